This design comes from an exercise in tuning for small area and a short achievable clock period on the open sky130 flow, not from production work.
RTL that was checked went through simulation tests only; none was proved equivalent to the original.
Runs are listed by start time; runs that overlapped did not see each other's results, and the first one shown may already differ from the original design.
The series may have gaps, and a smaller design here may also do less where the tests do not look.
For runs 2, 3, 12, 22, 24 and 27, only the layout was checked, not whether the RTL still works.
The flow treats the clock pin as an ideal source, which a real chip does not have.

==> flow/design.v <==
module sojor_arbiter (
    input  wire        clk,
    input  wire        rst,         
    input  wire [6:0]  cfg_nth,     
    input  wire [7:0]  req,         
    input  wire [7:0]  live,        
    input  wire [7:0]  withdraw,    
    input  wire [31:0] flits,       
    input  wire        busy,        
    output reg  [7:0]  gnt,         
    output wire [2:0]  park,
    output wire        park_v,
    output wire [2:0]  hold_in,
    output wire        hold_v,
    output wire [3:0]  ratchet,     
    output wire [6:0]  gcount
);
    reg [2:0]  age_q     [0:7];
    reg [11:0] wait_q    [0:7];
    reg [3:0]  ratchet_q [0:7];
    reg [2:0]  park_q;
    reg        park_v_q;
    reg [2:0]  hold_q;
    reg        hold_v_q;
    reg [3:0]  hold_len_q;         
    reg [6:0]  gcount_q;
    reg [2:0]  age_d     [0:7];
    reg [11:0] wait_d    [0:7];
    reg [3:0]  ratchet_d [0:7];
    reg [2:0]  park_d;
    reg        park_v_d;
    reg [2:0]  hold_d;
    reg        hold_v_d;
    reg [3:0]  hold_len_d;
    reg [6:0]  gcount_d;
    wire [7:0] askers = req & live;
    wire [6:0] nth = (cfg_nth < 7'd4)  ? 7'd4 :
                     (cfg_nth > 7'd64) ? 7'd64 : cfg_nth;
    reg  [2:0]  w;             
    reg  [6:0]  gc_next;
    reg  [3:0]  rat_next;
    reg  [2:0]  best_age_i;
    reg  [2:0]  best_wait_i;
    reg         found;
    reg  [5:0]  best_key;
    reg  [11:0] best_wait;
    integer     i;
    always @* begin
        for (i = 0; i < 8; i = i + 1) begin
            age_d[i]     = age_q[i];
            wait_d[i]    = wait_q[i];
            ratchet_d[i] = ratchet_q[i];
        end
        park_d     = park_q;
        park_v_d   = park_v_q;
        hold_d     = hold_q;
        hold_v_d   = hold_v_q;
        hold_len_d = hold_len_q;
        gcount_d   = gcount_q;
        gnt        = 8'd0;
        w          = 3'd0;
        gc_next    = 7'd0;
        rat_next   = 4'd0;
        found      = 1'b0;
        best_key   = 6'd0;
        best_age_i = 3'd0;
        for (i = 0; i < 8; i = i + 1) begin
            if (askers[i] && (!found || {age_q[i], i[2:0]} > best_key)) begin
                found      = 1'b1;
                best_key   = {age_q[i], i[2:0]};
                best_age_i = i[2:0];
            end
        end
        found       = 1'b0;
        best_wait   = 12'd0;
        best_wait_i = 3'd0;
        for (i = 0; i < 8; i = i + 1) begin
            if (askers[i] && (!found || wait_q[i] >= best_wait)) begin
                found       = 1'b1;
                best_wait   = wait_q[i];
                best_wait_i = i[2:0];
            end
        end
        if (busy) begin
            for (i = 0; i < 8; i = i + 1)
                if (askers[i] && wait_q[i] != 12'd4095)
                    wait_d[i] = wait_q[i] + 12'd1;
        end else if (hold_v_q) begin
            for (i = 0; i < 8; i = i + 1)
                if (askers[i] && i[2:0] != hold_q && wait_q[i] != 12'd4095)
                    wait_d[i] = wait_q[i] + 12'd1;
            if (askers[hold_q]) begin
                gnt[hold_q] = 1'b1;
                rat_next = ratchet_q[hold_q] + 4'd1;
                if (rat_next == hold_len_q) begin
                    ratchet_d[hold_q] = 4'd0;
                    hold_v_d = 1'b0;
                    park_d   = hold_q;
                    park_v_d = 1'b1;
                end else begin
                    ratchet_d[hold_q] = rat_next;
                end
            end
        end else if (askers != 8'd0) begin
            if (park_v_q && askers == (8'd1 << park_q)) begin
                w = park_q;                           
            end else begin
                gc_next = gcount_q + 7'd1;
                if (gc_next >= nth) begin
                    gcount_d = 7'd0;
                    w = best_wait_i;
                end else begin
                    gcount_d = gc_next;
                    w = best_age_i;
                end
                for (i = 0; i < 8; i = i + 1)
                    if (askers[i] && i[2:0] != w && age_q[i] != 3'd7)
                        age_d[i] = age_q[i] + 3'd1;
            end
            for (i = 0; i < 8; i = i + 1)
                if (askers[i] && i[2:0] != w && wait_q[i] != 12'd4095)
                    wait_d[i] = wait_q[i] + 12'd1;
            age_d[w]  = 3'd0;
            wait_d[w] = 12'd0;
            if (!withdraw[w]) begin
                gnt[w]   = 1'b1;
                park_d   = w;
                park_v_d = 1'b1;
                if (flits[4*w +: 4] > 4'd1) begin
                    hold_d       = w;
                    hold_v_d     = 1'b1;
                    hold_len_d   = flits[4*w +: 4];
                    ratchet_d[w] = 4'd1;
                end
            end
        end
        if (rst)
            gnt = 8'd0;
    end
    always @(posedge clk) begin
        if (rst) begin
            for (i = 0; i < 8; i = i + 1) begin
                age_q[i]     <= 3'd0;
                wait_q[i]    <= 12'd0;
                ratchet_q[i] <= 4'd0;
            end
            park_q     <= 3'd0;
            park_v_q   <= 1'b0;
            hold_q     <= 3'd0;
            hold_v_q   <= 1'b0;
            hold_len_q <= 4'd0;
            gcount_q   <= 7'd0;
        end else begin
            for (i = 0; i < 8; i = i + 1) begin
                age_q[i]     <= age_d[i];
                wait_q[i]    <= wait_d[i];
                ratchet_q[i] <= ratchet_d[i];
            end
            park_q     <= park_d;
            park_v_q   <= park_v_d;
            hold_q     <= hold_d;
            hold_v_q   <= hold_v_d;
            hold_len_q <= hold_len_d;
            gcount_q   <= gcount_d;
        end
    end
    assign park    = park_q;
    assign park_v  = park_v_q;
    assign hold_in = hold_q;
    assign hold_v  = hold_v_q;
    assign ratchet = hold_v_q ? ratchet_q[hold_q] : 4'd0;
    assign gcount  = gcount_q;
endmodule
==> flow/run.sh <==
#!/bin/bash
# synth_recipe.tcl (not shown) runs the flow's synth.tcl, then flattens the netlist and writes it again
# the make line also repeats each setting of config.mk as NAME=value (left out here)
make -C /OpenROAD-flow-scripts/flow DESIGN_CONFIG=/design/flow/config.mk WORK_HOME=/design/flow/orfs CLKGATE_MAP_FILE= SYNTH_SCRIPT=/design/flow/synth_recipe.tcl finish
==> flow/config.mk <==
export PLATFORM = sky130hd
export DESIGN_NAME = sojor_arbiter
export DESIGN_NICKNAME = sojor_arbiter
export VERILOG_FILES = /design/flow/design.v
export SDC_FILE = /design/flow/constraint.sdc
export NUM_CORES = 4
export LEC_CHECK = 0
export CAP_MARGIN = 20
export CORE_MARGIN = 2
export CORE_UTILIZATION = 40
export SLEW_MARGIN = 20
==> flow/constraint.sdc <==
create_clock -name core_clock -period 28.0 [get_ports {clk}]
set_input_delay 5.6000 -clock core_clock [delete_from_list [all_inputs] [get_ports {clk}]]
set_output_delay 5.6000 -clock core_clock [all_outputs]
set_load 0.01 [all_outputs]
==> reports/metrics.yaml, run 1 <==
io_pins: 93
seq_area_frac_synth_pct: 24.8
yosys.area_share.simple_pct: 23.0
num_rows: 67
area_delta_synth_final_pct: 14.4
setup_tns_ns: 0
synth.area.mux_share_pct: 6.66
num_antenna_cells: 0
cts_tree: "done"
ys.flop_type: "dfxtp_1"
dieArea_sq_um: 36000
place.gp.congestion: 0.923
rsz0062_at_grt: "false"
fmax_mhz: 37.6
yosysWarningCount: 7
report.final.slew_viol_count: 0
synth_comb_area_leader: "simple AND/OR/NAND/NOR gates"
die_w_um: 190
postSynthCellCount: 1768
cts_num_sinks: 171
synth_edf_count: 0
syn-num-nets: 1981
drc_errors: 0
dr.first_iter.drc_count: 1115
fill_cells: 3425
post_drt_via_cell_ratio: 5.87
status: "timing/DRC/antenna clean"
crit_fanout: 27
async_flop_share_pct: 0
tightest_slew_ns: 0.991
final_common_cell: "nand2_1"
final.min_clock_period_ns: 26.63
crit_required_ns: 22.40
path_class: "primary input to primary output"
synth_xor_xnor_area_share_pct: 5.19
max-cap-violations: 0
clock_latency_ns: 0.45
arrival_ns: 21.03
max_stage_delay_ns: 0.63
synth-seq-cells: 171
final_layout_size_suffix_gt1_share_pct: 7.62
fin_skew_ns: 0.0116
cts-root-buf: "clkbuf_16"
wirelength_um: 44000
drt_pass1_iterations: 6
die_h_um: 190
grt_max_degree: 69
grt-ovfl-total: 0
antenna_found_initial: 0
cts_buffers: 17
syn_area_sq_um: 13800
end_kind: "primary output"
relSlewSlack_pct: 33.5
clkTransAtPathRegs_ns: 0.07
numPortBuffers: 92
final_cell_mix: "196 x nand2_1, 171 x nor2_1, 171 x dfxtp_1"
finalSetupViolations: 0
initial_core_util_pct: 40.9
nets: 2037
hp-class: "flop to flop"
grt_pass1_wl_um: 69200
synth.avg_cell_area_sq_um: 7.80
hold_violations: 0
crit_buf_inv: 10
cp_top_family: "compound AO/OA/AOI/OAI gates"
core_sq_um: 33700
ys_types: 90
grtUsageTotal_pct: 24.3
regArea_sq_um: 3420
grt_pass1_vias: 12400
dpl.hpwl_um: 33500
cts_htree_levels: 4
start_kind: "primary input"
multi_input_area_sq_um: 9720
ant_nets: 0
synth_compound_area_share_pct: 21.9
crit_path_top_delay_cell: "clkdlybuf4s50_1"
detail_route.wl_per_cell_um: 19.3
vias: 13400
cts_buffer_depth: 2
synth_fa_ha_area_share_pct: 13.3
fin_crit_sh_pct: 95.1
repair_timing:
item / CTS / global route
setup buffers: 0 / 1
gates resized for setup: 0 / 3
endpoints found under the hold margin: 0 / 0
setup endpoints to repair: 0 / 8
hold buffers: 0 / 0
cell type report:
class | count | share of cell area [%]
timing repair buffer | 110 | 6.70
clock buffer | 19 | 2.87
multi-input combinational | 1423 | 61.6
clock inverter | 13 | 1.13
tap | 448 | 3.55
inverter | 101 | 2.40
sequential | 171 | 21.7
final timing paths:
check                       start         endpoint  slack (ns)  cells after the start
hold reg to reg   ratchet_q[3][0]  ratchet_q[3][0]        0.47                      2
setup / recovery           req[0]           gnt[4]        1.37                     61
hold / removal    ratchet_q[3][0]  ratchet_q[3][0]        0.47                      2
setup reg to reg     wait_q[0][2]     wait_q[7][8]       12.25                     62
state kept, by name, indices dropped and copies added, names as in the netlist:
signal and flops:
age_q 24, gcount_q 7, hold_len_q 4, hold_q 3
hold_v_q 1, park_q 3, park_v_q 1, ratchet_q 32
wait_q 96
worst min-delay path, cell delays in order, from the launching register on:
cell     delay, ns
dfxtp_1       0.33
nand2_1       0.05
o21ai_0       0.06
layer usage:
layer  global-route usage (%)  up-vias  part of all wire, %
li1                         -     6550                    -
met1                     33.1     6383                   46
met2                     39.8      412                   46
met3                     3.98       79                  6.3
met4                     6.80        0                  2.1
met5                        0        -                    0
Yosys cell counts, drive strengths merged, types with 5 or more instances:
cell     instances  area share [%]
mux2            39             3.2
nor3b            8            0.44
a21o            11            0.60
a221oi           6            0.51
and3            21            0.95
ha             147              13
a2111oi         13             1.0
a31o             8            0.51
a32oi            9            0.57
nand2b          13            0.59
o211ai          12            0.76
or2              6            0.27
xnor2           55             3.5
a21oi          146             5.4
and2            28             1.3
a222oi           8            0.58
o211a            5            0.36
inv            101             2.8
clkbuf          56             1.5
nand3           77             2.8
o31ai            9            0.53
nor2b            9            0.41
o21ai           99             3.6
o21a            14            0.77
nor3            53             1.9
nand4           26             1.2
nand4b           9            0.57
nor4            10            0.50
buf             17            0.80
a31oi           22             1.0
mux2i           43             3.1
dfxtp          171              25
xor2            24             1.5
a22oi            8            0.44
a211oi          11            0.64
o41ai            5            0.37
or3             25             1.1
nor2           172             4.8
nand2          197             5.4
a311oi          27             1.8
stage by stage:
stage | setup WS (ns) | cells | hold slack, ns | area [sq um] | utilization [%]
global route | 0.194 | 2285 | 0.492 | 15800 | 46.8
global placement | 0.568 | 2250 | 0.436 | 15100 | 44.8
detailed placement | 0.126 | 2250 | 0.453 | 15100 | 44.8
CTS | 0.122 | 2282 | 0.469 | 15700 | 46.7
finish | 1.37 | 2285 | 0.468 | 15800 | 46.8
floorplan | 2.93 | 1768 | 0.424 | 13800 | -
logic make-up (layout without fill, tap and decap cells):
| kind of cell | count (synthesis) | count (layout) |
|---|---|---|
| xor gates and xnor gates | 80 | 80 |
| DFF | 171 | 171 |
| muxes | 84 | 84 |
| and+or+nand+nor | 667 | 667 |
| buffers and inverters | 174 | 243 |
| adders and majority gates | 147 | 147 |
| AOI/OAI and AO/OA | 445 | 445 |
Power of run 1 is not shown: the default activity estimate is doubtful for this run.
==> run 2, diff against run 1 <==
==> flow/design.v (replaced) <==
module sojor_arbiter (
    input  wire        clk,
    input  wire        rst,         
    input  wire [6:0]  cfg_nth,     
    input  wire [7:0]  req,         
    input  wire [7:0]  live,        
    input  wire [7:0]  withdraw,    
    input  wire [31:0] flits,       
    input  wire        busy,        
    output reg  [7:0]  gnt,         
    output wire [2:0]  park,
    output wire        park_v,
    output wire [2:0]  hold_in,
    output wire        hold_v,
    output wire [3:0]  ratchet,     
    output wire [6:0]  gcount
);
    reg [2:0]  age_q  [0:7];
    reg [11:0] wait_q [0:7];
    reg [3:0]  rat_q;              
    reg [3:0]  len_q;              
    reg [2:0]  park_q;
    reg        park_v_q;
    reg [5:0]  gc_q;
    wire [7:0] ask     = req & live;
    wire       hv      = |rat_q;
    wire [7:0] park_oh = 8'd1 << park_q;
    wire       arb     = ~busy & ~hv;        
    wire [95:0] wait_v;
    wire [23:0] age_v;
    genvar gi;
    generate
        for (gi = 0; gi < 8; gi = gi + 1) begin : g_v
            assign wait_v[12*gi +: 12] = wait_q[gi];
            assign age_v[3*gi +: 3]    = age_q[gi];
        end
    endgenerate
    wire [7:0] wa, ww;
    sa_pick #(3)  u_pick_age  (.ask(ask), .v(age_v),  .win(wa));
    sa_pick #(12) u_pick_wait (.ask(ask), .v(wait_v), .win(ww));
    wire [6:0] nth = (cfg_nth < 7'd4)  ? 7'd4 :
                     (cfg_nth > 7'd64) ? 7'd64 : cfg_nth;
    wire [6:0] gc_inc = {1'b0, gc_q} + 7'd1;
    wire       hit    = gc_inc >= nth;
    wire [7:0] w_oh   = hit ? ww : wa;       
    wire       fw     = park_v_q && ask == park_oh;
    wire [7:0] g_arb  = w_oh & ~withdraw;    
    always @* begin
        if (rst || busy)
            gnt = 8'd0;
        else if (hv)
            gnt = ask & park_oh;
        else
            gnt = g_arb;
    end
    integer i;
    reg [2:0] g_idx;
    reg [3:0] g_flits;
    always @* begin
        g_idx   = 3'd0;
        g_flits = 4'd0;
        for (i = 0; i < 8; i = i + 1)
            if (g_arb[i]) begin
                g_idx   = g_idx | i[2:0];
                g_flits = g_flits | flits[4*i +: 4];
            end
    end
    wire       granted = |g_arb;
    wire [3:0] rat_inc = rat_q + 4'd1;
    always @(posedge clk) begin
        if (rst) begin
            for (i = 0; i < 8; i = i + 1) begin
                age_q[i]  <= 3'd0;
                wait_q[i] <= 12'd0;
            end
            rat_q    <= 4'd0;
            len_q    <= 4'd0;
            park_q   <= 3'd0;
            park_v_q <= 1'b0;
            gc_q     <= 6'd0;
        end else begin
            for (i = 0; i < 8; i = i + 1) begin
                if (ask[i]) begin
                    if (arb && w_oh[i])
                        wait_q[i] <= 12'd0;
                    else if (!(!busy && hv && park_q == i[2:0]) &&
                             wait_q[i] != 12'd4095)
                        wait_q[i] <= wait_q[i] + 12'd1;
                    if (arb) begin
                        if (w_oh[i])
                            age_q[i] <= 3'd0;
                        else if (age_q[i] != 3'd7)
                            age_q[i] <= age_q[i] + 3'd1;
                    end
                end
            end
            if (arb && ask != 8'd0 && !fw)
                gc_q <= hit ? 6'd0 : gc_inc[5:0];
            if (arb && granted) begin
                park_q   <= g_idx;
                park_v_q <= 1'b1;
                if (g_flits > 4'd1) begin
                    rat_q <= 4'd1;
                    len_q <= g_flits;
                end
            end
            if (!busy && hv && (ask & park_oh) != 8'd0)
                rat_q <= (rat_inc == len_q) ? 4'd0 : rat_inc;
        end
    end
    assign park    = park_q;
    assign park_v  = park_v_q;
    assign hold_in = park_q;
    assign hold_v  = hv;
    assign ratchet = rat_q;
    assign gcount  = {1'b0, gc_q};
endmodule
module sa_pick #(parameter W = 12) (
    input  wire [7:0]     ask,
    input  wire [8*W-1:0] v,
    output wire [7:0]     win
);
    function ge(input [W-1:0] a, input [W-1:0] b);
        integer k;
        reg r;
        begin
            r = 1'b1;
            for (k = 0; k < W; k = k + 1)
                r = (a[k] & ~b[k]) | (a[k] & r) | (~b[k] & r);
            ge = r;
        end
    endfunction
    wire [W-1:0] v0 = v[0*W +: W], v1 = v[1*W +: W], v2 = v[2*W +: W],
                 v3 = v[3*W +: W], v4 = v[4*W +: W], v5 = v[5*W +: W],
                 v6 = v[6*W +: W], v7 = v[7*W +: W];
    wire c10 = ge(v1, v0), c20 = ge(v2, v0), c21 = ge(v2, v1);
    wire c43 = ge(v4, v3), c53 = ge(v5, v3), c54 = ge(v5, v4);
    wire c76 = ge(v7, v6);
    wire [7:0] p;
    assign p[0] = ask[0] & (~ask[1] | ~c10) & (~ask[2] | ~c20);
    assign p[1] = ask[1] & (~ask[0] |  c10) & (~ask[2] | ~c21);
    assign p[2] = ask[2] & (~ask[0] |  c20) & (~ask[1] |  c21);
    assign p[3] = ask[3] & (~ask[4] | ~c43) & (~ask[5] | ~c53);
    assign p[4] = ask[4] & (~ask[3] |  c43) & (~ask[5] | ~c54);
    assign p[5] = ask[5] & (~ask[3] |  c53) & (~ask[4] |  c54);
    assign p[6] = ask[6] & (~ask[7] | ~c76);
    assign p[7] = ask[7] & (~ask[6] |  c76);
    wire any_a = |ask[2:0], any_b = |ask[5:3], any_c = |ask[7:6];
    wire [W-1:0] va = ({W{p[0]}} & v0) | ({W{p[1]}} & v1) | ({W{p[2]}} & v2);
    wire [W-1:0] vb = ({W{p[3]}} & v3) | ({W{p[4]}} & v4) | ({W{p[5]}} & v5);
    wire [W-1:0] vc = ({W{p[6]}} & v6) | ({W{p[7]}} & v7);
    wire cba = ge(vb, va), cca = ge(vc, va), ccb = ge(vc, vb);
    wire sel_a = any_a & ~(any_b & cba) & ~(any_c & cca);
    wire sel_b = any_b & cba & ~(any_c & ccb);
    wire sel_c = any_c & cca & ccb;
    assign win = p & {{2{sel_c}}, {3{sel_b}}, {3{sel_a}}};
endmodule
==> run 2 against run 1 <==
Against the previous run:
- still clean
- critical path depth shrank 43
- via count shrank 8.9%
- sequential cell count shrank 33
- worst setup slack gained 10 ns
- largest cell class unchanged
- highest routed layer unchanged
==> reports/metrics.yaml, run 2 <==
status: "timing/DRC/antenna clean"  # unchanged
synth.area.top_cells: "dfxtp_1 24%, nor2_1 7.0%, xnor2_1 6.0%"  # was dfxtp_1 25%, ha_1 13%, nand2_1 5.3%
synth-seq-cells: 138  # was 171
cp_top_family: "compound AO/OA/AOI/OAI gates"  # unchanged
report.final.slew_viol_count: 0  # unchanged
syn-num-nets: 1669  # was 1981
dpl.hpwl_um: 32500  # was 33500 um
final_cells: 2016  # was 2285
grt-ovfl-total: 0  # unchanged
setup_tns_ns: 0  # unchanged
top_regs: "wait_q: 96 flops, age_q: 24 flops, gc_q: 6 flops"  # was wait_q: 96 flops, ratchet_q: 32 flops, age_q: 24 flops
place.gp.congestion: 0.954  # was 0.923
final_cell_mix: "217 x nor2_1, 138 x dfxtp_1, 134 x nand2_1"  # was 196 x nand2_1, 171 x nor2_1, 171 x dfxtp_1
rrSetupSlack_ns: 21.99  # was 12.25 ns
reg2reg_depth: 16  # was 62
io_pins: 93  # unchanged
finalSetupViolations: 0  # unchanged
crit_path_top_delay_cell: "clkdlybuf4s50_1"  # unchanged
initial_core_util_pct: 40.6  # was 40.9%
cts_buffer_depth: 2  # unchanged
die_w_um: 175  # was 190 um
detail_route.wl_per_cell_um: 20.6  # was 19.3 um
top_register: "wait_q"  # unchanged
placed_area_sq_um: 12800  # was 15100 sq um
cts_buffers: 17  # unchanged
hp-class: "flop to flop"  # unchanged
post_cts_resized: 0  # unchanged
dpl.cell_count: 1982  # was 2250
cp_num_cells: 18  # was 61
fmax_mhz: 60.5  # was 37.6 MHz
start_kind: "primary input"  # unchanged
crit_fanout: 21  # was 27
drt_pass1_iterations: 5  # was 6
async_flop_share_pct: 0  # unchanged
final.min_clock_period_ns: 16.52  # was 26.63 ns
grt_max_degree: 39  # was 69
numPortBuffers: 91  # was 92
core_sq_um: 28700  # was 33700 sq um
cts_htree_levels: 4  # unchanged
max_stage_delay_ns: 0.56  # was 0.63 ns
fin_skew_ns: 0.0108  # was 0.0116 ns
nets: 1727  # was 2037
post_drt_via_cell_ratio: 6.06  # was 5.87
ys_types: 102  # was 90
tightest_slew_ns: 1.16  # was 0.991 ns
num_antenna_cells: 0  # unchanged
synth.most_common_cell: "nor2_1"  # was nand2_1
regArea_sq_um: 2760  # was 3420 sq um
dieArea_sq_um: 30500  # was 36000 sq um
crit_end: "gnt[4]"  # unchanged
relSlewSlack_pct: 22.9  # was 33.5%
die_h_um: 175  # was 190 um
vias: 12200  # was 13400
area_delta_synth_final_pct: 15.0  # was 14.4%
postCtsSetupBuffers: 0  # unchanged
ant_nets: 0  # unchanged
end_kind: "primary output"  # unchanged
timing.rr.start: "wait_q[1][1]"  # was wait_q[0][2]
synth_edf_count: 0  # unchanged
path_class: "primary input to primary output"  # unchanged
antenna_found_initial: 0  # unchanged
yosysWarningCount: 5  # was 7
crit_start: "live[6]"  # was req[0]
grt_pass1_vias: 11600  # was 12400
crit_buf_inv: 4  # was 10
syn_area_sq_um: 11700  # was 13800 sq um
cts_num_sinks: 138  # was 171
synth_top_area_share_pct: 23.7  # was 24.8%
cts_tree: "done"  # unchanged
rsz0062_at_grt: "false"  # unchanged
arrival_ns: 10.92  # was 21.03 ns
cts-root-buf: "clkbuf_16"  # unchanged
fill_cells: 2910  # was 3425
multi_input_area_sq_um: 8190  # was 9720 sq um
dr.first_iter.drc_count: 1088  # was 1115
seq_area_frac_synth_pct: 23.7  # was 24.8%
synth.avg_cell_area_sq_um: 7.47  # was 7.80 sq um
reg2reg_to: "wait_q[1][9]"  # was wait_q[7][8]
fin_crit_sh_pct: 59.0  # was 95.1%
postSynthCellCount: 1561  # was 1768
synth_commonest_cells: "217 x nor2_1, 138 x dfxtp_1, 134 x nand2_1"  # was 196 x nand2_1, 171 x dfxtp_1, 171 x nor2_1
synth_top_area_cell: "dfxtp_1"  # unchanged
clock_latency_ns: 0.44  # was 0.45 ns
hold_violations: 0  # unchanged
num_rows: 62  # was 67
largest_reg_flops: 96  # unchanged
ys.flop_type: "dfxtp_1"  # unchanged
grtUsageTotal_pct: 27.5  # was 24.3%
max-cap-violations: 0  # unchanged
grt_pass1_wl_um: 66300  # was 69200 um
finalInstanceArea_sq_um: 13400  # was 15800 sq um
drc_errors: 0  # unchanged
final_common_cell: "nor2_1"  # was nand2_1
cp_cell_sequence: "clkdlybuf4s50_1 -> nand2_1 -> clkinv_1 -> o221ai_1 -> or4_1 -> nor4_2 -> nor4_2 -> buf_4 -> a22oi_2 -> o31ai_1 -> maj3_1 -> o221ai_1 -> a21oi_2 -> a211oi_2 -> a32oi_1 -> or3_1 -> a21oi_1 -> clkdlybuf4s50_1"
clkTransAtPathRegs_ns: 0.07  # about the same
wirelength_um: 41400  # was 44000 um
ctsHoldBuffers: 0  # unchanged
final_layout_size_suffix_gt1_share_pct: 5.94  # was 7.62%
crit_required_ns: 22.40  # about the same
run 2: changes by cell type after synthesis, moves of 30 or more:
cell,change
ha_1,-105
nand2b_1,+37
nor2b_1,+38
nand2_1,-62
o21ai_0,-50
nand3_1,-30
nor2_1,+46
mux2_2,-38
a21oi_1,-94
dfxtp_1,-33
mux2i_1,-30
run 2: worst min path at each step:
stage / endpoint / cells past startpoint / slack, ns / from
5_1_grt: len_q[3] / 1 / 0.51 / len_q[3]
3_5_place_dp: park_v_q / 2 / 0.47 / park_v_q
3_3_place_gp: park_v_q / 2 / 0.47 / park_v_q
6_report: park_v_q / 2 / 0.48 / park_v_q
2_1_floorplan: len_q[3] / 1 / 0.45 / len_q[3]
4_1_cts: park_v_q / 2 / 0.48 / park_v_q
run 2: final cells by class:
class                   instances  area share [%]
clock buffers                  19            3.30
flip-flops and latches        138            20.6
well taps                     384            3.58
repair buffers                106            7.61
multi-input cells            1251            61.0
inverters                     105            2.94
clock inverters                13           0.914
run 2: cells by family after synthesis:
group	Yosys count	share of synthesized area, %
simple gates	688	29.4
flops	138	23.7
buf+inv	172	6.16
compound gates	390	26.1
other cells	1	0.0322
xor+xnor	97	7.29
mux	14	1.21
fa+ha+maj	61	6.17
run 2: stage by stage:
step | worst slack (ns) | util (%) | hold slack [ns]
2_1_floorplan | 13.32 | - | 0.452
3_3_place_gp | 11.66 | 44.7 | 0.473
3_5_place_dp | 11.53 | 44.7 | 0.474
4_1_cts | 11.51 | 46.7 | 0.484
5_1_grt | 11.06 | 46.7 | 0.507
6_report | 11.48 | 46.7 | 0.480
run 2: layer usage:
layer  GRT usage, %  routed length (um)  vias up
met5              0                   0        -
met4           10.2                1460        0
met3           4.72                2740       88
met2           44.1               18800      452
met1           36.9               18500     5833
li1               -                   -     5854
run 2: worst register-to-register path: cells and delay by family (launching register included):
kind	cells	cell delay, ns
adders and majority gates	1	0.32
AOI/OAI and AO/OA	10	3.44
DFF	1	0.55
and+or+nand+nor	5	1.62
Power of run 2 is not shown: the default activity estimate is doubtful for this run.
==> run 3, diff against run 2 <==
--- a/flow/config.mk
+++ b/flow/config.mk
@@ -6,4 +6,5 @@
 export NUM_CORES = 4
 export LEC_CHECK = 0
+export ABC_AREA = 1
 export CAP_MARGIN = 20
 export CORE_MARGIN = 2
==> run 3 against run 2 <==
Against the previous run:
- clock skew is 0.00065 ns higher
- hold slack better by 0.0076 ns
- final cell count is 12% higher
- via count is 0.70% lower
==> reports/metrics.yaml, run 3 <==
synth_top_area_cell: "dfxtp_1"  # unchanged
cts_buffer_depth: 2  # unchanged
report.final.slew_viol_count: 0  # unchanged
core_sq_um: 27600  # was 28700 sq um
arrival_ns: 9.62  # was 10.92 ns
rsz0062_at_grt: "false"  # unchanged
cts_htree_levels: 4  # unchanged
num_rows: 61  # was 62
cts_buffers: 17  # unchanged
final.min_clock_period_ns: 15.22  # was 16.52 ns
hold_violations: 0  # unchanged
synth_top_area_share_pct: 24.9  # was 23.7%
yosysWarningCount: 5  # unchanged
start_kind: "primary input"  # unchanged
postSynthCellCount: 1777  # was 1561
reg2reg_depth: 36  # was 16
ant_nets: 0  # unchanged
largest_reg_flops: 96  # unchanged
final_cell_mix: "339 x nand2_1, 257 x inv_1, 190 x nor2_1"  # was 217 x nor2_1, 138 x dfxtp_1, 134 x nand2_1
dpl.hpwl_um: 27600  # was 32500 um
final_layout_size_suffix_gt1_share_pct: 9.81  # was 5.94%
grt-ovfl-total: 0  # unchanged
nets: 1971  # was 1727
max-cap-violations: 0  # unchanged
wirelength_um: 35500  # was 41400 um
initial_core_util_pct: 40.3  # was 40.6%
crit_fanout: 17  # was 21
synth.area.top_cells: "dfxtp_1 25%, nand2_1 11%, inv_1 8.7%"  # was dfxtp_1 24%, nor2_1 7.0%, xnor2_1 6.0%
setup_tns_ns: 0  # unchanged
cts_tree: "done"  # unchanged
max_stage_delay_ns: 0.59  # was 0.56 ns
status: "timing/DRC/antenna clean"  # unchanged
syn_area_sq_um: 11100  # was 11700 sq um
ctsHoldBuffers: 0  # unchanged
crit_start: "cfg_nth[5]"  # was live[6]
ys.flop_type: "dfxtp_1"  # unchanged
synth.avg_cell_area_sq_um: 6.26  # was 7.47 sq um
die_h_um: 171  # was 175 um
postCtsSetupBuffers: 0  # unchanged
numPortBuffers: 91  # unchanged
post_drt_via_cell_ratio: 5.39  # was 6.06
io_pins: 93  # unchanged
relSlewSlack_pct: 25.9  # was 22.9%
seq_area_frac_synth_pct: 24.9  # was 23.7%
grt_pass1_wl_um: 57100  # was 66300 um
post_cts_resized: 0  # unchanged
detail_route.wl_per_cell_um: 15.7  # was 20.6 um
grt_pass1_vias: 11300  # was 11600
top_regs: "wait_q: 96 flops, age_q: 24 flops, gc_q: 6 flops"  # unchanged
area_delta_synth_final_pct: 16.3  # was 15.0%
num_antenna_cells: 0  # unchanged
grt_max_degree: 58  # was 39
grtUsageTotal_pct: 24.8  # was 27.5%
vias: 12100  # was 12200
end_kind: "primary output"  # unchanged
crit_end: "gnt[7]"  # was gnt[4]
drc_errors: 0  # unchanged
finalSetupViolations: 0  # unchanged
die_w_um: 171  # was 175 um
fin_crit_sh_pct: 54.3  # was 59.0%
async_flop_share_pct: 0  # unchanged
top_register: "wait_q"  # unchanged
crit_required_ns: 22.40  # about the same
dieArea_sq_um: 29100  # was 30500 sq um
final_common_cell: "nand2_1"  # was nor2_1
hp-class: "flop to flop"  # unchanged
fmax_mhz: 65.7  # was 60.5 MHz
synth_commonest_cells: "339 x nand2_1, 257 x inv_1, 190 x nor2_1"  # was 217 x nor2_1, 138 x dfxtp_1, 134 x nand2_1
crit_path_top_delay_cell: "and3_1"  # was clkdlybuf4s50_1
clock_latency_ns: 0.44  # about the same
dr.first_iter.drc_count: 843  # was 1088
reg2reg_to: "wait_q[6][11]"  # was wait_q[1][9]
antenna_found_initial: 0  # unchanged
cp_cell_sequence: "clkdlybuf4s50_1 -> nor4_1 -> inv_1 -> o31ai_1 -> o21ai_0 -> ha_1 -> a21oi_1 -> o21ai_0 -> nand4_1 -> and3_1 -> nand2_1 -> nand2_4 -> nand2_2 -> a21oi_1 -> clkdlybuf4s50_1"  # was clkdlybuf4s50_1 -> nand2_1 -> clkinv_1 -> o221ai_1 -> or4_1 -> nor4_2 -> nor4_2 -> buf_4 -> a22oi_2 -> o31ai_1 -> maj3_1 -> o221ai_1 -> a21oi_2 -> a211oi_2 -> a32oi_1 -> or3_1 -> a21oi_1 -> clkdlybuf4s50_1
clkTransAtPathRegs_ns: 0.06  # was 0.07 ns
rrSetupSlack_ns: 23.51  # was 21.99 ns
synth_edf_count: 0  # unchanged
tightest_slew_ns: 1.11  # was 1.16 ns
path_class: "primary input to primary output"  # unchanged
timing.rr.start: "wait_q[2][0]"  # was wait_q[1][1]
ys_types: 67  # was 102
drt_pass1_iterations: 5  # unchanged
fin_skew_ns: 0.0115  # was 0.0108 ns
synth-seq-cells: 138  # unchanged
cts-root-buf: "clkbuf_16"  # unchanged
syn-num-nets: 1885  # was 1669
cts_num_sinks: 138  # unchanged
synth.most_common_cell: "nand2_1"  # was nor2_1
place.gp.congestion: 0.945  # was 0.954
[run 3: layer usage]
layer / part of all wire, % / vias up / track usage (%)
met2: 46 / 374 / 40.7
li1: - / 6181 / -
met4: 1.9 / 0 / 7.54
met5: 0 / - / 0
met1: 46 / 5543 / 33.0
met3: 6.2 / 43 / 4.40
[run 3: how the worst min path moves through the flow]
stage               endpoint  startpoint  slack (ns)  cells past startpoint
detailed placement  len_q[1]    len_q[1]        0.47                      2
CTS                 len_q[1]    len_q[1]        0.48                      2
finish              len_q[1]    len_q[1]        0.49                      2
global placement    len_q[1]    len_q[1]        0.46                      2
global route        len_q[1]    len_q[1]        0.52                      2
floorplan           len_q[1]    len_q[1]        0.45                      2
[run 3: critical path, delay by kind of cell]
family	cells	cell delay (ns)
and+or+nand+nor	6	1.60
buffers and inverters	3	1.10
AOI/OAI and AO/OA	5	0.98
adders and majority gates	1	0.34
[run 3: cells by family (layout without fill, tap and decap cells)]
family,count (synthesis),in the layout,share of synthesized area (%)
compound gates,361,361,19.8
xor+xnor,18,18,1.42
fa+ha+maj,44,44,4.91
buf+inv,347,445,12.1
flops,138,138,24.9
other cells,1,1,0.0337
simple gates,868,868,36.9
[run 3: layout make-up]
| cell class | count | area [sq um] |
|---|---|---|
| Sequential cell | 138 | 2760 |
| Clock inverter | 8 | 96.3 |
| Multi-Input combinational cell | 1292 | 7010 |
| Inverter | 320 | 1200 |
| Timing Repair Buffer | 94 | 928 |
| Clock buffer | 23 | 458 |
| Fill cell | 2912 | 14600 |
| Tap cell | 378 | 473 |
[run 3: through the flow]
step	hold WS (ns)	utilization (%)	cell area, sq um	instances	setup slack [ns]
finish	0.487	46.9	12900	2253	12.78
global placement	0.465	44.9	12400	2222	12.92
floorplan	0.451	-	11100	1777	14.05
CTS	0.484	46.9	12900	2253	12.76
detailed placement	0.474	44.9	12400	2222	12.78
global route	0.520	46.9	12900	2253	12.35
Power of run 3 is not shown: the default activity estimate is doubtful for this run.
==> run 4, diff against run 3 <==
--- a/flow/design.v
+++ b/flow/design.v
@@ -68,10 +68,24 @@
     wire       granted = |g_arb;
     wire [3:0] rat_inc = rat_q + 4'd1;
+    wire [7:0] w_clr  = {8{arb}} & w_oh;                        
+    wire [7:0] hold_k = {8{~busy & hv}} & park_oh;              
+    wire [7:0] w_inc  = ask & ~w_clr & ~hold_k;
+    wire [7:0] a_inc  = {8{arb}} & ask & ~w_oh;
+    wire [95:0] wait_d;
+    wire [23:0] age_d;
+    generate
+        for (gi = 0; gi < 8; gi = gi + 1) begin : g_cnt
+            sa_count #(12) u_wait (.q(wait_q[gi]), .inc(w_inc[gi]), .clr(rst | w_clr[gi]),
+                                   .d(wait_d[12*gi +: 12]));
+            sa_count #(3)  u_age  (.q(age_q[gi]),  .inc(a_inc[gi]), .clr(rst | w_clr[gi]),
+                                   .d(age_d[3*gi +: 3]));
+        end
+    endgenerate
     always @(posedge clk) begin
+        for (i = 0; i < 8; i = i + 1) begin
+            wait_q[i] <= wait_d[12*i +: 12];
+            age_q[i]  <= age_d[3*i +: 3];
+        end
         if (rst) begin
-            for (i = 0; i < 8; i = i + 1) begin
-                age_q[i]  <= 3'd0;
-                wait_q[i] <= 12'd0;
-            end
             rat_q    <= 4'd0;
             len_q    <= 4'd0;
@@ -80,19 +94,4 @@
             gc_q     <= 6'd0;
         end else begin
-            for (i = 0; i < 8; i = i + 1) begin
-                if (ask[i]) begin
-                    if (arb && w_oh[i])
-                        wait_q[i] <= 12'd0;
-                    else if (!(!busy && hv && park_q == i[2:0]) &&
-                             wait_q[i] != 12'd4095)
-                        wait_q[i] <= wait_q[i] + 12'd1;
-                    if (arb) begin
-                        if (w_oh[i])
-                            age_q[i] <= 3'd0;
-                        else if (age_q[i] != 3'd7)
-                            age_q[i] <= age_q[i] + 3'd1;
-                    end
-                end
-            end
             if (arb && ask != 8'd0 && !fw)
                 gc_q <= hit ? 6'd0 : gc_inc[5:0];
@@ -156,2 +155,18 @@
     assign win = p & {{2{sel_c}}, {3{sel_b}}, {3{sel_a}}};
 endmodule
+module sa_count #(parameter W = 12) (
+    input  wire [W-1:0] q,
+    input  wire         inc,
+    input  wire         clr,
+    output wire [W-1:0] d
+);
+    wire [W:0] c;
+    assign c[0] = inc & ~&q;
+    genvar k;
+    generate
+        for (k = 0; k < W; k = k + 1) begin : g_k
+            assign d[k]   = ~clr & (q[k] ^ c[k]);
+            assign c[k+1] = q[k] & c[k];
+        end
+    endgenerate
+endmodule
--- a/flow/config.mk
+++ b/flow/config.mk
@@ -10,3 +10,4 @@
 export CORE_MARGIN = 2
 export CORE_UTILIZATION = 40
+export CTS_BUF_LIST = sky130_fd_sc_hd__clkbuf_4 sky130_fd_sc_hd__clkbuf_8
 export SLEW_MARGIN = 20
==> run 4 against run 3 <==
Against the previous run:
- non-clock buffer count increased by 1
- final cell count decreased by 8.8%
- register-to-register slack got worse by 1.8 ns
- synthesized cell count decreased by 8.9%
- highest routed layer unchanged
==> reports/metrics.yaml, run 4 <==
async_flop_share_pct: 0  # unchanged
postSynthCellCount: 1619  # was 1777
rsz0062_at_grt: "false"  # unchanged
nets: 1895  # was 1971
synth.area.top_cells: "dfxtp_1 26%, ha_1 14%, inv_1 12%"  # was dfxtp_1 25%, nand2_1 11%, inv_1 8.7%
drc_errors: 0  # unchanged
path_common_cell: "nand2_1"
grtUsageTotal_pct: 22.5  # was 24.8%
max-cap-violations: 0  # unchanged
synth_top_area_cell: "dfxtp_1"  # unchanged
rrSetupSlack_ns: 21.75  # was 23.51 ns
crit_buf_inv: 5  # was 3
synth_top_area_share_pct: 26.0  # was 24.9%
dpl.hpwl_um: 24500  # was 27600 um
relSlewSlack_pct: 28.2  # was 25.9%
initial_core_util_pct: 40.8  # was 40.3%
status: "timing/DRC/antenna clean"  # unchanged
path_class: "primary input to primary output"  # unchanged
final_common_cell: "inv_1"  # was nand2_1
final.min_clock_period_ns: 15.17  # was 15.22 ns
cts_buffer_depth: 2  # unchanged
synth.avg_cell_area_sq_um: 6.57  # was 6.26 sq um
hold_path_startpoint: "len_q[1]"  # unchanged
final_layout_size_suffix_gt1_share_pct: 7.03  # was 9.81%
crit_fanout: 12  # was 17
grt_pass1_wl_um: 50900  # was 57100 um
die_h_um: 167  # was 171 um
synth-seq-cells: 138  # unchanged
fin_crit_sh_pct: 54.2  # was 54.3%
fill_cells: 2737  # was 2912
ys_types: 54  # was 67
post_drt_via_cell_ratio: 5.14  # was 5.39
grt_pass1_vias: 9714  # was 11300
crit_start: "live[4]"  # was cfg_nth[5]
dr.first_iter.drc_count: 839  # was 843
setup_tns_ns: 0  # unchanged
io_pins: 93  # unchanged
arrival_ns: 9.57  # was 9.62 ns
num_rows: 59  # was 61
hp-class: "flop to flop"  # unchanged
cts_htree_levels: 4  # unchanged
crit_path_top_delay_cell: "clkdlybuf4s50_1"  # was and3_1
largest_reg_flops: 96  # unchanged
clock_latency_ns: 0.48  # was 0.44 ns
post_cts_resized: 0  # unchanged
report.final.slew_viol_count: 0  # unchanged
cts_tree: "done"  # unchanged
reg2reg_to: "wait_q[0][11]"  # was wait_q[6][11]
core_sq_um: 26100  # was 27600 sq um
fin_skew_ns: 0.0204  # was 0.0115 ns
numPortBuffers: 91  # unchanged
ys.flop_type: "dfxtp_1"  # unchanged
vias: 10600  # was 12100
dieArea_sq_um: 27900  # was 29100 sq um
postCtsSetupBuffers: 0  # unchanged
timing.rr.start: "wait_q[3][1]"  # was wait_q[2][0]
hold_violations: 0  # unchanged
yosysWarningCount: 7  # was 5
synth_edf_count: 0  # unchanged
wirelength_um: 31300  # was 35500 um
synth_commonest_cells: "333 x inv_1, 285 x nand2_1, 229 x nor2_1"  # was 339 x nand2_1, 257 x inv_1, 190 x nor2_1
detail_route.wl_per_cell_um: 15.2  # was 15.7 um
syn-num-nets: 1807  # was 1885
crit_required_ns: 22.40  # about the same
cp_cell_sequence: "clkdlybuf4s50_1 -> nand2_1 -> inv_1 -> nand3_2 -> nand3_2 -> nor2_1 -> nor3_1 -> inv_1 -> a22o_1 -> inv_2 -> nand2_1 -> nand2_1 -> nand2_2 -> nand2_2 -> nand4_2 -> nand2_2 -> nand2_1 -> a21oi_1 -> clkdlybuf4s50_1"  # was clkdlybuf4s50_1 -> nor4_1 -> inv_1 -> o31ai_1 -> o21ai_0 -> ha_1 -> a21oi_1 -> o21ai_0 -> nand4_1 -> and3_1 -> nand2_1 -> nand2_4 -> nand2_2 -> a21oi_1 -> clkdlybuf4s50_1
top_regs: "wait_q: 96 flops, age_q: 24 flops, gc_q: 6 flops"  # unchanged
fin_ws_ns: 12.83  # was 12.78 ns
clkTransAtPathRegs_ns: 0.11  # was 0.06 ns
ant_nets: 0  # unchanged
grt_max_degree: 19  # was 58
syn_area_sq_um: 10600  # was 11100 sq um
synth.most_common_cell: "inv_1"  # was nand2_1
final_cell_mix: "333 x inv_1, 285 x nand2_1, 229 x nor2_1"  # was 339 x nand2_1, 257 x inv_1, 190 x nor2_1
cp_top_family: "simple AND/OR/NAND/NOR gates"  # unchanged
tightest_slew_ns: 1.07  # was 1.11 ns
place.gp.congestion: 0.919  # was 0.945
post-place-ws_ns: 12.82  # was 12.78 ns
start_kind: "primary input"  # unchanged
holdPathStages: 2  # unchanged
finalSetupViolations: 0  # unchanged
grt-ovfl-total: 0  # unchanged
cts_buffers: 17  # unchanged
fmax_mhz: 65.9  # was 65.7 MHz
num_antenna_cells: 0  # unchanged
area_delta_synth_final_pct: 15.5  # was 16.3%
cts-root-buf: "clkbuf_8"  # was clkbuf_16
antenna_found_initial: 0  # unchanged
top_register: "wait_q"  # unchanged
max_stage_delay_ns: 0.59  # about the same
end_kind: "primary output"  # unchanged
ctsHoldBuffers: 0  # unchanged
drt_pass1_iterations: 6  # was 5
hold_end: "len_q[1]"  # unchanged
die_w_um: 167  # was 171 um
cts_num_sinks: 138  # unchanged
seq_area_frac_synth_pct: 26.0  # was 24.9%
reg2reg_depth: 40  # was 36
==> run 4: cell count changes after synthesis, sizes merged, moves of 7 or more <==
cell | previous run | this run
nor3 | 113 | 33
xnor2 | 4 | 19
nand2 | 387 | 316
a31oi | 22 | 4
a211oi | 35 | 4
nor2 | 201 | 233
xor2 | 14 | 7
inv | 312 | 359
a21oi | 109 | 38
ha | 42 | 122
nand3 | 92 | 63
nor4 | 11 | 18
o21ai | 78 | 58
==> run 4: worst max path at each step <==
stage,endpoint,slack (ns),cells after the start
6_report,gnt[0],12.83,19
5_1_grt,gnt[0],12.51,19
4_1_cts,gnt[2],12.82,19
3_5_place_dp,gnt[2],12.82,19
3_3_place_gp,gnt[2],12.92,19
2_1_floorplan,gnt[3],14.41,14
==> run 4: layout make-up <==
| type | count | area [sq um] | area share (%) |
|---|---|---|---|
| Tap cell | 335 | 419 | 3.41 |
| Sequential cell | 138 | 2760 | 22.5 |
| Clock buffer | 17 | 234 | 1.91 |
| Multi-Input combinational cell | 1091 | 6370 | 51.9 |
| Timing Repair Buffer | 95 | 941 | 7.66 |
| Clock inverter | 15 | 180 | 1.47 |
| Inverter | 364 | 1370 | 11.1 |
==> run 4: metrics by stage <==
stage / area, sq um / cells / util, % / hold slack [ns]
after floorplan: 10600 / 1619 / - / 0.451
after global placement: 11900 / 2023 / 45.5 / 0.467
after detailed placement: 11900 / 2023 / 45.5 / 0.467
after CTS: 12300 / 2055 / 47.1 / 0.483
after global routing: 12300 / 2055 / 47.1 / 0.515
final: 12300 / 2055 / 47.1 / 0.482
==> run 4: logic make-up after synthesis <==
group / share of synthesized area (%)
adder cells (fa/ha/maj): 14.5
other: 0.0353
XOR/XNOR: 2.14
buffers and inverters: 14.1
AO/OA/AOI/OAI: 12.6
AND/OR/NAND/NOR: 30.6
flip-flops: 26.0
==> run 4: metal layers <==
layer	global-route usage (%)	vias to the layer above	share of wire (%)
li1	-	5415	-
met1	31.4	4779	47
met2	36.7	331	45
met3	3.18	40	5.9
met4	5.17	0	1.5
met5	0	-	0
==> run 4: worst reg2reg max path, delay by kind of cell, from the launching register on <==
kind	cells	cell delay, ns
AOI/OAI and AO/OA	3	0.54
xor gates and xnor gates	1	0.13
adders and majority gates	11	2.24
buffers and inverters	3	0.29
DFF	1	0.42
and+or+nand+nor	22	2.51
Power of run 4 is not shown: the default activity estimate is doubtful for this run.
==> run 5, diff against run 4 <==
--- a/flow/config.mk
+++ b/flow/config.mk
@@ -10,4 +10,3 @@
 export CORE_MARGIN = 2
 export CORE_UTILIZATION = 40
-export CTS_BUF_LIST = sky130_fd_sc_hd__clkbuf_4 sky130_fd_sc_hd__clkbuf_8
 export SLEW_MARGIN = 20
==> run 5 against run 4 <==
Against the previous run:
- still clean on timing, DRC and antenna
- hold slack got worse by 0.0046 ns
- sequential cell count is the same
- die area stayed put
- fmax down 0.40%
- largest cell class unchanged
==> reports/metrics.yaml, run 5 <==
synth_edf_count: 0  # unchanged
clock_latency_ns: 0.45  # was 0.48 ns
hold_violations: 0  # unchanged
max_stage_delay_ns: 0.60  # was 0.59 ns
cts-root-buf: "clkbuf_16"  # was clkbuf_8
syn-num-nets: 1807  # unchanged
fmax_mhz: 65.7  # was 65.9 MHz
num_rows: 59  # unchanged
antenna_found_initial: 0  # unchanged
synth_top_area_share_pct: 26.0  # unchanged
ys_types: 54  # unchanged
synth_commonest_cells: "333 x inv_1, 285 x nand2_1, 229 x nor2_1"  # unchanged
final_common_cell: "inv_1"  # unchanged
path_class: "primary input to primary output"  # unchanged
end_kind: "primary output"  # unchanged
start_kind: "primary input"  # unchanged
post_cts_resized: 0  # unchanged
die_w_um: 167  # unchanged
wl_met2_um: 14100  # was 14200 um
grt_pass1_wl_um: 51000  # was 50900 um
report.final.slew_viol_count: 0  # unchanged
crit_required_ns: 22.40  # about the same
final.min_clock_period_ns: 15.23  # was 15.17 ns
synth-seq-cells: 138  # unchanged
io_pins: 93  # unchanged
synth.most_common_cell: "inv_1"  # unchanged
initial_core_util_pct: 40.8  # unchanged
top_register: "wait_q"  # unchanged
ctsHoldBuffers: 0  # unchanged
fill_cells: 2707  # was 2737
dpl.hpwl_um: 24500  # unchanged
wirelength_um: 31500  # was 31300 um
path_common_cell: "nand2_1"  # unchanged
top_regs: "wait_q: 96 flops, age_q: 24 flops, gc_q: 6 flops"  # unchanged
ant_nets: 0  # unchanged
dr_wl_met3_um: 2030  # was 1860 um
dr.max_layer_used: "met4"  # unchanged
regArea_sq_um: 2760  # unchanged
largest_reg_flops: 96  # unchanged
place.gp.congestion: 0.919  # unchanged
grt_pass1_vias: 9763  # was 9714
hold_path_startpoint: "len_q[1]"  # unchanged
seq_area_frac_synth_pct: 26.0  # unchanged
multi_input_area_sq_um: 6370  # unchanged
syn_area_sq_um: 10600  # unchanged
grt-ovfl-total: 0  # unchanged
hp-class: "flop to flop"  # unchanged
grt_max_degree: 19  # unchanged
async_flop_share_pct: 0  # unchanged
core_sq_um: 26100  # unchanged
cp_cell_sequence: "clkdlybuf4s50_1 -> nand2_1 -> inv_1 -> nand3_2 -> nand3_2 -> nor2_1 -> nor3_1 -> inv_1 -> a22o_1 -> inv_2 -> nand2_1 -> nand2_1 -> nand2_2 -> nand2_2 -> nand4_2 -> nand2_2 -> nand2_1 -> a21oi_1 -> clkdlybuf4s50_1"  # unchanged
detail_route.wl_per_cell_um: 15.3  # was 15.2 um
timing.rr.start: "wait_q[3][1]"  # unchanged
vias: 10700  # was 10600
cts_buffer_depth: 2  # unchanged
synth_top_area_cell: "dfxtp_1"  # unchanged
dieArea_sq_um: 27900  # unchanged
setup_tns_ns: 0  # unchanged
crit_fanout: 12  # unchanged
cts_htree_levels: 4  # unchanged
area_delta_synth_final_pct: 17.3  # was 15.5%
cts_tree: "done"  # unchanged
synth.area.top_cells: "dfxtp_1 26%, ha_1 14%, inv_1 12%"  # unchanged
postSynthCellCount: 1619  # unchanged
crit_start: "live[4]"  # unchanged
fin_skew_ns: 0.0147  # was 0.0204 ns
final_layout_size_suffix_gt1_share_pct: 7.03  # unchanged
clkTransAtPathRegs_ns: 0.08  # was 0.11 ns
cts_buffers: 17  # unchanged
drc_errors: 0  # unchanged
max-cap-violations: 0  # unchanged
ys.flop_type: "dfxtp_1"  # unchanged
yosysWarningCount: 7  # unchanged
relSlewSlack_pct: 28.3  # was 28.2%
rsz0062_at_grt: "false"  # unchanged
numPortBuffers: 91  # unchanged
arrival_ns: 9.63  # was 9.57 ns
die_h_um: 167  # unchanged
status: "timing/DRC/antenna clean"  # unchanged
post_drt_via_cell_ratio: 5.19  # was 5.14
final_cell_mix: "333 x inv_1, 285 x nand2_1, 229 x nor2_1"  # unchanged
cts_num_sinks: 138  # unchanged
drt_pass1_iterations: 6  # unchanged
dr.first_iter.drc_count: 935  # was 839
fin_crit_sh_pct: 54.4  # was 54.2%
grtUsageTotal_pct: 22.6  # was 22.5%
crit_path_top_delay_cell: "nor3_1"  # was clkdlybuf4s50_1
nets: 1895  # unchanged
finalSetupViolations: 0  # unchanged
routedLengthMet1_um: 14700  # was 14900 um
tightest_slew_ns: 1.07  # about the same
postCtsSetupBuffers: 0  # unchanged
synth.avg_cell_area_sq_um: 6.57  # unchanged
num_antenna_cells: 0  # unchanged
## run 5: final timing paths
path         slack (ns)            end  cells past startpoint
max               12.77         gnt[0]                     19
min                0.48       len_q[1]                      2
max reg2reg       21.70  wait_q[0][11]                     40
min reg2reg        0.48       len_q[1]                      2
## run 5: worst max-delay path: cells and delay by family
| kind | cells | cell delay, ns |
|---|---|---|
| AO/OA/AOI/OAI | 2 | 0.37 |
| buffers and inverters | 5 | 1.61 |
| AND/OR/NAND/NOR | 12 | 2.03 |
## run 5: logic make-up after synthesis
kind of cell	count (synthesis)	share of synthesized area [%]
flops	138	26.0
other cells	1	0.0353
buf+inv	390	14.1
xor+xnor	26	2.14
simple gates	721	30.6
compound gates	219	12.6
fa+ha+maj	124	14.5
## run 5: cell type report
class | count | area share [%]
multi-input combinational | 1091 | 51.1
clock inverter | 15 | 1.45
inverter | 364 | 11.0
sequential | 138 | 22.2
clock buffer | 17 | 3.41
tap | 335 | 3.36
timing repair buffer | 95 | 7.55
## run 5: routing by layer
layer	up-vias	GRT usage (%)
met4	0	6.52
met2	379	36.5
met3	50	3.26
met5	-	0
li1	5419	-
met1	4810	31.3
## run 5: stage by stage
stage / hold slack (ns) / util, % / setup WS (ns) / std cells / instance area, sq um
after floorplan: 0.451 / - / 14.41 / 1619 / 10600
after global placement: 0.467 / 45.5 / 12.92 / 2023 / 11900
after detailed placement: 0.467 / 45.5 / 12.82 / 2023 / 11900
after CTS: 0.479 / 47.8 / 12.82 / 2055 / 12500
after global routing: 0.510 / 47.8 / 12.51 / 2055 / 12500
final: 0.478 / 47.8 / 12.77 / 2055 / 12500
Power of run 5 is not shown: the default activity estimate is doubtful for this run.
==> run 6, diff against run 5 <==
==> flow/flow/run.sh (new file) <==
#!/bin/bash
# Own layout flow: the standard flow, with plain buffers (buf_2) on the
# ports in place of the delay buffers buffer_ports picks by default.
set -euo pipefail
export BUFFER_PORTS_ARGS="-buffer_cell sky130_fd_sc_hd__buf_2"
bash standard.sh > standard.log 2>&1
==> flow/standard.sh (new file) <==
#!/bin/bash
# synth_recipe.tcl (not shown) runs the flow's synth.tcl, then flattens the netlist and writes it again
# the make line also repeats each setting of config.mk as NAME=value (left out here)
make -C /OpenROAD-flow-scripts/flow DESIGN_CONFIG=/design/flow/config.mk WORK_HOME=/design/flow/orfs CLKGATE_MAP_FILE= SYNTH_SCRIPT=/design/flow/synth_recipe.tcl "${@:-finish}"
removed: flow/run.sh
==> run 6 against run 5 <==
Against the previous run:
- still clean on timing, DRC and antenna
- hold slack barely moved
- first-iteration DRC count shrank 6.4%
- sequential share of layout area up 0.88 points
- routed wire length shrank 1.6%
- utilization down 1.8 points
- final cell count did not move
- clock-buffer cell count up 1
- synthesized area did not move
- die area unchanged
- design area is 3.8% lower
- critical endpoint unchanged
==> reports/metrics.yaml, run 6 <==
postCtsSetupBuffers: 0  # unchanged
post_drt_via_cell_ratio: 5.19  # about the same
fill_cells: 2710  # was 2707
core_sq_um: 26100  # unchanged
grt_pass1_wl_um: 50300  # was 51000 um
detail_route.wl_per_cell_um: 15.1  # was 15.3 um
clock_latency_ns: 0.45  # about the same
synth-seq-cells: 138  # unchanged
drt_pass1_iterations: 5  # was 6
seq_area_frac_synth_pct: 26.0  # unchanged
ys.flop_type: "dfxtp_1"  # unchanged
cts-root-buf: "clkbuf_16"  # unchanged
cts_num_sinks: 138  # unchanged
final.min_clock_period_ns: 14.47  # was 15.23 ns
path_class: "primary input to primary output"  # unchanged
cts_buffers: 17  # unchanged
hold_violations: 0  # unchanged
crit_required_ns: 22.40  # about the same
fmax_mhz: 69.1  # was 65.7 MHz
grt_max_degree: 19  # unchanged
start_kind: "primary input"  # unchanged
arrival_ns: 8.87  # was 9.63 ns
die_w_um: 167  # unchanged
clkTransAtPathRegs_ns: 0.07  # was 0.08 ns
finalSetupViolations: 0  # unchanged
cts_htree_levels: 4  # unchanged
crit_fanout: 9  # was 12
cts_buffer_depth: 2  # unchanged
relSlewSlack_pct: 40.7  # was 28.3%
reg2reg_depth: 47  # was 40
largest_reg_flops: 96  # unchanged
cts_tree: "done"  # unchanged
num_antenna_cells: 0  # unchanged
vias: 10700  # about the same
post_cts_resized: 0  # unchanged
tightest_slew_ns: 0.886  # was 1.07 ns
status: "timing/DRC/antenna clean"  # unchanged
max-cap-violations: 0  # unchanged
final_layout_size_suffix_gt1_share_pct: 12.3  # was 7.03%
die_h_um: 167  # unchanged
synth_commonest_cells: "333 x inv_1, 285 x nand2_1, 229 x nor2_1"  # unchanged
postSynthCellCount: 1619  # unchanged
ctsHoldBuffers: 0  # unchanged
synth.most_common_cell: "inv_1"  # unchanged
grtUsageTotal_pct: 22.3  # was 22.6%
rsz0062_at_grt: "false"  # unchanged
fin_crit_sh_pct: 51.7  # was 54.4%
place.gp.congestion: 0.975  # was 0.919
dr.first_iter.drc_count: 875  # was 935
synth_top_area_cell: "dfxtp_1"  # unchanged
final_common_cell: "inv_1"  # unchanged
hp-class: "flop to flop"  # unchanged
synth.avg_cell_area_sq_um: 6.57  # unchanged
ant_nets: 0  # unchanged
nets: 1895  # unchanged
antenna_found_initial: 0  # unchanged
num_rows: 59  # unchanged
holdPathStages: 2  # unchanged
numPortBuffers: 91  # unchanged
dieArea_sq_um: 27900  # unchanged
fin_skew_ns: 0.0115  # was 0.0147 ns
syn_area_sq_um: 10600  # unchanged
top_register: "wait_q"  # unchanged
io_pins: 93  # unchanged
syn-num-nets: 1807  # unchanged
drc_errors: 0  # unchanged
report.final.slew_viol_count: 0  # unchanged
async_flop_share_pct: 0  # unchanged
top_regs: "wait_q: 96 flops, age_q: 24 flops, gc_q: 6 flops"  # unchanged
synth_top_area_share_pct: 26.0  # unchanged
initial_core_util_pct: 40.8  # unchanged
wirelength_um: 31000  # was 31500 um
area_delta_synth_final_pct: 12.8  # was 17.3%
grt-ovfl-total: 0  # unchanged
ys_types: 54  # unchanged
grt_pass1_vias: 9861  # was 9763
end_kind: "primary output"  # unchanged
setup_tns_ns: 0  # unchanged
final_cell_mix: "333 x inv_1, 285 x nand2_1, 229 x nor2_1"  # unchanged
dpl.hpwl_um: 24300  # was 24500 um
yosysWarningCount: 7  # unchanged
synth_edf_count: 0  # unchanged
synth.area.top_cells: "dfxtp_1 26%, ha_1 14%, inv_1 12%"  # unchanged
==> run 6: critical path, stage by stage <==
cell and delay, ns:
buf_2 0.09, nand2_1 0.20, clkinv_1 0.32, nand3_1 0.27
nor2_1 0.07, nor3_1 0.44, o21bai_1 0.18, o21a_1 0.14
maj3_1 0.14, nor2_1 0.07, or3_1 0.38, nor2_1 0.13
nand2_1 0.08, nand2_2 0.24, nand2_1 0.13, a21oi_1 0.20
buf_2 0.17
==> run 6: cell type report <==
type	instances	area, sq um	area share, %
tap	335	419	3.50
sequential	138	2760	23.0
inverter	364	1370	11.4
clock buffer	18	429	3.58
multi-input combinational	1091	6370	53.1
clock inverter	14	155	1.29
timing repair buffer	95	485	4.05
==> run 6: kinds of logic (layout without fill, tap and decap cells) <==
family	count (synthesis)	after routing	share of synthesized area, %
buffers and inverters	390	491	14.1
adders and majority gates	124	124	14.5
and+or+nand+nor	721	721	30.6
AOI/OAI and AO/OA	219	219	12.6
xor gates and xnor gates	26	26	2.14
other	1	1	0.0353
DFF	138	138	26.0
==> run 6: path summary, 6_finish.rpt <==
kind | start | endpoint | slack, ns
hold / removal | len_q[3] | len_q[3] | 0.48
setup / recovery | req[5] | gnt[0] | 13.53
hold reg to reg | len_q[3] | len_q[3] | 0.48
setup reg to reg | wait_q[7][2] | wait_q[7][11] | 21.98
==> run 6: layer usage <==
metal | global-route usage, % | vias to the layer above | part of all wire [%]
li1 | - | 5419 | -
met4 | 7.01 | 0 | 1.9
met2 | 36.2 | 367 | 44
met5 | 0 | - | 0
met1 | 29.9 | 4836 | 47
met3 | 4.23 | 48 | 6.5
==> run 6: per-stage QoR <==
step	cells	cell area [sq um]	setup slack (ns)	util [%]	hold slack [ns]
after floorplan	1619	10600	14.41	-	0.451
after global placement	2023	11400	13.74	43.8	0.469
after detailed placement	2023	11400	13.67	43.8	0.466
after CTS	2055	12000	13.66	46.0	0.476
after global routing	2055	12000	13.39	46.0	0.508
final	2055	12000	13.53	46.0	0.478
Power of run 6 is not shown: the default activity estimate is doubtful for this run.
==> run 7, diff against run 6 <==
==> flow/flow/run.sh (replaced) <==
#!/bin/bash
# Own layout flow: the standard flow, with plain buffers (buf_1) on the
# ports in place of the delay buffers buffer_ports picks by default.
set -euo pipefail
export BUFFER_PORTS_ARGS="-buffer_cell sky130_fd_sc_hd__buf_1"
bash standard.sh > standard.log 2>&1
--- a/flow/config.mk
+++ b/flow/config.mk
@@ -10,3 +10,4 @@
 export CORE_MARGIN = 2
 export CORE_UTILIZATION = 40
+export CTS_BUF_LIST = sky130_fd_sc_hd__clkbuf_4 sky130_fd_sc_hd__clkbuf_8
 export SLEW_MARGIN = 20
==> run 7 against run 6 <==
Against the previous run:
- register-to-register slack worse by 0.04 ns
- global-route usage shrank 0.60 points
- first-iteration DRC count down 20%
- highest routed layer unchanged
- critical path depth up 1
- critical path type unchanged
- via count is 1.3% lower
- design area decreased by 2.6%
- synthesized area stayed put
- clock-buffer cell count rose by 1
- worst setup slack better by 0.11 ns
==> reports/metrics.yaml, run 7 <==
rrSetupSlack_ns: 21.94  # was 21.98 ns
detail_route.wl_per_cell_um: 14.7  # was 15.1 um
die_w_um: 167  # unchanged
cts_num_sinks: 138  # unchanged
timing.rr.start: "wait_q[4][2]"  # was wait_q[7][2]
syn_area_sq_um: 10600  # unchanged
fin_skew_ns: 0.0166  # was 0.0115 ns
synth.area.mux_share_pct: 0  # unchanged
finalInstanceArea_sq_um: 11700  # was 12000 sq um
synth_edf_count: 0  # unchanged
async_flop_share_pct: 0  # unchanged
cts_htree_levels: 4  # unchanged
arrival_ns: 8.76  # was 8.87 ns
syn-num-nets: 1807  # unchanged
synth.avg_cell_area_sq_um: 6.57  # unchanged
final_common_cell: "inv_1"  # unchanged
start_kind: "primary input"  # unchanged
area_delta_synth_final_pct: 9.88  # was 12.8%
reg2reg_to: "wait_q[0][11]"  # was wait_q[7][11]
numPortBuffers: 91  # unchanged
relSlewSlack_pct: 40.7  # about the same
clkTransAtPathRegs_ns: 0.09  # was 0.07 ns
grt_max_degree: 19  # unchanged
path_class: "primary input to primary output"  # unchanged
ant_nets: 0  # unchanged
cts_buffer_depth: 2  # unchanged
post_cts_resized: 0  # unchanged
postCtsSetupBuffers: 0  # unchanged
crit_start: "req[3]"  # was req[5]
cp_cell_sequence: "buf_1 -> nand2_1 -> inv_1 -> a21oi_1 -> o21ai_0 -> nor2_1 -> nor3_1 -> o21bai_1 -> o21a_1 -> maj3_1 -> nor2_1 -> or3_1 -> nor2_1 -> nand2_1 -> nand2_2 -> nand2_1 -> a21oi_1 -> buf_1"  # was buf_2 -> nand2_1 -> clkinv_1 -> nand3_1 -> nor2_1 -> nor3_1 -> o21bai_1 -> o21a_1 -> maj3_1 -> nor2_1 -> or3_1 -> nor2_1 -> nand2_1 -> nand2_2 -> nand2_1 -> a21oi_1 -> buf_2
core_sq_um: 26100  # unchanged
top_regs: "wait_q: 96 flops, age_q: 24 flops, gc_q: 6 flops"  # unchanged
num_rows: 59  # unchanged
report.final.slew_viol_count: 0  # unchanged
top_register: "wait_q"  # unchanged
dpl.hpwl_um: 24000  # was 24300 um
final.min_clock_period_ns: 14.36  # was 14.47 ns
cts_tree: "done"  # unchanged
synth.most_common_cell: "inv_1"  # unchanged
ctsHoldBuffers: 0  # unchanged
setup_tns_ns: 0  # unchanged
clock_latency_ns: 0.47  # was 0.45 ns
dr.first_iter.drc_count: 696  # was 875
grt_pass1_wl_um: 49100  # was 50300 um
wirelength_um: 30100  # was 31000 um
rsz0062_at_grt: "false"  # unchanged
placed_area_sq_um: 11300  # was 11400 sq um
synth_comb_area_leader: "simple AND/OR/NAND/NOR gates"  # unchanged
dieArea_sq_um: 27900  # unchanged
tightest_slew_ns: 0.881  # was 0.886 ns
ys_types: 54  # unchanged
finalSetupViolations: 0  # unchanged
crit_required_ns: 22.40  # about the same
synth_compound_area_share_pct: 12.6  # unchanged
grtUsageTotal_pct: 21.7  # was 22.3%
num_antenna_cells: 0  # unchanged
crit_path_top_delay_cell: "inv_1"  # was nor3_1
fin_ws_ns: 13.64  # was 13.53 ns
initial_core_util_pct: 40.8  # unchanged
largest_reg_flops: 96  # unchanged
antenna_found_initial: 0  # unchanged
drc_errors: 0  # unchanged
synth_top_area_share_pct: 26.0  # unchanged
yosys.area_share.simple_pct: 30.6  # unchanged
yosysWarningCount: 7  # unchanged
cts-root-buf: "clkbuf_8"  # was clkbuf_16
hold_violations: 0  # unchanged
cp_num_cells: 18  # was 17
place.gp.congestion: 0.947  # was 0.975
seq_area_frac_synth_pct: 26.0  # unchanged
nets: 1895  # unchanged
final_layout_size_suffix_gt1_share_pct: 7.09  # was 12.3%
vias: 10500  # was 10700
hp-class: "flop to flop"  # unchanged
synth_xor_xnor_area_share_pct: 2.14  # unchanged
final_cell_mix: "333 x inv_1, 285 x nand2_1, 228 x nor2_1"  # was 333 x inv_1, 285 x nand2_1, 229 x nor2_1
post-place-ws_ns: 13.72  # was 13.67 ns
drt_pass1_iterations: 5  # unchanged
end_kind: "primary output"  # unchanged
reg2reg_depth: 49  # was 47
max_stage_delay_ns: 0.38  # was 0.44 ns
die_h_um: 167  # unchanged
crit_buf_inv: 3  # unchanged
cp_top_family: "simple AND/OR/NAND/NOR gates"  # unchanged
grt-ovfl-total: 0  # unchanged
synth_top_area_cell: "dfxtp_1"  # unchanged
synth_commonest_cells: "333 x inv_1, 285 x nand2_1, 229 x nor2_1"  # unchanged
fmax_mhz: 69.7  # was 69.1 MHz
max-cap-violations: 0  # unchanged
synth.area.top_cells: "dfxtp_1 26%, ha_1 14%, inv_1 12%"  # unchanged
post_drt_via_cell_ratio: 5.12  # was 5.19
grt_pass1_vias: 9750  # was 9861
fin_crit_sh_pct: 51.3  # was 51.7%
crit_end: "gnt[0]"  # unchanged
postSynthCellCount: 1619  # unchanged
cts_buffers: 17  # unchanged
status: "timing/DRC/antenna clean"  # unchanged
io_pins: 93  # unchanged
crit_fanout: 12  # was 9
synth_fa_ha_area_share_pct: 14.5  # unchanged
ys.flop_type: "dfxtp_1"  # unchanged
synth-seq-cells: 138  # unchanged
-- run 7: cell counts after synthesis --
No cell type changed its count.
-- run 7: metrics by stage --
step | util (%) | hold WS, ns | instances
after floorplan | - | 0.451 | 1619
after global placement | 43.3 | 0.469 | 2023
after detailed placement | 43.3 | 0.470 | 2023
after CTS | 44.8 | 0.483 | 2055
after global routing | 44.8 | 0.501 | 2055
final | 44.8 | 0.481 | 2055
-- run 7: layout make-up --
cell class,count,area (sq um)
Multi-Input combinational cell,1091,6370
Sequential cell,138,2760
Inverter,364,1370
Tap cell,335,419
Timing Repair Buffer,95,372
Clock inverter,13,124
Fill cell,2745,14400
Clock buffer,19,262
-- run 7: logic make-up (layout without fill, tap and decap cells) --
logic type | count (synthesis) | after routing
fa+ha+maj | 124 | 124
simple gates | 721 | 721
other cells | 1 | 1
compound gates | 219 | 219
xor+xnor | 26 | 26
buf+inv | 390 | 491
flops | 138 | 138
-- run 7: worst min-delay path by stage --
stage,from,end,cells after the start
floorplan,len_q[3],len_q[3],2
global placement,len_q[1],len_q[1],2
detailed placement,len_q[3],len_q[3],2
CTS,len_q[3],len_q[3],2
global route,len_q[1],len_q[1],2
finish,len_q[1],len_q[1],2
-- run 7: per-layer routing --
metal	global-route usage, %	part of all wire (%)	vias to the layer above	wire length, um
li1	-	-	5426	-
met1	29.9	48	4755	14500
met2	34.6	44	305	13300
met3	3.66	5.8	45	1740
met4	6.71	1.9	0	573
met5	0	0	-	0
-- run 7: worst register-to-register path: cells and delay by family, from the launching register on --
family | cells | cell delay, ns
fa+ha+maj | 11 | 2.29
buf+inv | 3 | 0.18
flops | 1 | 0.46
compound gates | 2 | 0.32
simple gates | 32 | 2.59
xor+xnor | 1 | 0.14
Power of run 7 is not shown: the default activity estimate is doubtful for this run.
==> run 8, diff against run 7 <==
==> flow/flow/run.sh (replaced) <==
#!/bin/bash
# Own layout flow: the standard flow with two changes.
# 1. Synthesis is the standard one except for the ABC script used to map the
#    logic (flow/map.abc, an area-oriented mapping); registers are untouched.
# 2. Ports get plain buffers (buf_1) in place of the delay buffers that
#    buffer_ports picks by default.
# Each tool's output goes to a log file in this folder.
set -euo pipefail
W=$(pwd)
# synthesis script: synth_recipe.tcl with ABC's script replaced
{
  head -n 1 synth_recipe.tcl
  cat <<'EOT'
proc abc {args} {
  set i [lsearch -exact $args -script]
  if {$i >= 0} { set args [lreplace $args $i [expr {$i + 1}]] }
  set i [lsearch -exact $args -D]
  if {$i >= 0} { set args [lreplace $args $i [expr {$i + 1}]] }
  yosys abc -script $::env(FLOW_ABC_SCRIPT) {*}$args
}
EOT
  tail -n +2 synth_recipe.tcl
} > own_synth.tcl
export FLOW_ABC_SCRIPT=$W/flow/map.abc
sed "s|synth_recipe.tcl|own_synth.tcl|g" standard.sh > own_synth.sh
bash own_synth.sh synth > synth.log 2>&1
export BUFFER_PORTS_ARGS="-buffer_cell sky130_fd_sc_hd__buf_1"
bash standard.sh > standard.log 2>&1
==> flow/flow/map.abc (new file) <==
strash; &get -n; &fraig -x; &put; scorr; dc2; strash; &get -n; &syn2; &dch -f; &nf; &put
==> run 8 against run 7 <==
Against the previous run:
- still clean on timing, DRC and antenna
- via count down 16%
- clock skew up 0.0037 ns
- synthesized area down 14%
- sequential cell count unchanged
- register-to-register slack worse by 1.8 ns
- first-iteration DRC count up 33%
- worst setup slack worse by 1.0 ns
- sequential share of layout area up 3.1 points
- clock-buffer cell count up 1
- critical path type unchanged
==> reports/metrics.yaml, run 8 <==
initial_core_util_pct: 40.6  # was 40.8%
final_layout_size_suffix_gt1_share_pct: 3.31  # was 7.09%
hold_path_startpoint: "len_q[1]"  # unchanged
ctsHoldBuffers: 0  # unchanged
post_drt_via_cell_ratio: 6.01  # was 5.12
clock_latency_ns: 0.47  # about the same
holdPathStages: 2  # unchanged
ys.flop_type: "dfxtp_1"  # unchanged
cts_htree_levels: 4  # unchanged
status: "timing/DRC/antenna clean"  # unchanged
post_cts_resized: 0  # unchanged
synth.area.top_cells: "dfxtp_1 30%, ha_1 17%, and2_0 7.7%"  # was dfxtp_1 26%, ha_1 14%, inv_1 12%
synth_xor_xnor_area_share_pct: 2.49  # was 2.14%
grtUsageTotal_pct: 22.6  # was 21.7%
hp-class: "flop to flop"  # unchanged
yosysWarningCount: 7  # unchanged
final_cells: 1465  # was 2055
top_register: "wait_q"  # unchanged
yosys.area_share.simple_pct: 21.3  # was 30.6%
fmax_mhz: 65.1  # was 69.7 MHz
synth_commonest_cells: "138 x dfxtp_1, 122 x ha_1, 113 x and2_0"  # was 333 x inv_1, 285 x nand2_1, 229 x nor2_1
cts_tree: "done"  # unchanged
report.final.slew_viol_count: 0  # unchanged
reg2reg_depth: 34  # was 49
synth_compound_area_share_pct: 24.2  # was 12.6%
ant_nets: 0  # unchanged
relSlewSlack_pct: 35.0  # was 40.7%
antenna_found_initial: 0  # unchanged
die_h_um: 155  # was 167 um
synth.avg_cell_area_sq_um: 8.68  # was 6.57 sq um
synth.most_common_cell: "dfxtp_1"  # was inv_1
drt_pass1_iterations: 9  # was 5
synth_comb_area_leader: "compound AO/OA/AOI/OAI gates"  # was simple AND/OR/NAND/NOR gates
cts_num_sinks: 138  # unchanged
top_regs: "wait_q: 96 flops, age_q: 24 flops, gc_q: 6 flops"  # unchanged
postCtsSetupBuffers: 0  # unchanged
synth_top_area_cell: "dfxtp_1"  # unchanged
async_flop_share_pct: 0  # unchanged
crit_required_ns: 22.40  # about the same
path_class: "primary input to primary output"  # unchanged
vias: 8804  # was 10500
crit_fanout: 15  # was 12
drc_errors: 0  # unchanged
largest_reg_flops: 96  # unchanged
grt-ovfl-total: 0  # unchanged
arrival_ns: 9.77  # was 8.76 ns
final_cell_mix: "138 x dfxtp_1, 122 x ha_1, 113 x and2_0"  # was 333 x inv_1, 285 x nand2_1, 228 x nor2_1
grt_max_degree: 44  # was 19
timing.rr.start: "wait_q[1][1]"  # was wait_q[4][2]
grt_pass1_wl_um: 43300  # was 49100 um
dpl.hpwl_um: 20800  # was 24000 um
syn-num-nets: 1243  # was 1807
area_delta_synth_final_pct: 12.6  # was 9.88%
final_core_util_pct: 45.7  # was 44.8%
core_sq_um: 22600  # was 26100 sq um
synth.area.mux_share_pct: 0.219  # was 0%
start_kind: "primary input"  # unchanged
rsz0062_at_grt: "false"  # unchanged
seq_area_frac_synth_pct: 30.2  # was 26.0%
clkTransAtPathRegs_ns: 0.09  # about the same
fill_cells: 2262  # was 2745
cts-root-buf: "clkbuf_8"  # unchanged
crit_start: "req[1]"  # was req[3]
fin_crit_sh_pct: 54.9  # was 51.3%
cts_buffers: 17  # unchanged
die_w_um: 155  # was 167 um
finalSetupViolations: 0  # unchanged
wirelength_um: 27300  # was 30100 um
max-cap-violations: 0  # unchanged
synth_fa_ha_area_share_pct: 17.8  # was 14.5%
detail_route.wl_per_cell_um: 18.7  # was 14.7 um
num_antenna_cells: 0  # unchanged
end_kind: "primary output"  # unchanged
ys_types: 49  # was 54
numPortBuffers: 91  # unchanged
synth_top_area_share_pct: 30.2  # was 26.0%
dr.first_iter.drc_count: 923  # was 696
dieArea_sq_um: 24100  # was 27900 sq um
tightest_slew_ns: 0.966  # was 0.881 ns
setup_tns_ns: 0  # unchanged
postSynthCellCount: 1055  # was 1619
hold_violations: 0  # unchanged
num_rows: 55  # was 59
place.gp.congestion: 0.978  # was 0.947
dpl.cell_count: 1434  # was 2023
synth_edf_count: 0  # unchanged
cts_buffer_depth: 2  # unchanged
fin_skew_ns: 0.0204  # was 0.0166 ns
syn_area_sq_um: 9160  # was 10600 sq um
synth-seq-cells: 138  # unchanged
final.min_clock_period_ns: 15.37  # was 14.36 ns
io_pins: 93  # unchanged
final_common_cell: "dfxtp_1"  # was inv_1
grt_pass1_vias: 8054  # was 9750
nets: 1356  # was 1895
-- run 8: changes by cell type after synthesis, moves of 82 or more --
| cell | previous run | this run |
|---|---|---|
| inv_1 | 333 | 0 |
| nand2_1 | 285 | 49 |
| nor2_1 | 229 | 83 |
| and2_0 | 0 | 113 |
| clkinv_1 | 5 | 87 |
-- run 8: layout make-up --
cell class	count	area (sq um)	share of cell area [%]
Clock inverter	11	173	1.67
Clock buffer	20	256	2.49
Inverter	87	327	3.17
Sequential cell	138	2760	26.8
Tap cell	285	357	3.46
Multi-Input combinational cell	826	6040	58.6
Timing Repair Buffer	98	395	3.84
-- run 8: path summary, 6_finish.rpt --
kind / to / slack (ns)
worst min-delay path: len_q[1] / 0.53
worst max-delay path: gnt[3] / 12.63
worst min register to register: len_q[1] / 0.53
worst max register to register: wait_q[3][11] / 20.12
-- run 8: logic make-up after synthesis --
kind of cell,count (synthesis)
xor+xnor,26
flops,138
compound gates,295
buf+inv,91
simple gates,370
other cells,1
fa+ha+maj,132
mux,2
-- run 8: worst max-delay path, stage by stage --
cell	delay (ns)
buf_1	0.06
nand2_1	0.21
clkinv_1	0.16
o221a_1	0.20
nor3_1	0.06
buf_4	0.20
a222oi_1	0.57
nor2b_1	0.10
o31a_1	0.29
o21ai_0	0.17
a21oi_1	0.09
o221ai_1	0.18
a21oi_1	0.10
o31ai_1	0.33
o2111ai_1	0.26
o22a_1	0.28
nor2_1	0.54
nor2_1	0.08
nor2_1	0.12
buf_1	0.16
-- run 8: through the flow --
| step | area [sq um] | hold WS, ns | worst slack, ns |
|---|---|---|---|
| global route | 10300 | 0.573 | 12.32 |
| detailed placement | 9880 | 0.510 | 12.76 |
| floorplan | 9160 | 0.485 | 13.06 |
| CTS | 10300 | 0.533 | 12.73 |
| global placement | 9880 | 0.510 | 12.86 |
| finish | 10300 | 0.527 | 12.63 |
-- run 8: per-layer routing --
layer	up-vias	GRT usage, %	wire length, um
li1	4249	-	-
met4	0	9.26	839
met5	-	0	0
met1	4084	30.7	12600
met2	400	35.7	12000
met3	71	3.90	1940
Power of run 8 is not shown: the default activity estimate is doubtful for this run.
==> run 9, diff against run 8 <==
==> flow/flow/map.abc (replaced) <==
strash; &get -n; &fraig -x; &put; scorr; dc2; dretime; strash; &get -n; &dch -f; &nf; &put
==> run 9 against run 8 <==
Against the previous run:
- non-clock buffer count down 4
- utilization down 0.41 points
- worst setup slack got worse by 0.21 ns
- first-iteration DRC count is 12% lower
- critical path depth shrank 3
- largest cell class unchanged
- highest routed layer unchanged
==> reports/metrics.yaml, run 9 <==
place.gp.congestion: 0.899  # was 0.978
grt_pass1_wl_um: 44100  # was 43300 um
top_register: "wait_q"  # unchanged
final_cell_mix: "138 x dfxtp_1, 122 x ha_1, 118 x and2_0"  # was 138 x dfxtp_1, 122 x ha_1, 113 x and2_0
synth_top_area_share_pct: 29.3  # was 30.2%
vias: 9070  # was 8804
yosys.area_share.simple_pct: 22.3  # was 21.3%
num_rows: 56  # was 55
fmax_mhz: 64.2  # was 65.1 MHz
synth_comb_area_leader: "compound AO/OA/AOI/OAI gates"  # unchanged
final_layout_size_suffix_gt1_share_pct: 2.91  # was 3.31%
synth_edf_count: 0  # unchanged
finalSetupViolations: 0  # unchanged
synth_compound_area_share_pct: 24.1  # was 24.2%
area_delta_synth_final_pct: 11.8  # was 12.6%
seq_area_frac_synth_pct: 29.3  # was 30.2%
setup_tns_ns: 0  # unchanged
synth_top_area_cell: "dfxtp_1"  # unchanged
cts-root-buf: "clkbuf_8"  # unchanged
dr.first_iter.drc_count: 812  # was 923
crit_fanout: 9  # was 15
regArea_sq_um: 2760  # unchanged
crit_path_top_delay_cell: "a21oi_1"  # was a222oi_1
dpl.hpwl_um: 21800  # was 20800 um
crit_required_ns: 22.40  # about the same
arrival_ns: 9.98  # was 9.77 ns
grt_pass1_vias: 8382  # was 8054
final.min_clock_period_ns: 15.58  # was 15.37 ns
die_h_um: 157  # was 155 um
hp-class: "flop to flop"  # unchanged
cts_buffer_depth: 2  # unchanged
yosysWarningCount: 7  # unchanged
initial_core_util_pct: 40.5  # was 40.6%
drc_errors: 0  # unchanged
gr-usage-met3_pct: 3.96  # was 3.90%
top_regs: "wait_q: 96 flops, age_q: 24 flops, gc_q: 6 flops"  # unchanged
synth_fa_ha_area_share_pct: 17.6  # was 17.8%
detail_route.wl_per_cell_um: 18.1  # was 18.7 um
num_antenna_cells: 0  # unchanged
io_pins: 93  # unchanged
fin_crit_sh_pct: 55.6  # was 54.9%
end_kind: "primary output"  # unchanged
path_class: "primary input to primary output"  # unchanged
post_drt_via_cell_ratio: 5.84  # was 6.01
antenna_found_initial: 0  # unchanged
synth_xor_xnor_area_share_pct: 2.42  # was 2.49%
fill_cells: 2375  # was 2262
core_sq_um: 23300  # was 22600 sq um
synth.area.mux_share_pct: 0  # was 0.219%
cts_htree_levels: 4  # unchanged
grt_max_degree: 44  # unchanged
clkTransAtPathRegs_ns: 0.09  # about the same
dieArea_sq_um: 24800  # was 24100 sq um
rsz0062_at_grt: "false"  # unchanged
cp_cell_sequence: "buf_1 -> nand2_1 -> o21ai_0 -> nor2_1 -> a222oi_1 -> a221oi_1 -> o211ai_1 -> a21oi_1 -> o21ai_0 -> a21oi_1 -> o21a_1 -> a211o_1 -> nand3b_1 -> a21oi_1 -> nor2_1 -> nor2_1 -> buf_1"  # was buf_1 -> nand2_1 -> clkinv_1 -> o221a_1 -> nor3_1 -> buf_4 -> a222oi_1 -> nor2b_1 -> o31a_1 -> o21ai_0 -> a21oi_1 -> o221ai_1 -> a21oi_1 -> o31ai_1 -> o2111ai_1 -> o22a_1 -> nor2_1 -> nor2_1 -> nor2_1 -> buf_1
synth.avg_cell_area_sq_um: 8.46  # was 8.68 sq um
tightest_slew_ns: 1.05  # was 0.966 ns
relSlewSlack_pct: 30.0  # was 35.0%
whs_ns: 0.482  # was 0.527 ns
ys.flop_type: "dfxtp_1"  # unchanged
syn-num-nets: 1301  # was 1243
wirelength_um: 28100  # was 27300 um
ant_nets: 0  # unchanged
grt-busiest-layer: "met2"  # unchanged
postSynthCellCount: 1113  # was 1055
max_stage_delay_ns: 0.67  # was 0.57 ns
ys_types: 56  # was 49
syn_area_sq_um: 9420  # was 9160 sq um
max-cap-violations: 0  # unchanged
use_met1_pct: 28.8  # was 30.7%
largest_reg_flops: 96  # unchanged
use_met2_pct: 39.3  # was 35.7%
numPortBuffers: 91  # unchanged
status: "timing/DRC/antenna clean"  # unchanged
final_common_cell: "dfxtp_1"  # unchanged
synth_commonest_cells: "138 x dfxtp_1, 122 x ha_1, 118 x and2_0"  # was 138 x dfxtp_1, 122 x ha_1, 113 x and2_0
synth.area.top_cells: "dfxtp_1 29%, ha_1 16%, and2_0 7.8%"  # was dfxtp_1 30%, ha_1 17%, and2_0 7.7%
async_flop_share_pct: 0  # unchanged
fin_skew_ns: 0.0161  # was 0.0204 ns
grtUsageTotal_pct: 22.6  # about the same
grt-ovfl-total: 0  # unchanged
multi_input_area_sq_um: 6260  # was 6040 sq um
cts_num_sinks: 138  # unchanged
cts_buffers: 17  # unchanged
postCtsSetupBuffers: 0  # unchanged
drt_pass1_iterations: 7  # was 9
die_w_um: 157  # was 155 um
post_cts_resized: 0  # unchanged
cts_tree: "done"  # unchanged
synth-seq-cells: 138  # unchanged
nets: 1410  # was 1356
synth.most_common_cell: "dfxtp_1"  # unchanged
report.final.slew_viol_count: 0  # unchanged
clock_latency_ns: 0.47  # about the same
hold_violations: 0  # unchanged
ctsHoldBuffers: 0  # unchanged
start_kind: "primary input"  # unchanged
[run 9: cell count changes in the layout (fill, tap and decap cells not counted), moves of 9 or more]
cell	previous run	this run
a222oi_1	38	15
nor2_1	83	63
a21oi_1	26	45
nand2_1	49	67
a22o_1	19	8
clkinv_1	87	98
and3_1	10	19
[run 9: metal layers]
layer | part of all wire, % | vias to the layer above
met5 | 0 | -
met4 | 2.1 | 0
met3 | 5.9 | 55
met2 | 48 | 319
met1 | 44 | 4285
li1 | - | 4411
[run 9: layout make-up]
| cell class | instances | area share, % |
|---|---|---|
| repair buffers | 94 | 3.47 |
| clock buffers | 18 | 2.29 |
| inverters | 98 | 3.49 |
| clock inverters | 14 | 1.28 |
| multi-input cells | 873 | 59.4 |
| flip-flops and latches | 138 | 26.2 |
| well taps | 319 | 3.79 |
[run 9: per-stage QoR]
stage,util (%),std cells,instance area (sq um),setup slack [ns]
4_1_cts,45.3,1554,10500,12.51
2_1_floorplan,-,1113,9420,13.49
5_1_grt,45.3,1554,10500,11.95
3_3_place_gp,43.6,1522,10200,12.69
6_report,45.3,1554,10500,12.42
3_5_place_dp,43.6,1522,10200,12.56
[run 9: path summary, 6_finish.rpt]
check,depth (start not counted),start,to,slack [ns]
min,2,len_q[0],len_q[0],0.48
max reg2reg,33,wait_q[0][2],wait_q[3][11],19.88
min reg2reg,2,len_q[0],len_q[0],0.48
max,17,req[0],gnt[4],12.42
[run 9: cell families after synthesis]
kind of cell | count (synthesis)
XOR/XNOR | 26
buffers and inverters | 102
adder cells (fa/ha/maj) | 135
flip-flops | 138
AND/OR/NAND/NOR | 394
AO/OA/AOI/OAI | 317
other | 1
[run 9: critical path, delay by kind of cell]
kind / cells / cell delay (ns)
AOI/OAI and AO/OA: 10 / 3.15
buffers and inverters: 2 / 0.24
and+or+nand+nor: 5 / 0.97
Power of run 9 is not shown: the default activity estimate is doubtful for this run.
==> run 10, diff against run 9 <==
--- a/flow/flow/run.sh
+++ b/flow/flow/run.sh
@@ -1,9 +1,10 @@
 #!/bin/bash
-# Own layout flow: the standard flow with two changes.
-# 1. Synthesis is the standard one except for the ABC script used to map the
+# Own layout flow: the standard flow with three changes.
+# 1. Synthesis is the standard one except for the ABC script that maps the
 #    logic (flow/map.abc, an area-oriented mapping); registers are untouched.
 # 2. Ports get plain buffers (buf_1) in place of the delay buffers that
 #    buffer_ports picks by default.
-# Each tool's output goes to a log file in this folder.
+# 3. After CTS, flow/post_cts.tcl upsizes cells on the slowest paths a little.
+# Each tool's output goes to a log file of its own in this folder.
 set -euo pipefail
 W=$(pwd)
@@ -26,3 +27,4 @@
 bash own_synth.sh synth > synth.log 2>&1
 export BUFFER_PORTS_ARGS="-buffer_cell sky130_fd_sc_hd__buf_1"
+export POST_CTS_TCL=$W/flow/post_cts.tcl
 bash standard.sh > standard.log 2>&1
==> flow/flow/post_cts.tcl (new file) <==
# Upsize cells (and swap pins) on the slowest paths, aiming a little above the
# worst slack after CTS, then legalize the placement again.
log_cmd estimate_parasitics -placement
set wns [worst_slack -max]
set margin [expr {$wns + 0.7}]
puts "post_cts: worst slack $wns, sizing to margin $margin"
log_cmd repair_timing -setup -setup_margin $margin -sequence "sizeup,swap" -verbose
set result [catch { detailed_placement } msg]
if { $result != 0 } {
  error "Detailed placement failed after post-CTS sizing: $msg"
}
check_placement -verbose
log_cmd estimate_parasitics -placement
puts "post_cts: worst slack now [worst_slack -max]"
==> run 10 against run 9 <==
Against the previous run:
- critical path depth rose by 1
- hold slack barely moved
- final cell count unchanged
- clock skew down 0.0017 ns
- via count hardly changed
- synthesized area did not move
- global-route usage up 0.093 points
==> reports/metrics.yaml, run 10 <==
status: "timing/DRC/antenna clean"  # unchanged
dr.first_iter.drc_count: 754  # was 812
seq_area_frac_synth_pct: 29.3  # unchanged
top_register: "wait_q"  # unchanged
hold_violations: 0  # unchanged
ys.flop_type: "dfxtp_1"  # unchanged
setup_tns_ns: 0  # unchanged
final.min_clock_period_ns: 14.86  # was 15.58 ns
relSlewSlack_pct: 39.1  # was 30.0%
max-cap-violations: 0  # unchanged
synth_commonest_cells: "138 x dfxtp_1, 122 x ha_1, 118 x and2_0"  # unchanged
place.gp.congestion: 0.899  # unchanged
ant_nets: 0  # unchanged
post_drt_via_cell_ratio: 5.84  # about the same
post-place-ws_ns: 12.56  # unchanged
synth_top_area_cell: "dfxtp_1"  # unchanged
fin_skew_ns: 0.0144  # was 0.0161 ns
dr_wl_met3_um: 1680  # was 1670 um
path_class: "primary input to primary output"  # unchanged
grt_pass1_vias: 8430  # was 8382
end_kind: "primary output"  # unchanged
holdPathStages: 2  # unchanged
tightest_slew_ns: 0.910  # was 1.05 ns
synth.area.top_cells: "dfxtp_1 29%, ha_1 16%, and2_0 7.8%"  # unchanged
rsz0062_at_grt: "false"  # unchanged
syn-num-nets: 1301  # unchanged
synth.avg_cell_area_sq_um: 8.46  # unchanged
clkTransAtPathRegs_ns: 0.09  # about the same
crit_required_ns: 22.40  # about the same
nets: 1410  # unchanged
cts_num_sinks: 138  # unchanged
synth-seq-cells: 138  # unchanged
vias: 9072  # was 9070
wl_met2_um: 13300  # was 13400 um
grtUsageTotal_pct: 22.7  # was 22.6%
final_common_cell: "dfxtp_1"  # unchanged
final_core_util_pct: 45.7  # was 45.3%
wirelength_um: 28200  # was 28100 um
initial_core_util_pct: 40.5  # unchanged
fin_ws_ns: 13.14  # was 12.42 ns
crit_fanout: 8  # was 9
reg2reg_depth: 33  # unchanged
num_rows: 56  # unchanged
dieArea_sq_um: 24800  # unchanged
dr.max_layer_used: "met4"  # unchanged
fill_cells: 2376  # was 2375
synth.most_common_cell: "dfxtp_1"  # unchanged
numPortBuffers: 91  # unchanged
fmax_mhz: 67.3  # was 64.2 MHz
placed_area_sq_um: 10200  # unchanged
die_w_um: 157  # unchanged
arrival_ns: 9.26  # was 9.98 ns
core_sq_um: 23300  # unchanged
report.final.slew_viol_count: 0  # unchanged
syn_area_sq_um: 9420  # unchanged
drc_errors: 0  # unchanged
routedLengthMet1_um: 12500  # about the same
clock_latency_ns: 0.47  # about the same
fin_crit_sh_pct: 53.1  # was 55.6%
start_kind: "primary input"  # unchanged
dpl.hpwl_um: 21800  # unchanged
synth_top_area_share_pct: 29.3  # unchanged
io_pins: 93  # unchanged
grt_pass1_wl_um: 44300  # was 44100 um
hp-class: "flop to flop"  # unchanged
grt_max_degree: 44  # unchanged
yosysWarningCount: 7  # unchanged
cts_tree: "done"  # unchanged
drt_pass1_iterations: 5  # was 7
area_delta_synth_final_pct: 13.0  # was 11.8%
top_regs: "wait_q: 96 flops, age_q: 24 flops, gc_q: 6 flops"  # unchanged
finalSetupViolations: 0  # unchanged
ys_types: 56  # unchanged
async_flop_share_pct: 0  # unchanged
final_cell_mix: "138 x dfxtp_1, 122 x ha_1, 114 x and2_0"  # was 138 x dfxtp_1, 122 x ha_1, 118 x and2_0
num_antenna_cells: 0  # unchanged
finalInstanceArea_sq_um: 10600  # was 10500 sq um
antenna_found_initial: 0  # unchanged
largest_reg_flops: 96  # unchanged
grt-ovfl-total: 0  # unchanged
detail_route.wl_per_cell_um: 18.2  # was 18.1 um
die_h_um: 157  # unchanged
final_layout_size_suffix_gt1_share_pct: 5.02  # was 2.91%
postSynthCellCount: 1113  # unchanged
synth_edf_count: 0  # unchanged
[run 10: metal layers]
layer	global-route usage, %	up-vias
met3	4.05	60
li1	-	4411
met5	0	-
met4	6.93	0
met1	28.8	4274
met2	39.3	327
[run 10: path summary, 6_finish.rpt]
path	slack, ns	start	end
setup / recovery	13.14	req[5]	gnt[4]
hold / removal	0.48	len_q[0]	len_q[0]
setup reg to reg	20.38	wait_q[0][2]	wait_q[4][11]
hold reg to reg	0.48	len_q[0]	len_q[0]
[run 10: cell families (layout without fill, tap and decap cells)]
family,Yosys count,in the layout,share of synthesized area (%)
adder cells (fa/ha/maj),135,135,17.6
AND/OR/NAND/NOR,394,394,22.3
XOR/XNOR,26,26,2.42
AO/OA/AOI/OAI,317,317,24.1
flip-flops,138,138,29.3
other,1,1,0.0398
buffers and inverters,102,224,4.22
[run 10: stage by stage]
stage	hold slack (ns)	instances
floorplan	0.433	1113
global placement	0.460	1522
detailed placement	0.465	1522
global route	0.527	1554
finish	0.482	1554
[run 10: critical path, stage by stage]
cell and delay (ns):
buf_1 0.07, nand2_1 0.15, clkinv_1 0.26, a21oi_1 0.36
a32oi_1 0.20, a21bo_1 0.23, a221o_1 0.33, a31o_1 0.18
a21o_1 0.15, a21o_1 0.16, a21oi_1 0.12, o22ai_1 0.15
a211o_1 0.37, nand3b_1 0.24, a21oi_4 0.32, nor2_1 0.08
nor2_1 0.11, buf_1 0.18
[run 10: area by class of cell]
cell class	count	area (sq um)	share of cell area, %
clock buffer	18	241	2.27
tap	319	399	3.75
multi-input combinational	873	6370	59.9
sequential	138	2760	26.0
clock inverter	14	135	1.27
timing repair buffer	94	365	3.43
inverter	98	368	3.46
Power of run 10 is not shown: the default activity estimate is doubtful for this run.
==> run 11, diff against run 10 <==
==> flow/flow/map.abc (replaced) <==
strash; &get -n; &fraig -x; &put; scorr; dc2; strash; &get -n; &syn2; &dch -f; &nf; &put
==> run 11 against run 10 <==
Against the previous run:
- still clean on timing, DRC and antenna
- synthesized area is 2.8% lower
- clock-buffer cell count is 2 higher
- synthesized cell count is 5.2% lower
- first-iteration DRC count is 28% higher
- non-clock buffer count is 4 higher
- hold slack better by 0.047 ns
- utilization is 0.61 points higher
- global-route usage is 0.061 points higher
- critical path depth is 1 higher
==> reports/metrics.yaml, run 11 <==
relSlewSlack_pct: 35.7  # was 39.1%
drc_errors: 0  # unchanged
final.min_clock_period_ns: 14.76  # was 14.86 ns
cts_num_sinks: 138  # unchanged
largest_reg_flops: 96  # unchanged
dpl.hpwl_um: 20800  # was 21800 um
synth_edf_count: 0  # unchanged
seq_area_frac_synth_pct: 30.2  # was 29.3%
fmax_mhz: 67.8  # was 67.3 MHz
ys_types: 49  # was 56
fin_skew_ns: 0.0203  # was 0.0144 ns
nets: 1356  # was 1410
post_drt_via_cell_ratio: 6.05  # was 5.84
dr.first_iter.drc_count: 965  # was 754
crit_path_top_delay_cell: "a222oi_1"  # was a211o_1
hold_end: "len_q[1]"  # was len_q[0]
final_cell_mix: "138 x dfxtp_1, 122 x ha_1, 112 x and2_0"  # was 138 x dfxtp_1, 122 x ha_1, 114 x and2_0
die_h_um: 155  # was 157 um
final_layout_size_suffix_gt1_share_pct: 6.78  # was 5.02%
synth_top_area_cell: "dfxtp_1"  # unchanged
timing.rr.start: "wait_q[1][1]"  # was wait_q[0][2]
place.gp.congestion: 0.978  # was 0.899
grt_pass1_wl_um: 43600  # was 44300 um
syn_area_sq_um: 9160  # was 9420 sq um
arrival_ns: 9.16  # was 9.26 ns
rsz0062_at_grt: "false"  # unchanged
antenna_found_initial: 0  # unchanged
path_class: "primary input to primary output"  # unchanged
wirelength_um: 27400  # was 28200 um
core_sq_um: 22600  # was 23300 sq um
top_regs: "wait_q: 96 flops, age_q: 24 flops, gc_q: 6 flops"  # unchanged
reg2reg_depth: 34  # was 33
num_rows: 55  # was 56
synth.area.top_cells: "dfxtp_1 30%, ha_1 17%, and2_0 7.7%"  # was dfxtp_1 29%, ha_1 16%, and2_0 7.8%
grt_max_degree: 44  # unchanged
crit_buf_inv: 4  # was 3
synth_commonest_cells: "138 x dfxtp_1, 122 x ha_1, 113 x and2_0"  # was 138 x dfxtp_1, 122 x ha_1, 118 x and2_0
status: "timing/DRC/antenna clean"  # unchanged
synth.most_common_cell: "dfxtp_1"  # unchanged
postSynthCellCount: 1055  # was 1113
crit_fanout: 17  # was 8
end_kind: "primary output"  # unchanged
report.final.slew_viol_count: 0  # unchanged
max_stage_delay_ns: 0.63  # was 0.37 ns
die_w_um: 155  # was 157 um
cp_top_family: "compound AO/OA/AOI/OAI gates"  # unchanged
clock_latency_ns: 0.47  # about the same
clkTransAtPathRegs_ns: 0.09  # about the same
top_register: "wait_q"  # unchanged
drt_pass1_iterations: 9  # was 5
synth.avg_cell_area_sq_um: 8.68  # was 8.46 sq um
numPortBuffers: 91  # unchanged
dieArea_sq_um: 24100  # was 24800 sq um
area_delta_synth_final_pct: 14.3  # was 13.0%
grtUsageTotal_pct: 22.8  # was 22.7%
synth-seq-cells: 138  # unchanged
cp_cell_sequence: "buf_1 -> nand2_1 -> clkinv_1 -> a221oi_1 -> buf_4 -> a222oi_1 -> nor2b_1 -> o31a_1 -> o21ai_1 -> a21oi_1 -> o221ai_1 -> a21oi_1 -> o31ai_2 -> o2111ai_2 -> o22a_1 -> nor2_4 -> nor2_1 -> nor2_1 -> buf_2"  # was buf_1 -> nand2_1 -> clkinv_1 -> a21oi_1 -> a32oi_1 -> a21bo_1 -> a221o_1 -> a31o_1 -> a21o_1 -> a21o_1 -> a21oi_1 -> o22ai_1 -> a211o_1 -> nand3b_1 -> a21oi_4 -> nor2_1 -> nor2_1 -> buf_1
grt-ovfl-total: 0  # unchanged
tightest_slew_ns: 0.956  # was 0.910 ns
fin_crit_sh_pct: 52.7  # was 53.1%
crit_required_ns: 22.40  # about the same
setup_tns_ns: 0  # unchanged
rrSetupSlack_ns: 20.33  # was 20.38 ns
ant_nets: 0  # unchanged
synth_top_area_share_pct: 30.2  # was 29.3%
num_antenna_cells: 0  # unchanged
ys.flop_type: "dfxtp_1"  # unchanged
cts_tree: "done"  # unchanged
vias: 8857  # was 9072
async_flop_share_pct: 0  # unchanged
final_common_cell: "dfxtp_1"  # unchanged
hold_violations: 0  # unchanged
detail_route.wl_per_cell_um: 18.7  # was 18.2 um
finalSetupViolations: 0  # unchanged
holdPathStages: 2  # unchanged
max-cap-violations: 0  # unchanged
reg2reg_to: "wait_q[5][11]"  # was wait_q[4][11]
io_pins: 93  # unchanged
yosysWarningCount: 7  # unchanged
initial_core_util_pct: 40.6  # was 40.5%
hp-class: "flop to flop"  # unchanged
syn-num-nets: 1243  # was 1301
grt_pass1_vias: 8105  # was 8430
hold_path_startpoint: "len_q[1]"  # was len_q[0]
start_kind: "primary input"  # unchanged
## run 11: how the worst max path moves through the flow
stage	startpoint	to	cells after the start
after floorplan	req[4]	gnt[3]	16
after global placement	req[1]	gnt[3]	20
after detailed placement	req[1]	gnt[3]	20
after global routing	live[0]	gnt[3]	19
final	req[2]	gnt[3]	19
## run 11: worst reg2reg max path: cells and delay by family (launching register included)
family | cells | cell delay (ns)
fa+ha+maj | 11 | 2.26
flops | 1 | 0.51
xor+xnor | 1 | 0.13
compound gates | 15 | 3.67
simple gates | 6 | 0.81
buf+inv | 1 | 0.20
## run 11: metrics by stage
| step | instance area (sq um) | util [%] | cells | hold WS (ns) | worst slack, ns |
|---|---|---|---|---|---|
| 6_report | 10500 | 46.4 | 1465 | 0.529 | 13.24 |
| 5_1_grt | 10500 | 46.4 | 1465 | 0.573 | 12.93 |
| 3_5_place_dp | 9880 | 43.8 | 1434 | 0.510 | 12.76 |
| 3_3_place_gp | 9880 | 43.8 | 1434 | 0.510 | 12.86 |
| 2_1_floorplan | 9160 | - | 1055 | 0.485 | 13.06 |
## run 11: per-layer routing
metal,GRT usage (%),wire (um),part of all wire [%]
met5,0,0,0
met4,8.87,793,2.9
met3,3.70,1890,6.9
met2,36.2,12200,44
met1,31.0,12600,46
## run 11: area by class of cell
| class | count | area, sq um |
|---|---|---|
| Tap cell | 285 | 357 |
| Clock buffer | 20 | 256 |
| Sequential cell | 138 | 2760 |
| Multi-Input combinational cell | 826 | 6180 |
| Fill cell | 2253 | 12100 |
| Inverter | 87 | 329 |
| Clock inverter | 11 | 173 |
| Timing Repair Buffer | 98 | 403 |
## run 11: kinds of logic after synthesis
| group | count (synthesis) | share of synthesized area, % |
|---|---|---|
| simple gates | 370 | 21.3 |
| compound gates | 295 | 24.2 |
| flops | 138 | 30.2 |
| fa+ha+maj | 132 | 17.8 |
| buf+inv | 91 | 3.89 |
| xor+xnor | 26 | 2.49 |
| mux | 2 | 0.219 |
| other cells | 1 | 0.0409 |
Power of run 11 is not shown: the default activity estimate is doubtful for this run.
==> run 12, diff against run 11 <==
--- a/flow/design.v
+++ b/flow/design.v
@@ -37,10 +37,11 @@
     endgenerate
     wire [7:0] wa, ww;
-    sa_pick #(3)  u_pick_age  (.ask(ask), .v(age_v),  .win(wa));
+    sa_pick_elim #(3) u_pick_age (.ask(ask), .v(age_v), .win(wa));
     sa_pick #(12) u_pick_wait (.ask(ask), .v(wait_v), .win(ww));
-    wire [6:0] nth = (cfg_nth < 7'd4)  ? 7'd4 :
-                     (cfg_nth > 7'd64) ? 7'd64 : cfg_nth;
-    wire [6:0] gc_inc = {1'b0, gc_q} + 7'd1;
-    wire       hit    = gc_inc >= nth;
+    wire [6:0] gp     = {1'b0, gc_q} + 7'd1;
+    wire       hit    = cfg_nth[6]          ? gp[6] :
+                        cfg_nth[5:2] == 4'd0 ? gp >= 7'd4 :
+                                               gp >= {1'b0, cfg_nth[5:0]};
+    wire [6:0] gc_inc = gp;
     wire [7:0] w_oh   = hit ? ww : wa;       
     wire       fw     = park_v_q && ask == park_oh;
@@ -61,5 +62,5 @@
         g_flits = 4'd0;
         for (i = 0; i < 8; i = i + 1)
-            if (g_arb[i]) begin
+            if (w_oh[i]) begin
                 g_idx   = g_idx | i[2:0];
                 g_flits = g_flits | flits[4*i +: 4];
@@ -171,2 +172,28 @@
     endgenerate
 endmodule
+module sa_pick_elim #(parameter W = 3) (
+    input  wire [7:0]     ask,
+    input  wire [8*W-1:0] v,
+    output wire [7:0]     win
+);
+    reg [7:0] c, b;
+    reg       any;
+    integer   k, i;
+    always @* begin
+        c = ask;
+        for (k = W - 1; k >= 0; k = k - 1) begin
+            for (i = 0; i < 8; i = i + 1)
+                b[i] = v[W*i + k];
+            any = |(c & b);
+            c   = c & (b | {8{~any}});
+        end
+    end
+    assign win[7] = c[7];
+    assign win[6] = c[6] & ~c[7];
+    assign win[5] = c[5] & ~|c[7:6];
+    assign win[4] = c[4] & ~|c[7:5];
+    assign win[3] = c[3] & ~|c[7:4];
+    assign win[2] = c[2] & ~|c[7:3];
+    assign win[1] = c[1] & ~|c[7:2];
+    assign win[0] = c[0] & ~|c[7:1];
+endmodule
==> flow/flow/map.abc (replaced) <==
strash; &get -n; &fraig -x; &put; scorr; dc2; dretime; strash; &get -n; &dch -f; &nf; &put
==> run 12 against run 11 <==
Against the previous run:
- still clean
- hold slack worse by 0.039 ns
- critical path depth grew 1
- clock skew shrank 0.00096 ns
- utilization is 0.25 points lower
- sequential cell count did not move
- worst setup slack got worse by 0.40 ns
- fmax down 2.6%
==> reports/metrics.yaml, run 12 <==
fin_crit_sh_pct: 54.1  # was 52.7%
final.min_clock_period_ns: 15.16  # was 14.76 ns
final_layout_size_suffix_gt1_share_pct: 4.45  # was 6.78%
grt_pass1_vias: 7959  # was 8105
fin_skew_ns: 0.0193  # was 0.0203 ns
yosys.area_share.simple_pct: 24.8  # was 21.3%
max-cap-violations: 0  # unchanged
top_regs: "wait_q: 96 flops, age_q: 24 flops, gc_q: 6 flops"  # unchanged
synth.area.mux_share_pct: 0  # was 0.219%
numPortBuffers: 91  # unchanged
synth_top_area_share_pct: 29.8  # was 30.2%
die_w_um: 156  # was 155 um
syn-num-nets: 1275  # was 1243
crit_fanout: 11  # was 17
final_cell_mix: "138 x dfxtp_1, 122 x ha_1, 118 x and2_0"  # was 138 x dfxtp_1, 122 x ha_1, 112 x and2_0
hold_violations: 0  # unchanged
place.gp.congestion: 0.922  # was 0.978
vias: 8729  # was 8857
multi_input_area_sq_um: 6170  # was 6180 sq um
finalSetupViolations: 0  # unchanged
synth.area.top_cells: "dfxtp_1 30%, ha_1 16%, and2_0 8.0%"  # was dfxtp_1 30%, ha_1 17%, and2_0 7.7%
drt_pass1_iterations: 8  # was 9
io_pins: 93  # unchanged
synth_edf_count: 0  # unchanged
yosysWarningCount: 7  # unchanged
core_sq_um: 22700  # was 22600 sq um
whs_ns: 0.490  # was 0.529 ns
fmax_mhz: 66.0  # was 67.8 MHz
fill_cells: 2268  # was 2253
crit_required_ns: 22.40  # about the same
ys.flop_type: "dfxtp_1"  # unchanged
wirelength_um: 27600  # was 27400 um
arrival_ns: 9.56  # was 9.16 ns
num_rows: 55  # unchanged
synth_fa_ha_area_share_pct: 16.7  # was 17.8%
async_flop_share_pct: 0  # unchanged
initial_core_util_pct: 40.8  # was 40.6%
clkTransAtPathRegs_ns: 0.09  # about the same
final_cells: 1499  # was 1465
grt_max_degree: 42  # was 44
grt-ovfl-total: 0  # unchanged
hp-class: "flop to flop"  # unchanged
cts_num_sinks: 138  # unchanged
postSynthCellCount: 1087  # was 1055
antenna_found_initial: 0  # unchanged
tightest_slew_ns: 0.980  # was 0.956 ns
final_common_cell: "dfxtp_1"  # unchanged
path_class: "primary input to primary output"  # unchanged
drc_errors: 0  # unchanged
die_h_um: 156  # was 155 um
dieArea_sq_um: 24400  # was 24100 sq um
end_kind: "primary output"  # unchanged
clock_latency_ns: 0.47  # about the same
report.final.slew_viol_count: 0  # unchanged
dr.first_iter.drc_count: 707  # was 965
synth_compound_area_share_pct: 22.3  # was 24.2%
regArea_sq_um: 2760  # unchanged
ant_nets: 0  # unchanged
synth_comb_area_leader: "simple AND/OR/NAND/NOR gates"  # was compound AO/OA/AOI/OAI gates
rsz0062_at_grt: "false"  # unchanged
dpl.hpwl_um: 21400  # was 20800 um
setup_tns_ns: 0  # unchanged
detail_route.wl_per_cell_um: 18.4  # was 18.7 um
cts_tree: "done"  # unchanged
top_register: "wait_q"  # unchanged
grt_pass1_wl_um: 43400  # was 43600 um
synth-seq-cells: 138  # unchanged
synth_commonest_cells: "138 x dfxtp_1, 122 x ha_1, 119 x and2_0"  # was 138 x dfxtp_1, 122 x ha_1, 113 x and2_0
seq_area_frac_synth_pct: 29.8  # was 30.2%
synth.most_common_cell: "dfxtp_1"  # unchanged
synth_xor_xnor_area_share_pct: 2.46  # was 2.49%
relSlewSlack_pct: 34.4  # was 35.7%
area_delta_synth_final_pct: 13.0  # was 14.3%
grtUsageTotal_pct: 22.8  # about the same
post_drt_via_cell_ratio: 5.82  # was 6.05
synth.avg_cell_area_sq_um: 8.52  # was 8.68 sq um
status: "timing/DRC/antenna clean"  # unchanged
largest_reg_flops: 96  # unchanged
ys_types: 57  # was 49
syn_area_sq_um: 9260  # was 9160 sq um
start_kind: "primary input"  # unchanged
num_antenna_cells: 0  # unchanged
nets: 1390  # was 1356
synth_top_area_cell: "dfxtp_1"  # unchanged
dpl.cell_count: 1468  # was 1434
==> run 12: cell types whose count changed in the layout (fill, tap and decap cells not counted), sizes merged, moves of 10 or more <==
cell and delta:
a22o -14, nor2 -25, a222oi -25, nand2b +13, nor3b +10, nand2 +21
==> run 12: cell type report <==
cell class | instances | share of cell area, %
clock inverters | 14 | 1.91
flip-flops and latches | 138 | 26.4
clock buffers | 17 | 2.23
well taps | 285 | 3.41
multi-input cells | 858 | 59.0
repair buffers | 100 | 3.92
inverters | 87 | 3.16
==> run 12: worst paths after layout <==
path / from / endpoint / slack [ns] / depth (start not counted)
worst min register to register: len_q[3] / len_q[3] / 0.49 / 2
worst max-delay path: req[6] / gnt[0] / 12.84 / 20
worst max register to register: wait_q[5][1] / wait_q[3][11] / 19.85 / 34
worst min-delay path: len_q[3] / len_q[3] / 0.49 / 2
==> run 12: critical path, cell delays in order <==
cell	delay, ns
buf_1	0.07
nand2_1	0.15
inv_2	0.16
a222oi_1	0.15
and4_4	0.26
nor2_1	0.09
nor2_1	0.06
a222oi_1	0.36
nand2_1	0.14
nor2_4	0.20
o221a_1	0.23
a222oi_1	0.08
and4_2	0.29
o21ai_1	0.29
nand3_1	0.16
nand4b_1	0.23
o32a_1	0.49
o21ai_0	0.20
o211a_1	0.16
buf_1	0.16
==> run 12: cells by family (layout without fill, tap and decap cells) <==
group | count (synthesis) | in the layout
DFF | 138 | 138
xor gates and xnor gates | 26 | 26
and+or+nand+nor | 421 | 421
adders and majority gates | 124 | 124
AOI/OAI and AO/OA | 286 | 286
other | 1 | 1
buffers and inverters | 91 | 218
==> run 12: per-stage QoR <==
step	cell area, sq um	worst slack, ns	util (%)
after floorplan	9260	13.08	-
after global placement	10000	12.29	44.0
after detailed placement	10000	12.20	44.0
after global routing	10500	12.49	46.1
final	10500	12.84	46.1
==> run 12: routing by layer <==
layer | global-route usage (%) | vias up | share of wire [%]
li1 | - | 4317 | -
met1 | 29.3 | 4033 | 45
met2 | 38.3 | 327 | 46
met3 | 3.78 | 52 | 5.6
met4 | 8.56 | 0 | 2.6
met5 | 0 | - | 0
Power of run 12 is not shown: the default activity estimate is doubtful for this run.
==> run 13, diff against run 12 <==
--- a/flow/design.v
+++ b/flow/design.v
@@ -37,5 +37,5 @@
     endgenerate
     wire [7:0] wa, ww;
-    sa_pick_elim #(3) u_pick_age (.ask(ask), .v(age_v), .win(wa));
+    sa_pick #(3)  u_pick_age  (.ask(ask), .v(age_v),  .win(wa));
     sa_pick #(12) u_pick_wait (.ask(ask), .v(wait_v), .win(ww));
     wire [6:0] gp     = {1'b0, gc_q} + 7'd1;
@@ -172,28 +172,2 @@
     endgenerate
 endmodule
-module sa_pick_elim #(parameter W = 3) (
-    input  wire [7:0]     ask,
-    input  wire [8*W-1:0] v,
-    output wire [7:0]     win
-);
-    reg [7:0] c, b;
-    reg       any;
-    integer   k, i;
-    always @* begin
-        c = ask;
-        for (k = W - 1; k >= 0; k = k - 1) begin
-            for (i = 0; i < 8; i = i + 1)
-                b[i] = v[W*i + k];
-            any = |(c & b);
-            c   = c & (b | {8{~any}});
-        end
-    end
-    assign win[7] = c[7];
-    assign win[6] = c[6] & ~c[7];
-    assign win[5] = c[5] & ~|c[7:6];
-    assign win[4] = c[4] & ~|c[7:5];
-    assign win[3] = c[3] & ~|c[7:4];
-    assign win[2] = c[2] & ~|c[7:3];
-    assign win[1] = c[1] & ~|c[7:2];
-    assign win[0] = c[0] & ~|c[7:1];
-endmodule
==> run 13 against run 12 <==
Against the previous run:
- still clean
- sequential cell count did not move
- fmax rose by 1.9%
- register-to-register slack improved by 0.28 ns
- synthesized cell count rose by 1.8%
- critical path type unchanged
==> reports/metrics.yaml, run 13 <==
area_delta_synth_final_pct: 12.8  # was 13.0%
dieArea_sq_um: 24700  # was 24400 sq um
ys.flop_type: "dfxtp_1"  # unchanged
yosys.area_share.simple_pct: 23.6  # was 24.8%
drc_errors: 0  # unchanged
dr.first_iter.drc_count: 737  # was 707
synth_fa_ha_area_share_pct: 18.0  # was 16.7%
num_antenna_cells: 0  # unchanged
top_regs: "wait_q: 96 flops, age_q: 24 flops, gc_q: 6 flops"  # unchanged
synth_edf_count: 0  # unchanged
crit_required_ns: 22.40  # about the same
final_common_cell: "dfxtp_1"  # unchanged
cts_tree: "done"  # unchanged
fin_skew_ns: 0.0179  # was 0.0193 ns
status: "timing/DRC/antenna clean"  # unchanged
ys_types: 53  # was 57
core_sq_um: 22800  # was 22700 sq um
arrival_ns: 9.28  # was 9.56 ns
place.gp.congestion: 0.972  # was 0.922
synth.most_common_cell: "dfxtp_1"  # unchanged
ant_nets: 0  # unchanged
tightest_slew_ns: 1.02  # was 0.980 ns
end_kind: "primary output"  # unchanged
grt_pass1_wl_um: 43800  # was 43400 um
vias: 8945  # was 8729
final_cell_mix: "138 x dfxtp_1, 122 x ha_1, 117 x and2_0"  # was 138 x dfxtp_1, 122 x ha_1, 118 x and2_0
yosysWarningCount: 7  # unchanged
relSlewSlack_pct: 31.4  # was 34.4%
async_flop_share_pct: 0  # unchanged
rsz0062_at_grt: "false"  # unchanged
hold_violations: 0  # unchanged
grtUsageTotal_pct: 22.5  # was 22.8%
postSynthCellCount: 1107  # was 1087
synth-seq-cells: 138  # unchanged
final.min_clock_period_ns: 14.88  # was 15.16 ns
seq_area_frac_synth_pct: 29.5  # was 29.8%
die_w_um: 157  # was 156 um
synth.avg_cell_area_sq_um: 8.46  # was 8.52 sq um
synth_top_area_share_pct: 29.5  # was 29.8%
syn-num-nets: 1295  # was 1275
clkTransAtPathRegs_ns: 0.09  # about the same
initial_core_util_pct: 41.0  # was 40.8%
grt_max_degree: 44  # was 42
crit_fanout: 11  # unchanged
numPortBuffers: 91  # unchanged
grt_pass1_vias: 8209  # was 7959
die_h_um: 157  # was 156 um
syn_area_sq_um: 9370  # was 9260 sq um
synth_compound_area_share_pct: 22.3  # about the same
wirelength_um: 27300  # was 27600 um
clock_latency_ns: 0.47  # about the same
nets: 1411  # was 1390
top_register: "wait_q"  # unchanged
start_kind: "primary input"  # unchanged
antenna_found_initial: 0  # unchanged
post_drt_via_cell_ratio: 5.77  # was 5.82
synth_comb_area_leader: "simple AND/OR/NAND/NOR gates"  # unchanged
hp-class: "flop to flop"  # unchanged
fmax_mhz: 67.2  # was 66.0 MHz
largest_reg_flops: 96  # unchanged
detail_route.wl_per_cell_um: 17.6  # was 18.4 um
synth_top_area_cell: "dfxtp_1"  # unchanged
fin_crit_sh_pct: 53.1  # was 54.1%
path_class: "primary input to primary output"  # unchanged
synth.area.mux_share_pct: 0  # unchanged
final_layout_size_suffix_gt1_share_pct: 4.77  # was 4.45%
drt_pass1_iterations: 9  # was 8
synth_xor_xnor_area_share_pct: 2.43  # was 2.46%
num_rows: 55  # unchanged
dpl.hpwl_um: 21000  # was 21400 um
grt-ovfl-total: 0  # unchanged
rrSetupSlack_ns: 20.13  # was 19.85 ns
finalSetupViolations: 0  # unchanged
synth_commonest_cells: "138 x dfxtp_1, 122 x ha_1, 119 x and2_0"  # unchanged
report.final.slew_viol_count: 0  # unchanged
io_pins: 93  # unchanged
setup_tns_ns: 0  # unchanged
cts_num_sinks: 138  # unchanged
synth.area.top_cells: "dfxtp_1 29%, ha_1 16%, and2_0 7.9%"  # was dfxtp_1 30%, ha_1 16%, and2_0 8.0%
max-cap-violations: 0  # unchanged
[run 13: cell count changes after synthesis, sizes merged, moves of 6 or more]
cell,before,now
nand2,70,88
maj3,2,16
nand2b,32,21
o21ai,32,21
clkinv,87,95
a21oi,34,41
nor2,58,51
o31a,7,1
o31ai,8,14
[run 13: worst paths after layout]
kind | start | end | depth (start not counted)
worst max-delay path | req[1] | gnt[5] | 17
worst min register to register | len_q[2] | len_q[2] | 2
worst min-delay path | len_q[2] | len_q[2] | 2
worst max register to register | wait_q[3][2] | wait_q[7][11] | 34
[run 13: area by class of cell]
| type | count | area (sq um) |
|---|---|---|
| clock buffer | 18 | 241 |
| multi-input combinational | 870 | 6260 |
| inverter | 95 | 360 |
| fill | 2361 | 12300 |
| sequential | 138 | 2760 |
| timing repair buffer | 101 | 419 |
| clock inverter | 14 | 129 |
| tap | 313 | 392 |
[run 13: metal layers]
metal	GRT usage (%)	vias up	share of wire [%]
met2	36.1	346	45
met5	0	-	0
li1	-	4399	-
met4	5.93	0	1.8
met1	30.5	4156	47
met3	5.12	44	6.7
[run 13: kinds of logic after synthesis]
group / Yosys count
AND/OR/NAND/NOR: 418
AO/OA/AOI/OAI: 287
adder cells (fa/ha/maj): 138
flip-flops: 138
buffers and inverters: 99
XOR/XNOR: 26
other: 1
[run 13: critical path: stages]
cell and delay, ns:
buf_1 0.06, nand2_1 0.22, o31ai_2 0.45, nor2_2 0.17
a222oi_1 0.61, a221o_1 0.27, a21oi_1 0.06, o21ai_0 0.17
a21oi_1 0.08, o21ai_0 0.17, a32o_1 0.17, nand2_1 0.13
o31ai_1 0.29, buf_4 0.24, a21oi_1 0.09, nor3_1 0.28
buf_1 0.19
[run 13: per-stage QoR]
| stage | cell area, sq um | hold slack [ns] | utilization, % | setup WS [ns] | instances |
|---|---|---|---|---|---|
| after global placement | 10100 | 0.457 | 44.4 | 12.67 | 1517 |
| after floorplan | 9370 | 0.438 | - | 13.01 | 1107 |
| final | 10600 | 0.470 | 46.2 | 13.12 | 1549 |
| after detailed placement | 10100 | 0.461 | 44.4 | 12.56 | 1517 |
| after global routing | 10600 | 0.487 | 46.2 | 12.82 | 1549 |
Power of run 13 is not shown: the default activity estimate is doubtful for this run.
==> run 14, diff against run 13 <==
==> flow/flow/map.abc (replaced) <==
strash; &get -n; &fraig -x; &put; scorr; dc2; strash; &get -n; &syn3; &dch -f; &nf; &put
==> run 14 against run 13 <==
Against the previous run:
- worst setup slack worse by 0.021 ns
- final cell count is 3.4% lower
- synthesized area is 0.63% lower
- first-iteration DRC count is 32% higher
- register-to-register slack worse by 0.12 ns
- sequential cell count stayed put
- utilization is 0.29 points lower
- clock-buffer cell count is 1 higher
- global-route usage is 0.22 points higher
- routed wire length is 1.1% higher
==> reports/metrics.yaml, run 14 <==
place.gp.congestion: 0.930  # was 0.972
io_pins: 93  # unchanged
synth_commonest_cells: "138 x dfxtp_1, 122 x ha_1, 119 x and2_0"  # unchanged
setup_tns_ns: 0  # unchanged
seq_area_frac_synth_pct: 29.7  # was 29.5%
placed_area_sq_um: 10000  # was 10100 sq um
ant_nets: 0  # unchanged
final_cell_mix: "138 x dfxtp_1, 122 x ha_1, 113 x and2_0"  # was 138 x dfxtp_1, 122 x ha_1, 117 x and2_0
dr.first_iter.drc_count: 974  # was 737
largest_reg_flops: 96  # unchanged
arrival_ns: 9.30  # was 9.28 ns
final_layout_size_suffix_gt1_share_pct: 4.62  # was 4.77%
synth.most_common_cell: "dfxtp_1"  # unchanged
cts_tree: "done"  # unchanged
detail_route.wl_per_cell_um: 18.4  # was 17.6 um
initial_core_util_pct: 41.0  # about the same
postSynthCellCount: 1086  # was 1107
wirelength_um: 27600  # was 27300 um
final_common_cell: "dfxtp_1"  # unchanged
yosysWarningCount: 7  # unchanged
crit_required_ns: 22.40  # about the same
holdPathStages: 2  # unchanged
fin_skew_ns: 0.0139  # was 0.0179 ns
post_drt_via_cell_ratio: 5.96  # was 5.77
numPortBuffers: 91  # unchanged
clock_latency_ns: 0.45  # was 0.47 ns
synth_top_area_share_pct: 29.7  # was 29.5%
relSlewSlack_pct: 36.8  # was 31.4%
core_sq_um: 22700  # was 22800 sq um
tightest_slew_ns: 0.924  # was 1.02 ns
finalInstanceArea_sq_um: 10400  # was 10600 sq um
grt_max_degree: 44  # unchanged
clkTransAtPathRegs_ns: 0.08  # was 0.09 ns
crit_fanout: 14  # was 11
synth.area.top_cells: "dfxtp_1 30%, ha_1 16%, and2_0 8.0%"  # was dfxtp_1 29%, ha_1 16%, and2_0 7.9%
reg2reg_to: "wait_q[0][11]"  # was wait_q[7][11]
dieArea_sq_um: 24500  # was 24700 sq um
antenna_found_initial: 0  # unchanged
timing.rr.start: "wait_q[1][1]"  # was wait_q[3][2]
reg2reg_depth: 34  # unchanged
path_class: "primary input to primary output"  # unchanged
ys.flop_type: "dfxtp_1"  # unchanged
status: "timing/DRC/antenna clean"  # unchanged
top_regs: "wait_q: 96 flops, age_q: 24 flops, gc_q: 6 flops"  # unchanged
syn_area_sq_um: 9310  # was 9370 sq um
synth-seq-cells: 138  # unchanged
cts_num_sinks: 138  # unchanged
max-cap-violations: 0  # unchanged
hp-class: "flop to flop"  # unchanged
rrSetupSlack_ns: 20.01  # was 20.13 ns
report.final.slew_viol_count: 0  # unchanged
syn-num-nets: 1274  # was 1295
async_flop_share_pct: 0  # unchanged
nets: 1387  # was 1411
end_kind: "primary output"  # unchanged
start_kind: "primary input"  # unchanged
ys_types: 54  # was 53
synth.avg_cell_area_sq_um: 8.57  # was 8.46 sq um
top_register: "wait_q"  # unchanged
synth_edf_count: 0  # unchanged
hold_end: "gc_q[4]"  # was len_q[2]
grt_pass1_vias: 8134  # was 8209
drc_errors: 0  # unchanged
dpl.hpwl_um: 21800  # was 21000 um
num_antenna_cells: 0  # unchanged
die_h_um: 157  # about the same
rsz0062_at_grt: "false"  # unchanged
hold_path_startpoint: "gc_q[4]"  # was len_q[2]
grt-ovfl-total: 0  # unchanged
num_rows: 55  # unchanged
finalSetupViolations: 0  # unchanged
vias: 8915  # was 8945
grt_pass1_wl_um: 43900  # was 43800 um
area_delta_synth_final_pct: 12.1  # was 12.8%
whs_ns: 0.524  # was 0.470 ns
die_w_um: 157  # about the same
dpl.cell_count: 1465  # was 1517
fin_crit_sh_pct: 53.2  # was 53.1%
synth_top_area_cell: "dfxtp_1"  # unchanged
final.min_clock_period_ns: 14.90  # was 14.88 ns
fmax_mhz: 67.1  # was 67.2 MHz
drt_pass1_iterations: 8  # was 9
final_cells: 1496  # was 1549
grtUsageTotal_pct: 22.7  # was 22.5%
hold_violations: 0  # unchanged
## run 14: changes by cell type in the layout (fill, tap and decap cells not counted), moves of 6 or more
cell      delta
nand2_1     -24
maj3_1      -10
a21oi_1      -8
o21ai_0     +15
nor3_1      -12
a222oi_1    +16
o22ai_1     -11
a22oi_1     +12
nor4_1       -6
nor2_1      +11
o221ai_1     +6
a221o_1      -7
## run 14: worst max-delay path, cell delays in order
cell      delay, ns
buf_1          0.06
nand2_1        0.16
a21oi_1        0.15
o21ai_0        0.12
and2_2         0.31
a22o_1         0.31
a31oi_1        0.20
o221ai_1       0.15
a222oi_1       0.29
o221ai_1       0.17
a21oi_1        0.15
o21ai_0        0.10
a31oi_1        0.26
o21ai_0        0.29
o31ai_2        0.38
buf_4          0.24
a21oi_1        0.08
nor2_1         0.11
buf_1          0.17
## run 14: worst max-delay path by stage
stage                     slack [ns]   start  depth (start not counted)      to
after floorplan                13.28  req[1]                         14  gnt[2]
after global placement         12.67  req[1]                         16  gnt[4]
after detailed placement       12.55  req[1]                         16  gnt[4]
after global routing           12.76  req[5]                         17  gnt[4]
final                          13.10  req[6]                         19  gnt[2]
## run 14: cell families after synthesis
kind of cell | count (synthesis) | share of synthesized area [%]
buf+inv | 98 | 4.11
compound gates | 310 | 24.6
fa+ha+maj | 128 | 17.0
other cells | 1 | 0.0403
xor+xnor | 26 | 2.45
mux | 1 | 0.108
simple gates | 384 | 22.0
flops | 138 | 29.7
## run 14: final cells by class
type	instances	area, sq um
timing repair buffer	98	397
clock inverter	12	91.3
clock buffer	19	262
sequential	138	2760
tap	285	357
fill	2306	12300
multi-input combinational	850	6210
inverter	94	355
## run 14: per-layer routing
layer | vias up | track usage, % | wire [um]
li1 | 4361 | - | -
met1 | 4204 | 32.2 | 12800
met2 | 309 | 34.8 | 12100
met3 | 41 | 4.35 | 2060
met4 | 0 | 7.08 | 579
met5 | - | 0 | 0
## run 14: stage by stage
step           setup slack, ns  utilization (%)
6_report                 13.10             46.0
5_1_grt                  12.76             46.0
3_5_place_dp             12.55             44.2
3_3_place_gp             12.67             44.2
2_1_floorplan            13.28                -
Power of run 14 is not shown: the default activity estimate is doubtful for this run.
==> run 15, diff against run 14 <==
==> flow/flow/map.abc (replaced) <==
strash; &get -n; &fraig -x; &put; scorr; dc2; strash; &get -n; &syn2; &dch -f; &nf -R 1000; &put
==> run 15 against run 14 <==
Against the previous run:
- non-clock buffer count grew 2
- final cell count decreased by 0.80%
- global-route usage shrank 0.78 points
- clock skew is 0.0061 ns higher
- critical path type unchanged
- register-to-register slack worse by 0.32 ns
- still clean on timing, DRC and antenna
- fmax shrank 1.2%
- worst setup slack got worse by 0.18 ns
==> reports/metrics.yaml, run 15 <==
status: "timing/DRC/antenna clean"  # unchanged
cts_num_sinks: 138  # unchanged
top_register: "wait_q"  # unchanged
synth_commonest_cells: "138 x dfxtp_1, 122 x ha_1, 113 x and2_0"  # was 138 x dfxtp_1, 122 x ha_1, 119 x and2_0
clkTransAtPathRegs_ns: 0.09  # was 0.08 ns
crit_path_top_delay_cell: "a222oi_1"  # was o31ai_2
yosysWarningCount: 7  # unchanged
place.gp.congestion: 0.913  # was 0.930
final_common_cell: "dfxtp_1"  # unchanged
die_h_um: 155  # was 157 um
fin_skew_ns: 0.0199  # was 0.0139 ns
grtUsageTotal_pct: 21.9  # was 22.7%
numPortBuffers: 91  # unchanged
dieArea_sq_um: 24000  # was 24500 sq um
synth_top_area_cell: "dfxtp_1"  # unchanged
synth.most_common_cell: "dfxtp_1"  # unchanged
path_common_cell: "a21oi_1"
start_kind: "primary input"  # unchanged
report.final.slew_viol_count: 0  # unchanged
antenna_found_initial: 0  # unchanged
clock_latency_ns: 0.47  # was 0.45 ns
synth.area.top_cells: "dfxtp_1 30%, ha_1 17%, and2_0 7.8%"  # was dfxtp_1 30%, ha_1 16%, and2_0 8.0%
area_delta_synth_final_pct: 14.0  # was 12.1%
synth_edf_count: 0  # unchanged
crit_buf_inv: 5  # was 3
postSynthCellCount: 1071  # was 1086
ys_types: 46  # was 54
detail_route.wl_per_cell_um: 17.6  # was 18.4 um
crit_fanout: 12  # was 14
cts_tree: "done"  # unchanged
syn_area_sq_um: 9100  # was 9310 sq um
fin_crit_sh_pct: 53.9  # was 53.2%
max-cap-violations: 0  # unchanged
num_rows: 55  # unchanged
grt_pass1_vias: 8166  # was 8134
ys.flop_type: "dfxtp_1"  # unchanged
dpl.hpwl_um: 20200  # was 21800 um
post_drt_via_cell_ratio: 5.83  # was 5.96
crit_required_ns: 22.40  # about the same
die_w_um: 155  # was 157 um
final_layout_size_suffix_gt1_share_pct: 5.42  # was 4.62%
hp-class: "flop to flop"  # unchanged
placed_area_sq_um: 9840  # was 10000 sq um
num_antenna_cells: 0  # unchanged
final.min_clock_period_ns: 15.08  # was 14.90 ns
core_sq_um: 22500  # was 22700 sq um
tightest_slew_ns: 1.02  # was 0.924 ns
syn-num-nets: 1259  # was 1274
drc_errors: 0  # unchanged
largest_reg_flops: 96  # unchanged
nets: 1374  # was 1387
whs_ns: 0.513  # was 0.524 ns
cp_cell_sequence: "buf_1 -> nand2_2 -> inv_4 -> a221oi_2 -> buf_4 -> a222oi_1 -> nor3_1 -> o21ai_1 -> a21oi_1 -> maj3_2 -> maj3_2 -> o21ai_1 -> o221ai_1 -> a21oi_1 -> o221ai_1 -> a21oi_2 -> o211ai_1 -> inv_2 -> a22oi_2 -> or2_0 -> a21oi_1 -> buf_2"  # was buf_1 -> nand2_1 -> a21oi_1 -> o21ai_0 -> and2_2 -> a22o_1 -> a31oi_1 -> o221ai_1 -> a222oi_1 -> o221ai_1 -> a21oi_1 -> o21ai_0 -> a31oi_1 -> o21ai_0 -> o31ai_2 -> buf_4 -> a21oi_1 -> nor2_1 -> buf_1
vias: 8650  # was 8915
arrival_ns: 9.48  # was 9.30 ns
final_core_util_pct: 46.1  # was 46.0%
rsz0062_at_grt: "false"  # unchanged
fmax_mhz: 66.3  # was 67.1 MHz
setup_tns_ns: 0  # unchanged
grt_max_degree: 44  # unchanged
synth-seq-cells: 138  # unchanged
top_regs: "wait_q: 96 flops, age_q: 24 flops, gc_q: 6 flops"  # unchanged
async_flop_share_pct: 0  # unchanged
relSlewSlack_pct: 32.3  # was 36.8%
initial_core_util_pct: 40.4  # was 41.0%
grt_pass1_wl_um: 42300  # was 43900 um
cp_top_family: "compound AO/OA/AOI/OAI gates"  # unchanged
finalSetupViolations: 0  # unchanged
end_kind: "primary output"  # unchanged
synth.avg_cell_area_sq_um: 8.50  # was 8.57 sq um
finalInstanceArea_sq_um: 10400  # about the same
path_class: "primary input to primary output"  # unchanged
grt-ovfl-total: 0  # unchanged
ant_nets: 0  # unchanged
seq_area_frac_synth_pct: 30.4  # was 29.7%
drt_pass1_iterations: 13  # was 8
final_cell_mix: "138 x dfxtp_1, 122 x ha_1, 113 x and2_0"  # unchanged
hold_violations: 0  # unchanged
io_pins: 93  # unchanged
synth_top_area_share_pct: 30.4  # was 29.7%
dr.first_iter.drc_count: 782  # was 974
max_stage_delay_ns: 0.55  # was 0.38 ns
wirelength_um: 26100  # was 27600 um
run 15: cell count changes after synthesis, moves of 10 or more:
cell	previous run	this run
a222oi_1	34	24
o22ai_1	31	44
nand2_1	65	81
nor4_1	9	19
a22oi_1	54	38
a221oi_1	10	34
nor2b_1	15	4
a21oi_1	35	47
run 15: tightest hold or removal path, cell delays in order (launching register included):
cell	delay, ns
dfxtp_1	0.35
nand2_1	0.07
a21oi_1	0.05
run 15: final timing paths:
| kind | start | to | slack [ns] | depth (start not counted) |
|---|---|---|---|---|
| worst max-delay path | live[0] | gnt[4] | 12.92 | 22 |
| worst max register to register | wait_q[0][1] | wait_q[5][11] | 19.69 | 43 |
| worst min-delay path | gc_q[4] | gc_q[4] | 0.51 | 2 |
| worst min register to register | gc_q[4] | gc_q[4] | 0.51 | 2 |
run 15: layer usage:
metal	global-route usage, %	vias to the layer above	routed length, um
met2	38.1	314	12300
met1	27.4	3998	11700
met4	8.29	0	770
met5	0	-	0
met3	3.39	59	1230
li1	-	4279	-
run 15: cells by family after synthesis:
| logic type | synth area share, % |
|---|---|
| and+or+nand+nor | 22.4 |
| adders and majority gates | 17.8 |
| buffers and inverters | 4.29 |
| muxes | 0.220 |
| AOI/OAI and AO/OA | 22.4 |
| DFF | 30.4 |
| other | 0.0412 |
| xor gates and xnor gates | 2.50 |
run 15: layout make-up:
cell class	count	area, sq um
Inverter	96	365
Clock inverter	14	241
Multi-Input combinational cell	833	6000
Tap cell	285	357
Sequential cell	138	2760
Clock buffer	18	241
Timing Repair Buffer	100	413
Fill cell	2216	12100
run 15: stage by stage:
step / setup WS (ns) / instances
floorplan: 12.80 / 1071
global placement: 12.65 / 1452
detailed placement: 12.51 / 1452
global route: 12.56 / 1484
finish: 12.92 / 1484
Power of run 15 is not shown: the default activity estimate is doubtful for this run.
==> run 16, diff against run 15 <==
--- a/flow/design.v
+++ b/flow/design.v
@@ -23,4 +23,14 @@
     reg        park_v_q;
     reg [5:0]  gc_q;
+    function ge7(input [6:0] a, input [6:0] b);
+        integer k;
+        reg r;
+        begin
+            r = 1'b1;
+            for (k = 0; k < 7; k = k + 1)
+                r = (a[k] & ~b[k]) | (a[k] & r) | (~b[k] & r);
+            ge7 = r;
+        end
+    endfunction
     wire [7:0] ask     = req & live;
     wire       hv      = |rat_q;
@@ -40,7 +50,6 @@
     sa_pick #(12) u_pick_wait (.ask(ask), .v(wait_v), .win(ww));
     wire [6:0] gp     = {1'b0, gc_q} + 7'd1;
-    wire       hit    = cfg_nth[6]          ? gp[6] :
-                        cfg_nth[5:2] == 4'd0 ? gp >= 7'd4 :
-                                               gp >= {1'b0, cfg_nth[5:0]};
+    wire [6:0] thr    = {cfg_nth[6], cfg_nth[5:0] & {6{~cfg_nth[6]}}};
+    wire       hit    = ge7(gp, thr) & (|gp[6:2]);
     wire [6:0] gc_inc = gp;
     wire [7:0] w_oh   = hit ? ww : wa;       
@@ -88,7 +97,8 @@
             age_q[i]  <= age_d[3*i +: 3];
         end
+        if (arb && granted && g_flits > 4'd1)
+            len_q <= g_flits;
         if (rst) begin
             rat_q    <= 4'd0;
-            len_q    <= 4'd0;
             park_q   <= 3'd0;
             park_v_q <= 1'b0;
@@ -100,8 +110,6 @@
                 park_q   <= g_idx;
                 park_v_q <= 1'b1;
-                if (g_flits > 4'd1) begin
+                if (g_flits > 4'd1)
                     rat_q <= 4'd1;
-                    len_q <= g_flits;
-                end
             end
             if (!busy && hv && (ask & park_oh) != 8'd0)
==> flow/flow/map.abc (replaced) <==
strash; &get -n; &fraig -x; &put; scorr; dc2; strash; &get -n; &syn2; &dch -f; &nf; &put
==> run 16 against run 15 <==
Against the previous run:
- still clean
- sequential share of layout area rose by 0.22 points
- utilization about the same
- fmax up 2.6%
- clock skew down 0.0053 ns
- clock-buffer cell count unchanged
- final cell count fell by 1.0%
- sequential cell count stayed put
- critical endpoint is now gnt[0]
- largest cell class unchanged
==> reports/metrics.yaml, run 16 <==
status: "timing/DRC/antenna clean"  # unchanged
clock_latency_ns: 0.46  # was 0.47 ns
grt_max_degree: 40  # was 44
nets: 1353  # was 1374
crit_path_top_delay_cell: "a222oi_1"  # unchanged
core_sq_um: 22600  # was 22500 sq um
grtUsageTotal_pct: 22.6  # was 21.9%
detail_route.wl_per_cell_um: 18.3  # was 17.6 um
reg2reg_depth: 35  # was 43
top_register: "wait_q"  # unchanged
num_antenna_cells: 0  # unchanged
clkTransAtPathRegs_ns: 0.09  # about the same
cp_cell_sequence: "buf_1 -> nand2_2 -> inv_4 -> o221ai_4 -> o211a_4 -> a222oi_1 -> nand2b_1 -> a31oi_1 -> o21ai_1 -> a21oi_1 -> o21ai_1 -> a222oi_1 -> a2bb2oi_2 -> nor2_4 -> o41ai_2 -> buf_4 -> a21oi_1 -> nor2_1 -> clkbuf_2"  # was buf_1 -> nand2_2 -> inv_4 -> a221oi_2 -> buf_4 -> a222oi_1 -> nor3_1 -> o21ai_1 -> a21oi_1 -> maj3_2 -> maj3_2 -> o21ai_1 -> o221ai_1 -> a21oi_1 -> o221ai_1 -> a21oi_2 -> o211ai_1 -> inv_2 -> a22oi_2 -> or2_0 -> a21oi_1 -> buf_2
post_drt_via_cell_ratio: 5.95  # was 5.83
async_flop_share_pct: 0  # unchanged
synth_top_area_cell: "dfxtp_1"  # unchanged
initial_core_util_pct: 40.7  # was 40.4%
seq_area_frac_synth_pct: 30.4  # about the same
synth_commonest_cells: "134 x dfxtp_1, 119 x and2_0, 115 x ha_1"  # was 138 x dfxtp_1, 122 x ha_1, 113 x and2_0
reg2reg_to: "wait_q[0][11]"  # was wait_q[5][11]
report.final.slew_viol_count: 0  # unchanged
max_stage_delay_ns: 0.65  # was 0.55 ns
grt-ovfl-total: 0  # unchanged
max-cap-violations: 0  # unchanged
dieArea_sq_um: 24300  # was 24000 sq um
top_regs: "wait_q: 96 flops, age_q: 24 flops, gc_q: 6 flops"  # unchanged
synth-seq-cells: 138  # unchanged
ys_types: 52  # was 46
final_layout_size_suffix_gt1_share_pct: 5.83  # was 5.42%
tightest_slew_ns: 1.10  # was 1.02 ns
hold_end: "park_v_q"  # was gc_q[4]
largest_reg_flops: 96  # unchanged
drt_pass1_iterations: 9  # was 13
final_common_cell: "dfxtp_1"  # unchanged
hold_violations: 0  # unchanged
drc_errors: 0  # unchanged
fin_skew_ns: 0.0146  # was 0.0199 ns
syn-num-nets: 1240  # was 1259
dpl.hpwl_um: 20600  # was 20200 um
path_class: "primary input to primary output"  # unchanged
placed_area_sq_um: 9960  # was 9840 sq um
yosysWarningCount: 7  # unchanged
grt_pass1_vias: 8147  # was 8166
cts_num_sinks: 138  # unchanged
numPortBuffers: 91  # unchanged
crit_start: "req[3]"  # was live[0]
fmax_mhz: 68.0  # was 66.3 MHz
hold_path_startpoint: "park_v_q"  # was gc_q[4]
fill_cells: 2251  # was 2216
finalSetupViolations: 0  # unchanged
io_pins: 93  # unchanged
whs_ns: 0.510  # was 0.513 ns
wirelength_um: 26900  # was 26100 um
synth_edf_count: 4  # was 0
synth.most_common_cell: "dfxtp_1"  # unchanged
arrival_ns: 9.10  # was 9.48 ns
rsz0062_at_grt: "false"  # unchanged
die_w_um: 156  # was 155 um
die_h_um: 156  # was 155 um
antenna_found_initial: 0  # unchanged
ys.flop_type: "dfxtp_1"  # unchanged
start_kind: "primary input"  # unchanged
crit_fanout: 15  # was 12
final.min_clock_period_ns: 14.70  # was 15.08 ns
crit_required_ns: 22.40  # about the same
vias: 8747  # was 8650
cts_tree: "done"  # unchanged
dr.first_iter.drc_count: 858  # was 782
end_kind: "primary output"  # unchanged
area_delta_synth_final_pct: 13.4  # was 14.0%
hp-class: "flop to flop"  # unchanged
rrSetupSlack_ns: 19.90  # was 19.69 ns
fin_crit_sh_pct: 52.5  # was 53.9%
grt_pass1_wl_um: 43900  # was 42300 um
synth.avg_cell_area_sq_um: 8.70  # was 8.50 sq um
holdPathStages: 2  # unchanged
synth_top_area_share_pct: 29.1  # was 30.4%
timing.rr.start: "wait_q[3][2]"  # was wait_q[0][1]
syn_area_sq_um: 9210  # was 9100 sq um
synth.area.top_cells: "dfxtp_1 29%, ha_1 16%, and2_0 8.1%"  # was dfxtp_1 30%, ha_1 17%, and2_0 7.8%
place.gp.congestion: 0.868  # was 0.913
num_rows: 55  # unchanged
finalInstanceArea_sq_um: 10400  # about the same
ant_nets: 0  # unchanged
final_cell_mix: "134 x dfxtp_1, 119 x and2_0, 115 x ha_1"  # was 138 x dfxtp_1, 122 x ha_1, 113 x and2_0
setup_tns_ns: 0  # unchanged
postSynthCellCount: 1059  # was 1071
relSlewSlack_pct: 26.7  # was 32.3%
==> run 16: metal layers <==
layer	global-route usage, %	share of wire [%]	up-vias	wire length [um]
li1	-	-	4278	-
met1	30.7	46	4140	12500
met2	36.4	46	297	12300
met3	4.72	6.4	32	1720
met4	6.47	1.5	0	390
met5	0	0	-	0
==> run 16: cells by family (layout without fill, tap and decap cells) <==
kind of cell / Yosys count / after routing / synth area share, %
AOI/OAI and AO/OA: 311 / 311 / 25.2
buffers and inverters: 104 / 229 / 4.40
adders and majority gates: 124 / 124 / 16.6
other: 1 / 1 / 0.0407
DFF: 138 / 138 / 30.4
and+or+nand+nor: 355 / 355 / 20.8
xor gates and xnor gates: 26 / 26 / 2.47
==> run 16: worst max-delay path: cells and delay by family <==
family | cells | cell delay (ns)
AO/OA/AOI/OAI | 11 | 2.49
buffers and inverters | 4 | 0.58
AND/OR/NAND/NOR | 4 | 0.41
==> run 16: cell type report <==
type                       count  area, sq um  share of cell area (%)
tap                          285          357                    3.41
clock inverter                13          145                    1.39
inverter                     100          378                    3.62
multi-input combinational    817         6120                    58.6
sequential                   138         2800                    26.8
timing repair buffer          98          399                    3.82
clock buffer                  18          241                    2.31
==> run 16: how the worst max path moves through the flow <==
stage,end,slack [ns],cells after the start
6_report,gnt[0],13.30,19
3_3_place_gp,gnt[5],12.87,18
5_1_grt,gnt[1],12.95,19
3_5_place_dp,gnt[7],12.85,17
2_1_floorplan,gnt[2],12.81,15
==> run 16: per-stage QoR <==
step | util [%] | std cells | setup slack [ns]
6_report | 46.1 | 1469 | 13.30
5_1_grt | 46.1 | 1469 | 12.95
3_5_place_dp | 44.0 | 1438 | 12.85
3_3_place_gp | 44.0 | 1438 | 12.87
2_1_floorplan | - | 1059 | 12.81
Power of run 16 is not shown: the default activity estimate is doubtful for this run.
==> run 17, diff against run 16 <==
==> flow/flow/map.abc (replaced) <==
strash; &get -n; &fraig -x; &put; scorr; dc2; strash; &get -n; &syn3; &dch -f; &nf; &put
==> run 17 against run 16 <==
Against the previous run:
- clock skew grew 0.0017 ns
- utilization up 0.78 points
- non-clock buffer count up 2
- clock-buffer cell count down 1
- critical path depth unchanged
- design area up 1.7%
- worst setup slack worse by 0.19 ns
- synthesized area increased by 0.33%
- fmax is 1.3% lower
- sequential cell count unchanged
==> reports/metrics.yaml, run 17 <==
status: "timing/DRC/antenna clean"  # unchanged
final.min_clock_period_ns: 14.89  # was 14.70 ns
synth.area.mux_share_pct: 0.108  # was 0%
report.final.slew_viol_count: 0  # unchanged
top_register: "wait_q"  # unchanged
grt-busiest-layer: "met2"  # unchanged
dr.first_iter.drc_count: 947  # was 858
io_pins: 93  # unchanged
vias: 8729  # was 8747
synth-seq-cells: 138  # unchanged
crit_required_ns: 22.40  # about the same
synth_top_area_cell: "dfxtp_1"  # unchanged
rsz0062_at_grt: "false"  # unchanged
clkTransAtPathRegs_ns: 0.08  # was 0.09 ns
yosysWarningCount: 7  # unchanged
wirelength_um: 26900  # about the same
fin_crit_sh_pct: 53.2  # was 52.5%
ys_types: 55  # was 52
cts_num_sinks: 138  # unchanged
tightest_slew_ns: 0.838  # was 1.10 ns
hold_violations: 0  # unchanged
synth.area.top_cells: "dfxtp_1 29%, ha_1 16%, and2_0 8.3%"  # was dfxtp_1 29%, ha_1 16%, and2_0 8.1%
synth.most_common_cell: "dfxtp_1"  # unchanged
end_kind: "primary output"  # unchanged
synth_compound_area_share_pct: 23.4  # was 25.2%
finalSetupViolations: 0  # unchanged
final_common_cell: "dfxtp_1"  # unchanged
cts_tree: "done"  # unchanged
arrival_ns: 9.29  # was 9.10 ns
use_met1_pct: 31.4  # was 30.7%
ys.flop_type: "dfxtp_1"  # unchanged
synth_top_area_share_pct: 29.0  # was 29.1%
clock_latency_ns: 0.46  # about the same
drt_pass1_iterations: 7  # was 9
synth.avg_cell_area_sq_um: 8.72  # was 8.70 sq um
async_flop_share_pct: 0  # unchanged
detail_route.wl_per_cell_um: 18.2  # was 18.3 um
synth_comb_area_leader: "compound AO/OA/AOI/OAI gates"  # unchanged
path_class: "primary input to primary output"  # unchanged
die_w_um: 156  # about the same
place.gp.congestion: 0.974  # was 0.868
grt_pass1_vias: 8164  # was 8147
top_regs: "wait_q: 96 flops, age_q: 24 flops, gc_q: 6 flops"  # unchanged
max_stage_delay_ns: 0.38  # was 0.65 ns
dieArea_sq_um: 24300  # about the same
yosys.area_share.simple_pct: 22.4  # was 20.8%
max-cap-violations: 0  # unchanged
relSlewSlack_pct: 43.9  # was 26.7%
die_h_um: 156  # about the same
antenna_found_initial: 1  # was 0
fin_skew_ns: 0.0163  # was 0.0146 ns
start_kind: "primary input"  # unchanged
grtUsageTotal_pct: 22.6  # about the same
initial_core_util_pct: 40.8  # was 40.7%
dpl.hpwl_um: 20700  # was 20600 um
ant_nets: 0  # unchanged
grt_pass1_wl_um: 43700  # was 43900 um
final_cell_mix: "134 x dfxtp_1, 122 x and2_0, 115 x ha_1"  # was 134 x dfxtp_1, 119 x and2_0, 115 x ha_1
hp-class: "flop to flop"  # unchanged
nets: 1356  # was 1353
synth_edf_count: 4  # unchanged
fmax_mhz: 67.1  # was 68.0 MHz
synth_xor_xnor_area_share_pct: 2.46  # was 2.47%
setup_tns_ns: 0  # unchanged
num_antenna_cells: 0  # unchanged
post_drt_via_cell_ratio: 5.93  # was 5.95
syn-num-nets: 1241  # was 1240
syn_area_sq_um: 9240  # was 9210 sq um
grt-ovfl-total: 0  # unchanged
synth_commonest_cells: "134 x dfxtp_1, 122 x and2_0, 115 x ha_1"  # was 134 x dfxtp_1, 119 x and2_0, 115 x ha_1
crit_fanout: 16  # was 15
synth_fa_ha_area_share_pct: 17.1  # was 16.6%
grt_max_degree: 40  # unchanged
core_sq_um: 22600  # unchanged
use_met2_pct: 36.3  # was 36.4%
rrSetupSlack_ns: 19.97  # was 19.90 ns
numPortBuffers: 91  # unchanged
largest_reg_flops: 96  # unchanged
gr-usage-met3_pct: 3.53  # was 4.72%
num_rows: 55  # unchanged
drc_errors: 0  # unchanged
path_common_cell: "a221o_1"
postSynthCellCount: 1060  # was 1059
seq_area_frac_synth_pct: 30.3  # was 30.4%
crit_path_top_delay_cell: "a221o_1"  # was a222oi_1
area_delta_synth_final_pct: 14.9  # was 13.4%
final_layout_size_suffix_gt1_share_pct: 6.82  # was 5.83%
cp_cell_sequence: "buf_1 -> nand2_4 -> clkinvlp_4 -> a221oi_2 -> buf_4 -> a211o_1 -> o22ai_1 -> a221o_1 -> a221o_1 -> a222oi_1 -> o221ai_1 -> a2bb2oi_1 -> o21a_2 -> or4b_4 -> o22ai_2 -> buf_6 -> a21oi_2 -> nor2_1 -> buf_2"  # was buf_1 -> nand2_2 -> inv_4 -> o221ai_4 -> o211a_4 -> a222oi_1 -> nand2b_1 -> a31oi_1 -> o21ai_1 -> a21oi_1 -> o21ai_1 -> a222oi_1 -> a2bb2oi_2 -> nor2_4 -> o41ai_2 -> buf_4 -> a21oi_1 -> nor2_1 -> clkbuf_2
-- run 17: changes by cell type in the layout (fill, tap and decap cells not counted), sizes merged, moves of 5 or more --
cell and delta:
nor2 +8, a31o -6, a21oi -12, nor4 +10, clkinv -10, nor3 +10, maj3 +5, nand2b +10
a22oi +6, nor3b -5, nand2 -9, inv +6
-- run 17: cells by family after synthesis --
group                    count (synthesis)
AO/OA/AOI/OAI                          286
XOR/XNOR                                26
adder cells (fa/ha/maj)                129
buffers and inverters                   99
flip-flops                             138
multiplexers                             1
other                                    1
AND/OR/NAND/NOR                        380
-- run 17: final timing paths --
check          startpoint             to  cells after the start
min              park_v_q       park_v_q                      2
max reg2reg  wait_q[5][3]  wait_q[1][11]                     33
min reg2reg      park_v_q       park_v_q                      2
max               live[5]         gnt[1]                     19
-- run 17: critical path: cells and delay by family --
family                 cells  cell delay (ns)
AND/OR/NAND/NOR            3             0.39
AO/OA/AOI/OAI             11             2.40
buffers and inverters      5             0.91
-- run 17: layout make-up --
| class | count | area, sq um |
|---|---|---|
| Inverter | 95 | 363 |
| Fill cell | 2270 | 12000 |
| Sequential cell | 138 | 2800 |
| Timing Repair Buffer | 100 | 424 |
| Clock buffer | 17 | 234 |
| Tap cell | 285 | 357 |
| Multi-Input combinational cell | 823 | 6240 |
| Clock inverter | 15 | 203 |
-- run 17: through the flow --
step | setup slack, ns | hold WS (ns) | util, % | instance area [sq um] | std cells
global placement | 12.84 | 0.504 | 44.1 | 9980 | 1441
global route | 12.93 | 0.574 | 46.9 | 10600 | 1473
finish | 13.11 | 0.514 | 46.9 | 10600 | 1473
detailed placement | 12.72 | 0.509 | 44.1 | 9980 | 1441
floorplan | 12.91 | 0.514 | - | 9240 | 1060
-- run 17: routing by layer --
layer	routed length [um]	vias up
met1	12700	4130
li1	-	4295
met4	507	0
met2	12000	268
met3	1680	36
met5	0	-
Power of run 17 is not shown: the default activity estimate is doubtful for this run.
==> run 18, diff against run 17 <==
==> flow/flow/map.abc (replaced) <==
strash; &get -n; &fraig -x; &put; scorr; dc2; strash; &get -n; &syn2; &dch -f; &nf; &put
--- a/flow/config.mk
+++ b/flow/config.mk
@@ -6,8 +6,8 @@
 export NUM_CORES = 4
 export LEC_CHECK = 0
-export ABC_AREA = 1
 export CAP_MARGIN = 20
 export CORE_MARGIN = 2
 export CORE_UTILIZATION = 40
 export CTS_BUF_LIST = sky130_fd_sc_hd__clkbuf_4 sky130_fd_sc_hd__clkbuf_8
+export CTS_CLUSTER_SIZE = 24
 export SLEW_MARGIN = 20
==> run 18 against run 17 <==
Against the previous run:
- still clean
- die area shrank 0.32%
- sequential cell count is the same
- clock skew shrank 0.0017 ns
- fmax grew 1.3%
- first-iteration DRC count shrank 9.4%
- routed wire length grew 0.13%
- synthesized cell count is essentially flat
- clock-buffer cell count grew 1
- hold slack lost 0.0049 ns
==> reports/metrics.yaml, run 18 <==
status: "timing/DRC/antenna clean"  # unchanged
dr.first_iter.drc_count: 858  # was 947
clock_latency_ns: 0.46  # about the same
rsz0062_at_grt: "false"  # unchanged
synth-seq-cells: 138  # unchanged
seq_area_frac_synth_pct: 30.4  # was 30.3%
fin_ws_ns: 13.30  # was 13.11 ns
cp_cell_sequence: "buf_1 -> nand2_2 -> inv_4 -> o221ai_4 -> o211a_4 -> a222oi_1 -> nand2b_1 -> a31oi_1 -> o21ai_1 -> a21oi_1 -> o21ai_1 -> a222oi_1 -> a2bb2oi_2 -> nor2_4 -> o41ai_2 -> buf_4 -> a21oi_1 -> nor2_1 -> clkbuf_2"  # was buf_1 -> nand2_4 -> clkinvlp_4 -> a221oi_2 -> buf_4 -> a211o_1 -> o22ai_1 -> a221o_1 -> a221o_1 -> a222oi_1 -> o221ai_1 -> a2bb2oi_1 -> o21a_2 -> or4b_4 -> o22ai_2 -> buf_6 -> a21oi_2 -> nor2_1 -> buf_2
tightest_slew_ns: 1.10  # was 0.838 ns
grt_pass1_vias: 8147  # was 8164
async_flop_share_pct: 0  # unchanged
ys.flop_type: "dfxtp_1"  # unchanged
crit_buf_inv: 4  # was 5
io_pins: 93  # unchanged
dpl.hpwl_um: 20600  # was 20700 um
area_delta_synth_final_pct: 13.4  # was 14.9%
synth_top_area_cell: "dfxtp_1"  # unchanged
top_register: "wait_q"  # unchanged
synth_commonest_cells: "134 x dfxtp_1, 119 x and2_0, 115 x ha_1"  # was 134 x dfxtp_1, 122 x and2_0, 115 x ha_1
multi_input_area_sq_um: 6120  # was 6240 sq um
num_antenna_cells: 0  # unchanged
nets: 1353  # was 1356
timing.rr.start: "wait_q[3][2]"  # was wait_q[5][3]
post-place-ws_ns: 12.85  # was 12.72 ns
synth.area.top_cells: "dfxtp_1 29%, ha_1 16%, and2_0 8.1%"  # was dfxtp_1 29%, ha_1 16%, and2_0 8.3%
clkTransAtPathRegs_ns: 0.09  # was 0.08 ns
crit_path_top_delay_cell: "a222oi_1"  # was a221o_1
max_stage_delay_ns: 0.65  # was 0.38 ns
syn_area_sq_um: 9210  # was 9240 sq um
cts_num_sinks: 138  # unchanged
antenna_found_initial: 0  # was 1
final_cell_mix: "134 x dfxtp_1, 119 x and2_0, 115 x ha_1"  # was 134 x dfxtp_1, 122 x and2_0, 115 x ha_1
largest_reg_flops: 96  # unchanged
top_regs: "wait_q: 96 flops, age_q: 24 flops, gc_q: 6 flops"  # unchanged
regArea_sq_um: 2800  # unchanged
whs_ns: 0.510  # was 0.514 ns
dieArea_sq_um: 24300  # about the same
fin_crit_sh_pct: 52.5  # was 53.2%
grtUsageTotal_pct: 22.6  # about the same
report.final.slew_viol_count: 0  # unchanged
drt_pass1_iterations: 9  # was 7
core_sq_um: 22600  # unchanged
cp_top_family: "compound AO/OA/AOI/OAI gates"  # unchanged
final_core_util_pct: 46.1  # was 46.9%
crit_start: "req[3]"  # was live[5]
end_kind: "primary output"  # unchanged
relSlewSlack_pct: 26.7  # was 43.9%
vias: 8747  # was 8729
crit_fanout: 15  # was 16
drc_errors: 0  # unchanged
max-cap-violations: 0  # unchanged
crit_required_ns: 22.40  # about the same
initial_core_util_pct: 40.7  # was 40.8%
num_rows: 55  # unchanged
die_h_um: 156  # about the same
ant_nets: 0  # unchanged
fill_cells: 2251  # was 2270
numPortBuffers: 91  # unchanged
ys_types: 52  # was 55
hp-class: "flop to flop"  # unchanged
syn-num-nets: 1240  # was 1241
detail_route.wl_per_cell_um: 18.3  # was 18.2 um
post_drt_via_cell_ratio: 5.95  # was 5.93
cts_tree: "done"  # unchanged
place.gp.congestion: 0.868  # was 0.974
wirelength_um: 26900  # about the same
fmax_mhz: 68.0  # was 67.1 MHz
grt_pass1_wl_um: 43900  # was 43700 um
hold_violations: 0  # unchanged
setup_tns_ns: 0  # unchanged
grt-ovfl-total: 0  # unchanged
path_class: "primary input to primary output"  # unchanged
postSynthCellCount: 1059  # was 1060
grt_max_degree: 40  # unchanged
start_kind: "primary input"  # unchanged
synth_top_area_share_pct: 29.1  # was 29.0%
yosysWarningCount: 7  # unchanged
synth.most_common_cell: "dfxtp_1"  # unchanged
hold_path_startpoint: "park_v_q"  # unchanged
arrival_ns: 9.10  # was 9.29 ns
final_layout_size_suffix_gt1_share_pct: 5.83  # was 6.82%
finalSetupViolations: 0  # unchanged
fin_skew_ns: 0.0146  # was 0.0163 ns
final_common_cell: "dfxtp_1"  # unchanged
synth.avg_cell_area_sq_um: 8.70  # was 8.72 sq um
final.min_clock_period_ns: 14.70  # was 14.89 ns
die_w_um: 156  # about the same
synth_edf_count: 4  # unchanged
-- run 18: area by class of cell --
class                           count  area share (%)
Timing Repair Buffer               98            3.82
Sequential cell                   138            26.8
Tap cell                          285            3.41
Clock buffer                       18            2.31
Inverter                          100            3.62
Multi-Input combinational cell    817            58.6
Clock inverter                     13            1.39
-- run 18: final timing paths --
path                                      end  slack [ns]  depth (start not counted)
worst max register to register  wait_q[0][11]       19.90                         35
worst min-delay path                 park_v_q        0.51                          2
worst max-delay path                   gnt[0]       13.30                         19
worst min register to register       park_v_q        0.51                          2
-- run 18: cell families (layout without fill, tap and decap cells) --
kind of cell             after synthesis  after routing  synth area share (%)
adder cells (fa/ha/maj)              124            124                  16.6
flip-flops                           138            138                  30.4
AO/OA/AOI/OAI                        311            311                  25.2
XOR/XNOR                              26             26                  2.47
buffers and inverters                104            229                  4.40
other                                  1              1                0.0407
AND/OR/NAND/NOR                      355            355                  20.8
-- run 18: through the flow --
stage               area [sq um]  std cells
floorplan                   9210       1059
finish                     10400       1469
global route               10400       1469
global placement            9960       1438
detailed placement          9960       1438
-- run 18: worst min-delay path, cell delays in order (launching register included) --
cell and delay (ns):
dfxtp_1 0.36, clkinv_1 0.06, a21oi_1 0.05
-- run 18: routing by layer --
metal	GRT usage (%)	vias to the layer above	share of wire, %
li1	-	4278	-
met1	30.7	4140	46
met2	36.4	297	46
met3	4.72	32	6.4
met4	6.47	0	1.5
met5	0	-	0
Power of run 18 is not shown: the default activity estimate is doubtful for this run.
==> run 19, diff against run 18 <==
--- a/flow/flow/run.sh
+++ b/flow/flow/run.sh
@@ -1,6 +1,7 @@
 #!/bin/bash
 # Own layout flow: the standard flow with three changes.
-# 1. Synthesis is the standard one except for the ABC script that maps the
-#    logic (flow/map.abc, an area-oriented mapping); registers are untouched.
+# 1. Synthesis is the standard one except for how the logic is mapped: no
+#    half/full adder extraction before ABC, and ABC's script is flow/map.abc
+#    (an area-oriented mapping). Registers are untouched.
 # 2. Ports get plain buffers (buf_1) in place of the delay buffers that
 #    buffer_ports picks by default.
@@ -24,5 +25,5 @@
 } > own_synth.tcl
 export FLOW_ABC_SCRIPT=$W/flow/map.abc
-sed "s|synth_recipe.tcl|own_synth.tcl|g" standard.sh > own_synth.sh
+sed -e "s|synth_recipe.tcl|own_synth.tcl|g" -e "s|^make -C |make ADDER_MAP_FILE= -C |" standard.sh > own_synth.sh
 bash own_synth.sh synth > synth.log 2>&1
 export BUFFER_PORTS_ARGS="-buffer_cell sky130_fd_sc_hd__buf_1"
==> flow/flow/map.abc (replaced) <==
strash; &get -n; &fraig -x; &put; scorr; dc2; dretime; strash; &get -n; &dch -f; &nf; &put
--- a/flow/config.mk
+++ b/flow/config.mk
@@ -10,4 +10,3 @@
 export CORE_UTILIZATION = 40
 export CTS_BUF_LIST = sky130_fd_sc_hd__clkbuf_4 sky130_fd_sc_hd__clkbuf_8
-export CTS_CLUSTER_SIZE = 24
 export SLEW_MARGIN = 20
==> run 19 against run 18 <==
Against the previous run:
- worst setup slack worse by 0.18 ns
- die area down 4.6%
- synthesized cell count rose by 12%
- utilization about the same
- design area shrank 4.1%
- first-iteration DRC count rose by 13%
- register-to-register slack improved by 1.7 ns
- routed wire length grew 13%
- final cell count is 8.5% higher
- fmax decreased by 1.2%
- sequential share of layout area grew 1.2 points
- clock-buffer cell count grew 2
==> reports/metrics.yaml, run 19 <==
final_common_cell: "dfxtp_1"  # unchanged
rsz0062_at_grt: "false"  # unchanged
vias: 9797  # was 8747
final.min_clock_period_ns: 14.88  # was 14.70 ns
top_register: "wait_q"  # unchanged
fin_crit_sh_pct: 53.1  # was 52.5%
place.gp.congestion: 0.967  # was 0.868
drc_errors: 0  # unchanged
start_kind: "primary input"  # unchanged
path_class: "primary input to primary output"  # unchanged
relSlewSlack_pct: 45.0  # was 26.7%
grtUsageTotal_pct: 25.6  # was 22.6%
hp-class: "flop to flop"  # unchanged
ys_types: 61  # was 52
report.final.slew_viol_count: 0  # unchanged
dr.first_iter.drc_count: 973  # was 858
initial_core_util_pct: 40.5  # was 40.7%
setup_tns_ns: 0  # unchanged
io_pins: 93  # unchanged
tightest_slew_ns: 0.823  # was 1.10 ns
syn_area_sq_um: 8770  # was 9210 sq um
seq_area_frac_synth_pct: 31.9  # was 30.4%
end_kind: "primary output"  # unchanged
multi_input_area_sq_um: 5680  # was 6120 sq um
nets: 1367  # was 1353
yosysWarningCount: 7  # unchanged
grt_pass1_vias: 9005  # was 8147
crit_fanout: 13  # was 15
drt_pass1_iterations: 8  # was 9
num_rows: 54  # was 55
cts_tree: "done"  # unchanged
wirelength_um: 30300  # was 26900 um
clock_latency_ns: 0.46  # about the same
core_sq_um: 21700  # was 22600 sq um
final_layout_size_suffix_gt1_share_pct: 4.57  # was 5.83%
final_cell_mix: "134 x dfxtp_1, 117 x a21oi_1, 110 x nand2_1"  # was 134 x dfxtp_1, 119 x and2_0, 115 x ha_1
async_flop_share_pct: 0  # unchanged
fill_cells: 2235  # was 2251
holdPathStages: 2  # unchanged
ys.flop_type: "dfxtp_1"  # unchanged
arrival_ns: 9.28  # was 9.10 ns
reg2reg_depth: 23  # was 35
num_antenna_cells: 0  # unchanged
max-cap-violations: 0  # unchanged
grt_pass1_wl_um: 48500  # was 43900 um
synth.most_common_cell: "dfxtp_1"  # unchanged
largest_reg_flops: 96  # unchanged
crit_required_ns: 22.40  # about the same
synth.avg_cell_area_sq_um: 7.42  # was 8.70 sq um
postSynthCellCount: 1183  # was 1059
cts_num_sinks: 138  # unchanged
regArea_sq_um: 2800  # unchanged
synth_edf_count: 4  # unchanged
detail_route.wl_per_cell_um: 19.0  # was 18.3 um
die_w_um: 152  # was 156 um
fin_skew_ns: 0.0163  # was 0.0146 ns
grt_max_degree: 34  # was 40
clkTransAtPathRegs_ns: 0.08  # was 0.09 ns
synth_top_area_cell: "dfxtp_1"  # unchanged
syn-num-nets: 1249  # was 1240
ant_nets: 0  # unchanged
area_delta_synth_final_pct: 14.1  # was 13.4%
post_drt_via_cell_ratio: 6.15  # was 5.95
hold_violations: 0  # unchanged
fmax_mhz: 67.2  # was 68.0 MHz
die_h_um: 152  # was 156 um
status: "timing/DRC/antenna clean"  # unchanged
antenna_found_initial: 0  # unchanged
synth-seq-cells: 138  # unchanged
synth.area.top_cells: "dfxtp_1 31%, a21oi_1 6.7%, nand2_1 4.8%"  # was dfxtp_1 29%, ha_1 16%, and2_0 8.1%
top_regs: "wait_q: 96 flops, age_q: 24 flops, gc_q: 6 flops"  # unchanged
dpl.hpwl_um: 22500  # was 20600 um
finalSetupViolations: 0  # unchanged
numPortBuffers: 91  # unchanged
synth_top_area_share_pct: 30.6  # was 29.1%
grt-ovfl-total: 0  # unchanged
synth_commonest_cells: "134 x dfxtp_1, 117 x a21oi_1, 112 x nand2_1"  # was 134 x dfxtp_1, 119 x and2_0, 115 x ha_1
dieArea_sq_um: 23100  # was 24300 sq um
run 19: worst paths after layout:
check / from / endpoint / slack, ns
hold / removal: gc_q[4] / gc_q[4] / 0.49
hold reg to reg: gc_q[4] / gc_q[4] / 0.49
setup reg to reg: wait_q[5][3] / len_q[3] / 21.62
setup / recovery: req[6] / gnt[1] / 13.12
run 19: cell type report:
type	instances	area share [%]
multi-input combinational	957	56.8
sequential	138	28.0
timing repair buffer	103	4.31
tap	280	3.50
inverter	84	3.15
clock buffer	20	2.63
clock inverter	12	1.63
run 19: kinds of logic after synthesis:
group                    Yosys count  synth area share [%]
AND/OR/NAND/NOR                  481                  27.3
AO/OA/AOI/OAI                    446                  33.7
flip-flops                       138                  31.9
buffers and inverters             88                  3.94
XOR/XNOR                          18                  1.80
adder cells (fa/ha/maj)           11                  1.25
other                              1                0.0427
run 19: stage by stage:
stage / utilization (%) / setup WS [ns] / hold slack (ns) / instance area (sq um) / std cells
after global routing: 46.2 / 12.78 / 0.546 / 10000 / 1594
final: 46.2 / 13.12 / 0.495 / 10000 / 1594
after floorplan: - / 13.06 / 0.465 / 8770 / 1183
after detailed placement: 44.0 / 12.47 / 0.485 / 9540 / 1562
after global placement: 44.0 / 12.55 / 0.485 / 9540 / 1562
run 19: worst max-delay path: stages:
cell	delay [ns]
buf_1	0.08
and2_1	0.48
a31oi_4	0.30
a32o_1	0.35
a21oi_1	0.15
o221ai_1	0.14
a211o_1	0.27
a31o_1	0.18
a21o_1	0.15
a21oi_1	0.12
o22a_1	0.23
o211ai_1	0.14
o21ai_1	0.16
buf_4	0.23
a21oi_1	0.09
a2111oi_0	0.39
buf_1	0.20
run 19: routing by layer:
metal  vias up  part of all wire (%)  global-route usage, %  wire length, um
li1       4746                     -                      -                -
met1      4574                    45                   34.4            13500
met2       421                    45                   41.5            13800
met3        56                   7.5                   4.36             2290
met4         0                   2.4                   8.81              741
met5         -                     0                      0                0
Power of run 19 is not shown: the default activity estimate is doubtful for this run.
==> run 20, diff against run 19 <==
==> flow/flow/map.abc (replaced) <==
strash; &get -n; &fraig -x; &put; scorr; dc2; strash; &get -n; &syn2; &dch -f; &nf -R 1000; &put
==> run 20 against run 19 <==
Against the previous run:
- routed wire length is 11% lower
- synthesized area is 3.4% lower
- critical path type unchanged
- critical endpoint is now gnt[5]
- design area is 2.8% lower
- first-iteration DRC count is 8.8% lower
==> reports/metrics.yaml, run 20 <==
initial_core_util_pct: 40.6  # was 40.5%
syn_area_sq_um: 8480  # was 8770 sq um
rsz0062_at_grt: "false"  # unchanged
synth.area.top_cells: "dfxtp_1 32%, nor2_1 7.7%, a21oi_1 5.3%"  # was dfxtp_1 31%, a21oi_1 6.7%, nand2_1 4.8%
synth_edf_count: 4  # unchanged
synth-seq-cells: 138  # unchanged
die_h_um: 150  # was 152 um
synth_commonest_cells: "175 x nor2_1, 134 x dfxtp_1, 102 x clkinv_1"  # was 134 x dfxtp_1, 117 x a21oi_1, 112 x nand2_1
fmax_mhz: 65.1  # was 67.2 MHz
clock_latency_ns: 0.46  # about the same
fill_cells: 2164  # was 2235
drc_errors: 0  # unchanged
synth.most_common_cell: "nor2_1"  # was dfxtp_1
end_kind: "primary output"  # unchanged
path_class: "primary input to primary output"  # unchanged
grt_pass1_vias: 8216  # was 9005
clkTransAtPathRegs_ns: 0.08  # about the same
final_common_cell: "nor2_1"  # was dfxtp_1
fin_crit_sh_pct: 54.9  # was 53.1%
ys.flop_type: "dfxtp_1"  # unchanged
grt-ovfl-total: 0  # unchanged
start_kind: "primary input"  # unchanged
path_common_cell: "nor2_1"  # was a21oi_1
postSynthCellCount: 1128  # was 1183
cts_num_sinks: 138  # unchanged
finalSetupViolations: 0  # unchanged
drt_pass1_iterations: 8  # unchanged
crit_required_ns: 22.40  # about the same
core_sq_um: 20900  # was 21700 sq um
num_rows: 53  # was 54
vias: 9247  # was 9797
crit_buf_inv: 2  # was 3
final_layout_size_suffix_gt1_share_pct: 5.16  # was 4.57%
syn-num-nets: 1194  # was 1249
fin_ws_ns: 12.63  # was 13.12 ns
max-cap-violations: 0  # unchanged
largest_reg_flops: 96  # unchanged
place.gp.congestion: 0.980  # was 0.967
seq_area_frac_synth_pct: 33.1  # was 31.9%
report.final.slew_viol_count: 0  # unchanged
arrival_ns: 9.77  # was 9.28 ns
final_cells: 1534  # was 1594
setup_tns_ns: 0  # unchanged
crit_path_top_delay_cell: "a222oi_1"  # was and2_1
die_w_um: 150  # was 152 um
async_flop_share_pct: 0  # unchanged
multi_input_area_sq_um: 5350  # was 5680 sq um
regArea_sq_um: 2800  # unchanged
max_stage_delay_ns: 0.50  # was 0.48 ns
ys_types: 55  # was 61
dpl.cell_count: 1502  # was 1562
synth_top_area_cell: "dfxtp_1"  # unchanged
numPortBuffers: 91  # unchanged
synth.avg_cell_area_sq_um: 7.51  # was 7.42 sq um
tightest_slew_ns: 0.984  # was 0.823 ns
status: "timing/DRC/antenna clean"  # unchanged
grt_max_degree: 26  # was 34
num_antenna_cells: 0  # unchanged
grt_pass1_wl_um: 42800  # was 48500 um
dpl.hpwl_um: 20200  # was 22500 um
area_delta_synth_final_pct: 14.8  # was 14.1%
nets: 1312  # was 1367
antenna_found_initial: 0  # unchanged
hp-class: "flop to flop"  # unchanged
io_pins: 93  # unchanged
cp_top_family: "compound AO/OA/AOI/OAI gates"  # unchanged
hold_violations: 0  # unchanged
top_regs: "wait_q: 96 flops, age_q: 24 flops, gc_q: 6 flops"  # unchanged
top_register: "wait_q"  # unchanged
final_cell_mix: "173 x nor2_1, 134 x dfxtp_1, 101 x clkinv_1"  # was 134 x dfxtp_1, 117 x a21oi_1, 110 x nand2_1
wirelength_um: 26900  # was 30300 um
synth_top_area_share_pct: 31.6  # was 30.6%
ant_nets: 0  # unchanged
crit_fanout: 12  # was 13
yosysWarningCount: 7  # unchanged
dr.first_iter.drc_count: 887  # was 973
post_drt_via_cell_ratio: 6.03  # was 6.15
cp_cell_sequence: "buf_1 -> nand2_4 -> o221a_4 -> a222oi_1 -> nor2_1 -> maj3_1 -> maj3_1 -> o22ai_1 -> nand2b_1 -> a221o_1 -> o221a_1 -> a221oi_1 -> nor2_1 -> a221oi_1 -> nor2_1 -> o21ai_1 -> or3_4 -> nor4_2 -> a21oi_2 -> or2_0 -> a21oi_1 -> clkbuf_2"  # was buf_1 -> and2_1 -> a31oi_4 -> a32o_1 -> a21oi_1 -> o221ai_1 -> a211o_1 -> a31o_1 -> a21o_1 -> a21oi_1 -> o22a_1 -> o211ai_1 -> o21ai_1 -> buf_4 -> a21oi_1 -> a2111oi_0 -> buf_1
grtUsageTotal_pct: 24.0  # was 25.6%
final.min_clock_period_ns: 15.37  # was 14.88 ns
relSlewSlack_pct: 34.4  # was 45.0%
post-place-ws_ns: 12.06  # was 12.47 ns
dieArea_sq_um: 22400  # was 23100 sq um
fin_skew_ns: 0.0128  # was 0.0163 ns
cts_tree: "done"  # unchanged
detail_route.wl_per_cell_um: 17.5  # was 19.0 um
## run 20: worst paths after layout
path,cells past startpoint,from,slack (ns),endpoint
min reg2reg,2,age_q[7][2],0.49,age_q[7][2]
max,22,req[2],12.63,gnt[5]
min,2,age_q[7][2],0.49,age_q[7][2]
max reg2reg,39,wait_q[5][0],20.38,rat_q[2]
## run 20: through the flow
stage               instance area, sq um  hold WS, ns  utilization, %
detailed placement                  9230        0.480            44.2
floorplan                           8480        0.450               -
finish                              9730        0.488            46.6
global placement                    9220        0.472            44.2
global route                        9730        0.522            46.6
## run 20: tightest hold or removal path: cells and delay by family (launching register included)
kind / cells / cell delay [ns]
flops: 1 / 0.33
buf+inv: 1 / 0.06
compound gates: 1 / 0.05
## run 20: cell families (layout without fill, tap and decap cells)
group	after synthesis	in the layout	synth area share, %
AND/OR/NAND/NOR	470	470	26.6
AO/OA/AOI/OAI	350	350	28.7
flip-flops	138	138	33.1
buffers and inverters	106	237	4.87
XOR/XNOR	48	48	4.96
adder cells (fa/ha/maj)	13	13	1.53
multiplexers	2	2	0.236
other	1	1	0.0442
## run 20: cell type report
type / count / area share, %
multi-input combinational: 884 / 55.0
sequential: 138 / 28.8
timing repair buffer: 103 / 4.47
inverter: 102 / 3.93
tap: 275 / 3.54
clock buffer: 19 / 2.69
clock inverter: 13 / 1.59
## run 20: layer usage
metal	track usage, %	vias up	part of all wire, %
met5	0	-	0
met4	6.76	0	1.7
met3	3.96	37	6.9
met2	38.7	374	46
met1	33.0	4324	45
li1	-	4512	-
Power of run 20 is not shown: the default activity estimate is doubtful for this run.
==> run 21, diff against run 20 <==
==> flow/flow/map.abc (replaced) <==
strash; &get -n; &fraig -x; &put; scorr; dc2; strash; &get -n; &syn2; &dch -f; &nf; &put
==> run 21 against run 20 <==
Against the previous run:
- synthesized area is 3.1% higher
- synthesized cell count is 1.1% higher
- clock skew rose by 0.0016 ns
- global-route usage increased by 1.5 points
- routed wire length is 10% higher
- largest cell class unchanged
==> reports/metrics.yaml, run 21 <==
status: "timing/DRC/antenna clean"  # unchanged
rsz0062_at_grt: "false"  # unchanged
max-cap-violations: 0  # unchanged
final_layout_size_suffix_gt1_share_pct: 5.58  # was 5.16%
syn_area_sq_um: 8740  # was 8480 sq um
largest_reg_flops: 96  # unchanged
tightest_slew_ns: 1.04  # was 0.984 ns
cp_top_family: "compound AO/OA/AOI/OAI gates"  # unchanged
arrival_ns: 9.11  # was 9.77 ns
end_kind: "primary output"  # unchanged
reg2reg_to: "len_q[3]"  # was rat_q[2]
drt_pass1_iterations: 9  # was 8
syn-num-nets: 1206  # was 1194
crit_start: "req[1]"  # was req[2]
synth-seq-cells: 138  # unchanged
yosysWarningCount: 7  # unchanged
nets: 1326  # was 1312
io_pins: 93  # unchanged
top_regs: "wait_q: 96 flops, age_q: 24 flops, gc_q: 6 flops"  # unchanged
report.final.slew_viol_count: 0  # unchanged
die_h_um: 152  # was 150 um
holdPathStages: 2  # unchanged
cp_cell_sequence: "buf_1 -> nand2_1 -> o221a_2 -> a222oi_1 -> clkinv_1 -> o22ai_1 -> a21oi_1 -> o21ai_1 -> a222oi_1 -> a2bb2oi_2 -> nor4_4 -> a22oi_2 -> o21ai_1 -> and3_1 -> clkbuf_2"  # was buf_1 -> nand2_4 -> o221a_4 -> a222oi_1 -> nor2_1 -> maj3_1 -> maj3_1 -> o22ai_1 -> nand2b_1 -> a221o_1 -> o221a_1 -> a221oi_1 -> nor2_1 -> a221oi_1 -> nor2_1 -> o21ai_1 -> or3_4 -> nor4_2 -> a21oi_2 -> or2_0 -> a21oi_1 -> clkbuf_2
synth_commonest_cells: "134 x dfxtp_1, 130 x nor2_1, 97 x clkinv_1"  # was 175 x nor2_1, 134 x dfxtp_1, 102 x clkinv_1
hold_end: "age_q[6][2]"  # was age_q[7][2]
area_delta_synth_final_pct: 14.7  # was 14.8%
synth_edf_count: 4  # unchanged
crit_required_ns: 22.40  # about the same
core_sq_um: 21600  # was 20900 sq um
cts_tree: "done"  # unchanged
fin_skew_ns: 0.0144  # was 0.0128 ns
path_class: "primary input to primary output"  # unchanged
final.min_clock_period_ns: 14.71  # was 15.37 ns
antenna_found_initial: 0  # unchanged
drc_errors: 0  # unchanged
clock_latency_ns: 0.48  # was 0.46 ns
place.gp.congestion: 0.919  # was 0.980
initial_core_util_pct: 40.4  # was 40.6%
clkTransAtPathRegs_ns: 0.09  # was 0.08 ns
detail_route.wl_per_cell_um: 19.1  # was 17.5 um
grtUsageTotal_pct: 25.5  # was 24.0%
ys.flop_type: "dfxtp_1"  # unchanged
hold_path_startpoint: "age_q[6][2]"  # was age_q[7][2]
final_common_cell: "dfxtp_1"  # was nor2_1
num_rows: 54  # was 53
reg2reg_depth: 23  # was 39
cts_num_sinks: 138  # unchanged
rrSetupSlack_ns: 21.28  # was 20.38 ns
top_register: "wait_q"  # unchanged
final_cell_mix: "134 x dfxtp_1, 129 x nor2_1, 97 x clkinv_1"  # was 173 x nor2_1, 134 x dfxtp_1, 101 x clkinv_1
grt-ovfl-total: 0  # unchanged
postSynthCellCount: 1140  # was 1128
seq_area_frac_synth_pct: 32.1  # was 33.1%
synth_top_area_share_pct: 30.7  # was 31.6%
die_w_um: 152  # was 150 um
relSlewSlack_pct: 30.9  # was 34.4%
vias: 9694  # was 9247
synth.most_common_cell: "dfxtp_1"  # was nor2_1
crit_fanout: 15  # was 12
synth_top_area_cell: "dfxtp_1"  # unchanged
synth.avg_cell_area_sq_um: 7.67  # was 7.51 sq um
numPortBuffers: 91  # unchanged
timing.rr.start: "wait_q[3][2]"  # was wait_q[5][0]
crit_path_top_delay_cell: "a222oi_1"  # unchanged
wirelength_um: 29600  # was 26900 um
dieArea_sq_um: 23000  # was 22400 sq um
synth.area.top_cells: "dfxtp_1 31%, nor2_1 5.6%, a21oi_1 4.5%"  # was dfxtp_1 32%, nor2_1 7.7%, a21oi_1 5.3%
ant_nets: 0  # unchanged
finalSetupViolations: 0  # unchanged
grt_max_degree: 27  # was 26
crit_buf_inv: 3  # was 2
hold_violations: 0  # unchanged
fin_crit_sh_pct: 52.5  # was 54.9%
num_antenna_cells: 0  # unchanged
dpl.hpwl_um: 21800  # was 20200 um
fmax_mhz: 68.0  # was 65.1 MHz
post_drt_via_cell_ratio: 6.25  # was 6.03
ys_types: 59  # was 55
async_flop_share_pct: 0  # unchanged
grt_pass1_vias: 9143  # was 8216
max_stage_delay_ns: 0.60  # was 0.50 ns
dr.first_iter.drc_count: 1195  # was 887
start_kind: "primary input"  # unchanged
setup_tns_ns: 0  # unchanged
grt_pass1_wl_um: 48400  # was 42800 um
hp-class: "flop to flop"  # unchanged
run 21: cell type report:
cell class	instances	area [sq um]
fillers	2220	11600
multi-input cells	901	5640
flip-flops and latches	138	2800
repair buffers	105	454
inverters	97	364
well taps	280	350
clock buffers	19	249
clock inverters	12	166
run 21: routing by layer:
| layer | GRT usage (%) | routed length, um | up-vias |
|---|---|---|---|
| met4 | 8.50 | 753 | 0 |
| li1 | - | - | 4619 |
| met3 | 4.65 | 2400 | 64 |
| met2 | 40.8 | 13300 | 436 |
| met5 | 0 | 0 | - |
| met1 | 34.9 | 13100 | 4575 |
run 21: worst max path at each step:
stage | slack [ns] | endpoint | depth (start not counted)
finish | 13.29 | gnt[4] | 15
detailed placement | 12.74 | gnt[5] | 16
global route | 12.90 | gnt[1] | 18
floorplan | 12.95 | gnt[2] | 14
global placement | 12.91 | gnt[4] | 16
run 21: through the flow:
stage               area (sq um)  setup slack, ns  utilization [%]  hold WS [ns]  instances
floorplan                   8740            12.95                -         0.449       1140
global placement            9520            12.91             44.0         0.479       1521
detailed placement          9520            12.74             44.0         0.481       1521
global route               10000            12.90             46.4         0.525       1552
finish                     10000            13.29             46.4         0.504       1552
run 21: cells by family after synthesis:
| logic type | after synthesis | synth area share [%] |
|---|---|---|
| adders and majority gates | 6 | 0.687 |
| other | 1 | 0.0429 |
| buffers and inverters | 101 | 4.51 |
| and+or+nand+nor | 449 | 25.7 |
| DFF | 138 | 32.1 |
| xor gates and xnor gates | 45 | 4.51 |
| AOI/OAI and AO/OA | 400 | 32.5 |
run 21: worst register-to-register path: cells and delay by family (launching register included):
| family | cells | cell delay [ns] |
|---|---|---|
| and+or+nand+nor | 2 | 0.29 |
| buffers and inverters | 3 | 0.72 |
| DFF | 1 | 0.44 |
| AOI/OAI and AO/OA | 18 | 4.98 |
Power of run 21 is not shown: the default activity estimate is doubtful for this run.
==> run 22, diff against run 21 <==
--- a/flow/design.v
+++ b/flow/design.v
@@ -47,5 +47,5 @@
     endgenerate
     wire [7:0] wa, ww;
-    sa_pick #(3)  u_pick_age  (.ask(ask), .v(age_v),  .win(wa));
+    sa_pick_elim #(3) u_pick_age (.ask(ask), .v(age_v), .win(wa));
     sa_pick #(12) u_pick_wait (.ask(ask), .v(wait_v), .win(ww));
     wire [6:0] gp     = {1'b0, gc_q} + 7'd1;
@@ -180,2 +180,28 @@
     endgenerate
 endmodule
+module sa_pick_elim #(parameter W = 3) (
+    input  wire [7:0]     ask,
+    input  wire [8*W-1:0] v,
+    output wire [7:0]     win
+);
+    reg [7:0] c, b;
+    reg       any;
+    integer   k, i;
+    always @* begin
+        c = ask;
+        for (k = W - 1; k >= 0; k = k - 1) begin
+            for (i = 0; i < 8; i = i + 1)
+                b[i] = v[W*i + k];
+            any = |(c & b);
+            c   = c & (b | {8{~any}});
+        end
+    end
+    assign win[7] = c[7];
+    assign win[6] = c[6] & ~c[7];
+    assign win[5] = c[5] & ~|c[7:6];
+    assign win[4] = c[4] & ~|c[7:5];
+    assign win[3] = c[3] & ~|c[7:4];
+    assign win[2] = c[2] & ~|c[7:3];
+    assign win[1] = c[1] & ~|c[7:2];
+    assign win[0] = c[0] & ~|c[7:1];
+endmodule
==> run 22 against run 21 <==
Against the previous run:
- still clean on timing, DRC and antenna
- sequential cell count did not move
- final cell count fell by 3.0%
- routed wire length fell by 7.8%
- clock-buffer cell count rose by 1
- critical path type unchanged
==> reports/metrics.yaml, run 22 <==
finalSetupViolations: 0  # unchanged
postSynthCellCount: 1099  # was 1140
dr.first_iter.drc_count: 1029  # was 1195
die_h_um: 150  # was 152 um
core_sq_um: 20900  # was 21600 sq um
fmax_mhz: 65.6  # was 68.0 MHz
setup_tns_ns: 0  # unchanged
antenna_found_initial: 0  # unchanged
async_flop_share_pct: 0  # unchanged
report.final.slew_viol_count: 0  # unchanged
nets: 1283  # was 1326
reg2reg_to: "wait_q[5][10]"  # was len_q[3]
cts_num_sinks: 138  # unchanged
synth_top_area_cell: "dfxtp_1"  # unchanged
final_cell_mix: "134 x dfxtp_1, 120 x nor2_1, 91 x buf_1"  # was 134 x dfxtp_1, 129 x nor2_1, 97 x clkinv_1
grt-ovfl-total: 0  # unchanged
synth_top_area_share_pct: 31.7  # was 30.7%
synth_commonest_cells: "134 x dfxtp_1, 120 x nor2_1, 79 x nand2_1"  # was 134 x dfxtp_1, 130 x nor2_1, 97 x clkinv_1
max-cap-violations: 0  # unchanged
timing.rr.start: "wait_q[3][2]"  # unchanged
top_register: "wait_q"  # unchanged
num_antenna_cells: 0  # unchanged
syn_area_sq_um: 8470  # was 8740 sq um
hp-class: "flop to flop"  # unchanged
fill_cells: 2171  # was 2220
grt_max_degree: 26  # was 27
ant_nets: 0  # unchanged
numPortBuffers: 91  # unchanged
dieArea_sq_um: 22400  # was 23000 sq um
crit_required_ns: 22.40  # about the same
yosysWarningCount: 7  # unchanged
clock_latency_ns: 0.47  # was 0.48 ns
place.gp.congestion: 0.894  # was 0.919
wirelength_um: 27300  # was 29600 um
final.min_clock_period_ns: 15.25  # was 14.71 ns
die_w_um: 150  # was 152 um
area_delta_synth_final_pct: 13.9  # was 14.7%
synth_edf_count: 4  # unchanged
synth-seq-cells: 138  # unchanged
top_regs: "wait_q: 96 flops, age_q: 24 flops, gc_q: 6 flops"  # unchanged
status: "timing/DRC/antenna clean"  # unchanged
vias: 9178  # was 9694
cts_tree: "done"  # unchanged
end_kind: "primary output"  # unchanged
ys.flop_type: "dfxtp_1"  # unchanged
initial_core_util_pct: 40.5  # was 40.4%
arrival_ns: 9.64  # was 9.11 ns
reg2reg_depth: 25  # was 23
seq_area_frac_synth_pct: 33.1  # was 32.1%
start_kind: "primary input"  # unchanged
largest_reg_flops: 96  # unchanged
synth.avg_cell_area_sq_um: 7.71  # was 7.67 sq um
syn-num-nets: 1165  # was 1206
crit_fanout: 15  # unchanged
synth.area.top_cells: "dfxtp_1 32%, nor2_1 5.3%, a21oi_1 4.2%"  # was dfxtp_1 31%, nor2_1 5.6%, a21oi_1 4.5%
hold_violations: 0  # unchanged
rsz0062_at_grt: "false"  # unchanged
num_rows: 53  # was 54
fin_crit_sh_pct: 54.4  # was 52.5%
drt_pass1_iterations: 10  # was 9
final_common_cell: "dfxtp_1"  # unchanged
clkTransAtPathRegs_ns: 0.08  # was 0.09 ns
fin_skew_ns: 0.0139  # was 0.0144 ns
relSlewSlack_pct: 27.4  # was 30.9%
grtUsageTotal_pct: 24.7  # was 25.5%
grt_pass1_wl_um: 43700  # was 48400 um
synth.most_common_cell: "dfxtp_1"  # unchanged
crit_end: "gnt[1]"  # was gnt[4]
tightest_slew_ns: 1.06  # was 1.04 ns
grt_pass1_vias: 8207  # was 9143
detail_route.wl_per_cell_um: 18.1  # was 19.1 um
rrSetupSlack_ns: 21.05  # was 21.28 ns
final_layout_size_suffix_gt1_share_pct: 4.31  # was 5.58%
dpl.hpwl_um: 20600  # was 21800 um
crit_start: "req[3]"  # was req[1]
io_pins: 93  # unchanged
drc_errors: 0  # unchanged
ys_types: 54  # was 59
post_drt_via_cell_ratio: 6.10  # was 6.25
path_class: "primary input to primary output"  # unchanged
-- run 22: cell types whose count changed after synthesis, moves of 5 or more --
cell	before	now
a31oi_1	19	11
nor3b_1	22	17
nor4_1	14	20
nor2_1	130	120
nand2b_1	26	39
a21oi_1	78	71
a22o_1	24	17
a211oi_1	12	17
nand3_1	27	36
maj3_1	6	0
nand2_1	72	79
clkinv_1	97	77
-- run 22: cell families after synthesis --
group,after synthesis,share of synthesized area (%)
simple gates,461,27.1
xor+xnor,46,4.76
buf+inv,81,3.77
other cells,1,0.0443
compound gates,372,31.2
flops,138,33.1
-- run 22: metrics by stage --
stage	setup slack, ns	std cells	util, %	instance area, sq um	hold slack [ns]
floorplan	13.02	1099	-	8470	0.448
global placement	12.21	1473	44.1	9220	0.466
finish	12.76	1505	46.2	9650	0.492
global route	12.37	1505	46.2	9650	0.520
detailed placement	12.20	1473	44.1	9220	0.484
-- run 22: worst min-delay path by stage --
stage | depth (start not counted) | from | slack (ns) | to
floorplan | 2 | age_q[6][2] | 0.45 | age_q[6][2]
global placement | 2 | age_q[2][2] | 0.47 | age_q[2][2]
detailed placement | 2 | age_q[2][2] | 0.48 | age_q[2][2]
global route | 2 | age_q[6][2] | 0.52 | age_q[6][2]
finish | 2 | gc_q[3] | 0.49 | gc_q[3]
-- run 22: per-layer routing --
metal	vias up	share of wire (%)	track usage (%)
met5	-	0	0
met4	0	1.9	7.38
met3	36	6.4	3.96
met2	338	46	40.1
met1	4330	46	33.9
li1	4474	-	-
-- run 22: final cells by class --
cell class / instances / area [sq um] / area share [%]
multi-input cells: 880 / 5400 / 56.0
flip-flops and latches: 138 / 2800 / 29.1
repair buffers: 103 / 432 / 4.47
well taps: 275 / 344 / 3.57
inverters: 77 / 289 / 3.00
clock buffers: 20 / 263 / 2.72
clock inverters: 12 / 115 / 1.19
-- run 22: worst max-delay path, cell delays in order --
cell	delay (ns)
buf_1	0.08
and2_0	0.29
o221a_1	0.25
a211oi_1	0.05
buf_4	0.21
a222oi_1	0.60
clkinv_1	0.21
a21oi_1	0.16
o21ai_0	0.09
a21oi_1	0.14
o21ai_0	0.12
a222oi_1	0.32
o2bb2ai_1	0.17
a221oi_2	0.48
o2bb2ai_1	0.19
buf_4	0.22
nand2b_1	0.09
a21oi_1	0.19
buf_1	0.17
Power of run 22 is not shown: the default activity estimate is doubtful for this run.
==> run 23, diff against run 22 <==
--- a/flow/design.v
+++ b/flow/design.v
@@ -47,5 +47,5 @@
     endgenerate
     wire [7:0] wa, ww;
-    sa_pick_elim #(3) u_pick_age (.ask(ask), .v(age_v), .win(wa));
+    sa_pick #(3)  u_pick_age  (.ask(ask), .v(age_v),  .win(wa));
     sa_pick #(12) u_pick_wait (.ask(ask), .v(wait_v), .win(ww));
     wire [6:0] gp     = {1'b0, gc_q} + 7'd1;
@@ -180,28 +180,2 @@
     endgenerate
 endmodule
-module sa_pick_elim #(parameter W = 3) (
-    input  wire [7:0]     ask,
-    input  wire [8*W-1:0] v,
-    output wire [7:0]     win
-);
-    reg [7:0] c, b;
-    reg       any;
-    integer   k, i;
-    always @* begin
-        c = ask;
-        for (k = W - 1; k >= 0; k = k - 1) begin
-            for (i = 0; i < 8; i = i + 1)
-                b[i] = v[W*i + k];
-            any = |(c & b);
-            c   = c & (b | {8{~any}});
-        end
-    end
-    assign win[7] = c[7];
-    assign win[6] = c[6] & ~c[7];
-    assign win[5] = c[5] & ~|c[7:6];
-    assign win[4] = c[4] & ~|c[7:5];
-    assign win[3] = c[3] & ~|c[7:4];
-    assign win[2] = c[2] & ~|c[7:3];
-    assign win[1] = c[1] & ~|c[7:2];
-    assign win[0] = c[0] & ~|c[7:1];
-endmodule
--- a/flow/config.mk
+++ b/flow/config.mk
@@ -10,3 +10,4 @@
 export CORE_UTILIZATION = 40
 export CTS_BUF_LIST = sky130_fd_sc_hd__clkbuf_4 sky130_fd_sc_hd__clkbuf_8
+export PLACE_DENSITY = 0.8
 export SLEW_MARGIN = 20
==> run 23 against run 22 <==
Against the previous run:
- worst setup slack gained 0.34 ns
- fmax is 2.3% higher
- synthesized area rose by 3.2%
- sequential share of layout area decreased by 0.91 points
==> reports/metrics.yaml, run 23 <==
dr.first_iter.drc_count: 1412  # was 1029
crit_buf_inv: 3  # was 5
num_antenna_cells: 0  # unchanged
seq_area_frac_synth_pct: 32.1  # was 33.1%
synth_commonest_cells: "134 x dfxtp_1, 130 x nor2_1, 97 x clkinv_1"  # was 134 x dfxtp_1, 120 x nor2_1, 79 x nand2_1
relSlewSlack_pct: 27.4  # about the same
end_kind: "primary output"  # unchanged
grt-ovfl-total: 0  # unchanged
nets: 1326  # was 1283
hp-class: "flop to flop"  # unchanged
synth_top_area_cell: "dfxtp_1"  # unchanged
fin_skew_ns: 0.0145  # was 0.0139 ns
holdPathStages: 2  # unchanged
hold_path_startpoint: "age_q[6][2]"  # was gc_q[3]
crit_path_top_delay_cell: "a222oi_1"  # unchanged
reg2reg_depth: 23  # was 25
crit_start: "req[0]"  # was req[3]
syn-num-nets: 1206  # was 1165
grt_pass1_vias: 8902  # was 8207
cp_top_family: "compound AO/OA/AOI/OAI gates"  # unchanged
timing.rr.start: "wait_q[3][2]"  # unchanged
die_w_um: 152  # was 150 um
detail_route.wl_per_cell_um: 18.2  # was 18.1 um
dpl.hpwl_um: 21500  # was 20600 um
finalInstanceArea_sq_um: 9960  # was 9650 sq um
top_regs: "wait_q: 96 flops, age_q: 24 flops, gc_q: 6 flops"  # unchanged
fin_crit_sh_pct: 53.2  # was 54.4%
max_stage_delay_ns: 0.73  # was 0.60 ns
synth_top_area_share_pct: 30.7  # was 31.7%
io_pins: 93  # unchanged
largest_reg_flops: 96  # unchanged
status: "timing/DRC/antenna clean"  # unchanged
ys_types: 59  # was 54
cts_num_sinks: 138  # unchanged
ant_nets: 0  # unchanged
final_common_cell: "dfxtp_1"  # unchanged
num_rows: 54  # was 53
tightest_slew_ns: 1.09  # was 1.06 ns
final_cell_mix: "134 x dfxtp_1, 130 x nor2_1, 97 x clkinv_1"  # was 134 x dfxtp_1, 120 x nor2_1, 91 x buf_1
area_delta_synth_final_pct: 13.9  # about the same
cp_num_cells: 18  # was 19
vias: 9838  # was 9178
grtUsageTotal_pct: 23.7  # was 24.7%
clkTransAtPathRegs_ns: 0.07  # was 0.08 ns
final.min_clock_period_ns: 14.91  # was 15.25 ns
setup_tns_ns: 0  # unchanged
synth.avg_cell_area_sq_um: 7.67  # was 7.71 sq um
postSynthCellCount: 1140  # was 1099
finalSetupViolations: 0  # unchanged
cp_cell_sequence: "buf_1 -> nand2_1 -> a211oi_2 -> a211oi_2 -> buf_4 -> a222oi_1 -> nand2b_1 -> a31oi_1 -> o21ai_1 -> a21oi_1 -> o21ai_1 -> a222oi_1 -> a2bb2oi_2 -> nor4_4 -> a22oi_2 -> o21ai_0 -> and3_1 -> buf_1"  # was buf_1 -> and2_0 -> o221a_1 -> a211oi_1 -> buf_4 -> a222oi_1 -> clkinv_1 -> a21oi_1 -> o21ai_0 -> a21oi_1 -> o21ai_0 -> a222oi_1 -> o2bb2ai_1 -> a221oi_2 -> o2bb2ai_1 -> buf_4 -> nand2b_1 -> a21oi_1 -> buf_1
synth.area.top_cells: "dfxtp_1 31%, nor2_1 5.6%, a21oi_1 4.5%"  # was dfxtp_1 32%, nor2_1 5.3%, a21oi_1 4.2%
antenna_found_initial: 0  # unchanged
die_h_um: 152  # was 150 um
grt_max_degree: 27  # was 26
cts_tree: "done"  # unchanged
crit_fanout: 13  # was 15
numPortBuffers: 91  # unchanged
synth-seq-cells: 138  # unchanged
fmax_mhz: 67.1  # was 65.6 MHz
start_kind: "primary input"  # unchanged
final_layout_size_suffix_gt1_share_pct: 5.27  # was 4.31%
grt_pass1_wl_um: 45400  # was 43700 um
drt_pass1_iterations: 9  # was 10
initial_core_util_pct: 40.4  # was 40.5%
top_register: "wait_q"  # unchanged
reg2reg_to: "len_q[0]"  # was wait_q[5][10]
clock_latency_ns: 0.47  # about the same
rsz0062_at_grt: "false"  # unchanged
post_drt_via_cell_ratio: 6.34  # was 6.10
rrSetupSlack_ns: 21.39  # was 21.05 ns
report.final.slew_viol_count: 0  # unchanged
path_class: "primary input to primary output"  # unchanged
wirelength_um: 28300  # was 27300 um
synth_edf_count: 4  # unchanged
hold_end: "age_q[6][2]"  # was gc_q[3]
yosysWarningCount: 7  # unchanged
synth.most_common_cell: "dfxtp_1"  # unchanged
placed_area_sq_um: 9510  # was 9220 sq um
crit_required_ns: 22.40  # about the same
dieArea_sq_um: 23000  # was 22400 sq um
max-cap-violations: 0  # unchanged
hold_violations: 0  # unchanged
arrival_ns: 9.31  # was 9.64 ns
syn_area_sq_um: 8740  # was 8470 sq um
async_flop_share_pct: 0  # unchanged
ys.flop_type: "dfxtp_1"  # unchanged
place.gp.congestion: 1.10  # was 0.894
core_sq_um: 21600  # was 20900 sq um
fill_cells: 2108  # was 2171
drc_errors: 0  # unchanged
-- run 23: changes by cell type after synthesis, sizes merged, moves of 7 or more --
cell,delta
a21oi,+7
a22o,+7
a31oi,+8
clkinv,+20
nand2,-7
nand2b,-13
nand3,-9
nor2,+10
-- run 23: cell families after synthesis --
logic type,Yosys count,share of synthesized area (%)
AOI/OAI and AO/OA,400,32.5
xor gates and xnor gates,45,4.51
adders and majority gates,6,0.687
buffers and inverters,101,4.51
DFF,138,32.1
other,1,0.0429
and+or+nand+nor,449,25.7
-- run 23: worst max path at each step --
stage	endpoint	slack, ns
floorplan	gnt[2]	12.95
global placement	gnt[4]	12.87
detailed placement	gnt[4]	12.66
global route	gnt[4]	12.94
finish	gnt[4]	13.09
-- run 23: final cells by class --
| class | count | area, sq um | share of cell area, % |
|---|---|---|---|
| clock buffers | 20 | 275 | 2.76 |
| repair buffers | 105 | 452 | 4.54 |
| inverters | 97 | 364 | 3.66 |
| clock inverters | 11 | 97.6 | 0.980 |
| flip-flops and latches | 138 | 2800 | 28.1 |
| well taps | 280 | 350 | 3.52 |
| multi-input cells | 901 | 5620 | 56.4 |
-- run 23: stage by stage --
step	hold slack (ns)	setup slack, ns	std cells	util, %
2_1_floorplan	0.449	12.95	1140	-
3_3_place_gp	0.474	12.87	1521	44.0
3_5_place_dp	0.475	12.66	1521	44.0
5_1_grt	0.530	12.94	1552	46.1
6_report	0.490	13.09	1552	46.1
-- run 23: worst register-to-register path, cell delays in order, from the launching register on --
cell	delay, ns
dfxtp_1	0.44
clkinv_1	0.18
a221oi_1	0.31
o21bai_1	0.13
a222oi_1	0.23
o221ai_1	0.21
a222oi_1	0.35
a2bb2oi_1	0.31
a221oi_2	0.14
buf_4	0.22
a222oi_1	0.59
clkinv_1	0.21
a21oi_1	0.18
o21ai_1	0.09
a21oi_1	0.13
o21ai_1	0.09
a222oi_1	0.29
a2bb2oi_2	0.23
nor4_4	0.09
a22o_1	0.37
a222oi_1	0.40
nand4_1	0.22
o31ai_1	0.63
clkinv_1	0.30
-- run 23: per-layer routing --
metal	GRT usage, %	routed length [um]	up-vias
li1	-	-	4624
met1	31.1	12000	4604
met2	37.7	12800	524
met3	4.65	2450	86
met4	10.9	1080	0
met5	0	0	-
Power of run 23 is not shown: the default activity estimate is doubtful for this run.
==> run 24, diff against run 23 <==
--- a/flow/design.v
+++ b/flow/design.v
@@ -47,5 +47,5 @@
     endgenerate
     wire [7:0] wa, ww;
-    sa_pick #(3)  u_pick_age  (.ask(ask), .v(age_v),  .win(wa));
+    sa_pick_elim #(3) u_pick_age (.ask(ask), .v(age_v), .win(wa));
     sa_pick #(12) u_pick_wait (.ask(ask), .v(wait_v), .win(ww));
     wire [6:0] gp     = {1'b0, gc_q} + 7'd1;
@@ -180,2 +180,28 @@
     endgenerate
 endmodule
+module sa_pick_elim #(parameter W = 3) (
+    input  wire [7:0]     ask,
+    input  wire [8*W-1:0] v,
+    output wire [7:0]     win
+);
+    reg [7:0] c, b;
+    reg       any;
+    integer   k, i;
+    always @* begin
+        c = ask;
+        for (k = W - 1; k >= 0; k = k - 1) begin
+            for (i = 0; i < 8; i = i + 1)
+                b[i] = v[W*i + k];
+            any = |(c & b);
+            c   = c & (b | {8{~any}});
+        end
+    end
+    assign win[7] = c[7];
+    assign win[6] = c[6] & ~c[7];
+    assign win[5] = c[5] & ~|c[7:6];
+    assign win[4] = c[4] & ~|c[7:5];
+    assign win[3] = c[3] & ~|c[7:4];
+    assign win[2] = c[2] & ~|c[7:3];
+    assign win[1] = c[1] & ~|c[7:2];
+    assign win[0] = c[0] & ~|c[7:1];
+endmodule
--- a/flow/flow/run.sh
+++ b/flow/flow/run.sh
@@ -1,4 +1,4 @@
 #!/bin/bash
-# Own layout flow: the standard flow with three changes.
+# Own layout flow: the standard flow with four changes.
 # 1. Synthesis is the standard one except for how the logic is mapped: no
 #    half/full adder extraction before ABC, and ABC's script is flow/map.abc
@@ -6,5 +6,6 @@
 # 2. Ports get plain buffers (buf_1) in place of the delay buffers that
 #    buffer_ports picks by default.
-# 3. After CTS, flow/post_cts.tcl upsizes cells on the slowest paths a little.
+# 3. CTS adds no dummy load cells to the clock tree.
+# 4. After CTS, flow/post_cts.tcl upsizes cells on the slowest paths a little.
 # Each tool's output goes to a log file of its own in this folder.
 set -euo pipefail
@@ -29,3 +30,4 @@
 export BUFFER_PORTS_ARGS="-buffer_cell sky130_fd_sc_hd__buf_1"
 export POST_CTS_TCL=$W/flow/post_cts.tcl
+export CTS_ARGS="-sink_clustering_enable -repair_clock_nets -buf_list {sky130_fd_sc_hd__clkbuf_4 sky130_fd_sc_hd__clkbuf_8} -dont_use_dummy_load"
 bash standard.sh > standard.log 2>&1
--- a/flow/config.mk
+++ b/flow/config.mk
@@ -10,4 +10,3 @@
 export CORE_UTILIZATION = 40
 export CTS_BUF_LIST = sky130_fd_sc_hd__clkbuf_4 sky130_fd_sc_hd__clkbuf_8
-export PLACE_DENSITY = 0.8
 export SLEW_MARGIN = 20
==> run 24 against run 23 <==
Against the previous run:
- first-iteration DRC count is 32% lower
- sequential cell count unchanged
- final cell count decreased by 4.0%
- non-clock buffer count down 2
- clock-buffer cell count shrank 3
- routed wire length decreased by 3.8%
- register-to-register slack worse by 0.38 ns
- utilization decreased by 0.55 points
- synthesized cell count is 3.6% lower
- die area fell by 3.0%
- hold slack hardly changed
==> reports/metrics.yaml, run 24 <==
status: "timing/DRC/antenna clean"  # unchanged
wirelength_um: 27200  # was 28300 um
arrival_ns: 9.63  # was 9.31 ns
crit_start: "req[3]"  # was req[0]
ys_types: 54  # was 59
final.min_clock_period_ns: 15.23  # was 14.91 ns
hold_violations: 0  # unchanged
drt_pass1_iterations: 8  # was 9
syn-num-nets: 1165  # was 1206
top_register: "wait_q"  # unchanged
core_sq_um: 20900  # was 21600 sq um
final_common_cell: "dfxtp_1"  # unchanged
yosysWarningCount: 7  # unchanged
die_h_um: 150  # was 152 um
place.gp.congestion: 0.894  # was 1.10
cts_num_sinks: 138  # unchanged
synth.area.top_cells: "dfxtp_1 32%, nor2_1 5.3%, a21oi_1 4.2%"  # was dfxtp_1 31%, nor2_1 5.6%, a21oi_1 4.5%
fmax_mhz: 65.7  # was 67.1 MHz
hold_path_startpoint: "gc_q[3]"  # was age_q[6][2]
num_rows: 53  # was 54
placed_area_sq_um: 9220  # was 9510 sq um
synth.most_common_cell: "dfxtp_1"  # unchanged
tightest_slew_ns: 1.17  # was 1.09 ns
setup_tns_ns: 0  # unchanged
dpl.hpwl_um: 20600  # was 21500 um
fin_skew_ns: 0.0231  # was 0.0145 ns
io_pins: 93  # unchanged
finalSetupViolations: 0  # unchanged
start_kind: "primary input"  # unchanged
synth.avg_cell_area_sq_um: 7.71  # was 7.67 sq um
synth_top_area_cell: "dfxtp_1"  # unchanged
grtUsageTotal_pct: 24.6  # was 23.7%
clkTransAtPathRegs_ns: 0.06  # was 0.07 ns
hp-class: "flop to flop"  # unchanged
final_cell_mix: "134 x dfxtp_1, 120 x nor2_1, 91 x buf_1"  # was 134 x dfxtp_1, 130 x nor2_1, 97 x clkinv_1
timing.rr.start: "wait_q[3][2]"  # unchanged
dr.first_iter.drc_count: 966  # was 1412
synth_edf_count: 4  # unchanged
top_regs: "wait_q: 96 flops, age_q: 24 flops, gc_q: 6 flops"  # unchanged
largest_reg_flops: 96  # unchanged
drc_errors: 0  # unchanged
antenna_found_initial: 0  # unchanged
syn_area_sq_um: 8470  # was 8740 sq um
nets: 1283  # was 1326
die_w_um: 150  # was 152 um
initial_core_util_pct: 40.5  # was 40.4%
grt_pass1_wl_um: 43700  # was 45400 um
end_kind: "primary output"  # unchanged
area_delta_synth_final_pct: 12.2  # was 13.9%
relSlewSlack_pct: 19.9  # was 27.4%
postSynthCellCount: 1099  # was 1140
num_antenna_cells: 0  # unchanged
grt_max_degree: 26  # was 27
dieArea_sq_um: 22400  # was 23000 sq um
final_cells: 1490  # was 1552
synth_commonest_cells: "134 x dfxtp_1, 120 x nor2_1, 79 x nand2_1"  # was 134 x dfxtp_1, 130 x nor2_1, 97 x clkinv_1
finalInstanceArea_sq_um: 9510  # was 9960 sq um
vias: 9140  # was 9838
path_class: "primary input to primary output"  # unchanged
grt_pass1_vias: 8199  # was 8902
final_layout_size_suffix_gt1_share_pct: 3.21  # was 5.27%
dpl.cell_count: 1473  # was 1521
report.final.slew_viol_count: 0  # unchanged
numPortBuffers: 91  # unchanged
max-cap-violations: 0  # unchanged
whs_ns: 0.489  # was 0.490 ns
synth_top_area_share_pct: 31.7  # was 30.7%
clock_latency_ns: 0.45  # was 0.47 ns
ys.flop_type: "dfxtp_1"  # unchanged
crit_fanout: 3  # was 13
fin_crit_sh_pct: 54.4  # was 53.2%
detail_route.wl_per_cell_um: 18.3  # was 18.2 um
ant_nets: 0  # unchanged
seq_area_frac_synth_pct: 33.1  # was 32.1%
post_drt_via_cell_ratio: 6.13  # was 6.34
rsz0062_at_grt: "false"  # unchanged
grt-ovfl-total: 0  # unchanged
cts_tree: "done"  # unchanged
synth-seq-cells: 138  # unchanged
async_flop_share_pct: 0  # unchanged
crit_required_ns: 22.40  # about the same
==> run 24: through the flow <==
stage          setup WS [ns]  utilization [%]
2_1_floorplan          13.02                -
3_3_place_gp           12.21             44.1
3_5_place_dp           12.20             44.1
5_1_grt                12.41             45.5
6_report               12.77             45.5
==> run 24: critical path, stage by stage <==
cell and delay (ns):
buf_1 0.08, and2_0 0.24, o221a_1 0.17, a2111oi_0 0.99
a221oi_1 0.21, a22oi_1 0.25, a21oi_1 0.09, o21ai_0 0.22
a21oi_1 0.11, o21ai_0 0.19, a21oi_1 0.12, o21ai_0 0.17
nand4b_1 0.20, o22ai_1 0.43, nand2b_1 0.15, a21oi_1 0.23
buf_1 0.18
==> run 24: routing by layer <==
layer	up-vias	track usage, %	part of all wire [%]
met3	34	4.12	6.3
met2	331	40.2	46
met5	-	0	0
li1	4456	-	-
met1	4319	33.8	46
met4	0	6.24	1.5
==> run 24: area by class of cell <==
| type | instances | area [sq um] |
|---|---|---|
| tap | 275 | 344 |
| multi-input combinational | 880 | 5400 |
| fill | 2192 | 11400 |
| sequential | 138 | 2800 |
| clock buffer | 17 | 234 |
| timing repair buffer | 103 | 432 |
| inverter | 77 | 289 |
==> run 24: cell families (layout without fill, tap and decap cells) <==
family	Yosys count	count (layout)	share of synthesized area (%)
simple gates	461	461	27.1
compound gates	372	372	31.2
flops	138	138	33.1
buf+inv	81	197	3.77
xor+xnor	46	46	4.76
other cells	1	1	0.0443
==> run 24: final timing paths <==
| kind | end | slack, ns | cells past startpoint |
|---|---|---|---|
| setup / recovery | gnt[5] | 12.77 | 17 |
| hold / removal | gc_q[3] | 0.49 | 2 |
| setup reg to reg | wait_q[5][10] | 21.01 | 25 |
| hold reg to reg | gc_q[3] | 0.49 | 2 |
Power of run 24 is not shown: the default activity estimate is doubtful for this run.
==> run 25, diff against run 24 <==
--- a/flow/design.v
+++ b/flow/design.v
@@ -47,5 +47,5 @@
     endgenerate
     wire [7:0] wa, ww;
-    sa_pick_elim #(3) u_pick_age (.ask(ask), .v(age_v), .win(wa));
+    sa_pick #(3)  u_pick_age  (.ask(ask), .v(age_v),  .win(wa));
     sa_pick #(12) u_pick_wait (.ask(ask), .v(wait_v), .win(ww));
     wire [6:0] gp     = {1'b0, gc_q} + 7'd1;
@@ -180,28 +180,2 @@
     endgenerate
 endmodule
-module sa_pick_elim #(parameter W = 3) (
-    input  wire [7:0]     ask,
-    input  wire [8*W-1:0] v,
-    output wire [7:0]     win
-);
-    reg [7:0] c, b;
-    reg       any;
-    integer   k, i;
-    always @* begin
-        c = ask;
-        for (k = W - 1; k >= 0; k = k - 1) begin
-            for (i = 0; i < 8; i = i + 1)
-                b[i] = v[W*i + k];
-            any = |(c & b);
-            c   = c & (b | {8{~any}});
-        end
-    end
-    assign win[7] = c[7];
-    assign win[6] = c[6] & ~c[7];
-    assign win[5] = c[5] & ~|c[7:6];
-    assign win[4] = c[4] & ~|c[7:5];
-    assign win[3] = c[3] & ~|c[7:4];
-    assign win[2] = c[2] & ~|c[7:3];
-    assign win[1] = c[1] & ~|c[7:2];
-    assign win[0] = c[0] & ~|c[7:1];
-endmodule
==> run 25 against run 24 <==
Against the previous run:
- first-iteration DRC count rose by 28%
- sequential share of layout area is 1.0 points lower
- register-to-register slack better by 0.28 ns
- hold slack improved by 0.0072 ns
- synthesized cell count increased by 3.7%
- global-route usage increased by 0.84 points
- critical path depth down 1
- clock skew rose by 0.0015 ns
- fmax is 3.5% higher
- design area up 3.6%
- worst setup slack improved by 0.51 ns
- non-clock buffer count up 2
- still clean on timing, DRC and antenna
==> reports/metrics.yaml, run 25 <==
synth.avg_cell_area_sq_um: 7.67  # was 7.71 sq um
wirelength_um: 29600  # was 27200 um
dr.first_iter.drc_count: 1240  # was 966
relSlewSlack_pct: 28.4  # was 19.9%
vias: 9685  # was 9140
seq_area_frac_synth_pct: 32.1  # was 33.1%
drt_pass1_iterations: 10  # was 8
arrival_ns: 9.12  # was 9.63 ns
top_regs: "wait_q: 96 flops, age_q: 24 flops, gc_q: 6 flops"  # unchanged
clock_latency_ns: 0.46  # was 0.45 ns
syn-num-nets: 1206  # was 1165
fin_crit_sh_pct: 52.6  # was 54.4%
num_antenna_cells: 0  # unchanged
hold_path_startpoint: "age_q[7][2]"  # was gc_q[3]
ys_types: 59  # was 54
reg2reg_depth: 23  # was 25
dpl.hpwl_um: 21800  # was 20600 um
hp-class: "flop to flop"  # unchanged
report.final.slew_viol_count: 0  # unchanged
postSynthCellCount: 1140  # was 1099
end_kind: "primary output"  # unchanged
drc_errors: 0  # unchanged
fin_skew_ns: 0.0246  # was 0.0231 ns
dieArea_sq_um: 23000  # was 22400 sq um
area_delta_synth_final_pct: 12.6  # was 12.2%
post_drt_via_cell_ratio: 6.30  # was 6.13
cts_tree: "done"  # unchanged
detail_route.wl_per_cell_um: 19.2  # was 18.3 um
async_flop_share_pct: 0  # unchanged
multi_input_area_sq_um: 5640  # was 5400 sq um
holdPathStages: 2  # unchanged
start_kind: "primary input"  # unchanged
die_h_um: 152  # was 150 um
synth_top_area_share_pct: 30.7  # was 31.7%
synth_top_area_cell: "dfxtp_1"  # unchanged
ys.flop_type: "dfxtp_1"  # unchanged
numPortBuffers: 91  # unchanged
crit_required_ns: 22.40  # about the same
grt-ovfl-total: 0  # unchanged
place.gp.congestion: 0.919  # was 0.894
grt_pass1_vias: 9082  # was 8199
fill_cells: 2239  # was 2192
syn_area_sq_um: 8740  # was 8470 sq um
final_common_cell: "dfxtp_1"  # unchanged
synth_edf_count: 4  # unchanged
max-cap-violations: 0  # unchanged
synth-seq-cells: 138  # unchanged
yosysWarningCount: 7  # unchanged
path_class: "primary input to primary output"  # unchanged
synth.area.top_cells: "dfxtp_1 31%, nor2_1 5.6%, a21oi_1 4.5%"  # was dfxtp_1 32%, nor2_1 5.3%, a21oi_1 4.2%
ant_nets: 0  # unchanged
synth.most_common_cell: "dfxtp_1"  # unchanged
num_rows: 54  # was 53
finalSetupViolations: 0  # unchanged
rsz0062_at_grt: "false"  # unchanged
grt_pass1_wl_um: 48300  # was 43700 um
fmax_mhz: 67.9  # was 65.7 MHz
clkTransAtPathRegs_ns: 0.09  # was 0.06 ns
grtUsageTotal_pct: 25.5  # was 24.6%
hold_end: "age_q[7][2]"  # was gc_q[3]
io_pins: 93  # unchanged
core_sq_um: 21600  # was 20900 sq um
final_cell_mix: "134 x dfxtp_1, 129 x nor2_1, 97 x clkinv_1"  # was 134 x dfxtp_1, 120 x nor2_1, 91 x buf_1
top_register: "wait_q"  # unchanged
synth_commonest_cells: "134 x dfxtp_1, 130 x nor2_1, 97 x clkinv_1"  # was 134 x dfxtp_1, 120 x nor2_1, 79 x nand2_1
final_layout_size_suffix_gt1_share_pct: 4.53  # was 3.21%
regArea_sq_um: 2800  # unchanged
nets: 1326  # was 1283
timing.rr.start: "wait_q[3][2]"  # unchanged
tightest_slew_ns: 1.07  # was 1.17 ns
final.min_clock_period_ns: 14.72  # was 15.23 ns
antenna_found_initial: 0  # unchanged
hold_violations: 0  # unchanged
reg2reg_to: "len_q[3]"  # was wait_q[5][10]
grt_max_degree: 27  # was 26
crit_fanout: 13  # was 3
largest_reg_flops: 96  # unchanged
cts_num_sinks: 138  # unchanged
status: "timing/DRC/antenna clean"  # unchanged
rrSetupSlack_ns: 21.29  # was 21.01 ns
setup_tns_ns: 0  # unchanged
initial_core_util_pct: 40.4  # was 40.5%
die_w_um: 152  # was 150 um
==> run 25: worst max-delay path, cell delays in order <==
cell and delay (ns):
buf_1 0.08, and2_0 0.54, o21a_1 0.53, a22o_1 0.29
a22oi_1 0.11, a21oi_1 0.18, o21ai_0 0.11, a21oi_1 0.13
o21ai_0 0.10, a21o_1 0.20, a21oi_1 0.29, nor4_4 0.10
a22oi_2 0.40, o21ai_1 0.14, and3_1 0.18, clkbuf_2 0.13
==> run 25: stage by stage <==
step / instances / setup WS (ns) / cell area [sq um] / utilization, % / hold slack (ns)
after floorplan: 1140 / 12.95 / 8740 / - / 0.449
after detailed placement: 1521 / 12.74 / 9520 / 44.0 / 0.481
after global routing: 1538 / 12.90 / 9840 / 45.5 / 0.525
final: 1538 / 13.28 / 9840 / 45.5 / 0.497
after global placement: 1521 / 12.91 / 9520 / 44.0 / 0.479
==> run 25: cell type report <==
| class | count | share of cell area (%) |
|---|---|---|
| multi-input combinational | 901 | 57.3 |
| inverter | 97 | 3.70 |
| tap | 280 | 3.56 |
| clock buffer | 17 | 2.38 |
| timing repair buffer | 105 | 4.61 |
| sequential | 138 | 28.5 |
==> run 25: layer usage <==
layer  wire (um)  vias up  GRT usage (%)
met3        2320       69           4.68
met1       13300     4588           35.2
met4         822        0           7.48
met5           0        -              0
li1            -     4608              -
met2       13200      420           40.6
==> run 25: cells by family (layout without fill, tap and decap cells) <==
group / count (synthesis) / after routing / synth area share, %
simple gates: 449 / 449 / 25.7
buf+inv: 101 / 219 / 4.51
compound gates: 400 / 400 / 32.5
xor+xnor: 45 / 45 / 4.51
fa+ha+maj: 6 / 6 / 0.687
flops: 138 / 138 / 32.1
other cells: 1 / 1 / 0.0429
==> run 25: how the worst max path moves through the flow <==
stage | startpoint | end | slack (ns) | cells past startpoint
2_1_floorplan | req[0] | gnt[2] | 12.95 | 14
3_3_place_gp | req[5] | gnt[4] | 12.91 | 16
3_5_place_dp | req[5] | gnt[5] | 12.74 | 16
5_1_grt | live[4] | gnt[1] | 12.90 | 18
6_report | req[7] | gnt[5] | 13.28 | 16
Power of run 25 is not shown: the default activity estimate is doubtful for this run.
==> run 26, diff against run 25 <==
--- a/flow/config.mk
+++ b/flow/config.mk
@@ -10,3 +10,4 @@
 export CORE_UTILIZATION = 40
 export CTS_BUF_LIST = sky130_fd_sc_hd__clkbuf_4 sky130_fd_sc_hd__clkbuf_8
+export GPL_TIMING_DRIVEN = 0
 export SLEW_MARGIN = 20
==> run 26 against run 25 <==
Against the previous run:
- routed wire length down 4.3%
- clock-buffer cell count unchanged
- clock skew up 0.0074 ns
- sequential share of layout area down 0.12 points
==> reports/metrics.yaml, run 26 <==
status: "timing/DRC/antenna clean"  # unchanged
regArea_sq_um: 2800  # unchanged
grt_pass1_vias: 8606  # was 9082
numPortBuffers: 91  # unchanged
largest_reg_flops: 96  # unchanged
num_antenna_cells: 0  # unchanged
synth.area.top_cells: "dfxtp_1 31%, nor2_1 5.6%, a21oi_1 4.5%"  # unchanged
syn_area_sq_um: 8740  # unchanged
ant_nets: 0  # unchanged
num_rows: 54  # unchanged
hold_violations: 0  # unchanged
yosysWarningCount: 7  # unchanged
synth_edf_count: 4  # unchanged
area_delta_synth_final_pct: 13.1  # was 12.6%
syn-num-nets: 1206  # unchanged
grtUsageTotal_pct: 24.0  # was 25.5%
synth_commonest_cells: "134 x dfxtp_1, 130 x nor2_1, 97 x clkinv_1"  # unchanged
report.final.slew_viol_count: 0  # unchanged
wirelength_um: 28300  # was 29600 um
synth.avg_cell_area_sq_um: 7.67  # unchanged
crit_required_ns: 22.40  # about the same
die_h_um: 152  # unchanged
whs_ns: 0.490  # was 0.497 ns
grt_pass1_wl_um: 45700  # was 48300 um
die_w_um: 152  # unchanged
cp_cell_sequence: "buf_1 -> and2_0 -> a21oi_1 -> a22o_1 -> a22oi_1 -> a21oi_1 -> o21ai_0 -> a21oi_1 -> o21ai_0 -> a21o_1 -> a21oi_1 -> nor4_4 -> a22oi_1 -> o21ai_0 -> and3_1 -> buf_1"  # was buf_1 -> and2_0 -> o21a_1 -> a22o_1 -> a22oi_1 -> a21oi_1 -> o21ai_0 -> a21oi_1 -> o21ai_0 -> a21o_1 -> a21oi_1 -> nor4_4 -> a22oi_2 -> o21ai_1 -> and3_1 -> clkbuf_2
synth.area.mux_share_pct: 0  # unchanged
fill_cells: 2230  # was 2239
synth_fa_ha_area_share_pct: 0.687  # unchanged
dpl.cell_count: 1520  # was 1521
drt_pass1_iterations: 9  # was 10
async_flop_share_pct: 0  # unchanged
clock_latency_ns: 0.47  # was 0.46 ns
path_common_cell: "a21oi_1"  # unchanged
multi_input_area_sq_um: 5680  # was 5640 sq um
dr.first_iter.drc_count: 1280  # was 1240
final_cell_mix: "134 x dfxtp_1, 129 x nor2_1, 97 x clkinv_1"  # unchanged
synth-seq-cells: 138  # unchanged
cts_tree: "done"  # unchanged
seq_area_frac_synth_pct: 32.1  # unchanged
hp-class: "flop to flop"  # unchanged
grt_max_degree: 27  # unchanged
ys_types: 59  # unchanged
synth_comb_area_leader: "compound AO/OA/AOI/OAI gates"  # unchanged
dieArea_sq_um: 23000  # unchanged
setup_tns_ns: 0  # unchanged
start_kind: "primary input"  # unchanged
grt-ovfl-total: 0  # unchanged
yosys.area_share.simple_pct: 25.7  # unchanged
io_pins: 93  # unchanged
arrival_ns: 9.71  # was 9.12 ns
synth_compound_area_share_pct: 32.5  # unchanged
finalSetupViolations: 0  # unchanged
fmax_mhz: 65.3  # was 67.9 MHz
max_stage_delay_ns: 0.84  # was 0.54 ns
synth_top_area_share_pct: 30.7  # unchanged
relSlewSlack_pct: 19.7  # was 28.4%
end_kind: "primary output"  # unchanged
synth_xor_xnor_area_share_pct: 4.51  # unchanged
initial_core_util_pct: 40.4  # unchanged
cts_num_sinks: 138  # unchanged
rsz0062_at_grt: "false"  # unchanged
crit_fanout: 13  # unchanged
synth.most_common_cell: "dfxtp_1"  # unchanged
final.min_clock_period_ns: 15.31  # was 14.72 ns
fin_crit_sh_pct: 54.7  # was 52.6%
final_core_util_pct: 45.7  # was 45.5%
top_register: "wait_q"  # unchanged
fin_skew_ns: 0.0320  # was 0.0246 ns
tightest_slew_ns: 1.20  # was 1.07 ns
final_cells: 1539  # was 1538
dpl.hpwl_um: 21300  # was 21800 um
final_layout_size_suffix_gt1_share_pct: 4.21  # was 4.53%
detail_route.wl_per_cell_um: 18.4  # was 19.2 um
crit_path_top_delay_cell: "a21oi_1"  # was and2_0
post_drt_via_cell_ratio: 6.20  # was 6.30
place.gp.congestion: 0.885  # was 0.919
clkTransAtPathRegs_ns: 0.07  # was 0.09 ns
vias: 9538  # was 9685
drc_errors: 0  # unchanged
postSynthCellCount: 1140  # unchanged
nets: 1327  # was 1326
final_common_cell: "dfxtp_1"  # unchanged
max-cap-violations: 0  # unchanged
top_regs: "wait_q: 96 flops, age_q: 24 flops, gc_q: 6 flops"  # unchanged
synth_top_area_cell: "dfxtp_1"  # unchanged
antenna_found_initial: 0  # unchanged
path_class: "primary input to primary output"  # unchanged
core_sq_um: 21600  # unchanged
ys.flop_type: "dfxtp_1"  # unchanged
[run 26: worst max-delay path, delay by kind of cell]
family	cells	cell delay, ns
AND/OR/NAND/NOR	3	0.61
buffers and inverters	2	0.20
AO/OA/AOI/OAI	11	3.28
[run 26: worst paths after layout]
path	startpoint	end	slack (ns)	depth (start not counted)
min	age_q[6][2]	age_q[6][2]	0.49	2
max	req[7]	gnt[4]	12.69	16
min reg2reg	age_q[6][2]	age_q[6][2]	0.49	2
max reg2reg	wait_q[3][2]	len_q[2]	21.17	23
[run 26: area by class of cell]
type	count	share of cell area, %
tap	280	3.54
inverter	97	3.68
clock buffer	17	2.37
timing repair buffer	102	4.32
multi-input combinational	901	57.4
buffer	4	0.304
sequential	138	28.4
[run 26: logic make-up (layout without fill, tap and decap cells)]
logic type,Yosys count,in the layout
DFF,138,138
other,1,1
adders and majority gates,6,6
AOI/OAI and AO/OA,400,400
and+or+nand+nor,449,449
xor gates and xnor gates,45,45
buffers and inverters,101,220
[run 26: per-layer routing]
metal | part of all wire [%] | GRT usage (%) | up-vias
met3 | 7.6 | 4.22 | 33
met2 | 44 | 37.3 | 357
met1 | 46 | 34.2 | 4516
met4 | 1.9 | 7.30 | 0
li1 | - | - | 4632
met5 | 0 | 0 | -
[run 26: through the flow]
stage	area, sq um	setup slack, ns
after floorplan	8740	12.95
after global placement	9430	10.82
after detailed placement	9560	12.21
after global routing	9880	12.49
final	9880	12.69
Power of run 26 is not shown: the default activity estimate is doubtful for this run.
==> run 27, diff against run 26 <==
--- a/flow/design.v
+++ b/flow/design.v
@@ -47,5 +47,5 @@
     endgenerate
     wire [7:0] wa, ww;
-    sa_pick #(3)  u_pick_age  (.ask(ask), .v(age_v),  .win(wa));
+    sa_pick_elim #(3) u_pick_age (.ask(ask), .v(age_v), .win(wa));
     sa_pick #(12) u_pick_wait (.ask(ask), .v(wait_v), .win(ww));
     wire [6:0] gp     = {1'b0, gc_q} + 7'd1;
@@ -180,2 +180,28 @@
     endgenerate
 endmodule
+module sa_pick_elim #(parameter W = 3) (
+    input  wire [7:0]     ask,
+    input  wire [8*W-1:0] v,
+    output wire [7:0]     win
+);
+    reg [7:0] c, b;
+    reg       any;
+    integer   k, i;
+    always @* begin
+        c = ask;
+        for (k = W - 1; k >= 0; k = k - 1) begin
+            for (i = 0; i < 8; i = i + 1)
+                b[i] = v[W*i + k];
+            any = |(c & b);
+            c   = c & (b | {8{~any}});
+        end
+    end
+    assign win[7] = c[7];
+    assign win[6] = c[6] & ~c[7];
+    assign win[5] = c[5] & ~|c[7:6];
+    assign win[4] = c[4] & ~|c[7:5];
+    assign win[3] = c[3] & ~|c[7:4];
+    assign win[2] = c[2] & ~|c[7:3];
+    assign win[1] = c[1] & ~|c[7:2];
+    assign win[0] = c[0] & ~|c[7:1];
+endmodule
==> flow/flow/map.abc (replaced) <==
strash; &get -n; &fraig -x; &put; scorr; dc2; dretime; strash; &get -n; &dch -f; &nf; &put
--- a/flow/config.mk
+++ b/flow/config.mk
@@ -10,4 +10,3 @@
 export CORE_UTILIZATION = 40
 export CTS_BUF_LIST = sky130_fd_sc_hd__clkbuf_4 sky130_fd_sc_hd__clkbuf_8
-export GPL_TIMING_DRIVEN = 0
 export SLEW_MARGIN = 20
==> run 27 against run 26 <==
Against the previous run:
- die area down 1.5%
- first-iteration DRC count down 31%
- via count up 0.65%
- worst setup slack worse by 0.70 ns
- utilization down 0.14 points
- highest routed layer unchanged
- sequential share of layout area up 0.81 points
- fmax down 4.4%
- clock-buffer cell count unchanged
- synthesized area down 1.5%
- synthesized cell count up 3.0%
- routed wire length up 4.8%
- final cell count up 1.6%
==> reports/metrics.yaml, run 27 <==
crit_required_ns: 22.40  # about the same
top_register: "wait_q"  # unchanged
grt-ovfl-total: 0  # unchanged
tightest_slew_ns: 1.10  # was 1.20 ns
path_class: "primary input to primary output"  # unchanged
hold_violations: 0  # unchanged
grtUsageTotal_pct: 25.9  # was 24.0%
grt_pass1_wl_um: 45700  # unchanged
fin_skew_ns: 0.0317  # was 0.0320 ns
path_common_cell: "nor2_1"  # was a21oi_1
hp-class: "flop to flop"  # unchanged
ys.flop_type: "dfxtp_1"  # unchanged
finalSetupViolations: 0  # unchanged
vias: 9600  # was 9538
initial_core_util_pct: 40.8  # was 40.4%
cts_num_sinks: 138  # unchanged
grt_max_degree: 23  # was 27
wirelength_um: 29700  # was 28300 um
report.final.slew_viol_count: 0  # unchanged
post_drt_via_cell_ratio: 6.14  # was 6.20
io_pins: 93  # unchanged
final_common_cell: "dfxtp_1"  # unchanged
syn-num-nets: 1240  # was 1206
dieArea_sq_um: 22700  # was 23000 sq um
yosysWarningCount: 7  # unchanged
num_antenna_cells: 0  # unchanged
synth_commonest_cells: "134 x dfxtp_1, 125 x nor2_1, 106 x a21oi_1"  # was 134 x dfxtp_1, 130 x nor2_1, 97 x clkinv_1
status: "timing/DRC/antenna clean"  # unchanged
synth_edf_count: 4  # unchanged
crit_buf_inv: 3  # was 2
detail_route.wl_per_cell_um: 19.0  # was 18.4 um
setup_tns_ns: 0  # unchanged
num_rows: 53  # was 54
relSlewSlack_pct: 25.8  # was 19.7%
hold_path_startpoint: "age_q[7][2]"  # was age_q[6][2]
final_core_util_pct: 45.6  # was 45.7%
cp_top_family: "compound AO/OA/AOI/OAI gates"  # unchanged
syn_area_sq_um: 8610  # was 8740 sq um
fin_crit_sh_pct: 57.2  # was 54.7%
synth.avg_cell_area_sq_um: 7.33  # was 7.67 sq um
arrival_ns: 10.41  # was 9.71 ns
ant_nets: 0  # unchanged
drc_errors: 0  # unchanged
end_kind: "primary output"  # unchanged
crit_path_top_delay_cell: "nor3_1"  # was a21oi_1
start_kind: "primary input"  # unchanged
die_w_um: 151  # was 152 um
final.min_clock_period_ns: 16.01  # was 15.31 ns
placed_area_sq_um: 9360  # was 9560 sq um
synth_top_area_cell: "dfxtp_1"  # unchanged
ys_types: 60  # was 59
whs_ns: 0.502  # was 0.490 ns
clock_latency_ns: 0.45  # was 0.47 ns
synth.most_common_cell: "dfxtp_1"  # unchanged
final_layout_size_suffix_gt1_share_pct: 2.48  # was 4.21%
crit_fanout: 11  # was 13
antenna_found_initial: 0  # unchanged
timing.rr.start: "wait_q[3][1]"  # was wait_q[3][2]
top_regs: "wait_q: 96 flops, age_q: 24 flops, gc_q: 6 flops"  # unchanged
numPortBuffers: 91  # unchanged
grt_pass1_vias: 8381  # was 8606
cp_cell_sequence: "buf_1 -> and2_0 -> buf_4 -> a222oi_1 -> nand3_1 -> a211oi_2 -> nor2_1 -> nor2_1 -> a22oi_1 -> nand3_1 -> a211oi_1 -> o21a_1 -> a22oi_1 -> nand2_1 -> nor3_1 -> nor2_1 -> o21ai_1 -> o21a_1 -> nand2b_1 -> a21oi_1 -> buf_1"  # was buf_1 -> and2_0 -> a21oi_1 -> a22o_1 -> a22oi_1 -> a21oi_1 -> o21ai_0 -> a21oi_1 -> o21ai_0 -> a21o_1 -> a21oi_1 -> nor4_4 -> a22oi_1 -> o21ai_0 -> and3_1 -> buf_1
clkTransAtPathRegs_ns: 0.07  # about the same
max_stage_delay_ns: 0.62  # was 0.84 ns
fmax_mhz: 62.5  # was 65.3 MHz
crit_start: "req[5]"  # was req[7]
synth.area.top_cells: "dfxtp_1 31%, a21oi_1 6.2%, o21ai_0 5.6%"  # was dfxtp_1 31%, nor2_1 5.6%, a21oi_1 4.5%
drt_pass1_iterations: 8  # was 9
seq_area_frac_synth_pct: 32.6  # was 32.1%
postSynthCellCount: 1174  # was 1140
dr.first_iter.drc_count: 883  # was 1280
finalInstanceArea_sq_um: 9610  # was 9880 sq um
max-cap-violations: 0  # unchanged
synth-seq-cells: 138  # unchanged
place.gp.congestion: 0.929  # was 0.885
final_cell_mix: "134 x dfxtp_1, 124 x nor2_1, 106 x a21oi_1"  # was 134 x dfxtp_1, 129 x nor2_1, 97 x clkinv_1
cts_tree: "done"  # unchanged
die_h_um: 151  # was 152 um
rsz0062_at_grt: "false"  # unchanged
async_flop_share_pct: 0  # unchanged
dpl.hpwl_um: 22500  # was 21300 um
nets: 1357  # was 1327
area_delta_synth_final_pct: 11.6  # was 13.1%
largest_reg_flops: 96  # unchanged
synth_top_area_share_pct: 31.2  # was 30.7%
core_sq_um: 21100  # was 21600 sq um
==> run 27: changes by cell type after synthesis, sizes merged, moves of 9 or more <==
| cell | before | now |
|---|---|---|
| a21oi | 78 | 106 |
| clkinv | 97 | 88 |
| nand2 | 72 | 100 |
| nor3b | 22 | 8 |
| a221oi | 17 | 4 |
| o21ai | 48 | 96 |
| and2 | 23 | 35 |
| a22oi | 33 | 24 |
| and3 | 19 | 29 |
| a222oi | 35 | 18 |
| xnor2 | 39 | 14 |
==> run 27: area by class of cell <==
class                           count  area (sq um)
Clock buffer                       17           234
Fill cell                        2222         11500
Inverter                           88           330
Multi-Input combinational cell    944          5480
Sequential cell                   138          2800
Tap cell                          275           344
Timing Repair Buffer              102           424
==> run 27: metal layers <==
metal	vias to the layer above	GRT usage [%]	part of all wire (%)
met5	-	0	0
met4	0	7.34	2.1
met3	48	5.70	7.9
met2	382	39.8	44
met1	4491	36.5	46
li1	4679	-	-
==> run 27: kinds of logic (layout without fill, tap and decap cells) <==
kind of cell / after synthesis / after routing / share of synthesized area (%)
DFF: 138 / 138 / 32.6
xor gates and xnor gates: 16 / 16 / 1.63
other: 1 / 1 / 0.0436
AOI/OAI and AO/OA: 435 / 435 / 33.0
adders and majority gates: 6 / 6 / 0.698
and+or+nand+nor: 486 / 486 / 27.9
buffers and inverters: 92 / 207 / 4.19
==> run 27: tightest hold or removal path, delay by kind of cell, from the launching register on <==
family	cells	cell delay (ns)
AOI/OAI and AO/OA	1	0.05
DFF	1	0.35
buffers and inverters	1	0.06
==> run 27: metrics by stage <==
step	worst slack [ns]	std cells
floorplan	12.61	1174
global placement	11.49	1547
detailed placement	11.38	1547
global route	11.40	1564
finish	11.99	1564
==> run 27: final timing paths <==
| check | end | slack, ns | cells after the start |
|---|---|---|---|
| worst max-delay path | gnt[7] | 11.99 | 21 |
| worst max register to register | rat_q[1] | 20.93 | 23 |
| worst min-delay path | age_q[7][2] | 0.50 | 2 |
| worst min register to register | age_q[7][2] | 0.50 | 2 |
Power of run 27 is not shown: the default activity estimate is doubtful for this run.
==> run 28, diff against run 27 <==
--- a/flow/design.v
+++ b/flow/design.v
@@ -47,5 +47,5 @@
     endgenerate
     wire [7:0] wa, ww;
-    sa_pick_elim #(3) u_pick_age (.ask(ask), .v(age_v), .win(wa));
+    sa_pick #(3)  u_pick_age  (.ask(ask), .v(age_v),  .win(wa));
     sa_pick #(12) u_pick_wait (.ask(ask), .v(wait_v), .win(ww));
     wire [6:0] gp     = {1'b0, gc_q} + 7'd1;
@@ -180,28 +180,2 @@
     endgenerate
 endmodule
-module sa_pick_elim #(parameter W = 3) (
-    input  wire [7:0]     ask,
-    input  wire [8*W-1:0] v,
-    output wire [7:0]     win
-);
-    reg [7:0] c, b;
-    reg       any;
-    integer   k, i;
-    always @* begin
-        c = ask;
-        for (k = W - 1; k >= 0; k = k - 1) begin
-            for (i = 0; i < 8; i = i + 1)
-                b[i] = v[W*i + k];
-            any = |(c & b);
-            c   = c & (b | {8{~any}});
-        end
-    end
-    assign win[7] = c[7];
-    assign win[6] = c[6] & ~c[7];
-    assign win[5] = c[5] & ~|c[7:6];
-    assign win[4] = c[4] & ~|c[7:5];
-    assign win[3] = c[3] & ~|c[7:4];
-    assign win[2] = c[2] & ~|c[7:3];
-    assign win[1] = c[1] & ~|c[7:2];
-    assign win[0] = c[0] & ~|c[7:1];
-endmodule
==> flow/flow/map.abc (replaced) <==
strash; &get -n; &fraig -x; &put; scorr; dc2; strash; &get -n; &syn3; &dch -f; &nf; &put
==> run 28 against run 27 <==
Against the previous run:
- worst setup slack gained 1.1 ns
- fmax grew 7.2%
- still clean
- highest routed layer unchanged
- critical endpoint is now gnt[6]
- via count grew 0.45%
- critical path depth shrank 3
==> reports/metrics.yaml, run 28 <==
post-place-ws_ns: 12.51  # was 11.38 ns
syn-num-nets: 1244  # was 1240
crit_required_ns: 22.40  # about the same
max_stage_delay_ns: 0.70  # was 0.62 ns
area_delta_synth_final_pct: 12.7  # was 11.6%
die_w_um: 153  # was 151 um
grt_pass1_wl_um: 46300  # was 45700 um
status: "timing/DRC/antenna clean"  # unchanged
fin_crit_sh_pct: 53.3  # was 57.2%
grt_max_degree: 28  # was 23
synth.most_common_cell: "nor2_1"  # was dfxtp_1
final.min_clock_period_ns: 14.93  # was 16.01 ns
ys_types: 57  # was 60
syn_area_sq_um: 8830  # was 8610 sq um
final_cell_mix: "140 x nor2_1, 134 x dfxtp_1, 95 x clkinv_1"  # was 134 x dfxtp_1, 124 x nor2_1, 106 x a21oi_1
cp_cell_sequence: "buf_1 -> nand2_1 -> or3_1 -> and2_2 -> a222oi_1 -> nand2b_1 -> o21ai_0 -> o221ai_1 -> a222oi_1 -> o221ai_1 -> a22oi_1 -> nor3b_2 -> a22oi_1 -> buf_4 -> nor2_2 -> a21oi_1 -> nor3_1 -> clkbuf_2"  # was buf_1 -> and2_0 -> buf_4 -> a222oi_1 -> nand3_1 -> a211oi_2 -> nor2_1 -> nor2_1 -> a22oi_1 -> nand3_1 -> a211oi_1 -> o21a_1 -> a22oi_1 -> nand2_1 -> nor3_1 -> nor2_1 -> o21ai_1 -> o21a_1 -> nand2b_1 -> a21oi_1 -> buf_1
vias: 9643  # was 9600
hold_path_startpoint: "park_v_q"  # was age_q[7][2]
clkTransAtPathRegs_ns: 0.07  # about the same
dr.first_iter.drc_count: 1004  # was 883
fmax_mhz: 67.0  # was 62.5 MHz
max-cap-violations: 0  # unchanged
tightest_slew_ns: 0.939  # was 1.10 ns
ys.flop_type: "dfxtp_1"  # unchanged
initial_core_util_pct: 40.6  # was 40.8%
start_kind: "primary input"  # unchanged
postSynthCellCount: 1178  # was 1174
fill_cells: 2306  # was 2222
ant_nets: 0  # unchanged
grt_pass1_vias: 8716  # was 8381
hp-class: "flop to flop"  # unchanged
largest_reg_flops: 96  # unchanged
seq_area_frac_synth_pct: 31.7  # was 32.6%
holdPathStages: 2  # unchanged
top_register: "wait_q"  # unchanged
rsz0062_at_grt: "false"  # unchanged
yosysWarningCount: 7  # unchanged
cts_tree: "done"  # unchanged
detail_route.wl_per_cell_um: 18.6  # was 19.0 um
grtUsageTotal_pct: 24.5  # was 25.9%
synth.avg_cell_area_sq_um: 7.49  # was 7.33 sq um
top_regs: "wait_q: 96 flops, age_q: 24 flops, gc_q: 6 flops"  # unchanged
drt_pass1_iterations: 6  # was 8
synth_edf_count: 4  # unchanged
fin_skew_ns: 0.0286  # was 0.0317 ns
finalSetupViolations: 0  # unchanged
multi_input_area_sq_um: 5800  # was 5480 sq um
final_core_util_pct: 45.7  # was 45.6%
clock_latency_ns: 0.46  # was 0.45 ns
place.gp.congestion: 0.946  # was 0.929
regArea_sq_um: 2800  # unchanged
arrival_ns: 9.33  # was 10.41 ns
relSlewSlack_pct: 37.4  # was 25.8%
numPortBuffers: 91  # unchanged
reg2reg_to: "len_q[0]"  # was rat_q[1]
report.final.slew_viol_count: 0  # unchanged
num_antenna_cells: 0  # unchanged
hold_violations: 0  # unchanged
crit_path_top_delay_cell: "a222oi_1"  # was nor3_1
rrSetupSlack_ns: 21.26  # was 20.93 ns
nets: 1358  # was 1357
die_h_um: 153  # was 151 um
wirelength_um: 29200  # was 29700 um
path_class: "primary input to primary output"  # unchanged
io_pins: 93  # unchanged
setup_tns_ns: 0  # unchanged
synth_commonest_cells: "143 x nor2_1, 134 x dfxtp_1, 95 x clkinv_1"  # was 134 x dfxtp_1, 125 x nor2_1, 106 x a21oi_1
timing.rr.start: "wait_q[4][1]"  # was wait_q[3][1]
dpl.hpwl_um: 22200  # was 22500 um
core_sq_um: 21800  # was 21100 sq um
num_rows: 54  # was 53
end_kind: "primary output"  # unchanged
fin_ws_ns: 13.07  # was 11.99 ns
async_flop_share_pct: 0  # unchanged
synth_top_area_cell: "dfxtp_1"  # unchanged
synth.area.top_cells: "dfxtp_1 30%, nor2_1 6.1%, a21oi_1 4.9%"  # was dfxtp_1 31%, a21oi_1 6.2%, o21ai_0 5.6%
crit_fanout: 12  # was 11
synth_top_area_share_pct: 30.4  # was 31.2%
drc_errors: 0  # unchanged
grt-ovfl-total: 0  # unchanged
cts_num_sinks: 138  # unchanged
final_layout_size_suffix_gt1_share_pct: 4.34  # was 2.48%
hold_end: "park_v_q"  # was age_q[7][2]
dieArea_sq_um: 23300  # was 22700 sq um
antenna_found_initial: 0  # unchanged
synth-seq-cells: 138  # unchanged
post_drt_via_cell_ratio: 6.14  # about the same
reg2reg_depth: 22  # was 23
final_common_cell: "nor2_1"  # was dfxtp_1
## run 28: changes by cell type after synthesis, moves of 15 or more
cell	delta
o21ai_0	-54
xnor2_1	+18
a21oi_1	-20
a222oi_1	+15
nor3_1	+17
nor2_1	+18
a22oi_1	+24
nor3b_1	+15
## run 28: area by class of cell
class                      count  share of cell area [%]
clock buffer                  17                    2.35
inverter                      95                    3.58
multi-input combinational    941                    58.3
sequential                   138                    28.2
tap                          280                    3.52
timing repair buffer          99                    4.05
## run 28: logic make-up after synthesis
logic type                 Yosys count  share of synthesized area (%)
AOI/OAI and AO/OA                  388                           31.1
xor gates and xnor gates            37                           3.67
adders and majority gates            6                          0.680
buffers and inverters               99                           4.38
DFF                                138                           31.7
other                                1                         0.0425
and+or+nand+nor                    509                           28.4
## run 28: worst max-delay path by stage
| stage | start | to | slack, ns | cells after the start |
|---|---|---|---|---|
| floorplan | req[0] | gnt[1] | 13.20 | 15 |
| global placement | req[5] | gnt[6] | 12.65 | 18 |
| detailed placement | live[5] | gnt[6] | 12.51 | 18 |
| global route | req[2] | gnt[6] | 12.83 | 18 |
| finish | req[2] | gnt[6] | 13.07 | 18 |
## run 28: routing by layer
metal / wire [um] / track usage [%] / share of wire, %
met2: 13100 / 38.8 / 45
met5: 0 / 0 / 0
met4: 955 / 10.2 / 3.3
met1: 12900 / 32.3 / 44
met3: 2220 / 5.15 / 7.6
## run 28: critical path: cells and delay by family
kind	cells	cell delay, ns
compound gates	8	1.63
simple gates	7	1.65
buf+inv	3	0.44
## run 28: stage by stage
step | hold WS, ns | std cells | instance area [sq um]
3_5_place_dp | 0.507 | 1553 | 9560
2_1_floorplan | 0.470 | 1178 | 8830
3_3_place_gp | 0.502 | 1553 | 9560
5_1_grt | 0.567 | 1570 | 9950
6_report | 0.535 | 1570 | 9950
Power of run 28 is not shown: the default activity estimate is doubtful for this run.

## static timing again, ports no longer ideal
The results above use ideal ports. As a check the final layouts listed here were re-extracted and re-timed, cells and wires unchanged. Step 1, drivers: a clkbuf_16 drives clk and a buf_2 each remaining input, both assumed. Step 2 adds t to the input delays and takes it off the output delays; t is the mean of the earliest and latest rising clock arrival at the registers after step 1. Input paths then give back, and output paths get back, about the clock's delay inside the block. Three values: ideal, step 1, step 2; two values: the first two.
| run | shift t [ns] | setup WS [ns] | worst setup path at the end |
|---|---|---|---|
| run 1 | 0.498 | 1.370 / 1.346 / 1.346 | input to output |
| run 2 | 0.492 | 11.478 / 11.456 / 11.456 | input to output |
| run 3 | 0.490 | 12.783 / 12.762 / 12.762 | input to output |
| run 4 | 0.512 | 12.829 / 12.802 / 12.802 | input to output |
| run 5 | 0.487 | 12.768 / 12.741 / 12.741 | input to output |
| run 6 | 0.493 | 13.531 / 13.510 / 13.510 | input to output |
| run 7 | 0.508 | 13.643 / 13.618 / 13.618 | input to output |
| run 8 | 0.509 | 12.630 / 12.607 / 12.607 | input to output |
| run 9 | 0.504 | 12.423 / 12.401 / 12.401 | input to output |
| run 10 | 0.504 | 13.144 / 13.125 / 13.125 | input to output |
| run 11 | 0.510 | 13.242 / 13.217 / 13.217 | input to output |
| run 12 | 0.508 | 12.843 / 12.822 / 12.822 | input to output |
| run 13 | 0.508 | 13.121 / 13.097 / 13.097 | input to output |
| run 14 | 0.489 | 13.100 / 13.077 / 13.077 | input to output |
| run 15 | 0.508 | 12.917 / 12.892 / 12.892 | input to output |
| run 16 | 0.493 | 13.296 / 13.272 / 13.272 | input to output |
| run 17 | 0.497 | 13.107 / 13.088 / 13.088 | input to output |
| run 18 | 0.493 | 13.296 / 13.272 / 13.272 | input to output |
| run 19 | 0.497 | 13.119 / 13.094 / 13.094 | input to output |
| run 20 | 0.496 | 12.628 / 12.604 / 12.604 | input to output |
| run 21 | 0.512 | 13.293 / 13.267 / 13.267 | input to output |
| run 22 | 0.508 | 12.755 / 12.733 / 12.733 | input to output |
| run 23 | 0.508 | 13.093 / 13.066 / 13.066 | input to output |
| run 24 | 0.484 | 12.769 / 12.750 / 12.750 | input to output |
| run 25 | 0.494 | 13.279 / 13.252 / 13.252 | input to output |
| run 26 | 0.493 | 12.690 / 12.666 / 12.666 | input to output |
| run 27 | 0.484 | 11.990 / 11.969 / 11.969 | input to output |
| run 28 | 0.484 | 13.072 / 13.046 / 13.046 | input to output |
After both steps every run listed still meets setup and hold.
